Background: an optimization exercise with open tools, aiming at small area, a short achievable clock period and few clock cycles per item. Do not read the settings as production practice.
At most, simulation tests tie the RTL to the original design; equivalence was not proved.
Order is by start time. A run may have started before the one above it ended, and the first run may already hold edits.
Some runs may be left out. An edit can pass the tests and still lose a function that they never use.
Only the layout flow was run in runs 5, 7 and 13 to 21; the RTL was not checked for function there.

## design.v

```verilog
module aes_sbox (
    input  wire [7:0] a,
    output wire [7:0] y
);
    function [3:0] gf16_mul(input [3:0] p, input [3:0] q);
        reg [6:0] t;
        begin
            t = ({3'b0, p} & {7{q[0]}}) ^ ({2'b0, p, 1'b0} & {7{q[1]}}) ^
                ({1'b0, p, 2'b0} & {7{q[2]}}) ^ ({p, 3'b0} & {7{q[3]}});
            if (t[6]) t = t ^ 7'b1001100;
            if (t[5]) t = t ^ 7'b0100110;
            if (t[4]) t = t ^ 7'b0010011;
            gf16_mul = t[3:0];
        end
    endfunction
    function [3:0] gf16_inv(input [3:0] p);
        case (p)
            4'd0: gf16_inv = 4'd0;
            4'd1: gf16_inv = 4'd1;
            4'd2: gf16_inv = 4'd9;
            4'd3: gf16_inv = 4'd14;
            4'd4: gf16_inv = 4'd13;
            4'd5: gf16_inv = 4'd11;
            4'd6: gf16_inv = 4'd7;
            4'd7: gf16_inv = 4'd6;
            4'd8: gf16_inv = 4'd15;
            4'd9: gf16_inv = 4'd2;
            4'd10: gf16_inv = 4'd12;
            4'd11: gf16_inv = 4'd5;
            4'd12: gf16_inv = 4'd10;
            4'd13: gf16_inv = 4'd4;
            4'd14: gf16_inv = 4'd3;
            4'd15: gf16_inv = 4'd8;
            default: gf16_inv = 4'd0;
        endcase
    endfunction
    wire [7:0] c;
    assign c[0] = a[0] ^ a[5] ^ a[7];
    assign c[1] = a[2];
    assign c[2] = a[2] ^ a[3] ^ a[4] ^ a[5] ^ a[6] ^ a[7];
    assign c[3] = a[3] ^ a[4];
    assign c[4] = a[4] ^ a[5] ^ a[6];
    assign c[5] = a[1] ^ a[4] ^ a[6] ^ a[7];
    assign c[6] = a[2] ^ a[3] ^ a[5] ^ a[7];
    assign c[7] = a[5] ^ a[7];
    wire [3:0] ah = c[7:4];
    wire [3:0] al = c[3:0];
    wire [3:0] d  = gf16_mul(gf16_mul(ah, ah), 4'd8) ^ gf16_mul(ah, al) ^ gf16_mul(al, al);
    wire [3:0] di = gf16_inv(d);
    wire [7:0] z  = {gf16_mul(ah, di), gf16_mul(ah ^ al, di)};
    assign y[0] = z[0] ^ z[2] ^ z[6] ^ 1'b1;
    assign y[1] = z[0] ^ z[1] ^ z[2] ^ z[3] ^ z[4] ^ z[5] ^ 1'b1;
    assign y[2] = z[0] ^ z[3] ^ z[5] ^ z[6];
    assign y[3] = z[0] ^ z[2] ^ z[5];
    assign y[4] = z[0] ^ z[1] ^ z[3] ^ z[4] ^ z[5];
    assign y[5] = z[1] ^ z[2] ^ z[3] ^ z[5] ^ z[6] ^ z[7] ^ 1'b1;
    assign y[6] = z[4] ^ z[6] ^ z[7] ^ 1'b1;
    assign y[7] = z[1] ^ z[2];
endmodule
module aes256_line (
    input  wire         clk,
    input  wire         rst,         
    input  wire         in_valid,
    output wire         in_ready,
    input  wire [255:0] in_key,
    input  wire [127:0] in_data,
    output reg          out_valid,
    input  wire         out_ready,
    output wire [127:0] out_data
);
    reg         busy;
    reg [3:0]   round;       
    reg [127:0] state;
    reg [255:0] kwin;        
    reg [7:0]   rcon;
    assign in_ready = !busy && !out_valid;
    assign out_data = state;
    wire [127:0] sub_bytes;
    genvar g;
    generate
        for (g = 0; g < 16; g = g + 1) begin : g_sb
            aes_sbox u_sbox (.a(state[127-8*g -: 8]), .y(sub_bytes[127-8*g -: 8]));
        end
    endgenerate
    wire [127:0] shift_rows;
    generate
        for (g = 0; g < 16; g = g + 1) begin : g_sr
            localparam integer R = g % 4;
            localparam integer C = g / 4;
            localparam integer SRC = 4 * ((C + R) % 4) + R;
            assign shift_rows[127-8*g -: 8] = sub_bytes[127-8*SRC -: 8];
        end
    endgenerate
    function [7:0] xtime(input [7:0] b);
        xtime = {b[6:0], 1'b0} ^ (b[7] ? 8'h1b : 8'h00);
    endfunction
    function [31:0] mix_column(input [31:0] col);
        reg [7:0] a0, a1, a2, a3;
        begin
            a0 = col[31:24]; a1 = col[23:16]; a2 = col[15:8]; a3 = col[7:0];
            mix_column[31:24] = xtime(a0) ^ xtime(a1) ^ a1 ^ a2 ^ a3;
            mix_column[23:16] = a0 ^ xtime(a1) ^ xtime(a2) ^ a2 ^ a3;
            mix_column[15:8]  = a0 ^ a1 ^ xtime(a2) ^ xtime(a3) ^ a3;
            mix_column[7:0]   = xtime(a0) ^ a0 ^ a1 ^ a2 ^ xtime(a3);
        end
    endfunction
    wire [127:0] mix_columns = {mix_column(shift_rows[127:96]), mix_column(shift_rows[95:64]),
                                mix_column(shift_rows[63:32]),  mix_column(shift_rows[31:0])};
    wire         last_round = (round == 4'd14);
    wire [127:0] round_key  = kwin[127:0];
    wire [127:0] round_out  = (last_round ? shift_rows : mix_columns) ^ round_key;
    wire        even_step = round[0];            
    wire [31:0] last_word = kwin[31:0];
    wire [31:0] sel_word  = even_step ? {last_word[23:0], last_word[31:24]} : last_word;
    wire [31:0] sub_word;
    generate
        for (g = 0; g < 4; g = g + 1) begin : g_ks
            aes_sbox u_sbox (.a(sel_word[31-8*g -: 8]), .y(sub_word[31-8*g -: 8]));
        end
    endgenerate
    wire [31:0] temp = sub_word ^ (even_step ? {rcon, 24'h0} : 32'h0);
    wire [31:0] nw0  = kwin[255:224] ^ temp;
    wire [31:0] nw1  = kwin[223:192] ^ nw0;
    wire [31:0] nw2  = kwin[191:160] ^ nw1;
    wire [31:0] nw3  = kwin[159:128] ^ nw2;
    always @(posedge clk) begin
        if (rst) begin
            busy      <= 1'b0;
            out_valid <= 1'b0;
            round     <= 4'd0;
        end else begin
            if (in_valid && in_ready) begin
                state <= in_data ^ in_key[255:128];
                kwin  <= in_key;
                rcon  <= 8'h01;
                round <= 4'd1;
                busy  <= 1'b1;
            end else if (busy) begin
                state <= round_out;
                kwin  <= {kwin[127:0], nw0, nw1, nw2, nw3};
                if (even_step)
                    rcon <= xtime(rcon);
                if (last_round) begin
                    busy      <= 1'b0;
                    out_valid <= 1'b1;
                end else begin
                    round <= round + 4'd1;
                end
            end else if (out_valid && out_ready) begin
                out_valid <= 1'b0;
            end
        end
    end
endmodule
```

## run.sh

```bash
#!/bin/bash
# synth_recipe.tcl (not shown) runs the flow's synth.tcl, then flattens the netlist and writes it again
# the make line also repeats each setting of config.mk as NAME=value (left out here)
make -C /OpenROAD-flow-scripts/flow DESIGN_CONFIG=/design/flow/config.mk WORK_HOME=/design/flow/orfs CLKGATE_MAP_FILE= SYNTH_SCRIPT=/design/flow/synth_recipe.tcl finish
```

## config.mk

```make
export PLATFORM = sky130hd
export DESIGN_NAME = aes256_line
export DESIGN_NICKNAME = aes256_line
export VERILOG_FILES = /design/flow/design.v
export SDC_FILE = /design/flow/constraint.sdc
export NUM_CORES = 4
export LEC_CHECK = 0
export CAP_MARGIN = 20
export CORE_MARGIN = 2
export CORE_UTILIZATION = 40
export PLACE_DENSITY = 0.6
export SLEW_MARGIN = 20
```

## constraint.sdc

```tcl
create_clock -name core_clock -period 7.5 [get_ports {clk}]
set_input_delay 1.5000 -clock core_clock [delete_from_list [all_inputs] [get_ports {clk}]]
set_output_delay 1.5000 -clock core_clock [all_outputs]
set_load 0.01 [all_outputs]
```

==> impl_metrics.env, run 1 <==
export IMPL_numPortBuffers=517
export IMPL_clkLatencyLatePin_ps=680
export IMPL_dpl_hpwl_um=195000
export IMPL_crit_buf_inv=1
export IMPL_setup_viol=0
export IMPL_rsz0062_at_grt="true"
export IMPL_cts_htree_levels=2
export IMPL_synthesis_area_um2=60000
export IMPL_relSlewSlack_pct=27.8
export IMPL_syn_to_final_growth_pct=21.2
export IMPL_crit_type="reg -> reg"
export IMPL_cts_buffer_depth=3
export IMPL_grt_pass1_vias=49500
export IMPL_ant_nets=0
export IMPL_postSynthNetCount=7338
export IMPL_antenna_found_initial=11
export IMPL_fp_dieH_um=391
export IMPL_avgRoutedWirePerCell_um=25.1
export IMPL_cts_buffers=55
export IMPL_drc=0
export IMPL_post_route_period_util_pct=96.8
export IMPL_finalNonFillerCells=9548
export IMPL_cts_tree="built"
export IMPL_crit_family="XOR/XNOR gates"
export IMPL_hold_path_class="reg -> reg"
export IMPL_max_freq_mhz=138
export IMPL_grt_max_degree=147
export IMPL_fin_crit_ps=7260
export IMPL_finClkSkew_ps=35.5
export IMPL_synth_edff_count=392
export IMPL_cts_sinks=398
export IMPL_dr_first_iter_drc_count=5760
export IMPL_syn_avg_cell_area_um2=8.91
export IMPL_io_pins=518
export IMPL_yosysTopAreaCell="edfxtp_1"
export IMPL_wirelength_um=239000
export IMPL_async_flop_share_pct=0
export IMPL_gp_congestion=1.00
export IMPL_hold_slack_ps=513
export IMPL_arrival_ps=7670
export IMPL_fin_setup_tns_ps=0
export IMPL_final_common_cell="xnor2_1"
export IMPL_nNetsFinal=8091
export IMPL_grt_pass1_wl_um=340000
export IMPL_cp_slowest_cell="mux4_2"
export IMPL_largest_reg_flops=256
export IMPL_slew_violations=0
export IMPL_yosysUniqueCellTypes=109
export IMPL_endpoint_kind="register"
export IMPL_overflow=0
export IMPL_placed_cells=9417
export IMPL_cp_max_fo=14
export IMPL_tightest_slew_ps=1080
export IMPL_cts_reportedPaths_clkPinSlew_ps=60
export IMPL_regMostFlops="kwin"
export IMPL_crit_top_cell="xnor2_1"
export IMPL_crit_chain="xnor3_1 -> and2_1 -> nor2_1 -> inv_2 -> ha_1 -> xnor2_1 -> xnor3_1 -> xnor2_1 -> xnor2_1 -> mux4_2 -> or2_0 -> o211ai_1 -> xnor2_1 -> xnor3_1 -> xnor2_1 -> xnor2_1 -> xnor3_1 -> o21ai_1 -> xnor2_1 -> a21oi_2"
export IMPL_yosysWarnings=2
export IMPL_syn_inst=6734
export IMPL_reg_top3="kwin (256), state (128), rcon (8)"
export IMPL_rows=142
export IMPL_yosys_top_cells_area="edfxtp_1 20%, xnor2_1 18%, xor2_1 9.6%, xnor3_1 9.3%, nand2_1 6.3%"
export IMPL_hold_violations=0
export IMPL_cp_required_ps=7900
export IMPL_r2r_slack_ps=240
export IMPL_grtUsageTotal_pct=30.2
export IMPL_yosysTopAreaCellShare_pct=19.6
export IMPL_vias=52600
export IMPL_cpPeakStageDelay_ps=770
export IMPL_die_area_um2=153000
export IMPL_core_area_um2=149000
export IMPL_die_x_um=391
export IMPL_fill_cells=14300
export IMPL_start_util_pct=40.2
export IMPL_startpoint_type="register"
export IMPL_ys_seq_area_share_pct=19.8
export IMPL_drive_gt1_share_pct=12.4
export IMPL_ctsRootBufferMaster="clkbuf_16"
export IMPL_synth_flop_cell="edfxtp_1"
export IMPL_cap_viol_max_count=0
export IMPL_layout_common_cells="1180 x xnor2_1, 1010 x nand2_1, 652 x xor2_1"
export IMPL_outcome="complete, no violations"
export IMPL_synth_seq_cells=398
export IMPL_cts_hold_buf=0
export IMPL_viasPerCell=5.50
export IMPL_drt_first_pass_iters=6
[through the flow]
stage / util (%) / setup slack, ps / area (um^2)
4_1_cts: 48.3 / 16.8 / 72100
5_1_grt: 48.7 / -17.9 / 72700
3_5_place_dp: 46.9 / -508 / 70100
2_1_floorplan: - / -639 / 60100
3_3_place_gp: 46.9 / -476 / 70100
6_report: 48.7 / 237 / 72700
[synthesized netlist by cell type (56+ instances only)]
cell type  count
ha_1         216
xor2_1       660
o211ai_1      68
o21ai_0      245
inv_1        162
mux2i_1      184
nand2b_1      66
xnor3_1      248
nor3_1        93
xnor2_2       56
a21oi_1      264
nor2_1       451
edfxtp_1     392
nand3_1      127
clkbuf_1     198
buf_2        103
nand2_1     1011
xnor2_1     1206
[cells by family after synthesis]
kind of cell	share of synthesized area (%)
multiplexers	4.72
flip-flops	19.8
adder cells (fa/ha/maj)	4.97
AO/OA/AOI/OAI	11.1
XOR/XNOR	40.8
buffers and inverters	3.78
AND/OR/NAND/NOR	14.9
[cell type report]
type	instances	area (um^2)	area share, %
antenna	2	5.00	0.00688
tap	2016	2520	3.47
timing repair buffer	1042	9230	12.7
sequential	398	11900	16.3
multi-input combinational	5795	46400	63.8
clock buffer	66	1440	1.98
clock inverter	34	519	0.714
inverter	195	733	1.01
[metal layers]
metal  track usage, %  routed length [um]  vias up  part of all wire (%)
li1                 -                   -    24500                     -
met1             42.9              105000    25600                    44
met2             45.4              103000     2200                    43
met3             5.47               21400      295                   9.0
met4             10.9                9800        2                   4.1
met5                0                   7        -                0.0029
[path summary, 6_finish.rpt]
path | cells past startpoint | end | start
max | 20 | state[54]$_DFFE_PP_ | state[22]$_DFFE_PP_
min | 2 | out_valid$_SDFFE_PP0P_ | out_valid$_SDFFE_PP0P_
max reg2reg | 20 | state[54]$_DFFE_PP_ | state[22]$_DFFE_PP_
min reg2reg | 2 | out_valid$_SDFFE_PP0P_ | out_valid$_SDFFE_PP0P_
[tightest hold or removal path: stages, from the launching register on]
cell     delay [ps]
dfxtp_1         330
o21ai_0          80
a21oi_1          60
[timing repair]
item                       CTS  global route
resized for setup            8            78
setup endpoints to repair   12            73
hold endpoints to repair     0             0
cloned                       0             0
pin swaps                    0             3
setup buffers                3            26
Testbench counts, summed over its fixed seeds: cycles 6,144, blocks 384.
Power of run 1 is not shown: default switching activity piles up to over one toggle a cycle in this logic, so the estimate is an artifact.
==> inputs of run 2 (changes only) <==
--- a/design.v
+++ b/design.v
@@ -1,4 +1,4 @@
-module aes_sbox (
-    input  wire [7:0] a,
-    output wire [7:0] y
+module aes_sbox_p1 (
+    input  wire [7:0]  a,
+    output wire [11:0] m
 );
@@ -48,4 +48,21 @@
     wire [3:0] d  = gf16_mul(gf16_mul(ah, ah), 4'd8) ^ gf16_mul(ah, al) ^ gf16_mul(al, al);
-    wire [3:0] di = gf16_inv(d);
-    wire [7:0] z  = {gf16_mul(ah, di), gf16_mul(ah ^ al, di)};
+    assign m = {ah, ah ^ al, gf16_inv(d)};
+endmodule
+module aes_sbox_p2 (
+    input  wire [11:0] m,
+    output wire [7:0]  y
+);
+    function [3:0] gf16_mul(input [3:0] p, input [3:0] q);
+        reg [6:0] t;
+        begin
+            t = ({3'b0, p} & {7{q[0]}}) ^ ({2'b0, p, 1'b0} & {7{q[1]}}) ^
+                ({1'b0, p, 2'b0} & {7{q[2]}}) ^ ({p, 3'b0} & {7{q[3]}});
+            if (t[6]) t = t ^ 7'b1001100;
+            if (t[5]) t = t ^ 7'b0100110;
+            if (t[4]) t = t ^ 7'b0010011;
+            gf16_mul = t[3:0];
+        end
+    endfunction
+    wire [3:0] di = m[3:0];
+    wire [7:0] z  = {gf16_mul(m[11:8], di), gf16_mul(m[7:4], di)};
     assign y[0] = z[0] ^ z[2] ^ z[6] ^ 1'b1;
@@ -70,14 +87,35 @@
 );
-    reg         busy;
-    reg [3:0]   round;       
-    reg [127:0] state;
-    reg [255:0] kwin;        
-    reg [7:0]   rcon;
-    assign in_ready = !busy && !out_valid;
-    assign out_data = state;
+    reg         a_valid;
+    reg [3:0]   a_round;     
+    reg [127:0] a_state;
+    reg [255:0] a_kwin;      
+    reg         b_valid;
+    reg [3:0]   b_round;
+    reg [191:0] b_cut;       
+    reg [47:0]  b_kcut;      
+    reg [255:0] b_kwin;
+    reg [127:0] out_reg;
+    assign out_data = out_reg;
+    wire finish = b_valid && (b_round == 4'd14);
+    wire stall  = finish && out_valid && !out_ready;
+    assign in_ready = !(b_valid && !finish) && !stall;
+    wire load   = in_valid && in_ready;
+    wire [191:0] cut;
+    genvar g;
+    generate
+        for (g = 0; g < 16; g = g + 1) begin : g_sb1
+            aes_sbox_p1 u_p1 (.a(a_state[127-8*g -: 8]), .m(cut[191-12*g -: 12]));
+        end
+    endgenerate
+    wire [31:0] last_word = a_kwin[31:0];
+    wire [47:0] kcut;
+    generate
+        for (g = 0; g < 4; g = g + 1) begin : g_ks1
+            aes_sbox_p1 u_p1 (.a(last_word[31-8*g -: 8]), .m(kcut[47-12*g -: 12]));
+        end
+    endgenerate
     wire [127:0] sub_bytes;
-    genvar g;
-    generate
-        for (g = 0; g < 16; g = g + 1) begin : g_sb
-            aes_sbox u_sbox (.a(state[127-8*g -: 8]), .y(sub_bytes[127-8*g -: 8]));
+    generate
+        for (g = 0; g < 16; g = g + 1) begin : g_sb2
+            aes_sbox_p2 u_p2 (.m(b_cut[191-12*g -: 12]), .y(sub_bytes[127-8*g -: 8]));
         end
@@ -108,45 +146,65 @@
                                 mix_column(shift_rows[63:32]),  mix_column(shift_rows[31:0])};
-    wire         last_round = (round == 4'd14);
-    wire [127:0] round_key  = kwin[127:0];
-    wire [127:0] round_out  = (last_round ? shift_rows : mix_columns) ^ round_key;
-    wire        even_step = round[0];            
-    wire [31:0] last_word = kwin[31:0];
-    wire [31:0] sel_word  = even_step ? {last_word[23:0], last_word[31:24]} : last_word;
-    wire [31:0] sub_word;
-    generate
-        for (g = 0; g < 4; g = g + 1) begin : g_ks
-            aes_sbox u_sbox (.a(sel_word[31-8*g -: 8]), .y(sub_word[31-8*g -: 8]));
-        end
-    endgenerate
-    wire [31:0] temp = sub_word ^ (even_step ? {rcon, 24'h0} : 32'h0);
-    wire [31:0] nw0  = kwin[255:224] ^ temp;
-    wire [31:0] nw1  = kwin[223:192] ^ nw0;
-    wire [31:0] nw2  = kwin[191:160] ^ nw1;
-    wire [31:0] nw3  = kwin[159:128] ^ nw2;
+    wire [127:0] round_key = b_kwin[127:0];
+    wire [127:0] round_out = mix_columns ^ round_key;    
+    wire [127:0] final_out = shift_rows ^ round_key;     
+    wire [31:0] sub_word;    
+    generate
+        for (g = 0; g < 4; g = g + 1) begin : g_ks2
+            aes_sbox_p2 u_p2 (.m(b_kcut[47-12*g -: 12]), .y(sub_word[31-8*g -: 8]));
+        end
+    endgenerate
+    reg [7:0] rcon;
+    always @(*) begin
+        case (b_round[3:1])
+            3'd0: rcon = 8'h01;
+            3'd1: rcon = 8'h02;
+            3'd2: rcon = 8'h04;
+            3'd3: rcon = 8'h08;
+            3'd4: rcon = 8'h10;
+            3'd5: rcon = 8'h20;
+            default: rcon = 8'h40;
+        endcase
+    end
+    wire [31:0] temp = b_round[0] ? {sub_word[23:16] ^ rcon, sub_word[15:0], sub_word[31:24]}
+                                  : sub_word;
+    wire [31:0] p0 = b_kwin[255:224];
+    wire [31:0] p1 = p0 ^ b_kwin[223:192];
+    wire [31:0] p2 = p1 ^ b_kwin[191:160];
+    wire [31:0] p3 = p2 ^ b_kwin[159:128];
+    wire [127:0] next_words = {p0 ^ temp, p1 ^ temp, p2 ^ temp, p3 ^ temp};
     always @(posedge clk) begin
         if (rst) begin
-            busy      <= 1'b0;
+            a_valid   <= 1'b0;
+            b_valid   <= 1'b0;
             out_valid <= 1'b0;
-            round     <= 4'd0;
-        end else begin
-            if (in_valid && in_ready) begin
-                state <= in_data ^ in_key[255:128];
-                kwin  <= in_key;
-                rcon  <= 8'h01;
-                round <= 4'd1;
-                busy  <= 1'b1;
-            end else if (busy) begin
-                state <= round_out;
-                kwin  <= {kwin[127:0], nw0, nw1, nw2, nw3};
-                if (even_step)
-                    rcon <= xtime(rcon);
-                if (last_round) begin
-                    busy      <= 1'b0;
-                    out_valid <= 1'b1;
-                end else begin
-                    round <= round + 4'd1;
-                end
-            end else if (out_valid && out_ready) begin
+        end else if (!stall) begin
+            b_valid <= a_valid;
+            if (load) begin
+                a_valid <= 1'b1;
+            end else begin
+                a_valid <= b_valid && !finish;
+            end
+            if (finish)
+                out_valid <= 1'b1;
+            else if (out_ready)
                 out_valid <= 1'b0;
+        end
+    end
+    always @(posedge clk) begin
+        if (!stall) begin
+            b_round <= a_round;
+            b_cut   <= cut;
+            b_kcut  <= kcut;
+            b_kwin  <= a_kwin;
+            if (load) begin
+                a_round <= 4'd1;
+                a_state <= in_data ^ in_key[255:128];
+                a_kwin  <= in_key;
+            end else begin
+                a_round <= b_round + 4'd1;
+                a_state <= round_out;
+                a_kwin  <= {b_kwin[127:0], next_words};
             end
+            if (finish)
+                out_reg <= final_out;
         end
==> impl_metrics.env, run 2 <==
export IMPL_gp_congestion=0.930
export IMPL_relSlewSlack_pct=22.6
export IMPL_hold_depth=0
export IMPL_r2r_end="b_cut[12]$_DFFE_PN_"
export IMPL_numPortBuffers=517
export IMPL_synth_seq_cells=1019
export IMPL_crit_chain="xor2_1 -> xnor2_1 -> xnor2_1 -> ha_1 -> xor2_1 -> xnor2_1 -> xnor2_1 -> xnor3_1 -> xnor2_1 -> inv_1 -> ha_1 -> mux4_2"
export IMPL_start_util_pct=40.2
export IMPL_cap_viol_max_count=0
export IMPL_avgRoutedWirePerCell_um=25.1
export IMPL_synthesis_area_um2=73300
export IMPL_crit_top_cell="xnor2_1"
export IMPL_syn_inst=6660
export IMPL_cts_htree_levels=3
export IMPL_cts_hold_buf=0
export IMPL_io_pins=518
export IMPL_finClkSkew_ps=70.4
export IMPL_post_route_period_util_pct=64.9
export IMPL_startpoint_type="register"
export IMPL_cts_resized=0
export IMPL_fp_dieH_um=432
export IMPL_slew_violations=0
export IMPL_die_x_um=432
export IMPL_fill_cells=16700
export IMPL_yosys_top_cells_area="edfxtp_1 42%, xnor2_1 16%, xor2_1 8.0%, xnor3_1 7.7%, nand2_1 6.5%"
export IMPL_cts_buffer_depth=3
export IMPL_syn_avg_cell_area_um2=11.0
export IMPL_cts_buffers=119
export IMPL_ant_nets=0
export IMPL_wirelength_um=241000
export IMPL_rows=157
export IMPL_synth_common_cells="1304 x xnor2_1, 1278 x nand2_1, 1016 x edfxtp_1, 672 x xor2_1, 326 x nor2_1"
export IMPL_tightest_slew_ps=1160
export IMPL_syn_to_final_growth_pct=16.4
export IMPL_clkLatencyLatePin_ps=810
export IMPL_fin_crit_ps=4870
export IMPL_grt_pass1_vias=48500
export IMPL_final_common_cell="xnor2_1"
export IMPL_grtUsageTotal_pct=25.2
export IMPL_postSynthNetCount=7278
export IMPL_cts_setup_buffers=0
export IMPL_grt_max_degree=165
export IMPL_drt_first_pass_iters=6
export IMPL_vias=49800
export IMPL_endpoint_kind="register"
export IMPL_yosysTopAreaCell="edfxtp_1"
export IMPL_rsz0062_at_grt="false"
export IMPL_core_area_um2=182000
export IMPL_overflow=0
export IMPL_dpl_hpwl_um=191000
export IMPL_hold_slack_ps=394
export IMPL_synth_flop_cell="edfxtp_1"
export IMPL_hold_path_end="b_kwin[148]$_DFFE_PN_"
export IMPL_hold_violations=0
export IMPL_max_freq_mhz=205
export IMPL_r2r_start="a_state[13]$_DFFE_PN_"
export IMPL_r2r_slack_ps=2630
export IMPL_drc=0
export IMPL_cp_slowest_cell="xor2_1"
export IMPL_nNetsFinal=7709
export IMPL_drive_gt1_share_pct=5.37
export IMPL_antenna_found_initial=2
export IMPL_ctsRootBufferMaster="clkbuf_16"
export IMPL_layout_common_cells="1302 x xnor2_1, 1277 x nand2_1, 1016 x edfxtp_1"
export IMPL_viasPerCell=5.19
export IMPL_grt_pass1_wl_um=338000
export IMPL_arrival_ps=5390
export IMPL_min_from="a_kwin[148]$_DFFE_PN_"
export IMPL_r2r_cells=12
export IMPL_yosysTopAreaCellShare_pct=41.6
export IMPL_yosysMostFrequentCell="xnor2_1"
export IMPL_reg_top3="a_kwin (256), b_kwin (256), b_cut (192)"
export IMPL_cts_reportedPaths_clkPinSlew_ps=70
export IMPL_ys_seq_area_share_pct=41.7
export IMPL_yosysWarnings=3
export IMPL_cts_tree="built"
export IMPL_cp_required_ps=8020
export IMPL_yosysUniqueCellTypes=78
export IMPL_outcome="complete, no violations"
export IMPL_cp_max_fo=9
export IMPL_setup_viol=0
export IMPL_crit_type="reg -> reg"
export IMPL_async_flop_share_pct=0
export IMPL_cpPeakStageDelay_ps=690
export IMPL_die_area_um2=187000
export IMPL_synth_edff_count=1016
export IMPL_dr_first_iter_drc_count=4798
export IMPL_hold_path_class="reg -> reg"
export IMPL_cts_sinks=1019
==> run 2: cell count changes in the layout (fill, tap and decap cells not counted), sizes merged, moves of 51 or more <==
cell    delta
edfxtp   +624
buf      -465
nand2    +267
nor2     -128
o21ai     -90
nand3     -89
clkbuf    +74
nor3      -68
mux2i     -64
xnor2     +62
o211ai    -51
==> run 2: kinds of logic after synthesis <==
logic type               after synthesis  share of synthesized area, %
AND/OR/NAND/NOR                     1824                          10.1
adder cells (fa/ha/maj)              234                          3.98
multiplexers                         185                          2.93
AO/OA/AOI/OAI                        620                          4.89
buffers and inverters                459                          2.45
XOR/XNOR                            2319                          34.0
flip-flops                          1019                          41.7
==> run 2: worst max path at each step <==
| stage | to | from | slack [ps] |
|---|---|---|---|
| 3_5_place_dp | b_cut[12]$_DFFE_PN_ | a_state[13]$_DFFE_PN_ | 2740 |
| 3_3_place_gp | in_ready | out_ready | 2770 |
| 2_1_floorplan | a_kwin[0]$_DFFE_PN_ | out_ready | -1000 |
| 6_report | b_cut[12]$_DFFE_PN_ | a_state[13]$_DFFE_PN_ | 2630 |
| 4_1_cts | b_cut[12]$_DFFE_PN_ | a_state[13]$_DFFE_PN_ | 2720 |
| 5_1_grt | b_cut[12]$_DFFE_PN_ | a_state[13]$_DFFE_PN_ | 2310 |
==> run 2: layout make-up <==
| class | count | area, um^2 | area share [%] |
|---|---|---|---|
| diodes | 4 | 10.0 | 0.0117 |
| clock buffers | 140 | 3060 | 3.58 |
| clock inverters | 84 | 1200 | 1.40 |
| inverters | 192 | 721 | 0.845 |
| multi-input cells | 5182 | 41000 | 48.0 |
| flip-flops and latches | 1019 | 30600 | 35.8 |
| well taps | 2385 | 2980 | 3.50 |
| repair buffers | 577 | 5780 | 6.77 |
==> run 2: stage by stage <==
stage,util (%),worst slack [ps],cell area [um^2],instances,setup TNS (ps)
after floorplan,-,-998,73300,6660,-888270
after global placement,44.4,2770,81000,9355,0
after detailed placement,44.4,2740,81000,9355,0
after CTS,46.7,2720,85300,9579,0
after global routing,46.7,2310,85300,9581,0
final,46.7,2630,85300,9583,0
==> run 2: critical path, delay by kind of cell, from the launching register on <==
kind	cells	cell delay, ps
XOR/XNOR	8	2760
adder cells (fa/ha/maj)	2	610
flip-flops	1	560
buffers and inverters	1	200
multiplexers	1	440
==> run 2: routing by layer <==
metal / share of wire [%] / track usage (%) / wire [um] / vias to the layer above
met5: 0 / 0 / 0 / -
met4: 7.1 / 15.5 / 17000 / 0
met3: 4.8 / 2.91 / 11500 / 433
met2: 49 / 42.8 / 118000 / 1617
met1: 39 / 30.6 / 94200 / 24400
li1: - / - / - / 23300
Testbench counts for the RTL of run 2, summed over its fixed seeds: cycles 5,400, blocks 384.
Power of run 2 is left out for the same reason.
==> inputs of run 3 (changes only) <==
--- a/config.mk
+++ b/config.mk
@@ -7,2 +7,3 @@
 export LEC_CHECK = 0
+export ABC_CLOCK_PERIOD_IN_PS = 3500
 export CAP_MARGIN = 20
@@ -11,2 +12,3 @@
 export PLACE_DENSITY = 0.6
+export SETUP_SLACK_MARGIN = 3.9
 export SLEW_MARGIN = 20
==> impl_metrics.env, run 3 <==
export IMPL_outcome="complete, no violations"
export IMPL_viasPerCell=5.22
export IMPL_cts_buffer_depth=3
export IMPL_endpoint_kind="register"
export IMPL_setup_viol=0
export IMPL_grt_pass1_wl_um=352000
export IMPL_dpl_hpwl_um=192000
export IMPL_drive_gt1_share_pct=18.0
export IMPL_hold_path_class="reg -> reg"
export IMPL_reg_top3="a_kwin (256), b_kwin (256), b_cut (192)"
export IMPL_synth_flop_cell="edfxtp_1"
export IMPL_grt_util_met1_pct=31.6
export IMPL_grtUsageTotal_pct=26.1
export IMPL_arrival_ps=4200
export IMPL_yosysWarnings=3
export IMPL_cts_htree_levels=3
export IMPL_hold_violations=0
export IMPL_io_pins=518
export IMPL_cap_viol_max_count=0
export IMPL_syn_inst=6660
export IMPL_overflow=0
export IMPL_fin_crit_ps=3670
export IMPL_cts_reportedPaths_clkPinSlew_ps=60
export IMPL_startpoint_type="register"
export IMPL_multi_input_area_um2=45600
export IMPL_placed_cells=9357
export IMPL_fp_dieH_um=432
export IMPL_slew_violations=0
export IMPL_die_area_um2=187000
export IMPL_rows=157
export IMPL_drt_first_pass_iters=6
export IMPL_r2r_end="a_kwin[21]$_DFFE_PN_"
export IMPL_cts_buffers=114
export IMPL_ys_seq_area_share_pct=41.7
export IMPL_clkLatencyLatePin_ps=780
export IMPL_syn_to_final_growth_pct=27.2
export IMPL_cts_hold_buf=0
export IMPL_syn_avg_cell_area_um2=11.0
export IMPL_ant_nets=0
export IMPL_core_area_um2=182000
export IMPL_fill_cells=15800
export IMPL_nNetsFinal=8181
export IMPL_synth_common_cells="1304 x xnor2_1, 1278 x nand2_1, 1016 x edfxtp_1, 672 x xor2_1, 326 x nor2_1"
export IMPL_avgRoutedWirePerCell_um=25.0
export IMPL_cts_tree="built"
export IMPL_drc=0
export IMPL_post_route_period_util_pct=49.0
export IMPL_cp_max_fo=4
export IMPL_relSlewSlack_pct=24.7
export IMPL_grt_max_degree=198
export IMPL_max_freq_mhz=272
export IMPL_rsz0062_at_grt="true"
export IMPL_async_flop_share_pct=0
export IMPL_yosysUniqueCellTypes=78
export IMPL_synth_seq_cells=1019
export IMPL_ctsRootBufferMaster="clkbuf_16"
export IMPL_r2r_cells=9
export IMPL_synthesis_area_um2=73300
export IMPL_r2r_slack_ps=3830
export IMPL_crit_path_start="b_kcut[19]$_DFFE_PN_"
export IMPL_die_x_um=432
export IMPL_layout_common_cells="1277 x nand2_1, 1016 x edfxtp_1, 1014 x xnor2_1"
export IMPL_vias=52500
export IMPL_grt_busiest_layer="met2"
export IMPL_setup_worst_path_end="a_kwin[21]$_DFFE_PN_"
export IMPL_finClkSkew_ps=40.9
export IMPL_r2r_start="b_kcut[19]$_DFFE_PN_"
export IMPL_antenna_found_initial=4
export IMPL_gp_congestion=0.963
export IMPL_yosysTopAreaCell="edfxtp_1"
export IMPL_cts_sinks=1019
export IMPL_yosysTopAreaCellShare_pct=41.6
export IMPL_synth_edff_count=1016
export IMPL_seqCellArea_um2=30600
export IMPL_gr_usage_met3_pct=2.63
export IMPL_start_util_pct=40.2
export IMPL_grt_use_met2_pct=44.3
export IMPL_finalNonFillerCells=10000
export IMPL_numPortBuffers=517
export IMPL_fin_setup_tns_ps=0
export IMPL_postSynthNetCount=7278
export IMPL_grt_pass1_vias=50400
export IMPL_dr_first_iter_drc_count=4985
export IMPL_final_common_cell="nand2_1"
export IMPL_crit_type="reg -> reg"
export IMPL_yosysMostFrequentCell="xnor2_1"
export IMPL_yosys_top_cells_area="edfxtp_1 42%, xnor2_1 16%, xor2_1 8.0%, xnor3_1 7.7%, nand2_1 6.5%"
export IMPL_cp_required_ps=8030
export IMPL_wirelength_um=252000
export IMPL_tightest_slew_ps=1130
run 3: through the flow:
| step | cell area (um^2) | setup WS (ps) | hold WS, ps | util [%] |
|---|---|---|---|---|
| after floorplan | 73700 | -998 | 400 | - |
| after global placement | 81400 | 2730 | 400 | 44.6 |
| after detailed placement | 81400 | 2740 | 405 | 44.6 |
| after CTS | 89400 | 3700 | 400 | 49.0 |
| after global routing | 93200 | 3720 | 419 | 51.1 |
| final | 93300 | 3830 | 408 | 51.1 |
run 3: cells by family (layout without fill, tap and decap cells):
group / Yosys count / in the layout / share of synthesized area (%)
compound gates: 620 / 620 / 4.89
xor+xnor: 2319 / 2319 / 34.0
fa+ha+maj: 234 / 234 / 3.98
buf+inv: 459 / 1461 / 2.45
flops: 1019 / 1019 / 41.7
mux: 185 / 185 / 2.93
other cells: 0 / 2 / 0
simple gates: 1824 / 1824 / 10.1
run 3: layout make-up:
| type | instances | share of cell area [%] |
|---|---|---|
| inverters | 192 | 0.829 |
| clock inverters | 80 | 0.903 |
| clock buffers | 135 | 3.14 |
| well taps | 2385 | 3.20 |
| repair buffers | 1054 | 10.2 |
| multi-input cells | 5182 | 48.9 |
| diodes | 2 | 0.00537 |
| flip-flops and latches | 1019 | 32.8 |
run 3: how the worst min path moves through the flow:
stage,startpoint,end,slack [ps],depth (start not counted)
finish,a_kwin[186]$_DFFE_PN_,b_kwin[186]$_DFFE_PN_,410,0
global route,a_kwin[186]$_DFFE_PN_,b_kwin[186]$_DFFE_PN_,420,0
CTS,a_kwin[186]$_DFFE_PN_,b_kwin[186]$_DFFE_PN_,400,0
detailed placement,a_kwin[106]$_DFFE_PN_,b_kwin[106]$_DFFE_PN_,400,0
global placement,a_kwin[51]$_DFFE_PN_,b_kwin[51]$_DFFE_PN_,400,0
floorplan,a_kwin[100]$_DFFE_PN_,b_kwin[100]$_DFFE_PN_,400,0
run 3: per-layer routing:
metal	vias to the layer above	routed length, um
met4	0	20300
met1	25900	95500
met5	-	0
met2	1892	123000
met3	486	12700
li1	24200	-
run 3: what timing repair did:
action | 4_1_cts | 5_1_grt
pin swaps | 89 | 140
resized for setup | 354 | 305
gates cloned | 1 | 0
setup buffers | 234 | 240
setup endpoints to repair | 1310 | 216
run 3: critical path: stages, from the launching register on:
cell and delay [ps]:
edfxtp_1 420, nand2_1 100, xnor3_1 430, xnor3_2 460, xnor2_2 270, xnor3_1 570, mux2i_4 260, xnor2_4 250
xnor3_2 370, mux2_2 280
Power of run 3 is left out for the same reason.
==> inputs of run 4 (changes only) <==
--- a/design.v
+++ b/design.v
@@ -88,2 +88,4 @@
     reg         a_valid;
+    reg         a_park;      
+    reg         a_old;       
     reg [3:0]   a_round;     
@@ -92,2 +94,4 @@
     reg         b_valid;
+    reg         b_park;      
+    reg         b_old;
     reg [3:0]   b_round;
@@ -98,6 +102,8 @@
     assign out_data = out_reg;
-    wire finish = b_valid && (b_round == 4'd14);
-    wire stall  = finish && out_valid && !out_ready;
-    assign in_ready = !(b_valid && !finish) && !stall;
-    wire load   = in_valid && in_ready;
+    wire finish   = !b_park && (b_round == 4'd14);
+    wire done     = b_valid && (finish || b_park);
+    wire out_free = !out_valid || out_ready;
+    wire b_go     = done && b_old && out_free;
+    assign in_ready = !b_valid || (done && b_old && !out_valid);
+    wire load     = in_valid && in_ready;
     wire [191:0] cut;
@@ -179,10 +185,6 @@
             out_valid <= 1'b0;
-        end else if (!stall) begin
+        end else begin
             b_valid <= a_valid;
-            if (load) begin
-                a_valid <= 1'b1;
-            end else begin
-                a_valid <= b_valid && !finish;
-            end
-            if (finish)
+            a_valid <= load || (b_valid && !b_go);
+            if (b_go)
                 out_valid <= 1'b1;
@@ -193,19 +195,23 @@
     always @(posedge clk) begin
-        if (!stall) begin
-            b_round <= a_round;
-            b_cut   <= cut;
-            b_kcut  <= kcut;
-            b_kwin  <= a_kwin;
-            if (load) begin
-                a_round <= 4'd1;
-                a_state <= in_data ^ in_key[255:128];
-                a_kwin  <= in_key;
-            end else begin
-                a_round <= b_round + 4'd1;
-                a_state <= round_out;
-                a_kwin  <= {b_kwin[127:0], next_words};
-            end
-            if (finish)
-                out_reg <= final_out;
-        end
+        b_park  <= a_park;
+        b_old   <= a_old || b_go;
+        b_round <= a_round;
+        b_cut   <= cut;
+        b_kcut  <= kcut;
+        b_kwin  <= a_kwin;
+        if (load) begin
+            a_park  <= 1'b0;
+            a_old   <= !a_valid;
+            a_round <= 4'd1;
+            a_state <= in_data ^ in_key[255:128];
+            a_kwin  <= in_key;
+        end else begin
+            a_park  <= b_park || finish;
+            a_old   <= b_old;
+            a_round <= b_round + 4'd1;
+            a_state <= round_out;
+            a_kwin  <= {b_kwin[127:0], b_park ? b_kwin[127:0] : finish ? final_out : next_words};
+        end
+        if (b_go)
+            out_reg <= b_park ? b_kwin[127:0] : final_out;
     end
==> flow/run.sh (new file) <==
#!/bin/bash
# Own flow: the standard layout (standard.sh), except that Yosys's ABC
# technology mapping uses flow/abc_area.script, an area-oriented script, in
# place of ORFS's speed script. Everything else in synthesis (register mapping,
# flattening, renaming) is the standard synthesis unchanged.
set -euo pipefail
W=$(pwd)
sed "s#^source \$::env(SCRIPTS_DIR)/synth.tcl#source $W/my_synth_core.tcl#" synth_recipe.tcl > my_synth.tcl
grep -q my_synth_core.tcl my_synth.tcl
sed 's#^  log_cmd abc {\*}\$abc_args#  set abc_args [lreplace $abc_args 1 1 $::env(MY_ABC_SCRIPT)]\n  log_cmd abc {*}$abc_args#' \
    "$FLOW_HOME/scripts/synth.tcl" > my_synth_core.tcl
grep -q MY_ABC_SCRIPT my_synth_core.tcl
sed -E "s#SYNTH_SCRIPT=[^ ]+#SYNTH_SCRIPT=$W/my_synth.tcl#" standard.sh > my_standard.sh
grep -q "SYNTH_SCRIPT=$W/my_synth.tcl" my_standard.sh
export MY_ABC_SCRIPT=$W/flow/abc_area.script
bash my_standard.sh > orfs_make.log 2>&1
==> flow/abc_area.script (new file) <==
strash
&get -n
&fraig -x
&put
dc2
strash
&get -n
&dch -f
&nf
&put
==> standard.sh (new file) <==
#!/bin/bash
# synth_recipe.tcl (not shown) runs the flow's synth.tcl, then flattens the netlist and writes it again
# the make line also repeats each setting of config.mk as NAME=value (left out here)
make -C /OpenROAD-flow-scripts/flow DESIGN_CONFIG=/design/flow/config.mk WORK_HOME=/design/flow/orfs CLKGATE_MAP_FILE= SYNTH_SCRIPT=/design/flow/synth_recipe.tcl "${@:-finish}"
removed: run.sh
==> impl_metrics.env, run 4 <==
export IMPL_crit_type="reg -> reg"
export IMPL_rsz0062_at_grt="true"
export IMPL_clkLatencyLatePin_ps=760
export IMPL_slew_violations=0
export IMPL_finClkSkew_ps=40.6
export IMPL_yosysTopAreaCellShare_pct=29.1
export IMPL_final_cell_area_um2=79900
export IMPL_post_route_period_util_pct=48.1
export IMPL_synth_flop_cell="dfxtp_1"
export IMPL_reg_top3="a_kwin (256), b_kwin (256), b_cut (192)"
export IMPL_vias=46300
export IMPL_yosysWarnings=3
export IMPL_io_pins=518
export IMPL_relSlewSlack_pct=31.1
export IMPL_yosys_top_cells_area="dfxtp_1 29%, xnor2_1 19%, xor2_1 11%, xnor3_1 8.4%, nand2_1 7.9%"
export IMPL_multi_input_area_um2=43500
export IMPL_drc=0
export IMPL_synth_common_cells="1358 x xnor2_1, 1296 x nand2_1, 895 x dfxtp_1, 778 x xor2_1, 252 x nor2_1"
export IMPL_die_x_um=397
export IMPL_dr_first_iter_drc_count=3633
export IMPL_cp_max_fo=8
export IMPL_syn_to_final_growth_pct=29.7
export IMPL_numPortBuffers=517
export IMPL_fp_dieH_um=397
export IMPL_seqCellArea_um2=21900
export IMPL_syn_avg_cell_area_um2=9.94
export IMPL_cp_slowest_cell="xor3_2"
export IMPL_dpl_hpwl_um=165000
export IMPL_grt_max_degree=123
export IMPL_cp_required_ps=8140
export IMPL_fin_crit_ps=3610
export IMPL_outcome="complete, no violations"
export IMPL_yosysTopAreaCell="dfxtp_1"
export IMPL_crit_chain="nand2_1 -> xor2_1 -> xnor3_1 -> xnor3_1 -> xnor3_1 -> mux2i_2 -> xor3_2 -> xor2_4 -> xnor2_1 -> a21o_1"
export IMPL_synthesis_area_um2=61600
export IMPL_core_area_um2=154000
export IMPL_ant_nets=0
export IMPL_start_util_pct=40.1
export IMPL_grtUsageTotal_pct=26.4
export IMPL_cts_sinks=1023
export IMPL_endpoint_kind="register"
export IMPL_ys_seq_area_share_pct=35.3
export IMPL_crit_top_cell="xnor3_1"
export IMPL_hold_violations=0
export IMPL_yosysUniqueCellTypes=43
export IMPL_tightest_slew_ps=1030
export IMPL_synth_edff_count=128
export IMPL_overflow=0
export IMPL_postSynthNetCount=6818
export IMPL_viasPerCell=5.02
export IMPL_avgRoutedWirePerCell_um=23.2
export IMPL_hold_path_class="reg -> reg"
export IMPL_grt_pass1_vias=45400
export IMPL_drt_first_pass_iters=6
export IMPL_cts_hold_buf=0
export IMPL_antenna_found_initial=9
export IMPL_cts_tree="built"
export IMPL_cap_viol_max_count=0
export IMPL_wirelength_um=214000
export IMPL_gp_congestion=0.939
export IMPL_rows=144
export IMPL_cts_buffers=115
export IMPL_cpPeakStageDelay_ps=560
export IMPL_cts_htree_levels=3
export IMPL_cts_reportedPaths_clkPinSlew_ps=70
export IMPL_async_flop_share_pct=0
export IMPL_startpoint_type="register"
export IMPL_drive_gt1_share_pct=15.3
export IMPL_cts_buffer_depth=3
export IMPL_setup_viol=0
export IMPL_final_common_cell="nand2_1"
export IMPL_fill_cells=13800
export IMPL_arrival_ps=4250
export IMPL_ctsRootBufferMaster="clkbuf_16"
export IMPL_yosysMostFrequentCell="xnor2_1"
export IMPL_fin_setup_tns_ps=0
export IMPL_die_area_um2=157000
export IMPL_synth_seq_cells=1023
export IMPL_layout_common_cells="1293 x nand2_1, 1124 x xnor2_1, 805 x dfxtp_1"
export IMPL_grt_pass1_wl_um=306000
export IMPL_max_freq_mhz=277
export IMPL_syn_inst=6201
export IMPL_nNetsFinal=7699
export IMPL_placed_area_um2=70200
-- run 4: cell count changes in the layout (fill, tap and decap cells not counted), moves of 110 or more --
cell      delta
inv_1      -170
dfxtp_1    +802
xnor2_1    +110
edfxtp_1   -888
clkinv_1   +126
buf_4      -264
-- run 4: path summary, 6_finish.rpt --
path	end	depth (start not counted)	slack, ps	from
hold reg to reg	b_kwin[120]$_DFF_P_	0	310	a_kwin[120]$_DFF_P_
setup reg to reg	a_kwin[25]$_DFF_P_	10	3890	b_kcut[27]$_DFF_P_
hold / removal	b_kwin[120]$_DFF_P_	0	310	a_kwin[120]$_DFF_P_
setup / recovery	a_kwin[25]$_DFF_P_	10	3890	b_kcut[27]$_DFF_P_
-- run 4: repair_timing --
action,4_1_cts,5_1_grt
pin swaps,90,142
gates resized for setup,362,348
setup buffers,100,103
setup endpoints to repair,295,221
-- run 4: critical path: cells and delay by family, from the launching register on --
| family | cells | cell delay (ps) |
|---|---|---|
| compound gates | 1 | 150 |
| simple gates | 1 | 90 |
| flops | 1 | 400 |
| mux | 1 | 260 |
| xor+xnor | 7 | 2600 |
-- run 4: area by class of cell --
class                           instances  area share [%]
Sequential cell                      1023            27.4
Clock inverter                         70            1.07
Antenna cell                            4          0.0125
Tap cell                             2044            3.20
Clock buffer                          149            4.03
Inverter                              185           0.938
Multi-Input combinational cell       4993            54.4
Timing Repair Buffer                  764            8.93
-- run 4: logic make-up after synthesis --
kind of cell / synth area share, %
simple gates: 10.7
flops: 35.3
compound gates: 5.55
buf+inv: 1.13
xor+xnor: 40.6
fa+ha+maj: 4.65
mux: 2.03
-- run 4: per-stage QoR --
step	hold slack [ps]	setup slack, ps	utilization [%]	instances
floorplan	309	2650	-	6201
global placement	309	3010	45.7	8806
detailed placement	312	3010	45.7	8806
CTS	315	3750	50.3	9125
global route	318	3780	52.1	9228
finish	312	3890	52.1	9232
-- run 4: metal layers --
metal / track usage, % / wire, um / vias to the layer above
met5: 0 / 14 / -
met4: 11.8 / 10800 / 2
met3: 3.85 / 13400 / 367
met2: 41.9 / 97100 / 1538
met1: 35.7 / 92600 / 22600
li1: - / - / 21800
Testbench counts for the RTL of run 4, summed over its fixed seeds: cycles 5,416, blocks 384.
Power of run 4 is left out for the same reason.
==> inputs of run 5 (changes only) <==
==> design.v (replaced) <==
module aes_sbox_q1 (
    input  wire [7:0]  a,
    output wire [11:0] m
);
    function [3:0] gf16_mul(input [3:0] p, input [3:0] q);
        reg [6:0] t;
        begin
            t = ({3'b0, p} & {7{q[0]}}) ^ ({2'b0, p, 1'b0} & {7{q[1]}}) ^
                ({1'b0, p, 2'b0} & {7{q[2]}}) ^ ({p, 3'b0} & {7{q[3]}});
            if (t[6]) t = t ^ 7'b1001100;
            if (t[5]) t = t ^ 7'b0100110;
            if (t[4]) t = t ^ 7'b0010011;
            gf16_mul = t[3:0];
        end
    endfunction
    wire [7:0] c;
    assign c[0] = a[0] ^ a[5] ^ a[7];
    assign c[1] = a[2];
    assign c[2] = a[2] ^ a[3] ^ a[4] ^ a[5] ^ a[6] ^ a[7];
    assign c[3] = a[3] ^ a[4];
    assign c[4] = a[4] ^ a[5] ^ a[6];
    assign c[5] = a[1] ^ a[4] ^ a[6] ^ a[7];
    assign c[6] = a[2] ^ a[3] ^ a[5] ^ a[7];
    assign c[7] = a[5] ^ a[7];
    wire [3:0] ah = c[7:4];
    wire [3:0] al = c[3:0];
    wire [3:0] d  = gf16_mul(gf16_mul(ah, ah), 4'd8) ^ gf16_mul(ah, al) ^ gf16_mul(al, al);
    assign m = {ah, ah ^ al, d};
endmodule
module aes_sbox_q2 (
    input  wire [11:0] m,
    output wire [7:0]  z
);
    function [3:0] gf16_mul(input [3:0] p, input [3:0] q);
        reg [6:0] t;
        begin
            t = ({3'b0, p} & {7{q[0]}}) ^ ({2'b0, p, 1'b0} & {7{q[1]}}) ^
                ({1'b0, p, 2'b0} & {7{q[2]}}) ^ ({p, 3'b0} & {7{q[3]}});
            if (t[6]) t = t ^ 7'b1001100;
            if (t[5]) t = t ^ 7'b0100110;
            if (t[4]) t = t ^ 7'b0010011;
            gf16_mul = t[3:0];
        end
    endfunction
    function [3:0] gf16_inv(input [3:0] p);
        case (p)
            4'd0: gf16_inv = 4'd0;
            4'd1: gf16_inv = 4'd1;
            4'd2: gf16_inv = 4'd9;
            4'd3: gf16_inv = 4'd14;
            4'd4: gf16_inv = 4'd13;
            4'd5: gf16_inv = 4'd11;
            4'd6: gf16_inv = 4'd7;
            4'd7: gf16_inv = 4'd6;
            4'd8: gf16_inv = 4'd15;
            4'd9: gf16_inv = 4'd2;
            4'd10: gf16_inv = 4'd12;
            4'd11: gf16_inv = 4'd5;
            4'd12: gf16_inv = 4'd10;
            4'd13: gf16_inv = 4'd4;
            4'd14: gf16_inv = 4'd3;
            4'd15: gf16_inv = 4'd8;
            default: gf16_inv = 4'd0;
        endcase
    endfunction
    wire [3:0] di = gf16_inv(m[3:0]);
    assign z = {gf16_mul(m[11:8], di), gf16_mul(m[7:4], di)};
endmodule
module aes_sbox_q3 (
    input  wire [7:0] z,
    output wire [7:0] y
);
    assign y[0] = z[0] ^ z[2] ^ z[6] ^ 1'b1;
    assign y[1] = z[0] ^ z[1] ^ z[2] ^ z[3] ^ z[4] ^ z[5] ^ 1'b1;
    assign y[2] = z[0] ^ z[3] ^ z[5] ^ z[6];
    assign y[3] = z[0] ^ z[2] ^ z[5];
    assign y[4] = z[0] ^ z[1] ^ z[3] ^ z[4] ^ z[5];
    assign y[5] = z[1] ^ z[2] ^ z[3] ^ z[5] ^ z[6] ^ z[7] ^ 1'b1;
    assign y[6] = z[4] ^ z[6] ^ z[7] ^ 1'b1;
    assign y[7] = z[1] ^ z[2];
endmodule
module aes256_line (
    input  wire         clk,
    input  wire         rst,         
    input  wire         in_valid,
    output wire         in_ready,
    input  wire [255:0] in_key,
    input  wire [127:0] in_data,
    output reg          out_valid,
    input  wire         out_ready,
    output wire [127:0] out_data
);
    reg         a_valid, b_valid, c_valid;
    reg         a_park,  b_park,  c_park;    
    reg [1:0]   a_tag,   b_tag,   c_tag;     
    reg [3:0]   a_round, b_round, c_round;   
    reg [255:0] a_kwin,  b_kwin,  c_kwin;    
    reg [127:0] a_state;
    reg [191:0] b_m;         
    reg [47:0]  b_km;        
    reg [127:0] c_z;         
    reg [31:0]  c_kz;        
    reg [1:0]   head;        
    reg [1:0]   tail;        
    reg [127:0] out_reg;
    assign out_data = out_reg;
    wire finish   = !c_park && (c_round == 4'd14);
    wire done     = c_valid && (finish || c_park);
    wire oldest   = (c_tag == head);
    wire out_free = !out_valid || out_ready;
    wire c_go     = done && oldest && out_free;
    assign in_ready = !c_valid || (done && oldest && !out_valid);
    wire load     = in_valid && in_ready;
    genvar g;
    wire [191:0] m1;
    wire [47:0]  km1;
    generate
        for (g = 0; g < 16; g = g + 1) begin : g_q1
            aes_sbox_q1 u_q1 (.a(a_state[127-8*g -: 8]), .m(m1[191-12*g -: 12]));
        end
        for (g = 0; g < 4; g = g + 1) begin : g_kq1
            aes_sbox_q1 u_q1 (.a(a_kwin[31-8*g -: 8]), .m(km1[47-12*g -: 12]));
        end
    endgenerate
    wire [127:0] z2;
    wire [31:0]  kz2;
    generate
        for (g = 0; g < 16; g = g + 1) begin : g_q2
            aes_sbox_q2 u_q2 (.m(b_m[191-12*g -: 12]), .z(z2[127-8*g -: 8]));
        end
        for (g = 0; g < 4; g = g + 1) begin : g_kq2
            aes_sbox_q2 u_q2 (.m(b_km[47-12*g -: 12]), .z(kz2[31-8*g -: 8]));
        end
    endgenerate
    wire [127:0] sub_bytes;
    wire [31:0]  sub_word;   
    generate
        for (g = 0; g < 16; g = g + 1) begin : g_q3
            aes_sbox_q3 u_q3 (.z(c_z[127-8*g -: 8]), .y(sub_bytes[127-8*g -: 8]));
        end
        for (g = 0; g < 4; g = g + 1) begin : g_kq3
            aes_sbox_q3 u_q3 (.z(c_kz[31-8*g -: 8]), .y(sub_word[31-8*g -: 8]));
        end
    endgenerate
    wire [127:0] shift_rows;
    generate
        for (g = 0; g < 16; g = g + 1) begin : g_sr
            localparam integer R = g % 4;
            localparam integer C = g / 4;
            localparam integer SRC = 4 * ((C + R) % 4) + R;
            assign shift_rows[127-8*g -: 8] = sub_bytes[127-8*SRC -: 8];
        end
    endgenerate
    function [7:0] xtime(input [7:0] b);
        xtime = {b[6:0], 1'b0} ^ (b[7] ? 8'h1b : 8'h00);
    endfunction
    function [31:0] mix_column(input [31:0] col);
        reg [7:0] a0, a1, a2, a3;
        begin
            a0 = col[31:24]; a1 = col[23:16]; a2 = col[15:8]; a3 = col[7:0];
            mix_column[31:24] = xtime(a0) ^ xtime(a1) ^ a1 ^ a2 ^ a3;
            mix_column[23:16] = a0 ^ xtime(a1) ^ xtime(a2) ^ a2 ^ a3;
            mix_column[15:8]  = a0 ^ a1 ^ xtime(a2) ^ xtime(a3) ^ a3;
            mix_column[7:0]   = xtime(a0) ^ a0 ^ a1 ^ a2 ^ xtime(a3);
        end
    endfunction
    wire [127:0] mix_columns = {mix_column(shift_rows[127:96]), mix_column(shift_rows[95:64]),
                                mix_column(shift_rows[63:32]),  mix_column(shift_rows[31:0])};
    wire [127:0] round_key = c_kwin[127:0];
    wire [127:0] round_out = mix_columns ^ round_key;    
    wire [127:0] final_out = shift_rows ^ round_key;     
    reg [7:0] rcon;
    always @(*) begin
        case (c_round[3:1])
            3'd0: rcon = 8'h01;
            3'd1: rcon = 8'h02;
            3'd2: rcon = 8'h04;
            3'd3: rcon = 8'h08;
            3'd4: rcon = 8'h10;
            3'd5: rcon = 8'h20;
            default: rcon = 8'h40;
        endcase
    end
    wire [31:0] temp = c_round[0] ? {sub_word[23:16] ^ rcon, sub_word[15:0], sub_word[31:24]}
                                  : sub_word;
    wire [31:0] p0 = c_kwin[255:224];
    wire [31:0] p1 = p0 ^ c_kwin[223:192];
    wire [31:0] p2 = p1 ^ c_kwin[191:160];
    wire [31:0] p3 = p2 ^ c_kwin[159:128];
    wire [127:0] next_words = {p0 ^ temp, p1 ^ temp, p2 ^ temp, p3 ^ temp};
    always @(posedge clk) begin
        if (rst) begin
            a_valid   <= 1'b0;
            b_valid   <= 1'b0;
            c_valid   <= 1'b0;
            out_valid <= 1'b0;
            head      <= 2'd0;
            tail      <= 2'd0;
        end else begin
            b_valid <= a_valid;
            c_valid <= b_valid;
            a_valid <= load || (c_valid && !c_go);
            if (load)
                tail <= tail + 2'd1;
            if (c_go) begin
                head      <= head + 2'd1;
                out_valid <= 1'b1;
            end else if (out_ready) begin
                out_valid <= 1'b0;
            end
        end
    end
    always @(posedge clk) begin
        b_park  <= a_park;
        b_tag   <= a_tag;
        b_round <= a_round;
        b_kwin  <= a_kwin;
        b_m     <= m1;
        b_km    <= km1;
        c_park  <= b_park;
        c_tag   <= b_tag;
        c_round <= b_round;
        c_kwin  <= b_kwin;
        c_z     <= z2;
        c_kz    <= kz2;
        if (load) begin
            a_park  <= 1'b0;
            a_tag   <= tail;
            a_round <= 4'd1;
            a_state <= in_data ^ in_key[255:128];
            a_kwin  <= in_key;
        end else begin
            a_park  <= c_park || finish;
            a_tag   <= c_tag;
            a_round <= c_round + 4'd1;
            a_state <= round_out;
            a_kwin  <= {c_kwin[127:0], c_park ? c_kwin[127:0] : finish ? final_out : next_words};
        end
        if (c_go)
            out_reg <= c_park ? c_kwin[127:0] : final_out;
    end
endmodule
==> run.sh (new file) <==
#!/bin/bash
# synth_recipe.tcl (not shown) runs the flow's synth.tcl, then flattens the netlist and writes it again
# the make line also repeats each setting of config.mk as NAME=value (left out here)
make -C /OpenROAD-flow-scripts/flow DESIGN_CONFIG=/design/flow/config.mk WORK_HOME=/design/flow/orfs CLKGATE_MAP_FILE= SYNTH_SCRIPT=/design/flow/synth_recipe.tcl finish
--- a/config.mk
+++ b/config.mk
@@ -7,3 +7,3 @@
 export LEC_CHECK = 0
-export ABC_CLOCK_PERIOD_IN_PS = 3500
+export ABC_CLOCK_PERIOD_IN_PS = 2900
 export CAP_MARGIN = 20
@@ -12,3 +12,3 @@
 export PLACE_DENSITY = 0.6
-export SETUP_SLACK_MARGIN = 3.9
+export SETUP_SLACK_MARGIN = 4.6
 export SLEW_MARGIN = 20
removed: flow/run.sh
removed: flow/abc_area.script
removed: standard.sh
==> impl_metrics.env, run 5 <==
export IMPL_syn_to_final_growth_pct=28.8
export IMPL_fin_crit_ps=3490
export IMPL_fill_cells=16600
export IMPL_synth_seq_cells=1453
export IMPL_fin_setup_tns_ps=0
export IMPL_reg_top3="a_kwin (256), b_kwin (256), c_kwin (256)"
export IMPL_cp_max_fo=2
export IMPL_ctsRootBufferMaster="clkbuf_16"
export IMPL_synth_edff_count=128
export IMPL_r2r_slack_ps=4230
export IMPL_avgRoutedWirePerCell_um=23.6
export IMPL_seqCellArea_um2=30800
export IMPL_r2r_end="g_kq2[2].u_q2.di[0]$_DFF_P_"
export IMPL_setup_viol=0
export IMPL_gp_congestion=0.957
export IMPL_multi_input_area_um2=47200
export IMPL_dr_first_iter_drc_count=4581
export IMPL_relSlewSlack_pct=20.8
export IMPL_synth_common_cells="1617 x xnor2_1, 1325 x dfxtp_1, 1293 x nand2_1, 736 x xor2_1, 382 x nor2_1"
export IMPL_endpoint_kind="output port"
export IMPL_crit_path_start="c_round[0]$_DFF_P_"
export IMPL_grt_pass1_vias=55400
export IMPL_max_freq_mhz=287
export IMPL_r2r_cells=13
export IMPL_hold_slack_ps=302
export IMPL_cts_buffer_depth=3
export IMPL_layout_common_cells="1374 x xnor2_1, 1287 x nand2_1, 1189 x dfxtp_1"
export IMPL_antenna_found_initial=12
export IMPL_setup_worst_path_end="in_ready"
export IMPL_synthesis_area_um2=74700
export IMPL_tightest_slew_ps=1180
export IMPL_yosysUniqueCellTypes=85
export IMPL_viasPerCell=5.06
export IMPL_grtUsageTotal_pct=26.8
export IMPL_cp_required_ps=6000
export IMPL_fp_dieH_um=436
export IMPL_yosys_top_cells_area="dfxtp_1 36%, xnor2_1 19%, xor2_1 8.6%, nand2_1 6.5%, edfxtp_1 5.1%"
export IMPL_core_area_um2=185000
export IMPL_wirelength_um=266000
export IMPL_yosysMostFrequentCell="xnor2_1"
export IMPL_overflow=0
export IMPL_ant_nets=0
export IMPL_dpl_hpwl_um=198000
export IMPL_cp_slowest_cell="dfxtp_2"
export IMPL_slew_violations=0
export IMPL_yosysTopAreaCellShare_pct=35.5
export IMPL_vias=57000
export IMPL_cpPeakStageDelay_ps=330
export IMPL_hold_path_class="reg -> reg"
export IMPL_outcome="complete, no violations"
export IMPL_synth_flop_cell="dfxtp_1"
export IMPL_syn_avg_cell_area_um2=9.55
export IMPL_ys_seq_area_share_pct=40.7
export IMPL_arrival_ps=1990
export IMPL_drc=0
export IMPL_final_common_cell="xnor2_1"
export IMPL_die_x_um=436
export IMPL_clkLatencyLatePin_ps=840
export IMPL_grt_max_degree=135
export IMPL_postSynthNetCount=8436
export IMPL_start_util_pct=40.3
export IMPL_yosysTopAreaCell="dfxtp_1"
export IMPL_cts_reportedPaths_clkPinSlew_ps=60
export IMPL_r2r_start="a_kwin[13]$_DFF_P_"
export IMPL_drt_first_pass_iters=6
export IMPL_die_area_um2=190000
export IMPL_syn_inst=7826
export IMPL_async_flop_share_pct=0
export IMPL_cts_tree="built"
export IMPL_drive_gt1_share_pct=19.6
export IMPL_grt_pass1_wl_um=375000
export IMPL_rows=158
export IMPL_yosysWarnings=3
export IMPL_crit_type="reg -> out"
export IMPL_crit_chain="buf_12 -> inv_16 -> ha_4 -> a31o_4 -> nand3_2 -> o21ai_2 -> buf_6"
export IMPL_cts_sinks=1453
export IMPL_numPortBuffers=517
export IMPL_cts_htree_levels=4
export IMPL_finClkSkew_ps=46.5
export IMPL_rsz0062_at_grt="true"
export IMPL_io_pins=518
export IMPL_cts_hold_buf=0
export IMPL_cts_buffers=156
export IMPL_nNetsFinal=9246
export IMPL_cap_viol_max_count=0
export IMPL_hold_violations=0
export IMPL_startpoint_type="register"
export IMPL_post_route_period_util_pct=46.5
-- run 5: how the worst min path moves through the flow --
stage,from,endpoint,cells after the start
after CTS,b_kwin[208]$_DFF_P_,c_kwin[208]$_DFF_P_,0
after floorplan,a_kwin[100]$_DFF_P_,b_kwin[100]$_DFF_P_,0
after detailed placement,a_kwin[33]$_DFF_P_,b_kwin[33]$_DFF_P_,0
after global placement,b_kwin[16]$_DFF_P_,c_kwin[16]$_DFF_P_,0
after global routing,b_kwin[208]$_DFF_P_,c_kwin[208]$_DFF_P_,0
final,b_kwin[208]$_DFF_P_,c_kwin[208]$_DFF_P_,0
-- run 5: cells by family (layout without fill, tap and decap cells) --
group | Yosys count | after routing | synth area share, %
xor+xnor | 2475 | 2477 | 31.0
simple gates | 1999 | 2001 | 11.1
flops | 1453 | 1453 | 40.7
compound gates | 855 | 856 | 6.85
buf+inv | 576 | 1510 | 3.05
fa+ha+maj | 236 | 236 | 3.91
mux | 232 | 232 | 3.46
other cells | 0 | 12 | 0
-- run 5: stage by stage --
stage	instances	utilization [%]	setup slack [ps]	cell area, um^2
final	11300	51.9	4010	96200
after global routing	11300	51.9	3950	96200
after CTS	11100	50.0	3960	92800
after detailed placement	10500	44.8	3210	83100
after global placement	10500	44.8	3210	83100
after floorplan	7826	-	3410	75900
-- run 5: what timing repair did --
item / 4_1_cts / 5_1_grt
setup endpoints to repair: 744 / 152
pin swaps: 172 / 234
resized for setup: 1112 / 347
cloned: 7 / 2
setup buffers: 237 / 188
-- run 5: routing by layer --
metal / vias up / global-route usage, % / wire [um]
met5: - / 0 / 17
met4: 4 / 17.0 / 18800
met3: 509 / 3.36 / 13400
met2: 1782 / 44.2 / 126000
met1: 27900 / 33.1 / 107000
li1: 26800 / - / -
-- run 5: cell type report --
cell class,count,share of cell area (%)
Multi-Input combinational cell,5802,49.1
Sequential cell,1453,32.0
Timing Repair Buffer,1000,9.04
Clock buffer,218,4.68
Tap cell,2480,3.22
Clock inverter,69,1.01
Inverter,223,0.936
Antenna cell,12,0.0312
-- run 5: critical path, delay by kind of cell, from the launching register on --
kind	cells	cell delay (ps)
AO/OA/AOI/OAI	2	310
flip-flops	1	330
buffers and inverters	3	340
AND/OR/NAND/NOR	1	70
adder cells (fa/ha/maj)	1	130
Power of run 5 is left out for the same reason.
==> inputs of run 6 (changes only) <==
==> design.v: back to that of run 4 <==
--- a/config.mk
+++ b/config.mk
@@ -7,3 +7,3 @@
 export LEC_CHECK = 0
-export ABC_CLOCK_PERIOD_IN_PS = 2900
+export ABC_CLOCK_PERIOD_IN_PS = 3500
 export CAP_MARGIN = 20
@@ -12,3 +12,3 @@
 export PLACE_DENSITY = 0.6
-export SETUP_SLACK_MARGIN = 4.6
+export SETUP_SLACK_MARGIN = 3.9
 export SLEW_MARGIN = 20
==> impl_metrics.env, run 6 <==
export IMPL_hold_violations=0
export IMPL_yosysWarnings=3
export IMPL_min_from="a_kwin[235]$_DFF_P_"
export IMPL_ctsRootBufferMaster="clkbuf_16"
export IMPL_synth_xor_area_share_pct=36.0
export IMPL_placed_area_um2=72400
export IMPL_synth_fa_ha_area_share_pct=4.40
export IMPL_viasPerCell=5.19
export IMPL_die_x_um=408
export IMPL_cts_htree_levels=3
export IMPL_hold_path_class="reg -> reg"
export IMPL_pre_cts_ws_ps=2560
export IMPL_post_route_period_util_pct=48.7
export IMPL_fin_crit_ps=3650
export IMPL_postSynthNetCount=7892
export IMPL_finClkSkew_ps=37.1
export IMPL_cts_sinks=1023
export IMPL_utilization_pct=50.4
export IMPL_cp_required_ps=8080
export IMPL_antenna_found_initial=13
export IMPL_r2r_cells=11
export IMPL_core_area_um2=162000
export IMPL_synth_common_cells="1468 x nand2_1, 1373 x xnor2_1, 895 x dfxtp_1, 770 x xor2_1, 463 x nor2_1"
export IMPL_syn_avg_cell_area_um2=8.97
export IMPL_grt_util_met1_pct=36.0
export IMPL_synth_flop_cell="dfxtp_1"
export IMPL_fill_cells=14900
export IMPL_numPortBuffers=517
export IMPL_worst_slack_ps=3850
export IMPL_synth_compound_area_share_pct=7.71
export IMPL_ys_seq_area_share_pct=33.3
export IMPL_start_util_pct=40.2
export IMPL_wirelength_um=234000
export IMPL_outcome="complete, no violations"
export IMPL_cp_max_fo=10
export IMPL_grt_pass1_wl_um=336000
export IMPL_setup_viol=0
export IMPL_max_freq_mhz=274
export IMPL_grtUsageTotal_pct=27.1
export IMPL_io_pins=518
export IMPL_clkLatencyLatePin_ps=770
export IMPL_nNetsFinal=8392
export IMPL_rsz0062_at_grt="true"
export IMPL_rows=148
export IMPL_endpoint_kind="register"
export IMPL_fin_setup_tns_ps=0
export IMPL_yosys_area_share_simple_pct=13.1
export IMPL_yosysUniqueCellTypes=80
export IMPL_synth_edff_count=128
export IMPL_drc=0
export IMPL_grt_max_degree=189
export IMPL_final_common_cell="nand2_1"
export IMPL_grt_use_met2_pct=43.0
export IMPL_drive_gt1_share_pct=13.8
export IMPL_syn_to_final_growth_pct=25.3
export IMPL_arrival_ps=4230
export IMPL_r2r_slack_ps=3850
export IMPL_slew_violations=0
export IMPL_cts_tree="built"
export IMPL_dr_first_iter_drc_count=4996
export IMPL_layout_common_cells="1462 x nand2_1, 1148 x xnor2_1, 792 x dfxtp_1"
export IMPL_ant_nets=0
export IMPL_die_area_um2=166000
export IMPL_cts_reportedPaths_clkPinSlew_ps=70
export IMPL_yosysTopAreaCellShare_pct=27.4
export IMPL_synthesis_area_um2=65300
export IMPL_yosysMostFrequentCell="nand2_1"
export IMPL_reg_top3="a_kwin (256), b_kwin (256), b_cut (192)"
export IMPL_synth_mux_area_share_pct=2.38
export IMPL_relSlewSlack_pct=23.6
export IMPL_synth_comb_area_leader="XOR/XNOR gates"
export IMPL_r2r_end="a_state[85]$_DFF_P_"
export IMPL_r2r_start="b_cut[147]$_DFF_P_"
export IMPL_drt_first_pass_iters=6
export IMPL_final_cell_area_um2=81800
export IMPL_dpl_hpwl_um=178000
export IMPL_grt_busiest_layer="met2"
export IMPL_yosysTopAreaCell="dfxtp_1"
export IMPL_cts_buffer_depth=3
export IMPL_gr_usage_met3_pct=4.59
export IMPL_grt_pass1_vias=49900
export IMPL_overflow=0
export IMPL_hold_path_end="b_kwin[235]$_DFF_P_"
export IMPL_cts_hold_buf=0
export IMPL_gp_congestion=0.948
export IMPL_syn_inst=7275
export IMPL_avgRoutedWirePerCell_um=23.3
export IMPL_cap_viol_max_count=0
export IMPL_crit_type="reg -> reg"
export IMPL_hold_depth=0
export IMPL_startpoint_type="register"
export IMPL_fp_dieH_um=408
export IMPL_synth_seq_cells=1023
export IMPL_yosys_top_cells_area="dfxtp_1 27%, xnor2_1 18%, xor2_1 10%, nand2_1 8.4%, edfxtp_1 5.9%"
export IMPL_async_flop_share_pct=0
export IMPL_vias=52200
export IMPL_cts_buffers=115
export IMPL_tightest_slew_ps=1150
[run 6: changes by cell type after synthesis, sizes merged, moves of 47 or more]
cell    before   now
a21oi      259   327
dfxtp     1325   895
inv        217   170
mux2i      173    83
nand2     1293  1469
nand2b      76    24
nor2       382   463
xnor2     1658  1444
xor2       745   803
[run 6: through the flow]
| step | std cells | hold slack (ps) |
|---|---|---|
| after floorplan | 7275 | 310 |
| after global placement | 9681 | 310 |
| after detailed placement | 9681 | 312 |
| after CTS | 9950 | 315 |
| after global routing | 10000 | 324 |
| final | 10100 | 307 |
[run 6: worst max-delay path by stage]
| stage | endpoint | startpoint | depth (start not counted) | slack [ps] |
|---|---|---|---|---|
| 3_3_place_gp | a_kwin[31]$_DFF_P_ | b_kcut[39]$_DFF_P_ | 11 | 2610 |
| 5_1_grt | a_state[123]$_DFF_P_ | b_cut[2]$_DFF_P_ | 11 | 3700 |
| 3_5_place_dp | a_kwin[33]$_DFF_P_ | b_round[0]$_DFF_P_ | 12 | 2560 |
| 6_report | a_state[85]$_DFF_P_ | b_cut[147]$_DFF_P_ | 11 | 3850 |
| 2_1_floorplan | out_reg[0]$_DFFE_PP_ | out_ready | 3 | 3420 |
| 4_1_cts | a_state[49]$_DFF_P_ | b_cut[99]$_DFF_P_ | 10 | 3740 |
[run 6: timing repair]
item,4_1_cts,5_1_grt
pin swaps,44,63
gates resized for setup,359,291
endpoints found under the setup margin,598,236
hold endpoints to repair,0,0
setup buffers,49,99
cloned,4,0
[run 6: per-layer routing]
layer / up-vias / wire (um)
li1: 24400 / -
met1: 25100 / 97000
met2: 2189 / 106000
met3: 434 / 18700
met4: 8 / 12400
met5: - / 46
[run 6: area by class of cell]
| cell class | count | area [um^2] | share of cell area [%] |
|---|---|---|---|
| diodes | 2 | 5.00 | 0.00612 |
| clock inverters | 81 | 862 | 1.05 |
| well taps | 2175 | 2720 | 3.33 |
| clock buffers | 135 | 3120 | 3.81 |
| inverters | 179 | 701 | 0.856 |
| repair buffers | 706 | 6840 | 8.36 |
| multi-input cells | 5750 | 45700 | 55.8 |
| flip-flops and latches | 1023 | 21900 | 26.8 |
[run 6: cells by family after synthesis]
| logic type | count (synthesis) |
|---|---|
| buf+inv | 505 |
| compound gates | 879 |
| simple gates | 2140 |
| flops | 1023 |
| mux | 121 |
| fa+ha+maj | 230 |
| xor+xnor | 2377 |
[run 6: critical path, cell delays in order, from the launching register on]
cell,delay (ps)
dfxtp_1,580
nand2_1,120
xnor2_1,220
xnor2_1,120
xnor2_1,460
xor2_1,370
xnor2_1,220
xnor2_2,440
xor2_1,320
xor2_1,130
xnor2_1,380
a21oi_1,130
Testbench counts for the RTL of run 6, summed over its fixed seeds: cycles 5,416, blocks 384.
Power of run 6 is left out for the same reason.
==> inputs of run 7 (changes only) <==
==> design.v (replaced) <==
module aes_sbox_q1 (
    input  wire [7:0]  a,
    output wire [11:0] m
);
    function [3:0] gf16_mul(input [3:0] p, input [3:0] q);
        reg [6:0] t;
        begin
            t = ({3'b0, p} & {7{q[0]}}) ^ ({2'b0, p, 1'b0} & {7{q[1]}}) ^
                ({1'b0, p, 2'b0} & {7{q[2]}}) ^ ({p, 3'b0} & {7{q[3]}});
            if (t[6]) t = t ^ 7'b1001100;
            if (t[5]) t = t ^ 7'b0100110;
            if (t[4]) t = t ^ 7'b0010011;
            gf16_mul = t[3:0];
        end
    endfunction
    wire [7:0] c;
    assign c[0] = a[0] ^ a[5] ^ a[7];
    assign c[1] = a[2];
    assign c[2] = a[2] ^ a[3] ^ a[4] ^ a[5] ^ a[6] ^ a[7];
    assign c[3] = a[3] ^ a[4];
    assign c[4] = a[4] ^ a[5] ^ a[6];
    assign c[5] = a[1] ^ a[4] ^ a[6] ^ a[7];
    assign c[6] = a[2] ^ a[3] ^ a[5] ^ a[7];
    assign c[7] = a[5] ^ a[7];
    wire [3:0] ah = c[7:4];
    wire [3:0] al = c[3:0];
    wire [3:0] d  = gf16_mul(gf16_mul(ah, ah), 4'd8) ^ gf16_mul(ah, al) ^ gf16_mul(al, al);
    assign m = {ah, ah ^ al, d};
endmodule
module aes_sbox_q2 (
    input  wire [11:0] m,
    output wire [7:0]  z
);
    function [3:0] gf16_mul(input [3:0] p, input [3:0] q);
        reg [6:0] t;
        begin
            t = ({3'b0, p} & {7{q[0]}}) ^ ({2'b0, p, 1'b0} & {7{q[1]}}) ^
                ({1'b0, p, 2'b0} & {7{q[2]}}) ^ ({p, 3'b0} & {7{q[3]}});
            if (t[6]) t = t ^ 7'b1001100;
            if (t[5]) t = t ^ 7'b0100110;
            if (t[4]) t = t ^ 7'b0010011;
            gf16_mul = t[3:0];
        end
    endfunction
    function [3:0] gf16_inv(input [3:0] p);
        case (p)
            4'd0: gf16_inv = 4'd0;
            4'd1: gf16_inv = 4'd1;
            4'd2: gf16_inv = 4'd9;
            4'd3: gf16_inv = 4'd14;
            4'd4: gf16_inv = 4'd13;
            4'd5: gf16_inv = 4'd11;
            4'd6: gf16_inv = 4'd7;
            4'd7: gf16_inv = 4'd6;
            4'd8: gf16_inv = 4'd15;
            4'd9: gf16_inv = 4'd2;
            4'd10: gf16_inv = 4'd12;
            4'd11: gf16_inv = 4'd5;
            4'd12: gf16_inv = 4'd10;
            4'd13: gf16_inv = 4'd4;
            4'd14: gf16_inv = 4'd3;
            4'd15: gf16_inv = 4'd8;
            default: gf16_inv = 4'd0;
        endcase
    endfunction
    wire [3:0] di = gf16_inv(m[3:0]);
    assign z = {gf16_mul(m[11:8], di), gf16_mul(m[7:4], di)};
endmodule
module aes_sbox_q3 (
    input  wire [7:0] z,
    output wire [7:0] y
);
    assign y[0] = z[0] ^ z[2] ^ z[6] ^ 1'b1;
    assign y[1] = z[0] ^ z[1] ^ z[2] ^ z[3] ^ z[4] ^ z[5] ^ 1'b1;
    assign y[2] = z[0] ^ z[3] ^ z[5] ^ z[6];
    assign y[3] = z[0] ^ z[2] ^ z[5];
    assign y[4] = z[0] ^ z[1] ^ z[3] ^ z[4] ^ z[5];
    assign y[5] = z[1] ^ z[2] ^ z[3] ^ z[5] ^ z[6] ^ z[7] ^ 1'b1;
    assign y[6] = z[4] ^ z[6] ^ z[7] ^ 1'b1;
    assign y[7] = z[1] ^ z[2];
endmodule
module aes256_line (
    input  wire         clk,
    input  wire         rst,         
    input  wire         in_valid,
    output wire         in_ready,
    input  wire [255:0] in_key,
    input  wire [127:0] in_data,
    output reg          out_valid,
    input  wire         out_ready,
    output wire [127:0] out_data
);
    reg         a_valid, b_valid, c_valid;
    reg         a_park,  b_park,  c_park;    
    reg [1:0]   a_tag,   b_tag,   c_tag;     
    reg [3:0]   a_round, b_round, c_round;   
    reg [255:0] a_kwin,  b_kwin,  c_kwin;    
    reg [127:0] a_state;
    reg [191:0] b_m;         
    reg [47:0]  b_km;        
    reg [127:0] c_z;         
    reg [31:0]  c_kz;        
    reg [1:0]   head;        
    reg [1:0]   tail;        
    reg [127:0] out_reg;
    assign out_data = out_reg;
    wire finish   = !c_park && (c_round == 4'd14);
    wire done     = c_valid && (finish || c_park);
    wire oldest   = (c_tag == head);
    wire out_free = !out_valid || out_ready;
    wire c_go     = done && oldest && out_free;
    reg  in_ready_r;
    assign in_ready = in_ready_r;
    wire load     = in_valid && in_ready;
    wire [1:0] head_next      = c_go ? head + 2'd1 : head;
    wire       out_valid_next = c_go || (out_valid && !out_ready);
    genvar g;
    wire [191:0] m1;
    wire [47:0]  km1;
    generate
        for (g = 0; g < 16; g = g + 1) begin : g_q1
            aes_sbox_q1 u_q1 (.a(a_state[127-8*g -: 8]), .m(m1[191-12*g -: 12]));
        end
        for (g = 0; g < 4; g = g + 1) begin : g_kq1
            aes_sbox_q1 u_q1 (.a(a_kwin[31-8*g -: 8]), .m(km1[47-12*g -: 12]));
        end
    endgenerate
    wire [127:0] z2;
    wire [31:0]  kz2;
    generate
        for (g = 0; g < 16; g = g + 1) begin : g_q2
            aes_sbox_q2 u_q2 (.m(b_m[191-12*g -: 12]), .z(z2[127-8*g -: 8]));
        end
        for (g = 0; g < 4; g = g + 1) begin : g_kq2
            aes_sbox_q2 u_q2 (.m(b_km[47-12*g -: 12]), .z(kz2[31-8*g -: 8]));
        end
    endgenerate
    wire [127:0] sub_bytes;
    wire [31:0]  sub_word;   
    generate
        for (g = 0; g < 16; g = g + 1) begin : g_q3
            aes_sbox_q3 u_q3 (.z(c_z[127-8*g -: 8]), .y(sub_bytes[127-8*g -: 8]));
        end
        for (g = 0; g < 4; g = g + 1) begin : g_kq3
            aes_sbox_q3 u_q3 (.z(c_kz[31-8*g -: 8]), .y(sub_word[31-8*g -: 8]));
        end
    endgenerate
    wire [127:0] shift_rows;
    generate
        for (g = 0; g < 16; g = g + 1) begin : g_sr
            localparam integer R = g % 4;
            localparam integer C = g / 4;
            localparam integer SRC = 4 * ((C + R) % 4) + R;
            assign shift_rows[127-8*g -: 8] = sub_bytes[127-8*SRC -: 8];
        end
    endgenerate
    function [7:0] xtime(input [7:0] b);
        xtime = {b[6:0], 1'b0} ^ (b[7] ? 8'h1b : 8'h00);
    endfunction
    function [31:0] mix_column(input [31:0] col);
        reg [7:0] a0, a1, a2, a3;
        begin
            a0 = col[31:24]; a1 = col[23:16]; a2 = col[15:8]; a3 = col[7:0];
            mix_column[31:24] = xtime(a0) ^ xtime(a1) ^ a1 ^ a2 ^ a3;
            mix_column[23:16] = a0 ^ xtime(a1) ^ xtime(a2) ^ a2 ^ a3;
            mix_column[15:8]  = a0 ^ a1 ^ xtime(a2) ^ xtime(a3) ^ a3;
            mix_column[7:0]   = xtime(a0) ^ a0 ^ a1 ^ a2 ^ xtime(a3);
        end
    endfunction
    wire [127:0] mix_columns = {mix_column(shift_rows[127:96]), mix_column(shift_rows[95:64]),
                                mix_column(shift_rows[63:32]),  mix_column(shift_rows[31:0])};
    wire [127:0] round_key = c_kwin[127:0];
    wire [127:0] round_out = mix_columns ^ round_key;    
    wire [127:0] final_out = shift_rows ^ round_key;     
    reg [7:0] rcon;
    always @(*) begin
        case (c_round[3:1])
            3'd0: rcon = 8'h01;
            3'd1: rcon = 8'h02;
            3'd2: rcon = 8'h04;
            3'd3: rcon = 8'h08;
            3'd4: rcon = 8'h10;
            3'd5: rcon = 8'h20;
            default: rcon = 8'h40;
        endcase
    end
    wire [31:0] temp = c_round[0] ? {sub_word[23:16] ^ rcon, sub_word[15:0], sub_word[31:24]}
                                  : sub_word;
    wire [31:0] p0 = c_kwin[255:224];
    wire [31:0] p1 = p0 ^ c_kwin[223:192];
    wire [31:0] p2 = p1 ^ c_kwin[191:160];
    wire [31:0] p3 = p2 ^ c_kwin[159:128];
    wire [127:0] next_words = {p0 ^ temp, p1 ^ temp, p2 ^ temp, p3 ^ temp};
    always @(posedge clk) begin
        if (rst) begin
            a_valid   <= 1'b0;
            b_valid   <= 1'b0;
            c_valid   <= 1'b0;
            out_valid <= 1'b0;
            head      <= 2'd0;
            tail      <= 2'd0;
            in_ready_r <= 1'b1;
        end else begin
            in_ready_r <= !b_valid || ((b_park || b_round == 4'd14) &&
                                       b_tag == head_next && !out_valid_next);
            b_valid <= a_valid;
            c_valid <= b_valid;
            a_valid <= load || (c_valid && !c_go);
            if (load)
                tail <= tail + 2'd1;
            head      <= head_next;
            out_valid <= out_valid_next;
        end
    end
    always @(posedge clk) begin
        b_park  <= a_park;
        b_tag   <= a_tag;
        b_round <= a_round;
        b_kwin  <= a_kwin;
        b_m     <= m1;
        b_km    <= km1;
        c_park  <= b_park;
        c_tag   <= b_tag;
        c_round <= b_round;
        c_kwin  <= b_kwin;
        c_z     <= z2;
        c_kz    <= kz2;
        if (load) begin
            a_park  <= 1'b0;
            a_tag   <= tail;
            a_round <= 4'd1;
            a_state <= in_data ^ in_key[255:128];
            a_kwin  <= in_key;
        end else begin
            a_park  <= c_park || finish;
            a_tag   <= c_tag;
            a_round <= c_round + 4'd1;
            a_state <= round_out;
            a_kwin  <= {c_kwin[127:0], c_park ? c_kwin[127:0] : finish ? final_out : next_words};
        end
        if (c_go)
            out_reg <= c_park ? c_kwin[127:0] : final_out;
    end
endmodule
--- a/config.mk
+++ b/config.mk
@@ -7,3 +7,3 @@
 export LEC_CHECK = 0
-export ABC_CLOCK_PERIOD_IN_PS = 3500
+export ABC_CLOCK_PERIOD_IN_PS = 2900
 export CAP_MARGIN = 20
@@ -12,3 +12,3 @@
 export PLACE_DENSITY = 0.6
-export SETUP_SLACK_MARGIN = 3.9
+export SETUP_SLACK_MARGIN = 4.6
 export SLEW_MARGIN = 20
==> impl_metrics.env, run 7 <==
export IMPL_outcome="complete, no violations"
export IMPL_ant_nets=0
export IMPL_avgRoutedWirePerCell_um=23.8
export IMPL_core_area_um2=188000
export IMPL_synth_flop_cell="dfxtp_1"
export IMPL_finClkSkew_ps=24.1
export IMPL_antenna_found_initial=11
export IMPL_postSynthNetCount=8568
export IMPL_die_area_um2=192000
export IMPL_dpl_hpwl_um=201000
export IMPL_endpoint_kind="register"
export IMPL_wirelength_um=272000
export IMPL_hold_depth=0
export IMPL_crit_top_cell="xnor2_2"
export IMPL_r2r_start="a_kwin[13]$_DFF_P_"
export IMPL_final_common_cell="xnor2_1"
export IMPL_min_from="a_kwin[88]$_DFF_P_"
export IMPL_cp_slowest_cell="mux4_2"
export IMPL_cts_sinks=1454
export IMPL_slew_violations=0
export IMPL_die_x_um=438
export IMPL_post_route_period_util_pct=42.0
export IMPL_setup_viol=0
export IMPL_grt_max_degree=141
export IMPL_reg_top3="a_kwin (256), b_kwin (256), c_kwin (256)"
export IMPL_crit_family="XOR/XNOR gates"
export IMPL_cp_required_ps=8200
export IMPL_crit_buf_inv=3
export IMPL_io_pins=518
export IMPL_dr_first_iter_drc_count=4722
export IMPL_grt_pass1_vias=55800
export IMPL_fin_crit_ps=3150
export IMPL_synthesis_area_um2=75500
export IMPL_crit_path_start="a_kwin[13]$_DFF_P_"
export IMPL_r2r_cells=15
export IMPL_cts_reportedPaths_clkPinSlew_ps=70
export IMPL_fin_setup_tns_ps=0
export IMPL_relSlewSlack_pct=17.5
export IMPL_drive_gt1_share_pct=19.3
export IMPL_cts_tree="built"
export IMPL_syn_avg_cell_area_um2=9.48
export IMPL_synth_common_cells="1607 x xnor2_1, 1326 x dfxtp_1, 1317 x nand2_1, 717 x xor2_1, 429 x nor2_1"
export IMPL_arrival_ps=3850
export IMPL_syn_to_final_growth_pct=28.6
export IMPL_grtUsageTotal_pct=27.1
export IMPL_synth_seq_cells=1454
export IMPL_clkLatencyLatePin_ps=830
export IMPL_yosys_top_cells_area="dfxtp_1 35%, xnor2_1 19%, xor2_1 8.3%, nand2_1 6.6%, edfxtp_1 5.1%"
export IMPL_wl_met1_um=107000
export IMPL_gp_congestion=0.961
export IMPL_ctsRootBufferMaster="clkbuf_16"
export IMPL_r2r_slack_ps=4350
export IMPL_grt_pass1_wl_um=381000
export IMPL_viasPerCell=5.09
export IMPL_crit_chain="xnor2_4 -> inv_4 -> xnor2_4 -> xnor2_2 -> ha_2 -> xnor2_2 -> xnor2_2 -> xor2_1 -> xnor2_1 -> xnor2_2 -> xor2_2 -> inv_2 -> ha_4 -> inv_2 -> mux4_2"
export IMPL_yosysTopAreaCellShare_pct=35.2
export IMPL_hold_path_class="reg -> reg"
export IMPL_pre_cts_ws_ps=3220
export IMPL_hold_path_end="b_kwin[88]$_DFF_P_"
export IMPL_drc=0
export IMPL_tightest_slew_ps=1230
export IMPL_async_flop_share_pct=0
export IMPL_highest_layer="met5"
export IMPL_hold_violations=0
export IMPL_worst_slack_ps=4350
export IMPL_yosysUniqueCellTypes=86
export IMPL_wl_met2_um=128000
export IMPL_syn_inst=7958
export IMPL_drt_first_pass_iters=10
export IMPL_layout_common_cells="1347 x xnor2_1, 1314 x nand2_1, 1192 x dfxtp_1"
export IMPL_max_freq_mhz=317
export IMPL_yosysMostFrequentCell="xnor2_1"
export IMPL_placed_area_um2=83800
export IMPL_final_cell_area_um2=97000
export IMPL_yosysTopAreaCell="dfxtp_1"
export IMPL_cts_buffer_depth=3
export IMPL_numPortBuffers=517
export IMPL_rows=159
export IMPL_start_util_pct=40.2
export IMPL_cpPeakStageDelay_ps=430
export IMPL_crit_type="reg -> reg"
export IMPL_cp_max_fo=3
export IMPL_overflow=0
export IMPL_nNetsFinal=9371
export IMPL_fp_dieH_um=438
export IMPL_vias=58000
export IMPL_yosysWarnings=3
export IMPL_ys_seq_area_share_pct=40.3
export IMPL_cts_buffers=158
export IMPL_cts_htree_levels=4
export IMPL_cap_viol_max_count=0
export IMPL_met3_length_um=15400
export IMPL_r2r_end="g_kq2[2].u_q2.di[0]$_DFF_P_"
export IMPL_rsz0062_at_grt="true"
export IMPL_startpoint_type="register"
export IMPL_synth_edff_count=128
run 7: cell types whose count changed after synthesis, moves of 63 or more:
cell / delta
dfxtp_1: +431
mux2i_1: +88
nand2_1: -151
nand2b_1: +74
xnor2_1: +234
xnor3_1: -63
run 7: area by class of cell:
cell class,instances,area (um^2)
flip-flops and latches,1454,30800
clock inverters,85,1050
diodes,7,17.5
clock buffers,210,4490
repair buffers,1005,8860
multi-input cells,5941,47900
fillers,16800,90600
inverters,201,808
well taps,2495,3120
run 7: repair_timing:
| action | CTS | global route |
|---|---|---|
| hold buffers | 0 | 0 |
| cloned | 6 | 4 |
| setup buffers | 214 | 212 |
| endpoints found under the setup margin | 558 | 316 |
| gates resized for setup | 1044 | 369 |
| pin swaps | 161 | 214 |
run 7: worst max-delay path by stage:
stage                     slack [ps]                          end  cells after the start
after CTS                       4340                 out_data[88]                      1
after detailed placement        3220           a_kwin[45]$_DFF_P_                     11
after global routing            4210  g_kq2[2].u_q2.di[0]$_DFF_P_                     15
after global placement          3220           a_kwin[45]$_DFF_P_                     11
after floorplan                 2070        in_ready_r$_SDFF_PP1_                      6
final                           4350  g_kq2[2].u_q2.di[0]$_DFF_P_                     15
run 7: logic make-up after synthesis:
group	count (synthesis)	synth area share, %
simple gates	2066	11.3
compound gates	944	7.44
fa+ha+maj	237	3.88
flops	1454	40.3
buf+inv	567	3.03
xor+xnor	2468	30.8
mux	222	3.23
run 7: metal layers:
layer	up-vias	global-route usage [%]
met5	-	0
met4	6	18.8
met3	585	3.86
met2	1904	44.2
met1	28200	32.9
li1	27300	-
run 7: per-stage QoR:
step / utilization, % / hold slack [ps] / cells
floorplan: - / 310 / 7958
global placement: 44.7 / 310 / 10700
detailed placement: 44.7 / 312 / 10700
CTS: 49.7 / 316 / 11200
global route: 51.7 / 323 / 11400
finish: 51.7 / 311 / 11400
Power of run 7 is left out for the same reason.
==> inputs of run 8 (changes only) <==
--- a/design.v
+++ b/design.v
@@ -45,21 +45,12 @@
     function [3:0] gf16_inv(input [3:0] p);
-        case (p)
-            4'd0: gf16_inv = 4'd0;
-            4'd1: gf16_inv = 4'd1;
-            4'd2: gf16_inv = 4'd9;
-            4'd3: gf16_inv = 4'd14;
-            4'd4: gf16_inv = 4'd13;
-            4'd5: gf16_inv = 4'd11;
-            4'd6: gf16_inv = 4'd7;
-            4'd7: gf16_inv = 4'd6;
-            4'd8: gf16_inv = 4'd15;
-            4'd9: gf16_inv = 4'd2;
-            4'd10: gf16_inv = 4'd12;
-            4'd11: gf16_inv = 4'd5;
-            4'd12: gf16_inv = 4'd10;
-            4'd13: gf16_inv = 4'd4;
-            4'd14: gf16_inv = 4'd3;
-            4'd15: gf16_inv = 4'd8;
-            default: gf16_inv = 4'd0;
-        endcase
+        begin
+            gf16_inv[0] = p[0] ^ p[1] ^ p[2] ^ (p[0] & p[2]) ^ (p[1] & p[2]) ^
+                          (p[0] & p[1] & p[2]) ^ p[3] ^ (p[1] & p[2] & p[3]);
+            gf16_inv[1] = (p[0] & p[1]) ^ (p[0] & p[2]) ^ (p[1] & p[2]) ^ p[3] ^
+                          (p[1] & p[3]) ^ (p[0] & p[1] & p[3]);
+            gf16_inv[2] = (p[0] & p[1]) ^ p[2] ^ (p[0] & p[2]) ^ p[3] ^
+                          (p[0] & p[3]) ^ (p[0] & p[2] & p[3]);
+            gf16_inv[3] = p[1] ^ p[2] ^ p[3] ^ (p[0] & p[3]) ^ (p[1] & p[3]) ^
+                          (p[2] & p[3]) ^ (p[1] & p[2] & p[3]);
+        end
     endfunction
--- a/config.mk
+++ b/config.mk
@@ -7,3 +7,3 @@
 export LEC_CHECK = 0
-export ABC_CLOCK_PERIOD_IN_PS = 2900
+export ABC_CLOCK_PERIOD_IN_PS = 2800
 export CAP_MARGIN = 20
@@ -12,3 +12,3 @@
 export PLACE_DENSITY = 0.6
-export SETUP_SLACK_MARGIN = 4.6
+export SETUP_SLACK_MARGIN = 4.7
 export SLEW_MARGIN = 20
==> impl_metrics.env, run 8 <==
export IMPL_outcome="complete, no violations"
export IMPL_crit_type="reg -> out"
export IMPL_cts_sinks=1454
export IMPL_die_x_um=434
export IMPL_cp_required_ps=6000
export IMPL_clkLatencyLatePin_ps=830
export IMPL_crit_buf_inv=1
export IMPL_cp_slowest_cell="edfxtp_1"
export IMPL_vias=54700
export IMPL_ctsRootBufferMaster="clkbuf_16"
export IMPL_yosysTopAreaCell="dfxtp_1"
export IMPL_yosysWarnings=3
export IMPL_gp_congestion=0.973
export IMPL_io_pins=518
export IMPL_setup_viol=0
export IMPL_synth_edff_count=128
export IMPL_hold_path_class="reg -> reg"
export IMPL_cts_tree="built"
export IMPL_yosysUniqueCellTypes=77
export IMPL_r2r_start="c_kz[31]$_DFF_P_"
export IMPL_syn_to_final_growth_pct=20.4
export IMPL_die_area_um2=188000
export IMPL_r2r_slack_ps=4670
export IMPL_async_flop_share_pct=0
export IMPL_final_common_cell="nand2_1"
export IMPL_synth_flop_cell="dfxtp_1"
export IMPL_cts_buffer_depth=3
export IMPL_ant_nets=0
export IMPL_drt_first_pass_iters=5
export IMPL_fin_setup_tns_ps=0
export IMPL_reg_top3="a_kwin (256), b_kwin (256), c_kwin (256)"
export IMPL_wirelength_um=262000
export IMPL_min_from="b_kwin[68]$_DFF_P_"
export IMPL_crit_path_start="out_reg[92]$_DFFE_PP_"
export IMPL_finClkSkew_ps=35.9
export IMPL_grt_pass1_vias=53000
export IMPL_crit_chain="buf_6"
export IMPL_max_freq_mhz=317
export IMPL_post_route_period_util_pct=42.0
export IMPL_hold_slack_ps=306
export IMPL_viasPerCell=5.03
export IMPL_syn_inst=7788
export IMPL_yosysMostFrequentCell="xnor2_1"
export IMPL_arrival_ps=1650
export IMPL_cts_htree_levels=4
export IMPL_drive_gt1_share_pct=11.2
export IMPL_cts_reportedPaths_clkPinSlew_ps=70
export IMPL_antenna_found_initial=8
export IMPL_dpl_hpwl_um=201000
export IMPL_tightest_slew_ps=1220
export IMPL_core_area_um2=183000
export IMPL_grtUsageTotal_pct=27.1
export IMPL_crit_family="flip-flops"
export IMPL_yosysTopAreaCellShare_pct=35.9
export IMPL_postSynthNetCount=8318
export IMPL_start_util_pct=40.3
export IMPL_ys_seq_area_share_pct=41.1
export IMPL_rsz0062_at_grt="true"
export IMPL_avgRoutedWirePerCell_um=24.1
export IMPL_cap_viol_max_count=0
export IMPL_cpPeakStageDelay_ps=610
export IMPL_synth_seq_cells=1454
export IMPL_synth_common_cells="1515 x xnor2_1, 1428 x nand2_1, 1326 x dfxtp_1, 853 x xor2_1, 452 x nor2_1"
export IMPL_overflow=0
export IMPL_layout_common_cells="1424 x nand2_1, 1408 x xnor2_1, 1252 x dfxtp_1"
export IMPL_drc=0
export IMPL_nNetsFinal=8800
export IMPL_endpoint_kind="output port"
export IMPL_yosys_top_cells_area="dfxtp_1 36%, xnor2_1 18%, xor2_1 10%, nand2_1 7.3%, edfxtp_1 5.2%"
export IMPL_rows=157
export IMPL_hold_violations=0
export IMPL_grt_max_degree=152
export IMPL_fp_dieH_um=434
export IMPL_numPortBuffers=517
export IMPL_grt_pass1_wl_um=369000
export IMPL_cp_max_fo=1
export IMPL_dr_first_iter_drc_count=4254
export IMPL_synthesis_area_um2=73900
export IMPL_fin_crit_ps=3150
export IMPL_startpoint_type="register"
export IMPL_cts_buffers=159
export IMPL_syn_avg_cell_area_um2=9.49
export IMPL_cts_hold_buf=0
export IMPL_slew_violations=0
export IMPL_relSlewSlack_pct=18.3
## run 8: changes by cell type after synthesis, sizes merged, moves of 23 or more
cell / change
xnor3: +70
a21oi: -39
mux2i: -103
nand3b: -23
xor2: +118
o21ba: +26
nand2: +111
ha: -100
o21ai: -28
xnor2: -144
buf: -37
nand2b: -63
## run 8: layer usage
metal / wire, um / GRT usage (%) / vias up
met5: 13 / 0 / -
met1: 104000 / 32.8 / 26400
met4: 20800 / 18.4 / 2
li1: - / - / 26100
met3: 12600 / 3.58 / 516
met2: 124000 / 45.0 / 1628
## run 8: cell type report
type	instances	area [um^2]
tap	2464	3080
clock inverter	72	742
fill	17100	94300
sequential	1454	30500
antenna	3	7.51
timing repair buffer	629	5770
inverter	188	721
multi-input combinational	5838	43600
clock buffer	223	4590
## run 8: per-stage QoR
stage                     setup slack (ps)  instance area, um^2  std cells  utilization, %
after CTS                             4300                87700      10800            47.9
after detailed placement              3140                81400      10500            44.4
final                                 4350                89000      10900            48.5
after floorplan                       3260                73900       7788               -
after global routing                  4350                89000      10900            48.5
after global placement                3140                81400      10500            44.4
## run 8: logic make-up (layout without fill, tap and decap cells)
family                     after synthesis  after routing  share of synthesized area (%)
other                                    0              3                              0
xor gates and xnor gates              2512           2512                           32.5
muxes                                  110            110                           1.57
DFF                                   1454           1454                           41.1
and+or+nand+nor                       2144           2148                           11.8
adders and majority gates              152            152                           2.74
buffers and inverters                  501           1112                           2.62
AOI/OAI and AO/OA                      915            916                           7.69
## run 8: what timing repair did
item,CTS,global route
endpoints found under the setup margin,697,309
gates resized for setup,731,180
setup buffers,25,33
pin swaps,12,26
cloned,8,0
## run 8: final timing paths
path	cells after the start	endpoint
min reg2reg	0	c_kwin[68]$_DFF_P_
max	1	out_data[92]
min	0	c_kwin[68]$_DFF_P_
max reg2reg	6	a_kwin[38]$_DFF_P_
Testbench counts for the RTL of run 8, summed over its fixed seeds: cycles 5,456, blocks 384.
Power of run 8 is left out for the same reason.
==> inputs of run 9 (changes only) <==
==> flow/run.sh (new file) <==
#!/bin/bash
# Own flow: the standard layout (standard.sh) with two changes:
#  - Yosys's ABC technology mapping uses flow/abc_area.script, an area-oriented
#    script, in place of ORFS's speed script; everything else in synthesis
#    (register mapping, flattening, renaming) is the standard synthesis;
#  - the port buffers that placement inserts on every input and output are
#    buf_4 cells rather than the delay cell buffer_ports picks by default.
# The make output goes to orfs_make.log; ORFS keeps each tool's log in orfs/logs.
set -euo pipefail
W=$(pwd)
sed "s#^source \$::env(SCRIPTS_DIR)/synth.tcl#source $W/my_synth_core.tcl#" synth_recipe.tcl > my_synth.tcl
grep -q my_synth_core.tcl my_synth.tcl
sed 's#^  log_cmd abc {\*}\$abc_args#  set abc_args [lreplace $abc_args 1 1 $::env(MY_ABC_SCRIPT)]\n  log_cmd abc {*}$abc_args#' \
    "$FLOW_HOME/scripts/synth.tcl" > my_synth_core.tcl
grep -q MY_ABC_SCRIPT my_synth_core.tcl
sed -E "s#SYNTH_SCRIPT=[^ ]+#SYNTH_SCRIPT=$W/my_synth.tcl BUFFER_PORTS_ARGS='-buffer_cell sky130_fd_sc_hd__buf_4'#" standard.sh > my_standard.sh
grep -q "SYNTH_SCRIPT=$W/my_synth.tcl" my_standard.sh
export MY_ABC_SCRIPT=$W/flow/abc_area.script
bash my_standard.sh > orfs_make.log 2>&1
==> flow/abc_area.script (new file) <==
strash
&get -n
&fraig -x
&put
dc2
strash
&get -n
&dch -f
&nf
&put
==> standard.sh (new file) <==
#!/bin/bash
# synth_recipe.tcl (not shown) runs the flow's synth.tcl, then flattens the netlist and writes it again
# the make line also repeats each setting of config.mk as NAME=value (left out here)
make -C /OpenROAD-flow-scripts/flow DESIGN_CONFIG=/design/flow/config.mk WORK_HOME=/design/flow/orfs CLKGATE_MAP_FILE= SYNTH_SCRIPT=/design/flow/synth_recipe.tcl "${@:-finish}"
removed: run.sh
==> impl_metrics.env, run 9 <==
export IMPL_dr_first_iter_drc_count=3463
export IMPL_drc=0
export IMPL_io_pins=518
export IMPL_crit_chain="buf_6"
export IMPL_synth_xor_area_share_pct=35.9
export IMPL_cpPeakStageDelay_ps=500
export IMPL_synthesis_area_um2=68800
export IMPL_r2r_start="c_kz[23]$_DFF_P_"
export IMPL_hold_path_class="reg -> reg"
export IMPL_cts_buffers=157
export IMPL_antenna_found_initial=10
export IMPL_async_flop_share_pct=0
export IMPL_arrival_ps=1490
export IMPL_die_area_um2=175000
export IMPL_synth_edff_count=128
export IMPL_cts_hold_buf=0
export IMPL_r2r_slack_ps=4720
export IMPL_relSlewSlack_pct=25.5
export IMPL_synth_compound_area_share_pct=5.05
export IMPL_rsz0062_at_grt="true"
export IMPL_overflow=0
export IMPL_placed_cells=9549
export IMPL_cts_htree_levels=4
export IMPL_reg_top3="a_kwin (256), b_kwin (256), c_kwin (256)"
export IMPL_synth_seq_cells=1454
export IMPL_vias=48000
export IMPL_core_area_um2=171000
export IMPL_fill_cells=15600
export IMPL_finClkSkew_ps=39.1
export IMPL_crit_type="reg -> out"
export IMPL_placed_area_um2=75900
export IMPL_synth_common_cells="1566 x xnor2_1, 1326 x dfxtp_1, 1263 x nand2_1, 881 x xor2_1, 278 x o21ai_0"
export IMPL_final_common_cell="xnor2_1"
export IMPL_r2r_cells=7
export IMPL_postSynthNetCount=7290
export IMPL_layout_common_cells="1453 x xnor2_1, 1273 x dfxtp_1, 1260 x nand2_1"
export IMPL_synth_mux_area_share_pct=0.829
export IMPL_yosysTopAreaCell="dfxtp_1"
export IMPL_fin_setup_tns_ps=0
export IMPL_crit_family="flip-flops"
export IMPL_cap_viol_max_count=0
export IMPL_max_freq_mhz=335
export IMPL_synth_flop_cell="dfxtp_1"
export IMPL_cts_tree="built"
export IMPL_startpoint_type="register"
export IMPL_wirelength_um=221000
export IMPL_endpoint_kind="output port"
export IMPL_fin_crit_ps=2990
export IMPL_grt_max_degree=188
export IMPL_die_x_um=419
export IMPL_tightest_slew_ps=1110
export IMPL_dpl_hpwl_um=169000
export IMPL_clkLatencyLatePin_ps=820
export IMPL_r2r_end="a_kwin[22]$_DFF_P_"
export IMPL_fp_dieH_um=419
export IMPL_ctsRootBufferMaster="clkbuf_16"
export IMPL_syn_inst=6760
export IMPL_hold_path_end="b_kwin[78]$_DFF_P_"
export IMPL_cp_slowest_cell="edfxtp_1"
export IMPL_yosysWarnings=3
export IMPL_outcome="complete, no violations"
export IMPL_yosys_top_cells_area="dfxtp_1 39%, xnor2_1 20%, xor2_1 11%, nand2_1 6.9%, edfxtp_1 5.6%"
export IMPL_syn_to_final_growth_pct=22.9
export IMPL_rows=152
export IMPL_hold_violations=0
export IMPL_yosysTopAreaCellShare_pct=38.6
export IMPL_hold_slack_ps=313
export IMPL_synth_comb_area_leader="XOR/XNOR gates"
export IMPL_numPortBuffers=517
export IMPL_avgRoutedWirePerCell_um=22.3
export IMPL_nNetsFinal=8072
export IMPL_crit_path_start="out_reg[6]$_DFFE_PP_"
export IMPL_ys_seq_area_share_pct=44.2
export IMPL_grt_pass1_wl_um=316000
export IMPL_yosys_area_share_simple_pct=10.4
export IMPL_synth_fa_ha_area_share_pct=2.80
export IMPL_drt_first_pass_iters=6
export IMPL_setup_viol=0
export IMPL_grtUsageTotal_pct=24.7
export IMPL_post_route_period_util_pct=39.8
export IMPL_min_from="a_kwin[78]$_DFF_P_"
export IMPL_cp_required_ps=6000
export IMPL_start_util_pct=40.2
export IMPL_cts_buffer_depth=3
export IMPL_yosysMostFrequentCell="xnor2_1"
export IMPL_cts_sinks=1454
export IMPL_syn_avg_cell_area_um2=10.2
export IMPL_crit_buf_inv=1
export IMPL_viasPerCell=4.84
export IMPL_cp_max_fo=1
export IMPL_hold_depth=0
export IMPL_cts_reportedPaths_clkPinSlew_ps=70
export IMPL_ant_nets=0
export IMPL_yosysUniqueCellTypes=37
export IMPL_slew_violations=0
export IMPL_gp_congestion=0.924
export IMPL_final_cell_area_um2=84500
export IMPL_drive_gt1_share_pct=15.6
export IMPL_finalNonFillerCells=9912
export IMPL_grt_pass1_vias=47600
==> run 9: changes by cell type after synthesis, moves of 66 or more <==
cell      change
clkbuf_1    -257
nor2_1      -226
inv_1       -184
nand2_1     -165
clkinv_1    +148
a21oi_1     -105
a22oi_1      +66
==> run 9: repair_timing <==
item,4_1_cts,5_1_grt
gates resized for setup,307,171
pin swaps,28,38
hold endpoints to repair,0,0
cloned,3,2
setup buffers,25,36
setup endpoints to repair,501,377
==> run 9: stage by stage <==
stage / setup slack (ps) / util, %
4_1_cts: 4460 / 48.6
2_1_floorplan: 1990 / -
3_3_place_gp: 3480 / 44.4
6_report: 4510 / 49.4
3_5_place_dp: 3540 / 44.4
5_1_grt: 4500 / 49.4
==> run 9: area by class of cell <==
cell class / count / area (um^2) / share of cell area (%)
diodes: 6 / 15.0 / 0.0178
clock buffers: 208 / 4450 / 5.26
clock inverters: 82 / 996 / 1.18
inverters: 152 / 603 / 0.713
multi-input cells: 5157 / 39900 / 47.2
flip-flops and latches: 1454 / 30500 / 36.1
well taps: 2233 / 2790 / 3.30
repair buffers: 619 / 5280 / 6.24
repair inverters: 1 / 30.0 / 0.0355
==> run 9: cells by family after synthesis <==
group	after synthesis
buffers and inverters	152
AOI/OAI and AO/OA	608
DFF	1454
muxes	57
adders and majority gates	142
and+or+nand+nor	1758
xor gates and xnor gates	2589
==> run 9: worst max path at each step <==
stage                               to  slack (ps)  cells after the start
global placement    a_kwin[16]$_DFF_P_        3480                      6
CTS                        out_data[6]        4460                      1
floorplan           a_kwin[97]$_DFF_P_        1990                      4
global route               out_data[6]        4500                      1
finish                     out_data[6]        4510                      1
detailed placement  a_kwin[16]$_DFF_P_        3540                      6
==> run 9: routing by layer <==
metal | vias up | global-route usage, % | routed length (um) | share of wire, %
li1 | 23300 | - | - | -
met1 | 23000 | 30.4 | 91200 | 41
met2 | 1243 | 41.7 | 106000 | 48
met3 | 358 | 3.29 | 10300 | 4.6
met4 | 0 | 13.9 | 14000 | 6.4
met5 | - | 0 | 0 | 0
Power of run 9 is left out for the same reason.
==> inputs of run 10 (changes only) <==
--- a/design.v
+++ b/design.v
@@ -218,3 +218,3 @@
         c_kz    <= kz2;
-        if (load) begin
+        if (in_ready_r) begin
             a_park  <= 1'b0;
==> impl_metrics.env, run 10 <==
export IMPL_cts_hold_buf=0
export IMPL_post_route_period_util_pct=40.3
export IMPL_ant_nets=0
export IMPL_synth_flop_cell="dfxtp_1"
export IMPL_crit_family="flip-flops"
export IMPL_cts_buffer_depth=3
export IMPL_crit_chain="buf_6"
export IMPL_final_common_cell="xnor2_1"
export IMPL_start_util_pct=40.2
export IMPL_gp_congestion=0.927
export IMPL_drt_first_pass_iters=5
export IMPL_cts_tree="built"
export IMPL_wirelength_um=228000
export IMPL_yosys_top_cells_area="dfxtp_1 39%, xnor2_1 20%, xor2_1 11%, edfxtp_1 5.6%, nand2_1 5.0%"
export IMPL_grt_pass1_vias=46600
export IMPL_nNetsFinal=7802
export IMPL_startpoint_type="register"
export IMPL_core_area_um2=171000
export IMPL_hold_path_class="reg -> reg"
export IMPL_yosysUniqueCellTypes=39
export IMPL_cp_required_ps=6000
export IMPL_crit_buf_inv=1
export IMPL_grt_max_degree=166
export IMPL_die_x_um=418
export IMPL_vias=47700
export IMPL_max_freq_mhz=330
export IMPL_yosysWarnings=3
export IMPL_cts_buffers=158
export IMPL_cp_slowest_cell="edfxtp_1"
export IMPL_io_pins=518
export IMPL_layout_common_cells="1468 x xnor2_1, 1289 x dfxtp_1, 918 x nand2_1"
export IMPL_outcome="complete, no violations"
export IMPL_die_area_um2=175000
export IMPL_dpl_hpwl_um=173000
export IMPL_reg_top3="a_kwin (256), b_kwin (256), c_kwin (256)"
export IMPL_dr_first_iter_drc_count=3560
export IMPL_ys_seq_area_share_pct=44.3
export IMPL_finClkSkew_ps=38.4
export IMPL_hold_slack_ps=302
export IMPL_viasPerCell=4.95
export IMPL_synth_common_cells="1583 x xnor2_1, 1326 x dfxtp_1, 920 x nand2_1, 880 x xor2_1, 258 x o21ai_0"
export IMPL_crit_type="reg -> out"
export IMPL_fin_setup_tns_ps=0
export IMPL_drive_gt1_share_pct=16.3
export IMPL_cts_sinks=1454
export IMPL_arrival_ps=1530
export IMPL_fp_dieH_um=418
export IMPL_clkLatencyLatePin_ps=830
export IMPL_cts_htree_levels=4
export IMPL_synthesis_area_um2=68600
export IMPL_tightest_slew_ps=1190
export IMPL_slew_violations=0
export IMPL_grtUsageTotal_pct=25.5
export IMPL_yosysMostFrequentCell="xnor2_1"
export IMPL_syn_avg_cell_area_um2=10.6
export IMPL_endpoint_kind="output port"
export IMPL_grt_pass1_wl_um=322000
export IMPL_setup_viol=0
export IMPL_cap_viol_max_count=0
export IMPL_numPortBuffers=517
export IMPL_rows=152
export IMPL_multi_input_area_um2=39800
export IMPL_seqCellArea_um2=30500
export IMPL_cts_reportedPaths_clkPinSlew_ps=60
export IMPL_fin_crit_ps=3030
export IMPL_rsz0062_at_grt="true"
export IMPL_avgRoutedWirePerCell_um=23.7
export IMPL_fill_cells=15500
export IMPL_overflow=0
export IMPL_yosysTopAreaCellShare_pct=38.7
export IMPL_synth_seq_cells=1454
export IMPL_antenna_found_initial=12
export IMPL_syn_to_final_growth_pct=23.1
export IMPL_relSlewSlack_pct=20.3
export IMPL_cpPeakStageDelay_ps=530
export IMPL_hold_violations=0
export IMPL_drc=0
export IMPL_async_flop_share_pct=0
export IMPL_yosysTopAreaCell="dfxtp_1"
export IMPL_cp_max_fo=1
export IMPL_ctsRootBufferMaster="clkbuf_16"
export IMPL_synth_edff_count=128
export IMPL_syn_inst=6459
export IMPL_postSynthNetCount=6989
-- run 10: cell count changes after synthesis, sizes merged, moves of 15 or more --
cell	before	now
a222oi	0	15
o21ai	278	258
mux2	0	131
xnor2	1566	1583
a21oi	150	110
nand2	1263	920
nor2	226	182
-- run 10: final timing paths --
kind	start	to	slack [ps]	depth (start not counted)
max	out_reg[40]$_DFFE_PP_	out_data[40]	4470	1
min	a_kwin[178]$_DFF_P_	b_kwin[178]$_DFF_P_	300	0
max reg2reg	c_z[69]$_DFF_P_	a_state[51]$_DFF_P_	4660	6
min reg2reg	a_kwin[178]$_DFF_P_	b_kwin[178]$_DFF_P_	300	0
-- run 10: stage by stage --
step | worst slack (ps) | utilization (%) | area [um^2] | std cells
5_1_grt | 4480 | 49.4 | 84500 | 9636
2_1_floorplan | 1070 | - | 68700 | 6459
6_report | 4470 | 49.4 | 84500 | 9642
4_1_cts | 4410 | 48.4 | 82800 | 9577
3_3_place_gp | 3760 | 44.3 | 75800 | 9254
3_5_place_dp | 3730 | 44.3 | 75800 | 9254
-- run 10: logic make-up (layout without fill, tap and decap cells) --
family	count (synthesis)	in the layout	synth area share [%]
xor+xnor	2601	2601	36.0
simple gates	1384	1385	8.46
other cells	0	8	0
compound gates	552	552	4.74
fa+ha+maj	142	142	2.81
mux	185	185	2.94
flops	1454	1454	44.3
buf+inv	141	1082	0.771
-- run 10: final cells by class --
class | count | share of cell area (%)
clock buffers | 210 | 5.17
flip-flops and latches | 1454 | 36.0
diodes | 8 | 0.0237
well taps | 2233 | 3.31
inverters | 141 | 0.666
repair buffers | 651 | 6.61
multi-input cells | 4865 | 47.1
clock inverters | 79 | 1.03
repair inverters | 1 | 0.0355
-- run 10: repair_timing --
action,CTS,global route
pin swaps,23,37
setup endpoints to repair,504,264
gates cloned,5,0
setup buffers,29,57
endpoints found under the hold margin,0,0
resized for setup,248,208
-- run 10: metal layers --
metal / vias to the layer above / GRT usage [%] / part of all wire [%]
met2: 1545 / 41.6 / 47
li1: 22500 / - / -
met4: 2 / 12.7 / 5.5
met3: 398 / 3.55 / 5.6
met1: 23200 / 33.0 / 42
met5: - / 0 / 0.0048
Testbench counts for the RTL of run 10, summed over its fixed seeds: cycles 5,456, blocks 384.
Power of run 10 is left out for the same reason.
==> inputs of run 11 (changes only) <==
--- a/flow/run.sh
+++ b/flow/run.sh
@@ -6,3 +6,3 @@
 #  - the port buffers that placement inserts on every input and output are
-#    buf_4 cells rather than the delay cell buffer_ports picks by default.
+#    buf_2 cells rather than the delay cell buffer_ports picks by default.
 # The make output goes to orfs_make.log; ORFS keeps each tool's log in orfs/logs.
@@ -15,3 +15,3 @@
 grep -q MY_ABC_SCRIPT my_synth_core.tcl
-sed -E "s#SYNTH_SCRIPT=[^ ]+#SYNTH_SCRIPT=$W/my_synth.tcl BUFFER_PORTS_ARGS='-buffer_cell sky130_fd_sc_hd__buf_4'#" standard.sh > my_standard.sh
+sed -E "s#SYNTH_SCRIPT=[^ ]+#SYNTH_SCRIPT=$W/my_synth.tcl BUFFER_PORTS_ARGS='-buffer_cell sky130_fd_sc_hd__buf_2'#" standard.sh > my_standard.sh
 grep -q "SYNTH_SCRIPT=$W/my_synth.tcl" my_standard.sh
--- a/config.mk
+++ b/config.mk
@@ -11,2 +11,4 @@
 export CORE_UTILIZATION = 40
+export CTS_CLUSTER_DIAMETER = 120
+export CTS_CLUSTER_SIZE = 26
 export PLACE_DENSITY = 0.6
==> impl_metrics.env, run 11 <==
export IMPL_grtUsageTotal_pct=24.9
export IMPL_async_flop_share_pct=0
export IMPL_cpPeakStageDelay_ps=550
export IMPL_ys_seq_area_share_pct=44.3
export IMPL_yosysUniqueCellTypes=39
export IMPL_crit_buf_inv=1
export IMPL_wirelength_um=224000
export IMPL_crit_type="reg -> out"
export IMPL_antenna_found_initial=21
export IMPL_arrival_ps=1490
export IMPL_rsz0062_at_grt="true"
export IMPL_synth_flop_cell="dfxtp_1"
export IMPL_dpl_hpwl_um=173000
export IMPL_seqCellArea_um2=30500
export IMPL_cap_viol_max_count=0
export IMPL_drc=0
export IMPL_layout_common_cells="1487 x xnor2_1, 1278 x dfxtp_1, 918 x nand2_1"
export IMPL_fp_dieH_um=418
export IMPL_tightest_slew_ps=1220
export IMPL_die_area_um2=175000
export IMPL_syn_to_final_growth_pct=14.9
export IMPL_cts_htree_levels=3
export IMPL_final_common_cell="xnor2_1"
export IMPL_grt_max_degree=151
export IMPL_cp_required_ps=6000
export IMPL_cp_max_fo=1
export IMPL_yosysWarnings=3
export IMPL_numPortBuffers=517
export IMPL_finClkSkew_ps=51.3
export IMPL_crit_family="flip-flops"
export IMPL_utilization_pct=46.2
export IMPL_cts_hold_buf=0
export IMPL_cts_buffer_depth=3
export IMPL_clkLatencyLatePin_ps=740
export IMPL_slew_violations=0
export IMPL_grt_pass1_vias=45700
export IMPL_hold_violations=0
export IMPL_cts_buffers=66
export IMPL_fin_setup_tns_ps=0
export IMPL_multi_input_area_um2=39500
export IMPL_syn_inst=6459
export IMPL_grt_pass1_wl_um=316000
export IMPL_cts_reportedPaths_clkPinSlew_ps=100
export IMPL_drive_gt1_share_pct=13.7
export IMPL_rows=152
export IMPL_crit_chain="buf_2"
export IMPL_dr_first_iter_drc_count=3966
export IMPL_reg_top3="a_kwin (256), b_kwin (256), c_kwin (256)"
export IMPL_ctsRootBufferMaster="clkbuf_16"
export IMPL_drt_first_pass_iters=6
export IMPL_core_area_um2=171000
export IMPL_overflow=0
export IMPL_placed_area_um2=74500
export IMPL_post_route_period_util_pct=39.8
export IMPL_final_cell_area_um2=78900
export IMPL_endpoint_kind="output port"
export IMPL_yosysMostFrequentCell="xnor2_1"
export IMPL_yosysTopAreaCell="dfxtp_1"
export IMPL_setup_viol=0
export IMPL_yosys_top_cells_area="dfxtp_1 39%, xnor2_1 20%, xor2_1 11%, edfxtp_1 5.6%, nand2_1 5.0%"
export IMPL_nNetsFinal=7698
export IMPL_hold_path_class="reg -> reg"
export IMPL_synthesis_area_um2=68600
export IMPL_avgRoutedWirePerCell_um=23.7
export IMPL_yosysTopAreaCellShare_pct=38.7
export IMPL_outcome="complete, no violations"
export IMPL_relSlewSlack_pct=18.4
export IMPL_start_util_pct=40.2
export IMPL_placed_cells=9258
export IMPL_startpoint_type="register"
export IMPL_cts_sinks=1454
export IMPL_cp_slowest_cell="edfxtp_1"
export IMPL_ant_nets=0
export IMPL_max_freq_mhz=335
export IMPL_viasPerCell=4.94
export IMPL_fin_crit_ps=2990
export IMPL_fill_cells=15900
export IMPL_vias=46600
export IMPL_synth_seq_cells=1454
export IMPL_synth_edff_count=128
export IMPL_postSynthNetCount=6989
export IMPL_io_pins=518
export IMPL_syn_avg_cell_area_um2=10.6
export IMPL_finalNonFillerCells=9440
export IMPL_synth_common_cells="1583 x xnor2_1, 1326 x dfxtp_1, 920 x nand2_1, 880 x xor2_1, 258 x o21ai_0"
export IMPL_cts_tree="built"
export IMPL_gp_congestion=0.929
export IMPL_die_x_um=418
[run 11: final timing paths]
check                        start                   to  slack (ps)  cells past startpoint
max reg2reg  in_ready_r$_SDFF_PP1_  a_state[34]$_DFF_P_        4690                      6
min            a_kwin[182]$_DFF_P_  b_kwin[182]$_DFF_P_         310                      0
min reg2reg    a_kwin[182]$_DFF_P_  b_kwin[182]$_DFF_P_         310                      0
max          out_reg[40]$_DFFE_PP_         out_data[40]        4510                      1
[run 11: layout make-up]
class | count | share of cell area, %
Antenna cell | 4 | 0.0127
Sequential cell | 1454 | 38.6
Timing Repair Buffer | 639 | 4.64
Timing Repair inverter | 1 | 0.0381
Inverter | 141 | 0.714
Clock inverter | 9 | 0.119
Multi-Input combinational cell | 4865 | 50.1
Clock buffer | 94 | 2.23
Tap cell | 2233 | 3.54
[run 11: metrics by stage]
stage          hold WS (ps)  setup slack (ps)
3_5_place_dp            312              3660
4_1_cts                 310              4460
5_1_grt                 321              4490
6_report                314              4510
2_1_floorplan           310              1070
3_3_place_gp            309              3690
[run 11: kinds of logic after synthesis]
group / share of synthesized area (%)
xor gates and xnor gates: 36.0
DFF: 44.3
and+or+nand+nor: 8.46
AOI/OAI and AO/OA: 4.74
muxes: 2.94
adders and majority gates: 2.81
buffers and inverters: 0.771
[run 11: what timing repair did]
| action | 4_1_cts | 5_1_grt |
|---|---|---|
| gates cloned | 2 | 0 |
| gates resized for setup | 167 | 153 |
| endpoints found under the setup margin | 493 | 242 |
| setup buffers | 21 | 51 |
| hold endpoints to repair | 0 | 0 |
| pin swaps | 14 | 40 |
[run 11: routing by layer]
metal | track usage, % | up-vias | wire, um
met5 | 0 | - | 26
met4 | 11.2 | 4 | 11400
met3 | 2.85 | 338 | 11300
met2 | 41.5 | 1372 | 105000
met1 | 32.5 | 22700 | 95800
li1 | - | 22200 | -
Power of run 11 is left out for the same reason.
==> inputs of run 12 (changes only) <==
==> flow/abc_area.script (replaced) <==
strash
&get -n
&fraig -x
&put
dc2
strash
&get -n
&dch -f
&nf -R 1000
&put
--- a/config.mk
+++ b/config.mk
@@ -10,6 +10,6 @@
 export CORE_MARGIN = 2
-export CORE_UTILIZATION = 40
+export CORE_UTILIZATION = 45
 export CTS_CLUSTER_DIAMETER = 120
 export CTS_CLUSTER_SIZE = 26
-export PLACE_DENSITY = 0.6
+export PLACE_DENSITY = 0.7
 export SETUP_SLACK_MARGIN = 4.7
==> impl_metrics.env, run 12 <==
export IMPL_slew_violations=0
export IMPL_io_pins=518
export IMPL_numPortBuffers=517
export IMPL_fp_dieH_um=390
export IMPL_crit_buf_inv=1
export IMPL_relSlewSlack_pct=22.6
export IMPL_cp_slowest_cell="edfxtp_1"
export IMPL_synthesis_area_um2=67000
export IMPL_avgRoutedWirePerCell_um=22.6
export IMPL_layout_common_cells="1667 x xnor2_1, 1281 x dfxtp_1, 1026 x nand2_1"
export IMPL_setup_worst_path_end="out_data[41]"
export IMPL_grt_pass1_wl_um=299000
export IMPL_hold_violations=0
export IMPL_antenna_found_initial=14
export IMPL_syn_inst=6518
export IMPL_drive_gt1_share_pct=14.6
export IMPL_yosysWarnings=3
export IMPL_cts_reportedPaths_clkPinSlew_ps=100
export IMPL_ctsRootBufferMaster="clkbuf_16"
export IMPL_core_area_um2=148000
export IMPL_cts_sinks=1454
export IMPL_start_util_pct=45.4
export IMPL_cp_required_ps=6000
export IMPL_r2r_cells=12
export IMPL_die_area_um2=152000
export IMPL_met3_length_um=12100
export IMPL_reg_top3="a_kwin (256), b_kwin (256), c_kwin (256)"
export IMPL_synth_flop_cell="dfxtp_1"
export IMPL_yosysMostFrequentCell="xnor2_1"
export IMPL_cp_depth=1
export IMPL_rsz0062_at_grt="true"
export IMPL_cpPeakStageDelay_ps=510
export IMPL_synth_seq_cells=1454
export IMPL_cts_htree_levels=3
export IMPL_fin_setup_tns_ps=0
export IMPL_synth_common_cells="1813 x xnor2_1, 1326 x dfxtp_1, 1027 x nand2_1, 880 x xor2_1, 288 x o21ai_0"
export IMPL_nNetsFinal=7764
export IMPL_drt_first_pass_iters=6
export IMPL_fin_crit_ps=2900
export IMPL_wirelength_um=208000
export IMPL_cts_buffers=66
export IMPL_endpoint_kind="output port"
export IMPL_cts_tree="built"
export IMPL_cts_hold_buf=0
export IMPL_drc=0
export IMPL_cp_max_fo=1
export IMPL_startpoint_type="register"
export IMPL_yosys_top_cells_area="dfxtp_1 40%, xnor2_1 24%, xor2_1 12%, nand2_1 5.8%, edfxtp_1 5.7%"
export IMPL_arrival_ps=1400
export IMPL_min_from="a_kwin[89]$_DFF_P_"
export IMPL_crit_type="reg -> out"
export IMPL_wl_met1_um=87700
export IMPL_overflow=0
export IMPL_async_flop_share_pct=0
export IMPL_die_x_um=390
export IMPL_gp_congestion=0.943
export IMPL_tightest_slew_ps=1150
export IMPL_grtUsageTotal_pct=26.6
export IMPL_dpl_hpwl_um=161000
export IMPL_post_route_period_util_pct=38.7
export IMPL_final_common_cell="xnor2_1"
export IMPL_yosysTopAreaCell="dfxtp_1"
export IMPL_clkLatencyLatePin_ps=700
export IMPL_rows=141
export IMPL_fill_cells=13000
export IMPL_ys_seq_area_share_pct=45.4
export IMPL_hold_path_class="reg -> reg"
export IMPL_syn_to_final_growth_pct=16.4
export IMPL_synth_edff_count=128
export IMPL_crit_path_start="out_reg[41]$_DFFE_PP_"
export IMPL_wl_met2_um=96500
export IMPL_dr_first_iter_drc_count=3807
export IMPL_setup_viol=0
export IMPL_grt_max_degree=157
export IMPL_yosysTopAreaCellShare_pct=39.6
export IMPL_cap_viol_max_count=0
export IMPL_r2r_start="c_kz[21]$_DFF_P_"
export IMPL_highest_layer="met5"
export IMPL_postSynthNetCount=7048
export IMPL_yosysUniqueCellTypes=31
export IMPL_r2r_end="a_kwin[26]$_DFF_P_"
export IMPL_r2r_slack_ps=4680
export IMPL_crit_chain="buf_2"
export IMPL_outcome="complete, no violations"
export IMPL_grt_pass1_vias=45900
export IMPL_finClkSkew_ps=30.6
export IMPL_multi_input_area_um2=38700
export IMPL_vias=46500
export IMPL_seqCellArea_um2=30500
export IMPL_cts_buffer_depth=3
export IMPL_max_freq_mhz=344
export IMPL_crit_family="flip-flops"
export IMPL_viasPerCell=5.05
export IMPL_ant_nets=0
export IMPL_syn_avg_cell_area_um2=10.3
==> run 12: cell types whose count changed in the layout (fill, tap and decap cells not counted), sizes merged, moves of 15 or more <==
| cell | before | now |
|---|---|---|
| nand2 | 921 | 1027 |
| clkinv | 141 | 119 |
| nand3 | 87 | 22 |
| a21oi | 110 | 148 |
| o21ai | 258 | 288 |
| a31o | 15 | 0 |
| nand2b | 89 | 65 |
| mux2i | 54 | 37 |
| xor3 | 42 | 0 |
| xnor2 | 1583 | 1813 |
| xnor3 | 96 | 0 |
==> run 12: worst min path at each step <==
| stage | end | slack (ps) | depth (start not counted) |
|---|---|---|---|
| 6_report | b_kwin[89]$_DFF_P_ | 320 | 0 |
| 2_1_floorplan | b_kwin[100]$_DFF_P_ | 310 | 0 |
| 4_1_cts | b_kwin[222]$_DFF_P_ | 330 | 0 |
| 3_5_place_dp | c_kwin[17]$_DFF_P_ | 310 | 0 |
| 5_1_grt | b_kwin[89]$_DFF_P_ | 330 | 0 |
| 3_3_place_gp | b_kwin[57]$_DFF_P_ | 310 | 0 |
==> run 12: metal layers <==
layer,global-route usage [%],up-vias
li1,-,22200
met1,34.5,22500
met2,43.4,1482
met3,3.42,344
met4,13.7,4
met5,0,-
==> run 12: kinds of logic (layout without fill, tap and decap cells) <==
logic type,Yosys count,count (layout),share of synthesized area [%]
adder cells (fa/ha/maj),142,142,2.88
other,0,5,0
AND/OR/NAND/NOR,1351,1351,8.12
flip-flops,1454,1454,45.4
XOR/XNOR,2693,2693,35.2
AO/OA/AOI/OAI,590,590,4.99
multiplexers,167,167,2.74
buffers and inverters,121,875,0.678
==> run 12: area by class of cell <==
class                      count  area share, %
multi-input combinational   4943           49.7
sequential                  1454           39.1
timing repair buffer         647           4.95
tap                         1930           3.10
clock buffer                 103           2.46
inverter                     121          0.624
clock inverter                 3         0.0482
timing repair inverter         1         0.0385
antenna                        5         0.0161
==> run 12: what timing repair did <==
item,4_1_cts,5_1_grt
gates cloned,1,1
gates resized for setup,202,200
pin swaps,30,63
endpoints found under the setup margin,305,290
setup buffers,37,52
==> run 12: metrics by stage <==
stage / setup WS, ps / instances / utilization (%) / instance area, um^2 / hold slack [ps]
after floorplan: 954 / 6518 / - / 67000 / 310
after global placement: 3560 / 9005 / 49.0 / 72400 / 309
after detailed placement: 3530 / 9005 / 49.0 / 72400 / 312
after CTS: 4570 / 9149 / 51.6 / 76200 / 328
after global routing: 4570 / 9202 / 52.8 / 77900 / 332
final: 4600 / 9207 / 52.8 / 77900 / 322
Power of run 12 is left out for the same reason.
==> inputs of run 13 (changes only) <==
--- a/design.v
+++ b/design.v
@@ -194,4 +194,4 @@
         end else begin
-            in_ready_r <= !b_valid || ((b_park || b_round == 4'd14) &&
-                                       b_tag == head_next && !out_valid_next);
+            in_ready_r <= !load && (!b_valid || ((b_park || b_round == 4'd14) &&
+                                                 b_tag == head_next && !out_valid_next));
             b_valid <= a_valid;
==> impl_metrics.env, run 13 <==
export IMPL_max_freq_mhz=344
export IMPL_fin_crit_ps=2910
export IMPL_cp_slowest_cell="edfxtp_1"
export IMPL_grt_pass1_wl_um=300000
export IMPL_setup_viol=0
export IMPL_crit_chain="buf_2"
export IMPL_endpoint_kind="output port"
export IMPL_synth_edff_count=128
export IMPL_nNetsFinal=7798
export IMPL_relSlewSlack_pct=32.6
export IMPL_dpl_hpwl_um=162000
export IMPL_yosysMostFrequentCell="xnor2_1"
export IMPL_io_pins=518
export IMPL_fp_dieH_um=390
export IMPL_grt_use_met2_pct=41.6
export IMPL_cts_buffer_depth=3
export IMPL_final_common_cell="xnor2_1"
export IMPL_core_area_um2=148000
export IMPL_vias=47300
export IMPL_die_area_um2=152000
export IMPL_yosys_top_cells_area="dfxtp_1 40%, xnor2_1 24%, xor2_1 12%, edfxtp_1 5.7%, nand2_1 5.6%"
export IMPL_hold_violations=0
export IMPL_start_util_pct=45.4
export IMPL_cts_buffers=66
export IMPL_ctsRootBufferMaster="clkbuf_16"
export IMPL_clkLatencyLatePin_ps=720
export IMPL_syn_to_final_growth_pct=16.6
export IMPL_drt_first_pass_iters=6
export IMPL_crit_family="flip-flops"
export IMPL_synthesis_area_um2=67200
export IMPL_hold_path_class="reg -> reg"
export IMPL_rsz0062_at_grt="true"
export IMPL_numPortBuffers=517
export IMPL_finClkSkew_ps=38.5
export IMPL_dr_first_iter_drc_count=4236
export IMPL_die_x_um=390
export IMPL_drc=0
export IMPL_yosysUniqueCellTypes=33
export IMPL_crit_type="reg -> out"
export IMPL_synth_common_cells="1809 x xnor2_1, 1326 x dfxtp_1, 1010 x nand2_1, 898 x xor2_1, 277 x o21ai_0"
export IMPL_syn_inst=6540
export IMPL_reg_top3="a_kwin (256), b_kwin (256), c_kwin (256)"
export IMPL_ant_nets=0
export IMPL_hold_slack_ps=313
export IMPL_tightest_slew_ps=1000
export IMPL_cts_sinks=1454
export IMPL_cts_reportedPaths_clkPinSlew_ps=100
export IMPL_cap_viol_max_count=0
export IMPL_overflow=0
export IMPL_drive_gt1_share_pct=15.2
export IMPL_yosysTopAreaCellShare_pct=39.5
export IMPL_ys_seq_area_share_pct=45.2
export IMPL_layout_common_cells="1643 x xnor2_1, 1283 x dfxtp_1, 1009 x nand2_1"
export IMPL_cp_required_ps=6000
export IMPL_outcome="complete, no violations"
export IMPL_synth_flop_cell="dfxtp_1"
export IMPL_cts_htree_levels=3
export IMPL_arrival_ps=1410
export IMPL_fin_setup_tns_ps=0
export IMPL_cp_max_fo=1
export IMPL_cpPeakStageDelay_ps=510
export IMPL_gr_usage_met3_pct=3.10
export IMPL_viasPerCell=5.12
export IMPL_wirelength_um=210000
export IMPL_cts_tree="built"
export IMPL_yosysTopAreaCell="dfxtp_1"
export IMPL_avgRoutedWirePerCell_um=22.8
export IMPL_postSynthNetCount=7070
export IMPL_gp_congestion=0.964
export IMPL_grt_max_degree=138
export IMPL_startpoint_type="register"
export IMPL_grt_util_met1_pct=36.6
export IMPL_slew_violations=0
export IMPL_synth_seq_cells=1454
export IMPL_crit_buf_inv=1
export IMPL_yosysWarnings=3
export IMPL_syn_avg_cell_area_um2=10.3
export IMPL_rows=141
export IMPL_cts_hold_buf=0
export IMPL_grt_pass1_vias=45800
export IMPL_async_flop_share_pct=0
export IMPL_grt_busiest_layer="met2"
export IMPL_r2r_slack_ps=4610
export IMPL_antenna_found_initial=27
export IMPL_post_route_period_util_pct=38.7
export IMPL_grtUsageTotal_pct=26.7
[run 13: layout make-up]
type                            count  area (um^2)
Antenna cell                        4         10.0
Clock buffer                       91         1750
Clock inverter                     10          158
Fill cell                       12900        69700
Inverter                          151          596
Multi-Input combinational cell   4936        39100
Sequential cell                  1454        30500
Tap cell                         1930         2410
Timing Repair Buffer              658         3870
Timing Repair inverter              1         16.3
[run 13: worst register-to-register path: stages (launching register included)]
cell      delay [ps]
dfxtp_1          430
xor2_2           230
xnor2_1          120
xnor2_1          340
mux2i_2          190
xnor2_2          170
buf_4            190
xor2_2           430
xor2_2           210
a222oi_1         380
clkinv_1         100
[run 13: per-stage QoR]
stage	cells	instance area, um^2	util [%]	worst slack, ps
6_report	9235	78300	52.9	4590
5_1_grt	9232	78300	52.9	4550
4_1_cts	9176	76600	51.7	4550
3_5_place_dp	9022	72600	49.0	3380
3_3_place_gp	9022	72600	49.0	3490
2_1_floorplan	6540	67300	-	876
[run 13: what timing repair did]
item,4_1_cts,5_1_grt
pin swaps,43,62
cloned,2,2
endpoints found under the setup margin,395,337
gates resized for setup,236,199
setup buffers,51,53
[run 13: routing by layer]
metal	part of all wire [%]	wire length, um
met2	44	93300
met1	43	90400
met3	7.1	14800
met4	5.5	11600
met5	0.037	77
[run 13: cell families after synthesis]
kind of cell / after synthesis / synth area share (%)
multiplexers: 170 / 2.78
XOR/XNOR: 2710 / 35.4
flip-flops: 1454 / 45.2
adder cells (fa/ha/maj): 142 / 2.87
buffers and inverters: 151 / 0.844
AO/OA/AOI/OAI: 580 / 4.93
AND/OR/NAND/NOR: 1333 / 7.96
[run 13: path summary, 6_finish.rpt]
path | end | cells past startpoint | start
worst max-delay path | out_data[33] | 1 | out_reg[33]$_DFFE_PP_
worst min-delay path | b_kwin[182]$_DFF_P_ | 0 | a_kwin[182]$_DFF_P_
worst min register to register | b_kwin[182]$_DFF_P_ | 0 | a_kwin[182]$_DFF_P_
worst max register to register | a_kwin[52]$_DFF_P_ | 10 | c_kz[8]$_DFF_P_
Power of run 13 is left out for the same reason.
==> inputs of run 14 (changes only) <==
==> config.mk (replaced) <==
export PLATFORM = sky130hd
export DESIGN_NAME = aes256_line
export DESIGN_NICKNAME = aes256_line
export VERILOG_FILES = /design/flow/design.v
export SDC_FILE = /design/flow/constraint.sdc
export NUM_CORES = 4
export LEC_CHECK = 0
export ABC_CLOCK_PERIOD_IN_PS = 2750
export CAP_MARGIN = 20
export CORE_MARGIN = 2
export CORE_UTILIZATION = 55
export CTS_CLUSTER_DIAMETER = 120
export CTS_CLUSTER_SIZE = 28
export PLACE_DENSITY = 0.8
export SETUP_SLACK_MARGIN = 4.75
export SLEW_MARGIN = 20
==> impl_metrics.env, run 14 <==
export IMPL_outcome="complete, no violations"
export IMPL_grtUsageTotal_pct=31.5
export IMPL_crit_type="reg -> out"
export IMPL_drt_first_pass_iters=6
export IMPL_yosysTopAreaCellShare_pct=39.5
export IMPL_grt_pass1_wl_um=295000
export IMPL_start_util_pct=55.3
export IMPL_multi_input_area_um2=39200
export IMPL_ctsRootBufferMaster="clkbuf_16"
export IMPL_yosys_top_cells_area="dfxtp_1 40%, xnor2_1 24%, xor2_1 12%, edfxtp_1 5.7%, nand2_1 5.6%"
export IMPL_async_flop_share_pct=0
export IMPL_synth_common_cells="1809 x xnor2_1, 1326 x dfxtp_1, 1010 x nand2_1, 898 x xor2_1, 277 x o21ai_0"
export IMPL_setup_viol=0
export IMPL_arrival_ps=1420
export IMPL_rsz0062_at_grt="true"
export IMPL_fin_crit_ps=2920
export IMPL_cp_required_ps=6000
export IMPL_yosysTopAreaCell="dfxtp_1"
export IMPL_synth_flop_cell="dfxtp_1"
export IMPL_rows=128
export IMPL_hold_violations=0
export IMPL_yosysUniqueCellTypes=33
export IMPL_cts_htree_levels=2
export IMPL_drive_gt1_share_pct=15.5
export IMPL_cts_hold_buf=0
export IMPL_synth_edff_count=128
export IMPL_fp_dieH_um=354
export IMPL_drc=0
export IMPL_crit_family="flip-flops"
export IMPL_core_area_um2=122000
export IMPL_io_pins=518
export IMPL_vias=47900
export IMPL_synth_seq_cells=1454
export IMPL_overflow=0
export IMPL_viasPerCell=5.37
export IMPL_ant_nets=0
export IMPL_crit_buf_inv=1
export IMPL_max_freq_mhz=342
export IMPL_worst_slack_ps=4580
export IMPL_cts_tree="built"
export IMPL_cts_reportedPaths_clkPinSlew_ps=110
export IMPL_postSynthNetCount=7070
export IMPL_syn_inst=6540
export IMPL_clkLatencyLatePin_ps=740
export IMPL_fill_cells=9399
export IMPL_finClkSkew_ps=49.4
export IMPL_seqCellArea_um2=30500
export IMPL_numPortBuffers=517
export IMPL_startpoint_type="register"
export IMPL_tightest_slew_ps=1230
export IMPL_syn_avg_cell_area_um2=10.3
export IMPL_post_route_period_util_pct=38.9
export IMPL_yosysMostFrequentCell="xnor2_1"
export IMPL_wirelength_um=205000
export IMPL_avgRoutedWirePerCell_um=23.0
export IMPL_nNetsFinal=7790
export IMPL_synthesis_area_um2=67200
export IMPL_r2r_start="c_kz[13]$_DFF_P_"
export IMPL_slew_violations=0
export IMPL_die_area_um2=125000
export IMPL_fin_setup_tns_ps=0
export IMPL_endpoint_kind="output port"
export IMPL_layout_common_cells="1632 x xnor2_1, 1271 x dfxtp_1, 1009 x nand2_1"
export IMPL_cts_buffer_depth=3
export IMPL_cp_max_fo=1
export IMPL_min_from="b_kwin[239]$_DFF_P_"
export IMPL_grt_max_degree=170
export IMPL_hold_path_class="reg -> reg"
export IMPL_pre_cts_ws_ps=3660
export IMPL_dr_first_iter_drc_count=4450
export IMPL_ys_seq_area_share_pct=45.2
export IMPL_final_common_cell="xnor2_1"
export IMPL_dpl_hpwl_um=158000
export IMPL_die_x_um=354
export IMPL_crit_path_start="out_reg[34]$_DFFE_PP_"
export IMPL_gp_congestion=0.990
export IMPL_cts_sinks=1454
export IMPL_relSlewSlack_pct=17.7
export IMPL_grt_pass1_vias=46700
export IMPL_cp_slowest_cell="edfxtp_1"
export IMPL_yosysWarnings=3
export IMPL_antenna_found_initial=22
export IMPL_cap_viol_max_count=0
export IMPL_crit_chain="buf_6"
export IMPL_syn_to_final_growth_pct=15.9
export IMPL_cpPeakStageDelay_ps=510
export IMPL_cts_buffers=57
export IMPL_reg_top3="a_kwin (256), b_kwin (256), c_kwin (256)"
run 14: cell types whose count changed in the layout (fill, tap and decap cells not counted), moves of 10 or more:
| cell | before | now |
|---|---|---|
| xnor2_1 | 1643 | 1632 |
| xnor2_2 | 153 | 166 |
| xor2_1 | 767 | 754 |
| xor2_2 | 102 | 112 |
| dfxtp_2 | 34 | 48 |
| dfxtp_1 | 1283 | 1271 |
run 14: repair_timing:
item,CTS,global route
endpoints found under the hold margin,0,0
setup buffers,52,54
cloned,1,0
pin swaps,48,64
gates resized for setup,239,238
setup endpoints to repair,499,448
run 14: cell type report:
class,count,share of cell area (%)
Clock inverter,2,0.0466
Timing Repair Buffer,660,4.95
Sequential cell,1454,39.2
Timing Repair inverter,1,0.0386
Tap cell,1625,2.61
Multi-Input combinational cell,4935,50.4
Clock buffer,88,2.01
Antenna cell,5,0.0161
Inverter,151,0.768
run 14: routing by layer:
layer  GRT usage (%)  up-vias  part of all wire [%]
li1                -    22200                     -
met1            41.3    23000                    40
met2            49.8     2201                    45
met3            4.66      509                   8.5
met4            18.1       16                   6.7
met5               0        -                 0.049
run 14: worst paths after layout:
| kind | to | slack (ps) | depth (start not counted) |
|---|---|---|---|
| max | out_data[34] | 4580 | 1 |
| min | c_kwin[239]$_DFF_P_ | 310 | 0 |
| max reg2reg | a_kwin[42]$_DFF_P_ | 4740 | 11 |
| min reg2reg | c_kwin[239]$_DFF_P_ | 310 | 0 |
run 14: metrics by stage:
stage                     hold WS, ps  area (um^2)  util (%)  instances
after detailed placement          312        72200      59.4       8719
after global placement            310        72200      59.4       8719
after global routing              326        77800      64.0       8917
after CTS                         313        75900      62.4       8862
final                             308        77800      64.0       8921
after floorplan                   310        67300         -       6540
run 14: worst register-to-register path: stages, from the launching register on:
cell	delay (ps)
dfxtp_4	390
xor2_4	200
xnor2_2	290
xor2_2	160
mux2i_2	270
xnor2_2	150
buf_4	170
xor2_2	250
xnor2_1	110
buf_4	200
a222oi_1	360
clkinv_1	100
run 14: cells by family after synthesis:
logic type	Yosys count	share of synthesized area, %
compound gates	580	4.93
simple gates	1333	7.96
buf+inv	151	0.844
fa+ha+maj	142	2.87
xor+xnor	2710	35.4
mux	170	2.78
flops	1454	45.2
Power of run 14 is left out for the same reason.
==> inputs of run 15 (changes only) <==
==> config.mk (replaced) <==
export PLATFORM = sky130hd
export DESIGN_NAME = aes256_line
export DESIGN_NICKNAME = aes256_line
export VERILOG_FILES = /design/flow/design.v
export SDC_FILE = /design/flow/constraint.sdc
export NUM_CORES = 4
export LEC_CHECK = 0
export ABC_CLOCK_PERIOD_IN_PS = 2800
export CAP_MARGIN = 20
export CORE_MARGIN = 2
export CORE_UTILIZATION = 45
export CTS_CLUSTER_DIAMETER = 120
export CTS_CLUSTER_SIZE = 26
export PLACE_DENSITY = 0.7
export SETUP_SLACK_MARGIN = 4.62
export SLEW_MARGIN = 20
==> impl_metrics.env, run 15 <==
export IMPL_crit_chain="buf_2"
export IMPL_gp_congestion=0.962
export IMPL_layout_common_cells="1675 x xnor2_1, 1294 x dfxtp_1, 1009 x nand2_1"
export IMPL_hold_violations=0
export IMPL_cts_tree="built"
export IMPL_die_area_um2=152000
export IMPL_synth_seq_cells=1454
export IMPL_start_util_pct=45.4
export IMPL_rsz0062_at_grt="true"
export IMPL_cap_viol_max_count=0
export IMPL_fill_cells=13000
export IMPL_cts_buffer_depth=3
export IMPL_r2r_start="c_z[46]$_DFF_P_"
export IMPL_reg_top3="a_kwin (256), b_kwin (256), c_kwin (256)"
export IMPL_crit_path_start="out_reg[51]$_DFFE_PP_"
export IMPL_cts_reportedPaths_clkPinSlew_ps=100
export IMPL_drt_first_pass_iters=5
export IMPL_viasPerCell=5.09
export IMPL_final_common_cell="xnor2_1"
export IMPL_wirelength_um=209000
export IMPL_yosys_top_cells_area="dfxtp_1 40%, xnor2_1 24%, xor2_1 12%, edfxtp_1 5.7%, nand2_1 5.6%"
export IMPL_outcome="complete, no violations"
export IMPL_nNetsFinal=7763
export IMPL_core_area_um2=148000
export IMPL_hold_path_end="b_kwin[102]$_DFF_P_"
export IMPL_crit_family="flip-flops"
export IMPL_vias=46800
export IMPL_ant_nets=0
export IMPL_drive_gt1_share_pct=13.7
export IMPL_cts_sinks=1454
export IMPL_grt_max_degree=157
export IMPL_r2r_slack_ps=4570
export IMPL_cp_max_fo=1
export IMPL_overflow=0
export IMPL_die_x_um=390
export IMPL_numPortBuffers=517
export IMPL_crit_buf_inv=1
export IMPL_fin_crit_ps=2980
export IMPL_crit_type="reg -> out"
export IMPL_grt_pass1_vias=45900
export IMPL_yosysMostFrequentCell="xnor2_1"
export IMPL_setup_viol=0
export IMPL_dpl_hpwl_um=162000
export IMPL_synth_flop_cell="dfxtp_1"
export IMPL_drc=0
export IMPL_syn_to_final_growth_pct=15.2
export IMPL_synth_edff_count=128
export IMPL_syn_inst=6540
export IMPL_async_flop_share_pct=0
export IMPL_synthesis_area_um2=67200
export IMPL_max_freq_mhz=335
export IMPL_startpoint_type="register"
export IMPL_avgRoutedWirePerCell_um=22.7
export IMPL_fin_setup_tns_ps=0
export IMPL_tightest_slew_ps=1140
export IMPL_cp_required_ps=6000
export IMPL_slew_violations=0
export IMPL_grtUsageTotal_pct=26.7
export IMPL_rows=141
export IMPL_finClkSkew_ps=41.5
export IMPL_clkLatencyLatePin_ps=720
export IMPL_dr_first_iter_drc_count=4063
export IMPL_syn_avg_cell_area_um2=10.3
export IMPL_io_pins=518
export IMPL_arrival_ps=1480
export IMPL_yosysTopAreaCellShare_pct=39.5
export IMPL_post_route_period_util_pct=39.8
export IMPL_yosysTopAreaCell="dfxtp_1"
export IMPL_min_from="a_kwin[102]$_DFF_P_"
export IMPL_r2r_cells=7
export IMPL_cp_slowest_cell="edfxtp_1"
export IMPL_postSynthNetCount=7070
export IMPL_fp_dieH_um=390
export IMPL_yosysWarnings=3
export IMPL_cts_buffers=66
export IMPL_hold_path_class="reg -> reg"
export IMPL_ctsRootBufferMaster="clkbuf_16"
export IMPL_r2r_end="a_state[115]$_DFF_P_"
export IMPL_grt_pass1_wl_um=300000
export IMPL_cts_htree_levels=3
export IMPL_antenna_found_initial=21
export IMPL_yosysUniqueCellTypes=33
export IMPL_hold_slack_ps=310
export IMPL_relSlewSlack_pct=24.2
export IMPL_synth_common_cells="1809 x xnor2_1, 1326 x dfxtp_1, 1010 x nand2_1, 898 x xor2_1, 277 x o21ai_0"
export IMPL_hold_depth=0
export IMPL_ys_seq_area_share_pct=45.2
export IMPL_endpoint_kind="output port"
export IMPL_cpPeakStageDelay_ps=560
## run 15: cell count changes in the layout (fill, tap and decap cells not counted), moves of 10 or more
cell and change:
buf_4 -33, buf_6 -10, clkbuf_16 +10, dfxtp_1 +23, dfxtp_2 -19, xnor2_1 +43
xnor2_2 -41, xor2_1 +43, xor2_2 -36
## run 15: layer usage
| layer | GRT usage (%) | vias to the layer above | wire [um] |
|---|---|---|---|
| met5 | 0 | - | 45 |
| met4 | 13.0 | 8 | 10900 |
| met3 | 3.46 | 341 | 15000 |
| met2 | 41.3 | 1794 | 91900 |
| met1 | 36.7 | 22500 | 91000 |
| li1 | - | 22200 | - |
## run 15: metrics by stage
| step | cells | setup slack, ps | util, % | instance area, um^2 |
|---|---|---|---|---|
| 3_3_place_gp | 9025 | 3320 | 49.0 | 72600 |
| 5_1_grt | 9203 | 4440 | 52.3 | 77400 |
| 4_1_cts | 9165 | 4500 | 51.4 | 76100 |
| 3_5_place_dp | 9025 | 3300 | 49.0 | 72600 |
| 2_1_floorplan | 6540 | 876 | - | 67300 |
| 6_report | 9211 | 4520 | 52.3 | 77400 |
## run 15: cell families (layout without fill, tap and decap cells)
| family | after synthesis | count (layout) | synth area share, % |
|---|---|---|---|
| other | 0 | 8 | 0 |
| AO/OA/AOI/OAI | 580 | 580 | 4.93 |
| XOR/XNOR | 2710 | 2710 | 35.4 |
| flip-flops | 1454 | 1454 | 45.2 |
| AND/OR/NAND/NOR | 1333 | 1334 | 7.96 |
| multiplexers | 170 | 170 | 2.78 |
| adder cells (fa/ha/maj) | 142 | 142 | 2.87 |
| buffers and inverters | 151 | 883 | 0.844 |
## run 15: final cells by class
cell class	instances	area (um^2)	area share, %
multi-input combinational	4936	38500	49.7
antenna	8	20.0	0.0259
timing repair inverter	1	16.3	0.0210
tap	1930	2410	3.12
inverter	151	599	0.774
sequential	1454	30400	39.3
clock inverter	9	101	0.131
clock buffer	99	1830	2.36
timing repair buffer	623	3530	4.57
## run 15: worst register-to-register path, cell delays in order (launching register included)
cell and delay, ps:
dfxtp_1 370, xor2_1 210, xnor2_1 760, xnor2_1 270, xnor2_1 200, xnor2_1 150, xnor2_1 130, o21ai_0 630
## run 15: what timing repair did
action,in CTS,in global routing
resized for setup,176,156
gates cloned,3,0
hold buffers,0,0
endpoints found under the setup margin,344,161
setup buffers,29,38
pin swaps,24,40
## run 15: how the worst max path moves through the flow
stage	endpoint	slack, ps	cells past startpoint
final	out_data[51]	4520	1
after global routing	a_kwin[28]$_DFF_P_	4440	11
after CTS	out_data[51]	4500	1
after detailed placement	a_kwin[56]$_DFF_P_	3300	7
after global placement	a_kwin[61]$_DFF_P_	3320	7
after floorplan	in_ready_r$_SDFF_PP1_	880	7
Power of run 15 is left out for the same reason.
==> inputs of run 16 (changes only) <==
--- a/config.mk
+++ b/config.mk
@@ -14,3 +14,4 @@
 export PLACE_DENSITY = 0.7
-export SETUP_SLACK_MARGIN = 4.62
+export SETUP_SLACK_MARGIN = 4.7
 export SLEW_MARGIN = 20
+export TNS_END_PERCENT = 30
==> impl_metrics.env, run 16 <==
export IMPL_grtUsageTotal_pct=26.7
export IMPL_wirelength_um=209000
export IMPL_final_common_cell="xnor2_1"
export IMPL_yosysWarnings=3
export IMPL_r2r_start="c_kz[17]$_DFF_P_"
export IMPL_synth_flop_cell="dfxtp_1"
export IMPL_nNetsFinal=7785
export IMPL_cp_required_ps=6000
export IMPL_r2r_cells=11
export IMPL_syn_to_final_growth_pct=15.5
export IMPL_slew_violations=0
export IMPL_vias=46700
export IMPL_clkLatencyLatePin_ps=720
export IMPL_avgRoutedWirePerCell_um=22.7
export IMPL_setup_viol=0
export IMPL_synthesis_area_um2=67200
export IMPL_dr_first_iter_drc_count=3730
export IMPL_cap_viol_max_count=0
export IMPL_grt_pass1_wl_um=300000
export IMPL_postSynthNetCount=7070
export IMPL_crit_path_start="out_reg[34]$_DFFE_PP_"
export IMPL_yosys_top_cells_area="dfxtp_1 40%, xnor2_1 24%, xor2_1 12%, edfxtp_1 5.7%, nand2_1 5.6%"
export IMPL_layout_common_cells="1688 x xnor2_1, 1292 x dfxtp_1, 1009 x nand2_1"
export IMPL_endpoint_kind="output port"
export IMPL_start_util_pct=45.4
export IMPL_cts_sinks=1454
export IMPL_startpoint_type="register"
export IMPL_reg_top3="a_kwin (256), b_kwin (256), c_kwin (256)"
export IMPL_gp_congestion=0.949
export IMPL_io_pins=518
export IMPL_yosysTopAreaCellShare_pct=39.5
export IMPL_die_area_um2=152000
export IMPL_ctsRootBufferMaster="clkbuf_16"
export IMPL_crit_type="reg -> out"
export IMPL_arrival_ps=1510
export IMPL_finClkSkew_ps=41.5
export IMPL_drc=0
export IMPL_synth_common_cells="1809 x xnor2_1, 1326 x dfxtp_1, 1010 x nand2_1, 898 x xor2_1, 277 x o21ai_0"
export IMPL_core_area_um2=148000
export IMPL_cts_reportedPaths_clkPinSlew_ps=110
export IMPL_r2r_slack_ps=4530
export IMPL_synth_seq_cells=1454
export IMPL_dpl_hpwl_um=162000
export IMPL_hold_path_end="b_kwin[132]$_DFF_P_"
export IMPL_cpPeakStageDelay_ps=590
export IMPL_relSlewSlack_pct=26.4
export IMPL_max_freq_mhz=332
export IMPL_r2r_end="a_kwin[25]$_DFF_P_"
export IMPL_fin_crit_ps=3010
export IMPL_rows=141
export IMPL_grt_pass1_vias=46100
export IMPL_overflow=0
export IMPL_outcome="complete, no violations"
export IMPL_multi_input_area_um2=38400
export IMPL_seqCellArea_um2=30400
export IMPL_numPortBuffers=517
export IMPL_yosysMostFrequentCell="xnor2_1"
export IMPL_cts_buffers=66
export IMPL_hold_violations=0
export IMPL_syn_avg_cell_area_um2=10.3
export IMPL_ys_seq_area_share_pct=45.2
export IMPL_antenna_found_initial=17
export IMPL_rsz0062_at_grt="true"
export IMPL_post_route_period_util_pct=40.2
export IMPL_cts_tree="built"
export IMPL_grt_max_degree=126
export IMPL_async_flop_share_pct=0
export IMPL_crit_family="flip-flops"
export IMPL_synth_edff_count=128
export IMPL_crit_chain="buf_6"
export IMPL_ant_nets=0
export IMPL_syn_inst=6540
export IMPL_fin_setup_tns_ps=0
export IMPL_min_from="a_kwin[132]$_DFF_P_"
export IMPL_cts_buffer_depth=3
export IMPL_yosysUniqueCellTypes=33
export IMPL_cp_slowest_cell="edfxtp_1"
export IMPL_drive_gt1_share_pct=13.7
export IMPL_hold_depth=0
export IMPL_die_x_um=390
export IMPL_cts_htree_levels=3
export IMPL_hold_path_class="reg -> reg"
export IMPL_crit_buf_inv=1
export IMPL_fill_cells=13200
export IMPL_fp_dieH_um=390
export IMPL_viasPerCell=5.07
export IMPL_cp_max_fo=1
export IMPL_tightest_slew_ps=1100
export IMPL_yosysTopAreaCell="dfxtp_1"
export IMPL_drt_first_pass_iters=5
==> run 16: worst max path at each step <==
stage	end	cells after the start
3_3_place_gp	a_kwin[56]$_DFF_P_	10
6_report	out_data[34]	1
4_1_cts	b_m[145]$_DFF_P_	12
5_1_grt	b_m[169]$_DFF_P_	12
3_5_place_dp	a_kwin[61]$_DFF_P_	10
2_1_floorplan	in_ready_r$_SDFF_PP1_	7
==> run 16: metrics by stage <==
| step | hold slack, ps | setup slack (ps) | util, % | area, um^2 | std cells |
|---|---|---|---|---|---|
| after floorplan | 310 | 876 | - | 67200 | 6540 |
| after global placement | 310 | 3430 | 49.0 | 72500 | 9025 |
| after detailed placement | 312 | 3340 | 49.0 | 72500 | 9025 |
| after CTS | 302 | 4400 | 51.4 | 76100 | 9169 |
| after global routing | 311 | 4380 | 52.4 | 77600 | 9219 |
| final | 298 | 4490 | 52.4 | 77600 | 9221 |
==> run 16: kinds of logic (layout without fill, tap and decap cells) <==
| logic type | after synthesis | after routing | synth area share, % |
|---|---|---|---|
| AO/OA/AOI/OAI | 580 | 580 | 4.93 |
| other | 0 | 3 | 0 |
| XOR/XNOR | 2710 | 2710 | 35.4 |
| flip-flops | 1454 | 1454 | 45.2 |
| buffers and inverters | 151 | 898 | 0.844 |
| multiplexers | 170 | 170 | 2.78 |
| adder cells (fa/ha/maj) | 142 | 142 | 2.87 |
| AND/OR/NAND/NOR | 1333 | 1334 | 7.96 |
==> run 16: cell type report <==
class | instances | share of cell area [%]
well taps | 1930 | 3.11
flip-flops and latches | 1454 | 39.2
clock buffers | 95 | 2.38
clock inverters | 6 | 0.102
multi-input cells | 4936 | 49.5
inverters | 151 | 0.750
diodes | 3 | 0.00968
repair buffers | 646 | 4.92
==> run 16: routing by layer <==
metal  part of all wire [%]  routed length, um  track usage [%]  up-vias
met4                    6.3              13200             15.1        2
met1                     43              89200             35.5    22500
met2                     45              93100             41.7     1619
met5                 0.0057                 12                0        -
met3                    6.4              13400             3.71      410
li1                       -                  -                -    22200
==> run 16: what timing repair did <==
action | CTS | global route
cloned | 3 | 0
setup endpoints to repair | 412 | 341
hold buffers | 0 | 0
setup buffers | 40 | 49
resized for setup | 161 | 170
pin swaps | 27 | 45
hold endpoints to repair | 0 | 0
Power of run 16 is left out for the same reason.
==> inputs of run 17 (changes only) <==
--- a/design.v
+++ b/design.v
@@ -88,3 +88,3 @@
     reg [255:0] a_kwin,  b_kwin,  c_kwin;    
-    reg [127:0] a_state;
+    reg [127:0] a_state;     
     reg [191:0] b_m;         
@@ -108,2 +108,4 @@
     genvar g;
+    wire [127:0] ark = a_state ^ a_kwin[255:128];
+    wire [31:0]  kw  = a_round[0] ? {a_kwin[23:0], a_kwin[31:24]} : a_kwin[31:0];
     wire [191:0] m1;
@@ -112,6 +114,6 @@
         for (g = 0; g < 16; g = g + 1) begin : g_q1
-            aes_sbox_q1 u_q1 (.a(a_state[127-8*g -: 8]), .m(m1[191-12*g -: 12]));
+            aes_sbox_q1 u_q1 (.a(ark[127-8*g -: 8]), .m(m1[191-12*g -: 12]));
         end
         for (g = 0; g < 4; g = g + 1) begin : g_kq1
-            aes_sbox_q1 u_q1 (.a(a_kwin[31-8*g -: 8]), .m(km1[47-12*g -: 12]));
+            aes_sbox_q1 u_q1 (.a(kw[31-8*g -: 8]), .m(km1[47-12*g -: 12]));
         end
@@ -162,5 +164,4 @@
                                 mix_column(shift_rows[63:32]),  mix_column(shift_rows[31:0])};
-    wire [127:0] round_key = c_kwin[127:0];
-    wire [127:0] round_out = mix_columns ^ round_key;    
-    wire [127:0] final_out = shift_rows ^ round_key;     
+    wire [127:0] round_out = mix_columns;
+    wire [127:0] final_out = shift_rows ^ c_kwin[127:0];     
     reg [7:0] rcon;
@@ -177,4 +178,3 @@
     end
-    wire [31:0] temp = c_round[0] ? {sub_word[23:16] ^ rcon, sub_word[15:0], sub_word[31:24]}
-                                  : sub_word;
+    wire [31:0] temp = c_round[0] ? {sub_word[31:24] ^ rcon, sub_word[23:0]} : sub_word;
     wire [31:0] p0 = c_kwin[255:224];
@@ -222,3 +222,3 @@
             a_round <= 4'd1;
-            a_state <= in_data ^ in_key[255:128];
+            a_state <= in_data;      
             a_kwin  <= in_key;
--- a/config.mk
+++ b/config.mk
@@ -16,2 +16 @@
 export SLEW_MARGIN = 20
-export TNS_END_PERCENT = 30
==> impl_metrics.env, run 17 <==
export IMPL_cts_hold_buf=0
export IMPL_grt_pass1_wl_um=297000
export IMPL_max_freq_mhz=317
export IMPL_synthesis_area_um2=66000
export IMPL_syn_inst=6374
export IMPL_cp_required_ps=6000
export IMPL_hold_depth=0
export IMPL_cts_reportedPaths_clkPinSlew_ps=100
export IMPL_cts_tree="built"
export IMPL_hold_slack_ps=315
export IMPL_syn_avg_cell_area_um2=10.4
export IMPL_grtUsageTotal_pct=26.8
export IMPL_drt_first_pass_iters=8
export IMPL_hold_path_class="reg -> reg"
export IMPL_r2r_cells=4
export IMPL_cts_buffers=67
export IMPL_overflow=0
export IMPL_cp_slowest_cell="edfxtp_1"
export IMPL_gp_congestion=0.950
export IMPL_startpoint_type="register"
export IMPL_arrival_ps=1660
export IMPL_yosysUniqueCellTypes=39
export IMPL_ctsRootBufferMaster="clkbuf_16"
export IMPL_post_route_period_util_pct=42.1
export IMPL_r2r_end="a_state[113]$_DFF_P_"
export IMPL_crit_buf_inv=1
export IMPL_antenna_found_initial=14
export IMPL_nNetsFinal=7680
export IMPL_core_area_um2=146000
export IMPL_crit_family="flip-flops"
export IMPL_outcome="complete, no violations"
export IMPL_cts_htree_levels=3
export IMPL_cts_sinks=1454
export IMPL_tightest_slew_ps=1140
export IMPL_ant_nets=0
export IMPL_die_x_um=387
export IMPL_cap_viol_max_count=0
export IMPL_fp_dieH_um=387
export IMPL_clkLatencyLatePin_ps=730
export IMPL_hold_violations=0
export IMPL_ys_seq_area_share_pct=46.0
export IMPL_vias=45800
export IMPL_synth_flop_cell="dfxtp_1"
export IMPL_yosysMostFrequentCell="xnor2_1"
export IMPL_fin_crit_ps=3160
export IMPL_r2r_slack_ps=4710
export IMPL_grt_pass1_vias=44900
export IMPL_yosysTopAreaCell="dfxtp_1"
export IMPL_synth_common_cells="1791 x xnor2_1, 1326 x dfxtp_1, 988 x nand2_1, 792 x xor2_1, 233 x nor2_1"
export IMPL_dr_first_iter_drc_count=3649
export IMPL_rsz0062_at_grt="true"
export IMPL_cpPeakStageDelay_ps=680
export IMPL_r2r_start="in_ready_r$_SDFF_PP1_"
export IMPL_placed_area_um2=71800
export IMPL_start_util_pct=45.4
export IMPL_yosysWarnings=3
export IMPL_slew_violations=0
export IMPL_rows=140
export IMPL_crit_type="reg -> out"
export IMPL_cts_buffer_depth=3
export IMPL_io_pins=518
export IMPL_finClkSkew_ps=43.9
export IMPL_seqCellArea_um2=30400
export IMPL_relSlewSlack_pct=22.9
export IMPL_die_area_um2=150000
export IMPL_final_cell_area_um2=78600
export IMPL_grt_max_degree=165
export IMPL_dpl_hpwl_um=160000
export IMPL_layout_common_cells="1567 x xnor2_1, 1302 x dfxtp_1, 986 x nand2_1"
export IMPL_hold_path_end="c_kwin[170]$_DFF_P_"
export IMPL_avgRoutedWirePerCell_um=23.0
export IMPL_postSynthNetCount=6904
export IMPL_yosys_top_cells_area="dfxtp_1 40%, xnor2_1 24%, xor2_1 11%, edfxtp_1 5.8%, nand2_1 5.6%"
export IMPL_drive_gt1_share_pct=16.9
export IMPL_fill_cells=12700
export IMPL_crit_chain="buf_2"
export IMPL_synth_edff_count=128
export IMPL_async_flop_share_pct=0
export IMPL_multi_input_area_um2=38800
export IMPL_wirelength_um=209000
export IMPL_final_common_cell="xnor2_1"
export IMPL_cp_depth=1
export IMPL_synth_seq_cells=1454
export IMPL_numPortBuffers=517
export IMPL_setup_viol=0
export IMPL_cp_max_fo=1
export IMPL_yosysTopAreaCellShare_pct=40.2
export IMPL_reg_top3="a_kwin (256), b_kwin (256), c_kwin (256)"
export IMPL_viasPerCell=5.04
export IMPL_endpoint_kind="output port"
export IMPL_min_from="b_kwin[170]$_DFF_P_"
export IMPL_syn_to_final_growth_pct=19.0
export IMPL_drc=0
==> run 17: how the worst max path moves through the flow <==
| stage | startpoint | to | slack (ps) |
|---|---|---|---|
| after global placement | c_round[0]$_DFF_P_ | a_kwin[50]$_DFF_P_ | 3880 |
| after global routing | out_reg[78]$_DFFE_PP_ | out_data[78] | 4360 |
| after CTS | out_reg[78]$_DFFE_PP_ | out_data[78] | 4340 |
| after detailed placement | c_round[0]$_DFF_P_ | a_kwin[50]$_DFF_P_ | 3720 |
| after floorplan | in_ready_r$_SDFF_PP1_ | a_kwin[36]$_DFF_P_ | -380 |
| final | out_reg[78]$_DFFE_PP_ | out_data[78] | 4340 |
==> run 17: cell type report <==
cell class	count	area share, %
sequential	1454	38.7
multi-input combinational	4770	49.4
antenna	3	0.00955
clock buffer	93	2.35
clock inverter	8	0.146
inverter	150	0.766
timing repair inverter	1	0.0207
timing repair buffer	706	5.49
tap	1917	3.05
==> run 17: cell families (layout without fill, tap and decap cells) <==
kind of cell               after synthesis  after routing  synth area share, %
muxes                                  212            212                 3.52
adders and majority gates              142            142                 2.92
xor gates and xnor gates              2586           2586                 34.4
DFF                                   1454           1454                 46.0
other                                    0              3                    0
and+or+nand+nor                       1363           1363                 8.26
AOI/OAI and AO/OA                      467            467                 4.05
buffers and inverters                  150            958                0.853
==> run 17: timing repair <==
| item | 4_1_cts | 5_1_grt |
|---|---|---|
| setup buffers | 51 | 103 |
| endpoints found under the hold margin | 0 | 0 |
| cloned | 1 | 1 |
| gates resized for setup | 244 | 238 |
| endpoints found under the setup margin | 377 | 237 |
| pin swaps | 35 | 99 |
==> run 17: metrics by stage <==
step | std cells | setup TNS (ps) | setup WS (ps) | util (%)
after floorplan | 6374 | -19440 | -381 | -
after global routing | 9099 | 0 | 4360 | 54.0
after detailed placement | 8842 | 0 | 3720 | 49.3
after global placement | 8841 | 0 | 3880 | 49.3
after CTS | 8995 | 0 | 4340 | 52.2
final | 9102 | 0 | 4340 | 54.0
==> run 17: per-layer routing <==
layer  part of all wire [%]  track usage, %  vias to the layer above  wire, um
met5                 0.0057               0                        -        12
met4                    4.6            11.1                        2      9670
met3                    6.0            3.47                      294     12700
met2                     46            43.4                     1475     96200
met1                     43            36.2                    22300     90700
li1                       -               -                    21800         -
Power of run 17 is left out for the same reason.
==> inputs of run 18 (changes only) <==
--- a/design.v
+++ b/design.v
@@ -109,3 +109,3 @@
     wire [127:0] ark = a_state ^ a_kwin[255:128];
-    wire [31:0]  kw  = a_round[0] ? {a_kwin[23:0], a_kwin[31:24]} : a_kwin[31:0];
+    wire [31:0]  kw  = a_kwin[31:0];
     wire [191:0] m1;
@@ -178,3 +178,4 @@
     end
-    wire [31:0] temp = c_round[0] ? {sub_word[31:24] ^ rcon, sub_word[23:0]} : sub_word;
+    wire [31:0] temp = c_round[0] ? {sub_word[23:16] ^ rcon, sub_word[15:0], sub_word[31:24]}
+                                  : sub_word;
     wire [31:0] p0 = c_kwin[255:224];
==> impl_metrics.env, run 18 <==
export IMPL_cpPeakStageDelay_ps=550
export IMPL_slew_violations=0
export IMPL_tightest_slew_ps=1100
export IMPL_layout_common_cells="1576 x xnor2_1, 1268 x dfxtp_1, 949 x nand2_1"
export IMPL_dr_first_iter_drc_count=3971
export IMPL_fin_setup_tns_ps=0
export IMPL_die_x_um=387
export IMPL_outcome="complete, no violations"
export IMPL_dpl_hpwl_um=157000
export IMPL_yosys_top_cells_area="dfxtp_1 40%, xnor2_1 24%, xor2_1 11%, edfxtp_1 5.8%, nand2_1 5.4%"
export IMPL_endpoint_kind="output port"
export IMPL_yosysTopAreaCellShare_pct=40.2
export IMPL_synth_edff_count=128
export IMPL_io_pins=518
export IMPL_drive_gt1_share_pct=18.1
export IMPL_crit_family="flip-flops"
export IMPL_crit_chain="buf_2"
export IMPL_crit_buf_inv=1
export IMPL_clkLatencyLatePin_ps=730
export IMPL_numPortBuffers=517
export IMPL_viasPerCell=5.05
export IMPL_finClkSkew_ps=47.5
export IMPL_cts_buffers=67
export IMPL_fp_dieH_um=387
export IMPL_core_area_um2=146000
export IMPL_grt_pass1_wl_um=294000
export IMPL_relSlewSlack_pct=26.3
export IMPL_cts_tree="built"
export IMPL_reg_top3="a_kwin (256), b_kwin (256), c_kwin (256)"
export IMPL_rsz0062_at_grt="true"
export IMPL_arrival_ps=1460
export IMPL_avgRoutedWirePerCell_um=22.6
export IMPL_vias=45900
export IMPL_fin_crit_ps=2960
export IMPL_syn_to_final_growth_pct=20.2
export IMPL_start_util_pct=45.3
export IMPL_hold_violations=0
export IMPL_antenna_found_initial=18
export IMPL_cts_buffer_depth=3
export IMPL_grt_pass1_vias=45100
export IMPL_cts_hold_buf=0
export IMPL_ctsRootBufferMaster="clkbuf_16"
export IMPL_ys_seq_area_share_pct=46.1
export IMPL_post_route_period_util_pct=39.4
export IMPL_yosysUniqueCellTypes=33
export IMPL_final_common_cell="xnor2_1"
export IMPL_r2r_start="c_z[107]$_DFF_P_"
export IMPL_crit_path_start="out_reg[42]$_DFFE_PP_"
export IMPL_setup_viol=0
export IMPL_synth_flop_cell="dfxtp_1"
export IMPL_overflow=0
export IMPL_async_flop_share_pct=0
export IMPL_syn_inst=6356
export IMPL_cts_htree_levels=3
export IMPL_grtUsageTotal_pct=26.5
export IMPL_cap_viol_max_count=0
export IMPL_synth_common_cells="1797 x xnor2_1, 1326 x dfxtp_1, 950 x nand2_1, 797 x xor2_1, 244 x o21ai_0"
export IMPL_wirelength_um=205000
export IMPL_cts_sinks=1454
export IMPL_grt_max_degree=127
export IMPL_cp_required_ps=6000
export IMPL_yosysMostFrequentCell="xnor2_1"
export IMPL_gp_congestion=0.941
export IMPL_drc=0
export IMPL_ant_nets=0
export IMPL_die_area_um2=150000
export IMPL_rows=140
export IMPL_hold_path_class="reg -> reg"
export IMPL_crit_type="reg -> out"
export IMPL_startpoint_type="register"
export IMPL_cp_max_fo=1
export IMPL_yosysTopAreaCell="dfxtp_1"
export IMPL_max_freq_mhz=338
export IMPL_synth_seq_cells=1454
export IMPL_drt_first_pass_iters=8
export IMPL_syn_avg_cell_area_um2=10.4
export IMPL_yosysWarnings=3
export IMPL_cts_reportedPaths_clkPinSlew_ps=100
export IMPL_min_from="b_kwin[213]$_DFF_P_"
export IMPL_cp_slowest_cell="edfxtp_1"
export IMPL_synthesis_area_um2=66000
export IMPL_nNetsFinal=7660
export IMPL_postSynthNetCount=6886
## run 18: cell count changes in the layout (fill, tap and decap cells not counted), moves of 26 or more
| cell | change |
|---|---|
| xor2_1 | -44 |
| o21ai_0 | +56 |
| xor2_4 | +33 |
| a21oi_1 | -26 |
| dfxtp_1 | -34 |
| a22oi_1 | +39 |
| nand2_1 | -37 |
| o21ai_1 | -28 |
| dfxtp_2 | +31 |
| o22ai_1 | -36 |
## run 18: worst paths after layout
kind	end	slack, ps	depth (start not counted)
min reg2reg	c_kwin[213]$_DFF_P_	310	0
max reg2reg	a_kwin[41]$_DFF_P_	4730	7
max	out_data[42]	4540	1
min	c_kwin[213]$_DFF_P_	310	0
## run 18: layout make-up
cell class / instances / area [um^2]
timing repair inverter: 1 / 30.0
tap: 1917 / 2400
multi-input combinational: 4724 / 39400
inverter: 178 / 712
timing repair buffer: 704 / 4250
antenna: 9 / 22.5
sequential: 1454 / 30500
fill: 12400 / 66300
clock inverter: 8 / 143
clock buffer: 98 / 1810
## run 18: kinds of logic after synthesis
| kind of cell | synth area share, % |
|---|---|
| DFF | 46.1 |
| AOI/OAI and AO/OA | 4.30 |
| and+or+nand+nor | 7.90 |
| adders and majority gates | 2.92 |
| xor gates and xnor gates | 34.4 |
| muxes | 3.36 |
| buffers and inverters | 1.01 |
## run 18: metrics by stage
stage	utilization (%)	worst slack (ps)	hold WS, ps	area, um^2	cells
2_1_floorplan	-	876	310	66100	6356
3_3_place_gp	49.1	3520	310	71500	8834
3_5_place_dp	49.1	3340	312	71500	8834
4_1_cts	52.9	4520	296	77100	9022
5_1_grt	54.4	4540	298	79300	9084
6_report	54.5	4540	306	79300	9093
## run 18: layer usage
metal / global-route usage [%] / wire length (um) / vias up
met3: 3.23 / 14600 / 311
met5: 0 / 65 / -
met1: 36.1 / 87900 / 22200
met2: 42.1 / 92800 / 1724
li1: - / - / 21700
met4: 11.9 / 10000 / 10
## run 18: worst register-to-register path: stages (launching register included)
cell and delay [ps]:
dfxtp_1 370, xnor2_1 600, xor2_1 220, xnor2_2 550, nand2b_1 150, xnor2_1 550, a22oi_1 160, o21ai_0 110
## run 18: timing repair
| action | in CTS | in global routing |
|---|---|---|
| setup buffers | 81 | 60 |
| pin swaps | 83 | 91 |
| gates resized for setup | 392 | 247 |
| setup endpoints to repair | 416 | 297 |
| cloned | 1 | 1 |
Power of run 18 is left out for the same reason.
==> inputs of run 19 (changes only) <==
--- a/config.mk
+++ b/config.mk
@@ -14,3 +14,3 @@
 export PLACE_DENSITY = 0.7
-export SETUP_SLACK_MARGIN = 4.7
+export SETUP_SLACK_MARGIN = 4.6
 export SLEW_MARGIN = 20
==> impl_metrics.env, run 19 <==
export IMPL_outcome="complete, no violations"
export IMPL_wirelength_um=205000
export IMPL_yosysUniqueCellTypes=33
export IMPL_hold_slack_ps=316
export IMPL_rows=140
export IMPL_post_route_period_util_pct=39.6
export IMPL_crit_chain="buf_2"
export IMPL_finalNonFillerCells=9049
export IMPL_cts_buffer_depth=3
export IMPL_r2r_slack_ps=4600
export IMPL_fill_cells=12700
export IMPL_hold_violations=0
export IMPL_die_area_um2=150000
export IMPL_vias=45800
export IMPL_avgRoutedWirePerCell_um=22.7
export IMPL_cp_slowest_cell="edfxtp_1"
export IMPL_cts_hold_buf=0
export IMPL_crit_type="reg -> out"
export IMPL_tightest_slew_ps=1190
export IMPL_grtUsageTotal_pct=26.6
export IMPL_yosysTopAreaCellShare_pct=40.2
export IMPL_reg_top3="a_kwin (256), b_kwin (256), c_kwin (256)"
export IMPL_drt_first_pass_iters=5
export IMPL_syn_inst=6356
export IMPL_cts_sinks=1454
export IMPL_drive_gt1_share_pct=16.5
export IMPL_placed_cells=8829
export IMPL_r2r_cells=9
export IMPL_drc=0
export IMPL_ctsRootBufferMaster="clkbuf_16"
export IMPL_final_common_cell="xnor2_1"
export IMPL_fp_dieH_um=387
export IMPL_cap_viol_max_count=0
export IMPL_cp_required_ps=6000
export IMPL_cts_tree="built"
export IMPL_cts_htree_levels=3
export IMPL_hold_path_class="reg -> reg"
export IMPL_cp_depth=1
export IMPL_final_cell_area_um2=78200
export IMPL_yosys_top_cells_area="dfxtp_1 40%, xnor2_1 24%, xor2_1 11%, edfxtp_1 5.8%, nand2_1 5.4%"
export IMPL_fin_setup_tns_ps=0
export IMPL_nNetsFinal=7623
export IMPL_core_area_um2=146000
export IMPL_synthesis_area_um2=66000
export IMPL_crit_buf_inv=1
export IMPL_arrival_ps=1470
export IMPL_yosysMostFrequentCell="xnor2_1"
export IMPL_crit_family="flip-flops"
export IMPL_fin_crit_ps=2970
export IMPL_start_util_pct=45.3
export IMPL_yosysWarnings=3
export IMPL_die_x_um=387
export IMPL_wl_met1_um=87700
export IMPL_placed_area_um2=71400
export IMPL_syn_to_final_growth_pct=18.6
export IMPL_ant_nets=0
export IMPL_ys_seq_area_share_pct=46.1
export IMPL_endpoint_kind="output port"
export IMPL_wl_met2_um=92500
export IMPL_synth_edff_count=128
export IMPL_dr_first_iter_drc_count=3585
export IMPL_clkLatencyLatePin_ps=730
export IMPL_grt_pass1_vias=45100
export IMPL_antenna_found_initial=11
export IMPL_cpPeakStageDelay_ps=550
export IMPL_viasPerCell=5.06
export IMPL_synth_seq_cells=1454
export IMPL_setup_viol=0
export IMPL_overflow=0
export IMPL_seqCellArea_um2=30400
export IMPL_gp_congestion=0.928
export IMPL_grt_max_degree=172
export IMPL_highest_layer="met5"
export IMPL_cts_buffers=67
export IMPL_cts_reportedPaths_clkPinSlew_ps=110
export IMPL_slew_violations=0
export IMPL_max_freq_mhz=337
export IMPL_postSynthNetCount=6886
export IMPL_yosysTopAreaCell="dfxtp_1"
export IMPL_met3_length_um=13800
export IMPL_relSlewSlack_pct=20.4
export IMPL_layout_common_cells="1598 x xnor2_1, 1295 x dfxtp_1, 949 x nand2_1"
export IMPL_startpoint_type="register"
export IMPL_rsz0062_at_grt="true"
export IMPL_numPortBuffers=517
export IMPL_cp_max_fo=1
export IMPL_grt_pass1_wl_um=295000
export IMPL_io_pins=518
export IMPL_dpl_hpwl_um=157000
export IMPL_synth_flop_cell="dfxtp_1"
export IMPL_multi_input_area_um2=38800
export IMPL_async_flop_share_pct=0
export IMPL_hold_depth=0
export IMPL_syn_avg_cell_area_um2=10.4
export IMPL_synth_common_cells="1797 x xnor2_1, 1326 x dfxtp_1, 950 x nand2_1, 797 x xor2_1, 244 x o21ai_0"
export IMPL_finClkSkew_ps=42.9
==> run 19: cell counts after synthesis <==
No cell type changed its count.
==> run 19: final cells by class <==
type,count,share of cell area [%]
antenna,3,0.00960
timing repair inverter,1,0.0384
timing repair buffer,666,4.99
clock buffer,96,2.34
sequential,1454,38.9
clock inverter,9,0.158
tap,1917,3.07
inverter,178,0.899
multi-input combinational,4725,49.6
==> run 19: kinds of logic (layout without fill, tap and decap cells) <==
group	after synthesis	count (layout)	synth area share, %
flops	1454	1454	46.1
buf+inv	178	950	1.01
mux	201	201	3.36
other cells	0	3	0
xor+xnor	2594	2594	34.4
simple gates	1302	1303	7.90
fa+ha+maj	142	142	2.92
compound gates	485	485	4.30
==> run 19: path summary, 6_finish.rpt <==
kind / from / endpoint
worst max-delay path: out_reg[42]$_DFFE_PP_ / out_data[42]
worst min-delay path: a_kwin[56]$_DFF_P_ / b_kwin[56]$_DFF_P_
worst max register to register: c_round[0]$_DFF_P_ / a_kwin[7]$_DFF_P_
worst min register to register: a_kwin[56]$_DFF_P_ / b_kwin[56]$_DFF_P_
==> run 19: routing by layer <==
metal / GRT usage, % / up-vias
met5: 0 / -
met3: 3.38 / 313
met4: 12.8 / 2
met2: 42.0 / 1598
met1: 36.0 / 22300
li1: - / 21600
==> run 19: worst register-to-register path, stage by stage, from the launching register on <==
cell and delay, ps:
dfxtp_1 370, buf_12 240, clkinv_4 230, mux2i_2 480, xor2_4 360, xor2_1 460
xnor2_1 170, buf_4 210, xnor2_1 140, o21ai_0 80
==> run 19: through the flow <==
stage               worst slack, ps  util, %
floorplan                       876        -
global placement               3510     49.0
detailed placement             3390     49.0
CTS                            4520     52.3
global route                   4400     53.7
finish                         4530     53.7
==> run 19: timing repair <==
item                                    4_1_cts  5_1_grt
endpoints found under the setup margin      350      179
pin swaps                                    41       63
setup buffers                                45       64
gates cloned                                  2        1
resized for setup                           298      225
Power of run 19 is left out for the same reason.
==> inputs of run 20 (changes only) <==
--- a/config.mk
+++ b/config.mk
@@ -10,7 +10,7 @@
 export CORE_MARGIN = 2
-export CORE_UTILIZATION = 45
+export CORE_UTILIZATION = 50
 export CTS_CLUSTER_DIAMETER = 120
 export CTS_CLUSTER_SIZE = 26
-export PLACE_DENSITY = 0.7
-export SETUP_SLACK_MARGIN = 4.6
+export PLACE_DENSITY = 0.75
+export SETUP_SLACK_MARGIN = 4.65
 export SLEW_MARGIN = 20
==> impl_metrics.env, run 20 <==
export IMPL_ys_seq_area_share_pct=46.1
export IMPL_start_util_pct=50.3
export IMPL_core_area_um2=131000
export IMPL_die_x_um=367
export IMPL_ant_nets=0
export IMPL_numPortBuffers=517
export IMPL_outcome="complete, no violations"
export IMPL_async_flop_share_pct=0
export IMPL_cts_tree="built"
export IMPL_cts_htree_levels=3
export IMPL_antenna_found_initial=12
export IMPL_endpoint_kind="output port"
export IMPL_synth_edff_count=128
export IMPL_io_pins=518
export IMPL_syn_to_final_growth_pct=18.9
export IMPL_syn_avg_cell_area_um2=10.4
export IMPL_cap_viol_max_count=0
export IMPL_cp_slowest_cell="edfxtp_1"
export IMPL_arrival_ps=1460
export IMPL_synth_common_cells="1797 x xnor2_1, 1326 x dfxtp_1, 950 x nand2_1, 797 x xor2_1, 244 x o21ai_0"
export IMPL_setup_viol=0
export IMPL_yosysMostFrequentCell="xnor2_1"
export IMPL_grtUsageTotal_pct=28.5
export IMPL_fp_dieH_um=367
export IMPL_reg_top3="a_kwin (256), b_kwin (256), c_kwin (256)"
export IMPL_final_common_cell="xnor2_1"
export IMPL_r2r_slack_ps=4590
export IMPL_slew_violations=0
export IMPL_yosysUniqueCellTypes=33
export IMPL_grt_max_degree=187
export IMPL_overflow=0
export IMPL_grt_pass1_vias=44600
export IMPL_synth_flop_cell="dfxtp_1"
export IMPL_synth_seq_cells=1454
export IMPL_cpPeakStageDelay_ps=550
export IMPL_avgRoutedWirePerCell_um=22.4
export IMPL_rsz0062_at_grt="true"
export IMPL_layout_common_cells="1592 x xnor2_1, 1280 x dfxtp_1, 949 x nand2_1"
export IMPL_cts_hold_buf=0
export IMPL_fin_crit_ps=2960
export IMPL_crit_type="reg -> out"
export IMPL_tightest_slew_ps=1230
export IMPL_post_route_period_util_pct=39.4
export IMPL_clkLatencyLatePin_ps=700
export IMPL_fin_setup_tns_ps=0
export IMPL_ctsRootBufferMaster="clkbuf_16"
export IMPL_synthesis_area_um2=66000
export IMPL_grt_pass1_wl_um=286000
export IMPL_cts_sinks=1454
export IMPL_max_freq_mhz=338
export IMPL_cp_max_fo=1
export IMPL_drt_first_pass_iters=6
export IMPL_gp_congestion=0.942
export IMPL_finClkSkew_ps=48.5
export IMPL_postSynthNetCount=6886
export IMPL_yosysTopAreaCell="dfxtp_1"
export IMPL_yosysWarnings=3
export IMPL_yosysTopAreaCellShare_pct=40.2
export IMPL_cts_buffers=66
export IMPL_startpoint_type="register"
export IMPL_syn_inst=6356
export IMPL_yosys_top_cells_area="dfxtp_1 40%, xnor2_1 24%, xor2_1 11%, edfxtp_1 5.8%, nand2_1 5.4%"
export IMPL_rows=133
export IMPL_viasPerCell=5.15
export IMPL_dr_first_iter_drc_count=4175
export IMPL_fill_cells=10700
export IMPL_hold_violations=0
export IMPL_drive_gt1_share_pct=17.2
export IMPL_cts_reportedPaths_clkPinSlew_ps=110
export IMPL_hold_path_class="reg -> reg"
export IMPL_cp_required_ps=6000
export IMPL_crit_family="flip-flops"
export IMPL_relSlewSlack_pct=18.0
export IMPL_die_area_um2=135000
export IMPL_drc=0
export IMPL_crit_chain="buf_2"
export IMPL_nNetsFinal=7635
export IMPL_vias=45800
export IMPL_wirelength_um=199000
export IMPL_hold_slack_ps=320
export IMPL_dpl_hpwl_um=150000
export IMPL_crit_buf_inv=1
export IMPL_cts_buffer_depth=3
-- run 20: cell counts after synthesis --
No cell type changed its count.
-- run 20: cell type report --
| cell class | count | area (um^2) | area share [%] |
|---|---|---|---|
| multi-input combinational | 4724 | 39000 | 49.7 |
| inverter | 178 | 706 | 0.900 |
| sequential | 1454 | 30500 | 38.8 |
| clock inverter | 3 | 45.0 | 0.0574 |
| clock buffer | 100 | 1880 | 2.40 |
| timing repair inverter | 1 | 30.0 | 0.0383 |
| antenna | 1 | 2.50 | 0.00319 |
| tap | 1755 | 2200 | 2.80 |
| timing repair buffer | 680 | 4100 | 5.22 |
-- run 20: routing by layer --
layer  routed length, um  GRT usage, %  vias up
li1                    -             -    21600
met1               84500          38.7    22200
met2               88600          44.2     1704
met3               14800          4.00      320
met4               11400          14.8        2
met5                  13             0        -
-- run 20: worst paths after layout --
path,from,endpoint,cells after the start
worst min-delay path,b_kwin[119]$_DFF_P_,c_kwin[119]$_DFF_P_,0
worst max-delay path,out_reg[74]$_DFFE_PP_,out_data[74],1
worst max register to register,c_kz[10]$_DFF_P_,a_kwin[11]$_DFF_P_,9
worst min register to register,b_kwin[119]$_DFF_P_,c_kwin[119]$_DFF_P_,0
-- run 20: metrics by stage --
step | setup slack, ps | utilization (%) | std cells | cell area, um^2
floorplan | 876 | - | 6356 | 66100
global placement | 3600 | 54.3 | 8657 | 71100
detailed placement | 3510 | 54.3 | 8657 | 71200
CTS | 4410 | 58.1 | 8817 | 76100
global route | 4480 | 59.8 | 8895 | 78400
finish | 4540 | 59.8 | 8896 | 78400
-- run 20: repair_timing --
item / 4_1_cts / 5_1_grt
gates cloned: 3 / 1
gates resized for setup: 329 / 236
pin swaps: 54 / 62
setup endpoints to repair: 263 / 176
setup buffers: 54 / 77
-- run 20: logic make-up (layout without fill, tap and decap cells) --
family	Yosys count	after routing	share of synthesized area [%]
AO/OA/AOI/OAI	485	485	4.30
XOR/XNOR	2594	2594	34.4
adder cells (fa/ha/maj)	142	142	2.92
buffers and inverters	178	962	1.01
flip-flops	1454	1454	46.1
multiplexers	201	201	3.36
other	0	1	0
AND/OR/NAND/NOR	1302	1302	7.90
Power of run 20 is left out for the same reason.
==> inputs of run 21 (changes only) <==
--- a/config.mk
+++ b/config.mk
@@ -10,7 +10,8 @@
 export CORE_MARGIN = 2
-export CORE_UTILIZATION = 50
+export CORE_UTILIZATION = 45
+export CTS_BUF_LIST = sky130_fd_sc_hd__clkbuf_4 sky130_fd_sc_hd__clkbuf_8 sky130_fd_sc_hd__clkbuf_16
 export CTS_CLUSTER_DIAMETER = 120
 export CTS_CLUSTER_SIZE = 26
-export PLACE_DENSITY = 0.75
-export SETUP_SLACK_MARGIN = 4.65
+export PLACE_DENSITY = 0.7
+export SETUP_SLACK_MARGIN = 4.7
 export SLEW_MARGIN = 20
==> impl_metrics.env, run 21 <==
export IMPL_rows=140
export IMPL_final_cell_area_um2=79500
export IMPL_yosysTopAreaCell="dfxtp_1"
export IMPL_synthesis_area_um2=66000
export IMPL_ctsRootBufferMaster="clkbuf_16"
export IMPL_max_freq_mhz=338
export IMPL_cap_viol_max_count=0
export IMPL_crit_buf_inv=1
export IMPL_relSlewSlack_pct=28.6
export IMPL_postSynthNetCount=6886
export IMPL_crit_family="flip-flops"
export IMPL_grt_max_degree=127
export IMPL_numPortBuffers=517
export IMPL_crit_chain="buf_2"
export IMPL_start_util_pct=45.3
export IMPL_syn_avg_cell_area_um2=10.4
export IMPL_async_flop_share_pct=0
export IMPL_arrival_ps=1460
export IMPL_finClkSkew_ps=49.5
export IMPL_ys_seq_area_share_pct=46.1
export IMPL_drt_first_pass_iters=7
export IMPL_startpoint_type="register"
export IMPL_die_area_um2=150000
export IMPL_viasPerCell=5.04
export IMPL_cp_max_fo=1
export IMPL_yosysUniqueCellTypes=33
export IMPL_outcome="complete, no violations"
export IMPL_slew_violations=0
export IMPL_ant_nets=0
export IMPL_yosysTopAreaCellShare_pct=40.2
export IMPL_cts_tree="built"
export IMPL_fin_setup_tns_ps=0
export IMPL_fp_dieH_um=387
export IMPL_finalNonFillerCells=9101
export IMPL_synth_seq_cells=1454
export IMPL_fin_crit_ps=2960
export IMPL_avgRoutedWirePerCell_um=22.6
export IMPL_vias=45900
export IMPL_cts_sinks=1454
export IMPL_crit_path_start="out_reg[42]$_DFFE_PP_"
export IMPL_tightest_slew_ps=1060
export IMPL_die_x_um=387
export IMPL_cts_htree_levels=3
export IMPL_grt_pass1_wl_um=294000
export IMPL_setup_viol=0
export IMPL_utilization_pct=54.6
export IMPL_cpPeakStageDelay_ps=550
export IMPL_hold_violations=0
export IMPL_endpoint_kind="output port"
export IMPL_syn_inst=6356
export IMPL_dpl_hpwl_um=157000
export IMPL_cts_buffers=67
export IMPL_cts_reportedPaths_clkPinSlew_ps=100
export IMPL_cp_required_ps=6000
export IMPL_cts_buffer_depth=3
export IMPL_yosysWarnings=3
export IMPL_layout_common_cells="1577 x xnor2_1, 1271 x dfxtp_1, 949 x nand2_1"
export IMPL_placed_area_um2=71500
export IMPL_grtUsageTotal_pct=26.5
export IMPL_wirelength_um=206000
export IMPL_final_common_cell="xnor2_1"
export IMPL_dr_first_iter_drc_count=3909
export IMPL_synth_common_cells="1797 x xnor2_1, 1326 x dfxtp_1, 950 x nand2_1, 797 x xor2_1, 244 x o21ai_0"
export IMPL_yosys_top_cells_area="dfxtp_1 40%, xnor2_1 24%, xor2_1 11%, edfxtp_1 5.8%, nand2_1 5.4%"
export IMPL_gp_congestion=0.941
export IMPL_r2r_start="c_z[98]$_DFF_P_"
export IMPL_overflow=0
export IMPL_rsz0062_at_grt="true"
export IMPL_drive_gt1_share_pct=18.5
export IMPL_placed_cells=8834
export IMPL_cp_slowest_cell="edfxtp_1"
export IMPL_clkLatencyLatePin_ps=720
export IMPL_antenna_found_initial=23
export IMPL_crit_type="reg -> out"
export IMPL_min_from="b_kwin[213]$_DFF_P_"
export IMPL_drc=0
export IMPL_synth_flop_cell="dfxtp_1"
export IMPL_nNetsFinal=7665
export IMPL_grt_pass1_vias=45100
export IMPL_post_route_period_util_pct=39.4
export IMPL_syn_to_final_growth_pct=20.6
export IMPL_yosysMostFrequentCell="xnor2_1"
export IMPL_core_area_um2=146000
export IMPL_synth_edff_count=128
export IMPL_hold_path_class="reg -> reg"
export IMPL_io_pins=518
export IMPL_reg_top3="a_kwin (256), b_kwin (256), c_kwin (256)"
[run 21: routing by layer]
metal	wire length [um]	share of wire (%)	vias up	global-route usage, %
met5	98	0.048	-	0
met2	93600	45	1616	42.2
met1	88800	43	22300	36.0
met3	13600	6.6	290	3.32
li1	-	-	21700	-
met4	9620	4.7	14	11.9
[run 21: what timing repair did]
action | 4_1_cts | 5_1_grt
endpoints found under the setup margin | 416 | 310
pin swaps | 84 | 94
hold buffers | 0 | 0
setup buffers | 82 | 64
gates resized for setup | 392 | 250
gates cloned | 1 | 1
[run 21: per-stage QoR]
stage	hold WS (ps)	setup slack [ps]
final	298	4540
after global routing	298	4540
after CTS	296	4520
after detailed placement	312	3340
after global placement	310	3520
after floorplan	310	876
[run 21: final cells by class]
type / count / area, um^2
clock inverters: 8 / 143
repair buffers: 709 / 4320
flip-flops and latches: 1454 / 30500
clock buffers: 98 / 1930
repair inverters: 1 / 30.0
diodes: 12 / 30.0
fillers: 12400 / 66000
well taps: 1917 / 2400
inverters: 178 / 714
multi-input cells: 4724 / 39500
[run 21: path summary, 6_finish.rpt]
path	to	slack (ps)	depth (start not counted)
setup / recovery	out_data[42]	4540	1
hold / removal	c_kwin[213]$_DFF_P_	300	0
setup reg to reg	a_kwin[65]$_DFF_P_	4700	7
hold reg to reg	c_kwin[213]$_DFF_P_	300	0
[run 21: cells by family after synthesis]
logic type	count (synthesis)	synth area share [%]
AO/OA/AOI/OAI	485	4.30
XOR/XNOR	2594	34.4
adder cells (fa/ha/maj)	142	2.92
buffers and inverters	178	1.01
flip-flops	1454	46.1
multiplexers	201	3.36
AND/OR/NAND/NOR	1302	7.90
Power of run 21 is left out for the same reason.

## re-timing with driven ports
No port has a modelled driver above. Below, the same layouts with a new extraction and two added sets of constraints.
Step 1 sets driving cells, clkbuf_16 on the clock port and buf_2 on the other inputs (assumed; they add their load-dependent delay and slew).
Step 2, shift: input delay + t, output delay - t, t = (earliest + latest rising clock arrival at the registers) / 2. This alone moves slack from input paths to output paths.
Three values: ideal ports, drivers, drivers and shift; two values: the first two.
run	shift t [ns]	setup WS [ns]	clock arrival spread, ns
run 1	0.743	0.237 / 0.237 / 0.237	0.036 / 0.036
run 2	0.869	2.633 / 2.633 / 2.633	0.072 / 0.072
run 3	0.847	3.827 / 3.827 / 3.495	0.041 / 0.041
run 4	0.819	3.891 / 3.891 / 3.142	0.045 / 0.045
run 5	0.904	4.012 / 3.923 / 3.727	0.047 / 0.046
run 6	0.835	3.850 / 3.822 / 3.374	0.044 / 0.043
run 7	0.893	4.349 / 4.275 / 3.665	0.030 / 0.029
run 8	0.899	4.348 / 4.256 / 3.897	0.036 / 0.036
run 9	0.882	4.512 / 4.430 / 3.854	0.042 / 0.042
run 10	0.895	4.474 / 4.390 / 4.607	0.040 / 0.041
run 11	0.798	4.512 / 4.431 / 4.554	0.055 / 0.054
run 12	0.766	4.595 / 4.519 / 4.440	0.040 / 0.040
run 13	0.784	4.594 / 4.513 / 4.318	0.046 / 0.046
run 14	0.794	4.580 / 4.504 / 4.492	0.050 / 0.051
run 15	0.788	4.516 / 4.431 / 4.218	0.042 / 0.041
run 16	0.784	4.488 / 4.405 / 4.285	0.043 / 0.043
run 17	0.787	4.342 / 4.263 / 4.311	0.055 / 0.055
run 18	0.778	4.542 / 4.465 / 4.265	0.051 / 0.051
run 19	0.782	4.531 / 4.455 / 4.184	0.047 / 0.047
run 20	0.748	4.544 / 4.467 / 4.385	0.054 / 0.054
run 21	0.773	4.543 / 4.468 / 4.182	0.055 / 0.054
After both steps every run listed still meets setup and hold. The setup slack of run 4, which loses most, moves by 0.000 ns with the drivers and by -0.749 ns with both steps.
